Context: an optimization exercise on an open-source flow, tuned for small area, a short achievable clock period and few clock cycles per item. The choices shown serve that exercise and are no tape-out recipe. Only simulation tests tie the RTL to the original design; equivalence was not proved. The runs stand in the order in which they began. Some may have run side by side, so a run need not build on the results above it, and the first need not be the original design. Not every run is shown, and edits may drop behaviour that the tests do not exercise.

==> design.v <==
module aes_sbox (
    input  wire [7:0] in,
    output reg  [7:0] out
);
    always @(*) begin
        case (in)
            8'h00: out = 8'h63;
            8'h01: out = 8'h7c;
            8'h02: out = 8'h77;
            8'h03: out = 8'h7b;
            8'h04: out = 8'hf2;
            8'h05: out = 8'h6b;
            8'h06: out = 8'h6f;
            8'h07: out = 8'hc5;
            8'h08: out = 8'h30;
            8'h09: out = 8'h01;
            8'h0a: out = 8'h67;
            8'h0b: out = 8'h2b;
            8'h0c: out = 8'hfe;
            8'h0d: out = 8'hd7;
            8'h0e: out = 8'hab;
            8'h0f: out = 8'h76;
            8'h10: out = 8'hca;
            8'h11: out = 8'h82;
            8'h12: out = 8'hc9;
            8'h13: out = 8'h7d;
            8'h14: out = 8'hfa;
            8'h15: out = 8'h59;
            8'h16: out = 8'h47;
            8'h17: out = 8'hf0;
            8'h18: out = 8'had;
            8'h19: out = 8'hd4;
            8'h1a: out = 8'ha2;
            8'h1b: out = 8'haf;
            8'h1c: out = 8'h9c;
            8'h1d: out = 8'ha4;
            8'h1e: out = 8'h72;
            8'h1f: out = 8'hc0;
            8'h20: out = 8'hb7;
            8'h21: out = 8'hfd;
            8'h22: out = 8'h93;
            8'h23: out = 8'h26;
            8'h24: out = 8'h36;
            8'h25: out = 8'h3f;
            8'h26: out = 8'hf7;
            8'h27: out = 8'hcc;
            8'h28: out = 8'h34;
            8'h29: out = 8'ha5;
            8'h2a: out = 8'he5;
            8'h2b: out = 8'hf1;
            8'h2c: out = 8'h71;
            8'h2d: out = 8'hd8;
            8'h2e: out = 8'h31;
            8'h2f: out = 8'h15;
            8'h30: out = 8'h04;
            8'h31: out = 8'hc7;
            8'h32: out = 8'h23;
            8'h33: out = 8'hc3;
            8'h34: out = 8'h18;
            8'h35: out = 8'h96;
            8'h36: out = 8'h05;
            8'h37: out = 8'h9a;
            8'h38: out = 8'h07;
            8'h39: out = 8'h12;
            8'h3a: out = 8'h80;
            8'h3b: out = 8'he2;
            8'h3c: out = 8'heb;
            8'h3d: out = 8'h27;
            8'h3e: out = 8'hb2;
            8'h3f: out = 8'h75;
            8'h40: out = 8'h09;
            8'h41: out = 8'h83;
            8'h42: out = 8'h2c;
            8'h43: out = 8'h1a;
            8'h44: out = 8'h1b;
            8'h45: out = 8'h6e;
            8'h46: out = 8'h5a;
            8'h47: out = 8'ha0;
            8'h48: out = 8'h52;
            8'h49: out = 8'h3b;
            8'h4a: out = 8'hd6;
            8'h4b: out = 8'hb3;
            8'h4c: out = 8'h29;
            8'h4d: out = 8'he3;
            8'h4e: out = 8'h2f;
            8'h4f: out = 8'h84;
            8'h50: out = 8'h53;
            8'h51: out = 8'hd1;
            8'h52: out = 8'h00;
            8'h53: out = 8'hed;
            8'h54: out = 8'h20;
            8'h55: out = 8'hfc;
            8'h56: out = 8'hb1;
            8'h57: out = 8'h5b;
            8'h58: out = 8'h6a;
            8'h59: out = 8'hcb;
            8'h5a: out = 8'hbe;
            8'h5b: out = 8'h39;
            8'h5c: out = 8'h4a;
            8'h5d: out = 8'h4c;
            8'h5e: out = 8'h58;
            8'h5f: out = 8'hcf;
            8'h60: out = 8'hd0;
            8'h61: out = 8'hef;
            8'h62: out = 8'haa;
            8'h63: out = 8'hfb;
            8'h64: out = 8'h43;
            8'h65: out = 8'h4d;
            8'h66: out = 8'h33;
            8'h67: out = 8'h85;
            8'h68: out = 8'h45;
            8'h69: out = 8'hf9;
            8'h6a: out = 8'h02;
            8'h6b: out = 8'h7f;
            8'h6c: out = 8'h50;
            8'h6d: out = 8'h3c;
            8'h6e: out = 8'h9f;
            8'h6f: out = 8'ha8;
            8'h70: out = 8'h51;
            8'h71: out = 8'ha3;
            8'h72: out = 8'h40;
            8'h73: out = 8'h8f;
            8'h74: out = 8'h92;
            8'h75: out = 8'h9d;
            8'h76: out = 8'h38;
            8'h77: out = 8'hf5;
            8'h78: out = 8'hbc;
            8'h79: out = 8'hb6;
            8'h7a: out = 8'hda;
            8'h7b: out = 8'h21;
            8'h7c: out = 8'h10;
            8'h7d: out = 8'hff;
            8'h7e: out = 8'hf3;
            8'h7f: out = 8'hd2;
            8'h80: out = 8'hcd;
            8'h81: out = 8'h0c;
            8'h82: out = 8'h13;
            8'h83: out = 8'hec;
            8'h84: out = 8'h5f;
            8'h85: out = 8'h97;
            8'h86: out = 8'h44;
            8'h87: out = 8'h17;
            8'h88: out = 8'hc4;
            8'h89: out = 8'ha7;
            8'h8a: out = 8'h7e;
            8'h8b: out = 8'h3d;
            8'h8c: out = 8'h64;
            8'h8d: out = 8'h5d;
            8'h8e: out = 8'h19;
            8'h8f: out = 8'h73;
            8'h90: out = 8'h60;
            8'h91: out = 8'h81;
            8'h92: out = 8'h4f;
            8'h93: out = 8'hdc;
            8'h94: out = 8'h22;
            8'h95: out = 8'h2a;
            8'h96: out = 8'h90;
            8'h97: out = 8'h88;
            8'h98: out = 8'h46;
            8'h99: out = 8'hee;
            8'h9a: out = 8'hb8;
            8'h9b: out = 8'h14;
            8'h9c: out = 8'hde;
            8'h9d: out = 8'h5e;
            8'h9e: out = 8'h0b;
            8'h9f: out = 8'hdb;
            8'ha0: out = 8'he0;
            8'ha1: out = 8'h32;
            8'ha2: out = 8'h3a;
            8'ha3: out = 8'h0a;
            8'ha4: out = 8'h49;
            8'ha5: out = 8'h06;
            8'ha6: out = 8'h24;
            8'ha7: out = 8'h5c;
            8'ha8: out = 8'hc2;
            8'ha9: out = 8'hd3;
            8'haa: out = 8'hac;
            8'hab: out = 8'h62;
            8'hac: out = 8'h91;
            8'had: out = 8'h95;
            8'hae: out = 8'he4;
            8'haf: out = 8'h79;
            8'hb0: out = 8'he7;
            8'hb1: out = 8'hc8;
            8'hb2: out = 8'h37;
            8'hb3: out = 8'h6d;
            8'hb4: out = 8'h8d;
            8'hb5: out = 8'hd5;
            8'hb6: out = 8'h4e;
            8'hb7: out = 8'ha9;
            8'hb8: out = 8'h6c;
            8'hb9: out = 8'h56;
            8'hba: out = 8'hf4;
            8'hbb: out = 8'hea;
            8'hbc: out = 8'h65;
            8'hbd: out = 8'h7a;
            8'hbe: out = 8'hae;
            8'hbf: out = 8'h08;
            8'hc0: out = 8'hba;
            8'hc1: out = 8'h78;
            8'hc2: out = 8'h25;
            8'hc3: out = 8'h2e;
            8'hc4: out = 8'h1c;
            8'hc5: out = 8'ha6;
            8'hc6: out = 8'hb4;
            8'hc7: out = 8'hc6;
            8'hc8: out = 8'he8;
            8'hc9: out = 8'hdd;
            8'hca: out = 8'h74;
            8'hcb: out = 8'h1f;
            8'hcc: out = 8'h4b;
            8'hcd: out = 8'hbd;
            8'hce: out = 8'h8b;
            8'hcf: out = 8'h8a;
            8'hd0: out = 8'h70;
            8'hd1: out = 8'h3e;
            8'hd2: out = 8'hb5;
            8'hd3: out = 8'h66;
            8'hd4: out = 8'h48;
            8'hd5: out = 8'h03;
            8'hd6: out = 8'hf6;
            8'hd7: out = 8'h0e;
            8'hd8: out = 8'h61;
            8'hd9: out = 8'h35;
            8'hda: out = 8'h57;
            8'hdb: out = 8'hb9;
            8'hdc: out = 8'h86;
            8'hdd: out = 8'hc1;
            8'hde: out = 8'h1d;
            8'hdf: out = 8'h9e;
            8'he0: out = 8'he1;
            8'he1: out = 8'hf8;
            8'he2: out = 8'h98;
            8'he3: out = 8'h11;
            8'he4: out = 8'h69;
            8'he5: out = 8'hd9;
            8'he6: out = 8'h8e;
            8'he7: out = 8'h94;
            8'he8: out = 8'h9b;
            8'he9: out = 8'h1e;
            8'hea: out = 8'h87;
            8'heb: out = 8'he9;
            8'hec: out = 8'hce;
            8'hed: out = 8'h55;
            8'hee: out = 8'h28;
            8'hef: out = 8'hdf;
            8'hf0: out = 8'h8c;
            8'hf1: out = 8'ha1;
            8'hf2: out = 8'h89;
            8'hf3: out = 8'h0d;
            8'hf4: out = 8'hbf;
            8'hf5: out = 8'he6;
            8'hf6: out = 8'h42;
            8'hf7: out = 8'h68;
            8'hf8: out = 8'h41;
            8'hf9: out = 8'h99;
            8'hfa: out = 8'h2d;
            8'hfb: out = 8'h0f;
            8'hfc: out = 8'hb0;
            8'hfd: out = 8'h54;
            8'hfe: out = 8'hbb;
            8'hff: out = 8'h16;
            default: out = 8'h00;
        endcase
    end
endmodule
module aes256_core (
    input  wire         clk,
    input  wire         rst,         
    input  wire         start,
    input  wire [255:0] key,
    input  wire [127:0] block_in,
    output wire         ready,
    output reg          done,
    output wire [127:0] block_out
);
    reg         busy;
    reg  [3:0]  round;       
    reg [127:0] state;
    reg [127:0] key_prev;    
    reg [127:0] key_cur;     
    wire accept = start && ready;
    assign ready     = !busy;
    assign block_out = state;
    wire [127:0] sub_bytes;
    wire [127:0] shift_rows;
    wire [127:0] mix_columns;
    genvar i;
    generate
        for (i = 0; i < 16; i = i + 1) begin : g_sbox
            aes_sbox u_sbox (
                .in  (state[127 - 8*i -: 8]),
                .out (sub_bytes[127 - 8*i -: 8])
            );
        end
    endgenerate
    generate
        for (i = 0; i < 16; i = i + 1) begin : g_shift
            localparam integer R = i % 4;
            localparam integer C = i / 4;
            localparam integer SRC = 4 * ((C + R) % 4) + R;
            assign shift_rows[127 - 8*i -: 8] = sub_bytes[127 - 8*SRC -: 8];
        end
    endgenerate
    function [7:0] xtime(input [7:0] b);
        xtime = {b[6:0], 1'b0} ^ (b[7] ? 8'h1b : 8'h00);
    endfunction
    function [31:0] mix_column(input [31:0] col);
        reg [7:0] a0, a1, a2, a3;
        begin
            a0 = col[31:24];
            a1 = col[23:16];
            a2 = col[15:8];
            a3 = col[7:0];
            mix_column[31:24] = xtime(a0) ^ (xtime(a1) ^ a1) ^ a2 ^ a3;
            mix_column[23:16] = a0 ^ xtime(a1) ^ (xtime(a2) ^ a2) ^ a3;
            mix_column[15:8]  = a0 ^ a1 ^ xtime(a2) ^ (xtime(a3) ^ a3);
            mix_column[7:0]   = (xtime(a0) ^ a0) ^ a1 ^ a2 ^ xtime(a3);
        end
    endfunction
    generate
        for (i = 0; i < 4; i = i + 1) begin : g_mix
            assign mix_columns[127 - 32*i -: 32] = mix_column(shift_rows[127 - 32*i -: 32]);
        end
    endgenerate
    wire last_round = (round == 4'd14);
    wire [127:0] round_out = (last_round ? shift_rows : mix_columns) ^ key_cur;
    wire [3:0]  next_group = round + 4'd1;
    wire [31:0] last_word  = key_cur[31:0];
    wire [31:0] sub_in     = next_group[0] ? last_word : {last_word[23:0], last_word[31:24]};
    wire [31:0] sub_word;
    generate
        for (i = 0; i < 4; i = i + 1) begin : g_ksbox
            aes_sbox u_sbox (
                .in  (sub_in[31 - 8*i -: 8]),
                .out (sub_word[31 - 8*i -: 8])
            );
        end
    endgenerate
    reg [7:0] rcon;
    always @(*) begin
        case (next_group[3:1])
            3'd1:    rcon = 8'h01;
            3'd2:    rcon = 8'h02;
            3'd3:    rcon = 8'h04;
            3'd4:    rcon = 8'h08;
            3'd5:    rcon = 8'h10;
            3'd6:    rcon = 8'h20;
            3'd7:    rcon = 8'h40;
            default: rcon = 8'h00;
        endcase
    end
    wire [31:0] temp = sub_word ^ (next_group[0] ? 32'h0 : {rcon, 24'h0});
    wire [31:0] nk0  = key_prev[127:96] ^ temp;
    wire [31:0] nk1  = key_prev[95:64]  ^ nk0;
    wire [31:0] nk2  = key_prev[63:32]  ^ nk1;
    wire [31:0] nk3  = key_prev[31:0]   ^ nk2;
    always @(posedge clk) begin
        if (rst) begin
            busy  <= 1'b0;
            done  <= 1'b0;
            round <= 4'd0;
        end else begin
            done <= 1'b0;
            if (accept) begin
                busy  <= 1'b1;
                round <= 4'd1;
            end else if (busy) begin
                round <= round + 4'd1;
                if (last_round) begin
                    busy <= 1'b0;
                    done <= 1'b1;
                end
            end
        end
    end
    always @(posedge clk) begin
        if (accept) begin
            state    <= block_in ^ key[255:128];
            key_prev <= key[255:128];
            key_cur  <= key[127:0];
        end else if (busy) begin
            state    <= round_out;
            key_prev <= key_cur;
            key_cur  <= {nk0, nk1, nk2, nk3};
        end
    end
endmodule
==> run.sh <==
#!/bin/bash
# synth_recipe.tcl (not shown) runs the flow's synth.tcl, then flattens the netlist and writes it again
# the make line also repeats each setting of config.mk as NAME=value (left out here)
make -C /OpenROAD-flow-scripts/flow DESIGN_CONFIG=/design/flow/config.mk WORK_HOME=/design/flow/orfs CLKGATE_MAP_FILE= SYNTH_SCRIPT=/design/flow/synth_recipe.tcl finish
==> config.mk <==
export PLATFORM = sky130hd
export DESIGN_NAME = aes256_core
export DESIGN_NICKNAME = aes256_core
export VERILOG_FILES = /design/flow/design.v
export SDC_FILE = /design/flow/constraint.sdc
export NUM_CORES = 4
export LEC_CHECK = 0
export CAP_MARGIN = 20
export CELL_PAD_IN_SITES_DETAIL_PLACEMENT = 1
export CELL_PAD_IN_SITES_GLOBAL_PLACEMENT = 2
export CORE_MARGIN = 2
export CORE_UTILIZATION = 20
export PLACE_DENSITY = 0.35
export SLEW_MARGIN = 20
==> constraint.sdc <==
create_clock -name core_clock -period 10.0 [get_ports {clk}]
set_input_delay 2.0000 -clock core_clock [delete_from_list [all_inputs] [get_ports {clk}]]
set_output_delay 2.0000 -clock core_clock [all_outputs]
set_load 0.01 [all_outputs]
==> results of run 1 <==
## final timing paths
kind,from,to,slack (ns),cells after the start
max,round[0],g_sbox[11].u_sbox.out[3],2.71,17
min,key_cur[118],key_prev[118],0.57,2
max reg2reg,round[0],g_sbox[11].u_sbox.out[3],2.71,17
min reg2reg,key_cur[118],key_prev[118],0.57,2
## layout make-up
type | instances | area, sq um | area share
Multi-Input combinational cell | 12229 | 79000 | 0.681
Inverter | 158 | 613 | 0.00528
Sequential cell | 518 | 14200 | 0.123
Clock buffer | 121 | 2640 | 0.0228
Timing Repair Buffer | 1181 | 10500 | 0.0902
Antenna cell | 20 | 50.0 | 0.000431
Clock inverter | 60 | 698 | 0.00602
Tap cell | 6681 | 8360 | 0.0721
## cells in the mapped netlist, types with 290 or more instances
library cell,count,area (sq um)
a21oi_1,1286,6440
buf_2,648,3240
clkbuf_1,763,2860
o211ai_1,386,2900
nor3_1,506,2530
edfxtp_1,384,11500
nand3_1,481,2410
nand2_1,1913,7180
o21ai_0,1280,6410
a31oi_1,290,1810
nor2_1,1379,5180
xnor2_1,408,3570
a211oi_1,380,2850
## critical path, cell delays in order (launching register included)
cell	delay (ns)
dfxtp_4	0.48
inv_2	0.40
ha_1	0.45
nand3_4	0.57
buf_12	0.46
o21ai_0	0.91
a21oi_1	0.09
buf_4	0.24
o21a_1	0.20
buf_4	0.27
inv_1	0.14
buf_4	0.37
ha_1	0.63
o21ai_0	0.43
a21oi_1	0.24
a311oi_1	0.09
o31a_1	0.32
a311oi_1	0.73
## per-stage QoR
step / instances / hold slack, ns / utilization / setup WS [ns] / cell area, sq um
final: 20968 / 0.573 / 0.232 / 2.71 / 116000
after global routing: 20954 / 0.596 / 0.232 / 2.62 / 116000
after CTS: 20947 / 0.574 / 0.232 / 2.84 / 116000
after detailed placement: 20766 / 0.556 / 0.225 / 2.41 / 113000
after global placement: 20762 / 0.561 / 0.225 / 1.82 / 112000
after floorplan: 14550 / 0.518 / - / 0.269 / 100000
## per-layer routing
metal | part of all wire | vias to the layer above | routed length [um] | track usage
met3 | 0.061 | 1089 | 53000 | 0.0450
met1 | 0.44 | 67937 | 380000 | 0.437
li1 | - | 54788 | - | -
met5 | 0.00018 | - | 159 | 0
met4 | 0.055 | 22 | 47700 | 0.150
met2 | 0.44 | 6046 | 385000 | 0.513
## logic make-up (layout without fill, tap and decap cells)
| family | count (synthesis) | after routing | share of synthesized area |
|---|---|---|---|
| AO/OA/AOI/OAI | 5833 | 5833 | 0.391 |
| AND/OR/NAND/NOR | 5048 | 5048 | 0.224 |
| buffers and inverters | 1803 | 1520 | 0.0795 |
| XOR/XNOR | 780 | 780 | 0.0942 |
| flip-flops | 518 | 518 | 0.142 |
| multiplexers | 306 | 306 | 0.0371 |
| adder cells (fa/ha/maj) | 262 | 262 | 0.0327 |
| other | 0 | 20 | 0 |
## flip-flops by register name (all words and copies together) (netlist names)
name	cells
round	4
key_cur	128
busy	1
done	1
g_sbox.u_sbox.out	128
key_prev	128
state	128
==> flow_metrics.py, run 1 <==
metrics = {
    "layout": {
        "commonest_non_fill_non_tap_cells_in_the_layout": "1,908 x nand2_1, 1,371 x nor2_1, 1,274 x a21oi_1",
        "syn_to_final_growth_pct": 15.6,
        "layout-drive-gt1-share": 0.0868,
        "nNetsFinal": 14836,
        "mostFrequentLayoutCell": "nand2_1",
        "n_fill_cell": 60191,
    },
    "clock_network": {
        "root_buffer": "clkbuf_16",
        "clock_sinks": 518,
        "post_cts_resize_count": 0,
        "clock_tree.htree_level_count": 3,
        "clock_tree_from_tritoncts": "done",
        "total_cts_buffers": 99,
        "cts.clk_slew.worst_paths_ns": 0.06,
        "cts_hold_repair.buffers": 0,
        "setup_bufs_post_cts": 0,
        "clock_tree.buffer_depth": 4,
        "clock_latency_ns": 0.94,
    },
    "sta": {
        "drv_slew": 0,
        "fmax_mhz": 137,
        "hold_viol_final": 0,
        "rsz0062_at_grt": "false",
        "setup-tns-final_ns": 0,
        "layout_worst_path_cycle_share": 0.729,
        "setup_viol": 0,
        "clock-skew-final_ns": 0.0912,
        "tightestPinTransition_ns": 1.25,
        "period_needed_ns": 7.29,
        "slew_headroom": 0.161,
    },
    "global_routing": {
        "grt-ovfl-total": 0,
        "grt_pass1_vias": 128153,
        "grt_max_degree": 98,
        "globalRouteTotalUtil": 0.325,
        "grt_pass1_wl_um": 1170000,
        "grt_antenna_before_repair": 54,
    },
    "die": {
        "fp.dieArea_sq_mm": 0.507,
        "initial_cell_density_of_the_core": 0.200,
        "floorplan.die.height_um": 712,
        "placementRows": 260,
        "die_w_um": 712,
        "io-pin-count": 517,
        "floorplan.core_area_sq_mm": 0.501,
    },
    "placed_design": {
        "globalplace.congestion": 0.984,
        "hpwlAfterDp_um": 645000,
        "placement.io_buffers": 516,
    },
    "synth": {
        "synth_cells": 14550,
        "synth_seq_area_share": 0.142,
        "syn_area_sq_mm": 0.100,
        "synth-async-reset-ratio": 0,
        "edff_count_synth": 384,
        "ys_seq_elements": 518,
        "synthFlopType": "edfxtp_1",
        "synthDistinctLibCells": 128,
        "synth_fp_nets": 15199,
        "synth_area_per_cell_sq_um": 6.90,
        "yosys_warnings": 2,
    },
    "setup_path": {
        "path_class": "reg2reg",
        "worst_path_required_time_ns": 10.71,
        "critical_path_arrival_ns": 8.00,
        "end_kind": "register",
        "critical_path.startpoint_type": "register",
        "crit_fanout": 47,
    },
    "route": {
        "vias": 129882,
        "drt_initial_violations": 15022,
        "drt_pass1_iterations": 8,
        "detail_route.wirelength_um": 866000,
        "postRouteAntennaNets": 0,
        "route.detailed.wl_per_inst_um": 41.3,
        "vias_per_cell": 6.19,
        "drcViolationCount": 0,
    },
    "hold_path": {
        "hold_class": "reg2reg",
    },
    "run": {
        "cap_violations": 0,
    },
    "status": {
        "status": "no timing/DRC/antenna violations",
    },
}
Testbench counts, summed over its fixed seeds: cycles 48,000, items 3,200.
Power of run 1 is left out: the tool's default activity adds up to more than one toggle a clock period on the data nets, which glitch-free logic cannot reach.
==> run 2: changes to the inputs <==
==> design.v (replaced) <==
module aes_sbox_top (
    input  wire [7:0]  in,
    output wire [21:0] mid
);
    wire U0 = in[7], U1 = in[6], U2 = in[5], U3 = in[4];
    wire U4 = in[3], U5 = in[2], U6 = in[1], U7 = in[0];
    wire T1  = U0 ^ U3,   T2  = U0 ^ U5,   T3  = U0 ^ U6,   T4  = U3 ^ U5;
    wire T5  = U4 ^ U6,   T6  = T1 ^ T5,   T7  = U1 ^ U2,   T8  = U7 ^ T6;
    wire T9  = U7 ^ T7,   T10 = T6 ^ T7,   T11 = U1 ^ U5,   T12 = U2 ^ U5;
    wire T13 = T3 ^ T4,   T14 = T6 ^ T11,  T15 = T5 ^ T11,  T16 = T5 ^ T12;
    wire T17 = T9 ^ T16,  T18 = U3 ^ U7,   T19 = T7 ^ T18,  T20 = T1 ^ T19;
    wire T21 = U6 ^ U7,   T22 = T7 ^ T21,  T23 = T2 ^ T22,  T24 = T2 ^ T10;
    wire T25 = T20 ^ T17, T26 = T3 ^ T16,  T27 = T1 ^ T12;
    wire M1  = T13 & T6,  M2  = T23 & T8,  M3  = T14 ^ M1,  M4  = T19 & U7;
    wire M5  = M4 ^ M1,   M6  = T3 & T16,  M7  = T22 & T9,  M8  = T26 ^ M6;
    wire M9  = T20 & T17, M10 = M9 ^ M6,   M11 = T1 & T15,  M12 = T4 & T27;
    wire M13 = M12 ^ M11, M14 = T2 & T10,  M15 = M14 ^ M11, M16 = M3 ^ M2;
    wire M17 = M5 ^ T24,  M18 = M8 ^ M7,   M19 = M10 ^ M15, M20 = M16 ^ M13;
    wire M21 = M17 ^ M15, M22 = M18 ^ M13, M23 = M19 ^ T25, M24 = M22 ^ M23;
    wire M25 = M22 & M20, M26 = M21 ^ M25, M27 = M20 ^ M21, M28 = M23 ^ M25;
    wire M29 = M28 & M27, M30 = M26 & M24, M31 = M20 & M23, M32 = M27 & M31;
    wire M33 = M27 ^ M25, M34 = M21 & M22, M35 = M24 & M34, M36 = M24 ^ M25;
    wire M37 = M21 ^ M29, M38 = M32 ^ M33, M39 = M23 ^ M30, M40 = M35 ^ M36;
    assign mid = {M37, M38, M39, M40,
                  T1, T2, T3, T4, T6, T8, T9, T10, T13,
                  T15, T16, T17, T19, T20, T22, T23, T27, U7};
endmodule
module aes_sbox_bot (
    input  wire [21:0] mid,
    output wire [7:0]  out
);
    wire M37 = mid[21], M38 = mid[20], M39 = mid[19], M40 = mid[18];
    wire T1  = mid[17], T2  = mid[16], T3  = mid[15], T4  = mid[14];
    wire T6  = mid[13], T8  = mid[12], T9  = mid[11], T10 = mid[10];
    wire T13 = mid[9],  T15 = mid[8],  T16 = mid[7],  T17 = mid[6];
    wire T19 = mid[5],  T20 = mid[4],  T22 = mid[3],  T23 = mid[2];
    wire T27 = mid[1],  U7  = mid[0];
    wire M41 = M38 ^ M40, M42 = M37 ^ M39, M43 = M37 ^ M38, M44 = M39 ^ M40;
    wire M45 = M42 ^ M41;
    wire M46 = M44 & T6,  M47 = M40 & T8,  M48 = M39 & U7,  M49 = M43 & T16;
    wire M50 = M38 & T9,  M51 = M37 & T17, M52 = M42 & T15, M53 = M45 & T27;
    wire M54 = M41 & T10, M55 = M44 & T13, M56 = M40 & T23, M57 = M39 & T19;
    wire M58 = M43 & T3,  M59 = M38 & T22, M60 = M37 & T20, M61 = M42 & T1;
    wire M62 = M45 & T4,  M63 = M41 & T2;
    wire L0  = M61 ^ M62, L1  = M50 ^ M56, L2  = M46 ^ M48, L3  = M47 ^ M55;
    wire L4  = M54 ^ M58, L5  = M49 ^ M61, L6  = M62 ^ L5,  L7  = M46 ^ L3;
    wire L8  = M51 ^ M59, L9  = M52 ^ M53, L10 = M53 ^ L4,  L11 = M60 ^ L2;
    wire L12 = M48 ^ M51, L13 = M50 ^ L0,  L14 = M52 ^ M61, L15 = M55 ^ L1;
    wire L16 = M56 ^ L0,  L17 = M57 ^ L1,  L18 = M58 ^ L8,  L19 = M63 ^ L4;
    wire L20 = L0 ^ L1,   L21 = L1 ^ L7,   L22 = L3 ^ L12,  L23 = L18 ^ L2;
    wire L24 = L15 ^ L9,  L25 = L6 ^ L10,  L26 = L7 ^ L9,   L27 = L8 ^ L10;
    wire L28 = L11 ^ L14, L29 = L11 ^ L17;
    assign out[7] = L6 ^ L24;
    assign out[6] = ~(L16 ^ L26);
    assign out[5] = ~(L19 ^ L28);
    assign out[4] = L6 ^ L21;
    assign out[3] = L20 ^ L22;
    assign out[2] = L25 ^ L29;
    assign out[1] = ~(L13 ^ L27);
    assign out[0] = ~(L6 ^ L23);
endmodule
module aes_sbox (
    input  wire [7:0] in,
    output wire [7:0] out
);
    wire [21:0] mid;
    aes_sbox_top u_top (.in(in), .mid(mid));
    aes_sbox_bot u_bot (.mid(mid), .out(out));
endmodule
module aes256_core (
    input  wire         clk,
    input  wire         rst,         
    input  wire         start,
    input  wire [255:0] key,
    input  wire [127:0] block_in,
    output wire         ready,
    output reg          done,
    output wire [127:0] block_out
);
    genvar i;
    reg         a_v;             
    reg  [3:0]  a_r;             
    reg [127:0] a_x;             
    reg [127:0] a_k0;            
    reg [127:0] a_k1;            
    reg         b_v;
    reg  [3:0]  b_r;
    reg [351:0] b_m;             
    reg [127:0] b_k0;            
    reg [127:0] b_k1;            
    reg  [87:0] b_km;            
    reg         rdy;             
    reg [127:0] out_q;
    assign ready     = rdy;
    assign block_out = out_q;
    wire [127:0] ark = a_x ^ a_k0;
    wire [351:0] a_m;
    wire  [87:0] a_km;
    generate
        for (i = 0; i < 16; i = i + 1) begin : g_sa
            aes_sbox_top u_top (
                .in  (ark[127 - 8*i -: 8]),
                .mid (a_m[351 - 22*i -: 22])
            );
        end
        for (i = 0; i < 4; i = i + 1) begin : g_ka
            aes_sbox_top u_top (
                .in  (a_k1[31 - 8*i -: 8]),
                .mid (a_km[87 - 22*i -: 22])
            );
        end
    endgenerate
    wire [127:0] sub_bytes;
    wire [127:0] shift_rows;
    wire [127:0] mix_columns;
    wire  [31:0] sub_word;
    generate
        for (i = 0; i < 16; i = i + 1) begin : g_sb
            aes_sbox_bot u_bot (
                .mid (b_m[351 - 22*i -: 22]),
                .out (sub_bytes[127 - 8*i -: 8])
            );
        end
        for (i = 0; i < 4; i = i + 1) begin : g_kb
            aes_sbox_bot u_bot (
                .mid (b_km[87 - 22*i -: 22]),
                .out (sub_word[31 - 8*i -: 8])
            );
        end
    endgenerate
    generate
        for (i = 0; i < 16; i = i + 1) begin : g_shift
            localparam integer R = i % 4;
            localparam integer C = i / 4;
            localparam integer SRC = 4 * ((C + R) % 4) + R;
            assign shift_rows[127 - 8*i -: 8] = sub_bytes[127 - 8*SRC -: 8];
        end
    endgenerate
    function [7:0] xtime(input [7:0] b);
        xtime = {b[6:0], 1'b0} ^ (b[7] ? 8'h1b : 8'h00);
    endfunction
    function [31:0] mix_column(input [31:0] col);
        reg [7:0] a0, a1, a2, a3;
        begin
            a0 = col[31:24];
            a1 = col[23:16];
            a2 = col[15:8];
            a3 = col[7:0];
            mix_column[31:24] = xtime(a0 ^ a1) ^ a1 ^ a2 ^ a3;
            mix_column[23:16] = xtime(a1 ^ a2) ^ a2 ^ a3 ^ a0;
            mix_column[15:8]  = xtime(a2 ^ a3) ^ a3 ^ a0 ^ a1;
            mix_column[7:0]   = xtime(a3 ^ a0) ^ a0 ^ a1 ^ a2;
        end
    endfunction
    generate
        for (i = 0; i < 4; i = i + 1) begin : g_mix
            assign mix_columns[127 - 32*i -: 32] = mix_column(shift_rows[127 - 32*i -: 32]);
        end
    endgenerate
    reg [7:0] rcon;
    always @(*) begin
        case (b_r[3:1])
            3'd0:    rcon = 8'h01;
            3'd1:    rcon = 8'h02;
            3'd2:    rcon = 8'h04;
            3'd3:    rcon = 8'h08;
            3'd4:    rcon = 8'h10;
            3'd5:    rcon = 8'h20;
            3'd6:    rcon = 8'h40;
            default: rcon = 8'h80;
        endcase
    end
    wire [31:0] temp = b_r[0] ? sub_word
                              : ({sub_word[23:0], sub_word[31:24]} ^ {rcon, 24'h0});
    wire [31:0] p0 = b_k0[127:96];
    wire [31:0] p1 = p0 ^ b_k0[95:64];
    wire [31:0] p2 = p1 ^ b_k0[63:32];
    wire [31:0] p3 = p2 ^ b_k0[31:0];
    wire [127:0] k_next = {p0 ^ temp, p1 ^ temp, p2 ^ temp, p3 ^ temp};
    wire b_last = (b_r == 4'd13);
    wire take   = !b_v || b_last;    
    always @(posedge clk) begin
        b_m  <= a_m;
        b_km <= a_km;
        b_k0 <= a_k0;
        b_k1 <= a_k1;
        b_r  <= a_r;
        if (rdy) begin
            a_x  <= block_in;
            a_k0 <= key[255:128];
            a_k1 <= key[127:0];
            a_r  <= 4'd0;
        end else begin
            a_x  <= mix_columns;
            a_k0 <= b_k1;
            a_k1 <= k_next;
            a_r  <= b_r + 4'd1;
        end
        out_q <= shift_rows ^ b_k1;
        if (rst) begin
            a_v  <= 1'b0;
            b_v  <= 1'b0;
            rdy  <= 1'b1;
            done <= 1'b0;
        end else begin
            a_v  <= rdy ? start : b_v;
            b_v  <= a_v;
            rdy  <= !a_v || (a_r == 4'd13);
            done <= b_v && b_last;
        end
    end
endmodule
==> run 2 against run 1 <==
Non-clock buffer count down 540. Die area decreased by 36%. Setup slack improved by 2.9 ns. Synthesized cell count shrank 56%. Register-to-register slack improved by 2.9 ns. Cell area fell by 30%. Utilization is 2.1 points higher. Via count shrank 64%. Clock skew is 0.048 ns lower. Synthesized area decreased by 36%. Flip-flop and latch count rose by 698. Wire length decreased by 64%.
==> flow_metrics.py, run 2 <==
metrics = {
    "synth": {
        "synth_fp_nets": 6822,
        "synth-async-reset-ratio": 0,
        "yosys_warnings": 1,
        "synth_seq_area_share": 0.378,
        "synthTopCellsByCount": "1,335 x xnor2_1, 1,216 x dfxtp_1, 639 x xor2_1",
        "synthFlopType": "dfxtp_1",
        "syn_area_sq_mm": 0.0644,
        "yosys.area.top_type": "dfxtp_1",
        "synth_cells": 6393,
        "post-synth-top-area-fraction": 0.378,
        "yosys.cell_count.top_type": "xnor2_1",
        "ys_seq_elements": 1216,
        "netlist_top_cells_area": "dfxtp_1 38%, xnor2_1 18%, xor2_1 8.7%, xnor3_1 5.6%, mux2_2 4.5%",
        "synth_area_per_cell_sq_um": 10.1,
        "synthDistinctLibCells": 81,
        "edff_count_synth": 0,
    },
    "sta": {
        "drv_slew": 0,
        "period_needed_ns": 4.35,
        "whs_ns": 0.291,
        "fmax_mhz": 230,
        "setup_viol": 0,
        "tightestPinTransition_ns": 1.21,
        "rsz0062_at_grt": "false",
        "clock-skew-final_ns": 0.0432,
        "setup-tns-final_ns": 0,
        "hold_viol_final": 0,
        "layout_worst_path_cycle_share": 0.435,
        "slew_headroom": 0.188,
    },
    "setup_path": {
        "critical_path.startpoint_type": "register",
        "reg2reg_to": "a_x[12]",
        "critical_path_arrival_ns": 4.98,
        "count_of_cells_along_the_worst_register_to_register_path": 10,
        "setup.reg_to_reg.worst_slack_ns": 5.65,
        "worst_path_required_time_ns": 10.63,
        "timing.critical_path.from": "b_m[216]",
        "path_class": "reg2reg",
        "crit_fanout": 12,
        "timing.rr.start": "b_m[216]",
        "end_kind": "register",
        "critical_path.endpoint": "a_x[12]",
    },
    "clock_network": {
        "clock_latency_ns": 0.86,
        "root_buffer": "clkbuf_16",
        "clock_tree_from_tritoncts": "done",
        "post_cts_resize_count": 0,
        "cts_hold_repair.buffers": 0,
        "clock_tree.buffer_depth": 4,
        "setup_bufs_post_cts": 0,
        "clock_sinks": 1216,
        "cts.clk_slew.worst_paths_ns": 0.06,
        "clock_tree.htree_level_count": 4,
        "total_cts_buffers": 170,
    },
    "layout": {
        "registers.top_by_ff_count": "b_m",
        "syn_to_final_growth_pct": 25.6,
        "layout-drive-gt1-share": 0.104,
        "commonest_non_fill_non_tap_cells_in_the_layout": "1,319 x xnor2_1, 1,215 x dfxtp_1, 633 x xor2_1",
        "flip_flop_count_of_the_largest_register_after_layout": 352,
        "nNetsFinal": 7415,
        "mostFrequentLayoutCell": "xnor2_1",
        "finalNonFillerCells": 11440,
    },
    "route": {
        "vias_per_cell": 4.03,
        "route.detailed.wl_per_inst_um": 27.3,
        "detail_route.wirelength_um": 312000,
        "drt_initial_violations": 1976,
        "drt_pass1_iterations": 5,
        "drcViolationCount": 0,
        "postRouteAntennaNets": 0,
        "vias": 46113,
    },
    "placed_design": {
        "placement.io_buffers": 516,
        "hpwlAfterDp_um": 259000,
        "post_place_cells": 11118,
        "globalplace.congestion": 0.767,
    },
    "die": {
        "placementRows": 208,
        "floorplan.die.height_um": 572,
        "io-pin-count": 517,
        "fp.dieArea_sq_mm": 0.327,
        "floorplan.core_area_sq_mm": 0.321,
        "die_w_um": 572,
        "initial_cell_density_of_the_core": 0.201,
    },
    "global_routing": {
        "grt-ovfl-total": 0,
        "globalRouteTotalUtil": 0.187,
        "grt_pass1_vias": 49247,
        "grt_antenna_before_repair": 46,
        "grt_max_degree": 145,
        "grt_pass1_wl_um": 423000,
    },
    "run": {
        "cap_violations": 0,
    },
    "status": {
        "status": "no timing/DRC/antenna violations",
    },
    "hold_path": {
        "hold_class": "reg2reg",
    },
}
-- run 2: cell types whose count changed after synthesis, moves of 384 or more --
cell and change:
a21oi_1 -1090, nand3_1 -426, nand2_1 -1415, nor2_1 -1173, dfxtp_1 +1082, nor3_1 -455, xor2_1 +462, buf_2 -598
clkbuf_1 -620, o21ai_0 -899, edfxtp_1 -384, xnor2_1 +927
-- run 2: final cells by class --
class,count,area (sq um)
Fill cell,36176,240000
Sequential cell,1216,24300
Multi-Input combinational cell,4712,38500
Timing Repair Buffer,641,6130
Antenna cell,14,35.0
Tap cell,4305,5390
Clock inverter,66,767
Inverter,245,920
Clock buffer,241,4910
-- run 2: cells by family (layout without fill, tap and decap cells) --
| logic type | count (synthesis) | count (layout) | share of synthesized area |
|---|---|---|---|
| multiplexers | 437 | 437 | 0.0729 |
| buffers and inverters | 465 | 1193 | 0.0284 |
| flip-flops | 1216 | 1216 | 0.378 |
| AO/OA/AOI/OAI | 984 | 984 | 0.0939 |
| adder cells (fa/ha/maj) | 42 | 42 | 0.00816 |
| XOR/XNOR | 2198 | 2198 | 0.345 |
| other | 0 | 14 | 0 |
| AND/OR/NAND/NOR | 1051 | 1051 | 0.0742 |
-- run 2: stage by stage --
step | worst slack (ns) | instance area, sq um | util
2_1_floorplan | 6.75 | 64400 | -
3_3_place_gp | 5.25 | 75200 | 0.234
3_5_place_dp | 5.49 | 75200 | 0.234
4_1_cts | 5.49 | 80900 | 0.252
5_1_grt | 5.40 | 80900 | 0.252
6_report | 5.65 | 81000 | 0.252
-- run 2: layer usage --
layer  vias up  GRT usage  wire (um)
li1      22499          -          -
met1     22633      0.258     151000
met2       739      0.314     147000
met3       232     0.0230       9250
met4        10     0.0345       5170
met5         -          0         64
-- run 2: critical path, cell delays in order, from the launching register on --
cell     delay (ns)
dfxtp_1        0.67
xor2_1         0.68
and2_1         0.28
nor2_1         0.06
o22ai_1        0.32
xnor2_1        0.13
buf_4          0.20
xnor3_1        0.65
xnor3_1        0.29
xnor2_1        0.13
o21ai_0        0.73
-- run 2: how the worst min path moves through the flow --
stage	start	end	slack, ns	cells past startpoint
2_1_floorplan	a_k1[100]	b_k1[100]	0.31	0
3_3_place_gp	a_k1[45]	b_k1[45]	0.31	0
3_5_place_dp	a_k1[45]	b_k1[45]	0.31	0
4_1_cts	a_k1[115]	b_k1[115]	0.29	0
5_1_grt	a_k1[115]	b_k1[115]	0.30	0
6_report	a_k1[115]	b_k1[115]	0.29	0
Testbench counts for the RTL of run 2, summed over its fixed seeds: cycles 44,816, items 3,200.
Power of run 2 is left out for the same reason.
==> run 3: changes to the inputs <==
--- a/config.mk
+++ b/config.mk
@@ -7,3 +7,3 @@
 export LEC_CHECK = 0
-export CAP_MARGIN = 20
+export CAP_MARGIN = 40
 export CELL_PAD_IN_SITES_DETAIL_PLACEMENT = 1
@@ -11,4 +11,5 @@
 export CORE_MARGIN = 2
-export CORE_UTILIZATION = 20
-export PLACE_DENSITY = 0.35
-export SLEW_MARGIN = 20
+export CORE_UTILIZATION = 45
+export PLACE_DENSITY = 0.6
+export SETUP_SLACK_MARGIN = 5
+export SLEW_MARGIN = 60
==> run 3 against run 2 <==
Still clean. Count of clock-buffer cells in the layout is 44 lower. Hold slack better by 0.029 ns. Die area down 55%. Setup slack better by 0.21 ns. Critical path depth is 1 lower. Cell area fell by 2.3%. Register-to-register slack gained 0.21 ns. Global-route usage rose by 13 points. Utilization grew 31 points. Sequential share of layout area grew 0.77 points. Wire length shrank 25%. Largest cell class unchanged. Highest routed layer unchanged.
==> flow_metrics.py, run 3 <==
metrics = {
    "setup_path": {
        "cpPeakStageDelay_ns": 0.67,
        "crit_fanout": 11,
        "reg2reg_to": "a_x[17]",
        "setup.reg_to_reg.worst_slack_ns": 5.86,
        "timing.rr.start": "b_m[329]",
        "critical_path_buf_inv_count": 0,
        "count_of_cells_along_the_worst_register_to_register_path": 9,
        "critical-path-slowest-cell": "dfxtp_1",
        "timing.critical_path.mode_cell": "xnor3_1",
        "cp_cell_sequence": "xnor2_4 > mux2i_1 > o22ai_2 > xnor3_1 > xor3_2 > xor2_2 > xnor3_1 > xnor2_1 > mux2_2",
        "critical_path_arrival_ns": 4.81,
        "path_delay_family": "XOR/XNOR gates",
        "critical_path.startpoint_type": "register",
        "worst_path_required_time_ns": 10.67,
        "path_depth": 9,
        "end_kind": "register",
        "path_class": "reg2reg",
    },
    "placed_design": {
        "placement.io_buffers": 516,
        "globalplace.congestion": 0.903,
        "hpwlAfterDp_um": 191000,
    },
    "sta": {
        "setup_viol": 0,
        "rsz0062_at_grt": "false",
        "tightestPinTransition_ns": 0.647,
        "fmax_mhz": 241,
        "period_needed_ns": 4.14,
        "layout_worst_path_cycle_share": 0.414,
        "setup-tns-final_ns": 0,
        "drv_slew": 0,
        "slew_headroom": 0.567,
        "clock-skew-final_ns": 0.0198,
        "hold_viol_final": 0,
    },
    "layout": {
        "mostFrequentLayoutCell": "dfxtp_1",
        "registers.top_by_ff_count": "b_m",
        "syn_to_final_growth_pct": 22.7,
        "nNetsFinal": 7332,
        "flip_flop_count_of_the_largest_register_after_layout": 352,
        "layout-drive-gt1-share": 0.137,
        "commonest_non_fill_non_tap_cells_in_the_layout": "1,175 x dfxtp_1, 1,129 x xnor2_1, 571 x xor2_1",
        "n_fill_cell": 15096,
        "finish.utilization": 0.558,
    },
    "route": {
        "detail_route.wirelength_um": 236000,
        "vias_per_cell": 5.26,
        "drt_initial_violations": 2898,
        "postRouteAntennaNets": 0,
        "drcViolationCount": 0,
        "vias": 46883,
        "route.detailed.wl_per_inst_um": 26.4,
        "drt_pass1_iterations": 5,
    },
    "clock_network": {
        "clock_tree.htree_level_count": 4,
        "clock_sinks": 1216,
        "clock_tree.buffer_depth": 3,
        "setup_bufs_post_cts": 0,
        "root_buffer": "clkbuf_16",
        "cts_hold_repair.buffers": 0,
        "cts.clk_slew.worst_paths_ns": 0.06,
        "clock_latency_ns": 0.79,
        "post_cts_resize_count": 0,
        "total_cts_buffers": 140,
        "clock_tree_from_tritoncts": "done",
    },
    "synth": {
        "synthTopCellsByCount": "1,335 x xnor2_1, 1,216 x dfxtp_1, 639 x xor2_1",
        "yosys_warnings": 1,
        "ys_seq_elements": 1216,
        "post-synth-top-area-fraction": 0.378,
        "fraction_of_synthesized_cell_area_in_xor_and_xnor_cells": 0.345,
        "yosys.area.top_type": "dfxtp_1",
        "netlist_top_cells_area": "dfxtp_1 38%, xnor2_1 18%, xor2_1 8.7%, xnor3_1 5.6%, mux2_2 4.5%",
        "synthFlopType": "dfxtp_1",
        "synth-async-reset-ratio": 0,
        "synth_compound_area_frac": 0.0939,
        "synth_seq_area_share": 0.378,
        "largest_family_of_logic_cells_by_synthesized_area": "XOR/XNOR gates",
        "synthMuxAreaShare": 0.0729,
        "edff_count_synth": 0,
        "synth_fp_nets": 6822,
        "yosys.area_share.adder": 0.00816,
        "yosys.cell_count.top_type": "xnor2_1",
        "synthDistinctLibCells": 81,
        "post_synth_and_or_nand_nor_area_fraction": 0.0742,
        "synth_area_per_cell_sq_um": 10.1,
        "syn_area_sq_mm": 0.0644,
        "synth_cells": 6393,
    },
    "global_routing": {
        "globalRouteTotalUtil": 0.316,
        "grt_max_degree": 81,
        "grt_antenna_before_repair": 17,
        "grt_pass1_vias": 48227,
        "grt-ovfl-total": 0,
        "grt_pass1_wl_um": 336000,
    },
    "die": {
        "io-pin-count": 517,
        "fp.dieArea_sq_mm": 0.146,
        "die_w_um": 382,
        "floorplan.core_area_sq_mm": 0.142,
        "placementRows": 138,
        "initial_cell_density_of_the_core": 0.455,
        "floorplan.die.height_um": 382,
    },
    "hold_path": {
        "hold_class": "reg2reg",
        "whs_endpoint": "b_k1[62]",
        "hold-path-cell-count": 0,
        "timing.hold.worst.start": "a_k1[62]",
    },
    "run": {
        "cap_violations": 0,
    },
    "status": {
        "status": "no timing/DRC/antenna violations",
    },
}
-- run 3: cell counts after synthesis --
No cell type changed its count.
-- run 3: worst register-to-register path, cell delays in order (launching register included) --
cell and delay [ns]:
dfxtp_1 0.67, xnor2_4 0.23, mux2i_1 0.14, o22ai_2 0.29
xnor3_1 0.58, xor3_2 0.68, xor2_2 0.45, xnor3_1 0.50
xnor2_1 0.16, mux2_2 0.32
-- run 3: routing by layer --
metal  share of wire  routed length [um]  global-route usage
met1            0.45              106000               0.428
met2            0.46              109000               0.511
met3           0.045               10600              0.0394
met4           0.044               10300               0.124
met5        0.000051                  12                   0
-- run 3: metrics by stage --
step	setup WS (ns)	cell area [sq um]	hold slack (ns)	instances
after global routing	5.73	79100	0.326	8902
after detailed placement	5.91	73500	0.313	8649
final	5.86	79100	0.320	8908
after global placement	5.68	71400	0.310	8626
after floorplan	6.75	64400	0.310	6393
after CTS	5.88	78300	0.320	8900
-- run 3: cell families (layout without fill, tap and decap cells) --
family | count (synthesis) | in the layout
xor+xnor | 2198 | 2198
flops | 1216 | 1216
simple gates | 1051 | 1051
compound gates | 984 | 984
buf+inv | 465 | 1084
mux | 437 | 437
fa+ha+maj | 42 | 42
other cells | 0 | 6
-- run 3: layout make-up --
class | count | area (sq um) | share of cell area
diodes | 6 | 15.0 | 0.000190
clock buffers | 197 | 4050 | 0.0512
clock inverters | 54 | 707 | 0.00894
inverters | 245 | 922 | 0.0117
multi-input cells | 4712 | 40900 | 0.517
flip-flops and latches | 1216 | 24400 | 0.308
well taps | 1890 | 2360 | 0.0299
repair buffers | 588 | 5780 | 0.0730
-- run 3: worst max-delay path by stage --
stage / start / to
6_report: b_m[329] / a_x[17]
5_1_grt: b_m[329] / a_x[17]
4_1_cts: b_m[329] / a_x[17]
3_5_place_dp: b_m[329] / a_x[17]
3_3_place_gp: b_m[304] / a_x[36]
2_1_floorplan: b_m[327] / a_x[17]
Power of run 3 is left out for the same reason.
==> run 4: changes to the inputs <==
==> flow/run.sh (new file) <==
#!/bin/bash
set -euo pipefail
bash standard.sh SETUP_SLACK_MARGIN=7 finish > flow.log 2>&1
==> standard.sh (new file) <==
#!/bin/bash
# synth_recipe.tcl (not shown) runs the flow's synth.tcl, then flattens the netlist and writes it again
# the make line also repeats each setting of config.mk as NAME=value (left out here)
make -C /OpenROAD-flow-scripts/flow DESIGN_CONFIG=/design/flow/config.mk WORK_HOME=/design/flow/orfs CLKGATE_MAP_FILE= SYNTH_SCRIPT=/design/flow/synth_recipe.tcl "${@:-finish}"
removed: run.sh
==> run 4 against run 3 <==
Critical path depth is the same. Synthesized area is the same. Non-clock buffer count grew 740. Flip-flop and latch count is the same. Setup slack gained 0.74 ns. Hold slack lost 0.0062 ns. Cell area grew 19%.
==> flow_metrics.py, run 4 <==
metrics = {
    "clock_network": {
        "clock_tree_from_tritoncts": "done",
        "root_buffer": "clkbuf_16",
        "clock_latency_ns": 0.81,
        "clock_tree.buffer_depth": 3,
        "cts.clk_slew.worst_paths_ns": 0.08,
        "cts_hold_repair.buffers": 0,
        "clock_tree.htree_level_count": 4,
        "clock_sinks": 1216,
        "total_cts_buffers": 137,
    },
    "layout": {
        "mostFrequentLayoutCell": "dfxtp_1",
        "flip_flop_count_of_the_largest_register_after_layout": 352,
        "commonest_non_fill_non_tap_cells_in_the_layout": "946 x dfxtp_1, 788 x xnor2_1, 668 x buf_4",
        "layout-drive-gt1-share": 0.360,
        "nNetsFinal": 8071,
        "syn_to_final_growth_pct": 46.2,
        "registers.top_by_ff_count": "b_m",
    },
    "route": {
        "drcViolationCount": 0,
        "drt_initial_violations": 3652,
        "postRouteAntennaNets": 0,
        "vias": 53072,
        "detail_route.wirelength_um": 282000,
        "route.detailed.wl_per_inst_um": 29.3,
        "drt_pass1_iterations": 5,
        "vias_per_cell": 5.50,
    },
    "die": {
        "initial_cell_density_of_the_core": 0.455,
        "floorplan.core_area_sq_mm": 0.142,
        "fp.dieArea_sq_mm": 0.146,
        "floorplan.die.height_um": 382,
        "placementRows": 138,
        "io-pin-count": 517,
        "die_w_um": 382,
    },
    "hold_path": {
        "hold_class": "reg2reg",
        "whs_endpoint": "b_k1[106]",
        "timing.hold.worst.start": "a_k1[106]",
        "hold-path-cell-count": 0,
    },
    "synth": {
        "synthTopCellsByCount": "1,335 x xnor2_1, 1,216 x dfxtp_1, 639 x xor2_1",
        "netlist_top_cells_area": "dfxtp_1 38%, xnor2_1 18%, xor2_1 8.7%, xnor3_1 5.6%, mux2_2 4.5%",
        "yosys_warnings": 1,
        "yosys.area.top_type": "dfxtp_1",
        "edff_count_synth": 0,
        "synthDistinctLibCells": 81,
        "synthFlopType": "dfxtp_1",
        "yosys.cell_count.top_type": "xnor2_1",
        "ys_seq_elements": 1216,
        "synth_cells": 6393,
        "synth_seq_area_share": 0.378,
        "syn_area_sq_mm": 0.0644,
        "post-synth-top-area-fraction": 0.378,
        "synth_area_per_cell_sq_um": 10.1,
        "synth-async-reset-ratio": 0,
        "synth_fp_nets": 6822,
    },
    "sta": {
        "slew_headroom": 0.538,
        "layout_worst_path_cycle_share": 0.340,
        "fmax_mhz": 294,
        "period_needed_ns": 3.40,
        "whs_ns": 0.314,
        "drv_slew": 0,
        "setup_viol": 0,
        "rsz0062_at_grt": "true",
        "clock-skew-final_ns": 0.0366,
        "hold_viol_final": 0,
        "tightestPinTransition_ns": 0.687,
        "setup-tns-final_ns": 0,
    },
    "setup_path": {
        "end_kind": "register",
        "critical_path_arrival_ns": 4.04,
        "timing.rr.start": "b_m[42]",
        "reg2reg_to": "a_x[75]",
        "crit_fanout": 11,
        "count_of_cells_along_the_worst_register_to_register_path": 9,
        "critical_path.startpoint_type": "register",
        "worst_path_required_time_ns": 10.64,
        "path_class": "reg2reg",
        "setup.reg_to_reg.worst_slack_ns": 6.60,
    },
    "global_routing": {
        "grt_antenna_before_repair": 22,
        "grt_max_degree": 91,
        "grt-ovfl-total": 0,
        "grt_pass1_vias": 52222,
        "globalRouteTotalUtil": 0.335,
        "grt_pass1_wl_um": 358000,
    },
    "status": {
        "status": "no timing/DRC/antenna violations",
    },
    "placed_design": {
        "hpwlAfterDp_um": 188000,
        "placement.io_buffers": 516,
        "globalplace.congestion": 0.902,
    },
    "run": {
        "cap_violations": 0,
    },
}
-- run 4: cells by family after synthesis --
logic type                 Yosys count  synth area share
xor gates and xnor gates          2198             0.345
adders and majority gates           42           0.00816
AOI/OAI and AO/OA                  984            0.0939
DFF                               1216             0.378
and+or+nand+nor                   1051            0.0742
muxes                              437            0.0729
buffers and inverters              465            0.0284
-- run 4: per-layer routing --
layer	global-route usage	up-vias	share of wire
met5	0	-	0.000096
met4	0.151	4	0.064
met3	0.0419	658	0.055
met2	0.557	1897	0.48
met1	0.436	26842	0.40
li1	-	23671	-
-- run 4: repair_timing --
item | 4_1_cts | 5_1_grt
setup buffers | 341 | 401
pin swaps | 245 | 341
gates resized for setup | 1502 | 675
cloned | 2 | 1
setup endpoints to repair | 460 | 383
-- run 4: worst max path at each step --
stage,from,end,slack (ns)
detailed placement,b_m[107],a_x[20],6.02
global placement,b_km[65],a_k1[24],5.35
CTS,rdy,ready,6.57
finish,b_m[42],a_x[75],6.60
global route,rdy,ready,6.60
floorplan,b_m[65],a_x[60],6.96
-- run 4: worst max-delay path: stages (launching register included) --
cell and delay [ns]:
dfxtp_4 0.41, xnor2_2 0.28, nor2_1 0.10, o21ai_0 0.22, o21ai_2 0.14, xnor2_2 0.22, xnor3_2 0.66, xor2_4 0.34
xnor3_1 0.41, o21ai_0 0.46
-- run 4: through the flow --
step	std cells	util	cell area (sq um)	setup WS (ns)
final	9651	0.664	94200	6.60
after global routing	9645	0.664	94200	6.60
after detailed placement	8646	0.520	73700	6.02
after floorplan	6393	-	64700	6.96
after global placement	8623	0.506	71700	5.35
after CTS	9241	0.610	86500	6.57
-- run 4: final cells by class --
class / instances / area [sq um]
Multi-Input combinational cell: 4714 / 48900
Fill cell: 14084 / 47600
Sequential cell: 1216 / 24900
Timing Repair Buffer: 1328 / 12300
Clock buffer: 190 / 3980
Tap cell: 1890 / 2360
Inverter: 245 / 932
Clock inverter: 62 / 772
Antenna cell: 6 / 15.0
Power of run 4 is left out for the same reason.
==> run 5: changes to the inputs <==
--- a/design.v
+++ b/design.v
@@ -187,3 +187,3 @@
         b_r  <= a_r;
-        if (rdy) begin
+        if (take) begin
             a_x  <= block_in;
@@ -205,3 +205,3 @@
         end else begin
-            a_v  <= rdy ? start : b_v;
+            a_v  <= take ? start : b_v;
             b_v  <= a_v;
==> run.sh (new file) <==
#!/bin/bash
# synth_recipe.tcl (not shown) runs the flow's synth.tcl, then flattens the netlist and writes it again
# the make line also repeats each setting of config.mk as NAME=value (left out here)
make -C /OpenROAD-flow-scripts/flow DESIGN_CONFIG=/design/flow/config.mk WORK_HOME=/design/flow/orfs CLKGATE_MAP_FILE= SYNTH_SCRIPT=/design/flow/synth_recipe.tcl finish
removed: flow/run.sh
removed: standard.sh
==> run 5 against run 4 <==
Setup slack worse by 0.77 ns. Flip-flop and latch count stayed put. Sequential share of layout area is 4.7 points higher. Critical endpoint is now a_x[76].
==> flow_metrics.py, run 5 <==
metrics = {
    "synth": {
        "netlist_top_cells_area": "dfxtp_1 38%, xnor2_1 19%, xor2_1 9.6%, nand2_1 5.8%, xnor3_1 4.4%",
        "synth_fp_nets": 7072,
        "synthFlopType": "dfxtp_1",
        "yosys_warnings": 1,
        "syn_area_sq_mm": 0.0638,
        "synthDistinctLibCells": 83,
        "yosys.cell_count.top_type": "xnor2_1",
        "ys_seq_elements": 1216,
        "edff_count_synth": 0,
        "post_synth_and_or_nand_nor_area_fraction": 0.109,
        "post-synth-top-area-fraction": 0.382,
        "synth_cells": 6643,
        "fraction_of_synthesized_cell_area_in_xor_and_xnor_cells": 0.349,
        "synth-async-reset-ratio": 0,
        "yosys.area_share.adder": 0.00840,
        "synth_area_per_cell_sq_um": 9.60,
        "largest_family_of_logic_cells_by_synthesized_area": "XOR/XNOR gates",
        "synth_seq_area_share": 0.382,
        "synthTopCellsByCount": "1,356 x xnor2_1, 1,216 x dfxtp_1, 982 x nand2_1",
        "synthMuxAreaShare": 0.0374,
        "yosys.area.top_type": "dfxtp_1",
        "synth_compound_area_frac": 0.0880,
    },
    "sta": {
        "slew_headroom": 0.531,
        "setup_viol": 0,
        "rsz0062_at_grt": "false",
        "clock-skew-final_ns": 0.0316,
        "setup-tns-final_ns": 0,
        "drv_slew": 0,
        "layout_worst_path_cycle_share": 0.417,
        "fmax_mhz": 240,
        "tightestPinTransition_ns": 0.699,
        "period_needed_ns": 4.17,
        "whs_ns": 0.321,
        "hold_viol_final": 0,
    },
    "layout": {
        "multi_input_area_sq_mm": 0.0400,
        "nNetsFinal": 7582,
        "syn_to_final_growth_pct": 22.6,
        "ff_latch_area_sq_mm": 0.0244,
        "commonest_non_fill_non_tap_cells_in_the_layout": "1,177 x dfxtp_1, 1,133 x xnor2_1, 981 x nand2_1",
        "mostFrequentLayoutCell": "dfxtp_1",
        "flip_flop_count_of_the_largest_register_after_layout": 352,
        "layout-drive-gt1-share": 0.114,
        "registers.top_by_ff_count": "b_m",
        "finalNonFillerCells": 9160,
        "finish.utilization": 0.554,
        "n_fill_cell": 15546,
    },
    "hold_path": {
        "hold_class": "reg2reg",
        "whs_endpoint": "b_k1[127]",
        "timing.hold.worst.start": "a_k1[127]",
        "hold-path-cell-count": 0,
    },
    "setup_path": {
        "critical-path-slowest-cell": "dfxtp_1",
        "cp_cell_sequence": "xnor2_2 > mux2i_1 > o22ai_2 > xnor3_1 > xor2_2 > xnor2_1 > xnor3_1 > xnor2_1 > o21ai_0",
        "timing.critical_path.from": "b_m[151]",
        "path_delay_family": "XOR/XNOR gates",
        "timing.rr.start": "b_m[151]",
        "setup.reg_to_reg.worst_slack_ns": 5.83,
        "path_class": "reg2reg",
        "end_kind": "register",
        "critical_path.startpoint_type": "register",
        "reg2reg_to": "a_x[76]",
        "cpPeakStageDelay_ns": 0.65,
        "critical_path_arrival_ns": 4.79,
        "worst_path_required_time_ns": 10.62,
        "crit_fanout": 11,
        "critical_path_buf_inv_count": 0,
        "count_of_cells_along_the_worst_register_to_register_path": 9,
    },
    "clock_network": {
        "clock_tree_from_tritoncts": "done",
        "root_buffer": "clkbuf_16",
        "clock_tree.htree_level_count": 4,
        "post_cts_resize_count": 0,
        "clock_sinks": 1216,
        "clock_latency_ns": 0.80,
        "clock_tree.buffer_depth": 3,
        "setup_bufs_post_cts": 0,
        "cts.clk_slew.worst_paths_ns": 0.06,
        "cts_hold_repair.buffers": 0,
        "total_cts_buffers": 140,
    },
    "run": {
        "cap_violations": 0,
    },
    "global_routing": {
        "grt_pass1_wl_um": 343000,
        "grt_max_degree": 82,
        "grt_pass1_vias": 49273,
        "grt_antenna_before_repair": 15,
        "globalRouteTotalUtil": 0.324,
        "grt-ovfl-total": 0,
    },
    "die": {
        "io-pin-count": 517,
        "floorplan.die.height_um": 380,
        "placementRows": 138,
        "die_w_um": 380,
        "floorplan.core_area_sq_mm": 0.141,
        "fp.dieArea_sq_mm": 0.145,
        "initial_cell_density_of_the_core": 0.452,
    },
    "placed_design": {
        "post_place_cells": 8901,
        "placement.io_buffers": 516,
        "globalplace.congestion": 0.921,
        "hpwlAfterDp_um": 195000,
    },
    "route": {
        "route.detailed.wl_per_inst_um": 26.2,
        "vias": 47955,
        "drt_initial_violations": 3337,
        "drt_pass1_iterations": 7,
        "vias_per_cell": 5.24,
        "detail_route.wirelength_um": 240000,
        "postRouteAntennaNets": 0,
        "drcViolationCount": 0,
    },
    "status": {
        "status": "no timing/DRC/antenna violations",
    },
}
==> run 5: cell type report <==
type | count | area share
Multi-Input combinational cell | 5000 | 0.511
Clock buffer | 190 | 0.0514
Clock inverter | 64 | 0.0102
Inverter | 198 | 0.00950
Timing Repair Buffer | 597 | 0.0753
Antenna cell | 5 | 0.000160
Tap cell | 1890 | 0.0302
Sequential cell | 1216 | 0.312
==> run 5: worst max path at each step <==
stage / slack, ns / to / cells past startpoint
global placement: 5.76 / a_x[76] / 9
CTS: 5.88 / a_x[76] / 9
detailed placement: 5.88 / a_x[76] / 9
finish: 5.83 / a_x[76] / 9
global route: 5.74 / a_x[76] / 9
floorplan: 6.91 / b_m[41] / 10
==> run 5: through the flow <==
stage,setup WS (ns),area [sq um]
detailed placement,5.88,72700
global placement,5.76,70900
floorplan,6.91,63800
global route,5.74,78200
CTS,5.88,77500
finish,5.83,78200
==> run 5: worst register-to-register path, delay by kind of cell, from the launching register on <==
kind / cells / cell delay (ns)
multiplexers: 1 / 0.15
flip-flops: 1 / 0.65
AO/OA/AOI/OAI: 2 / 0.76
XOR/XNOR: 6 / 2.45
==> run 5: cells by family (layout without fill, tap and decap cells) <==
group | Yosys count | after routing
muxes | 228 | 228
AOI/OAI and AO/OA | 904 | 904
and+or+nand+nor | 1575 | 1575
other | 0 | 5
buffers and inverters | 427 | 1049
xor gates and xnor gates | 2250 | 2250
adders and majority gates | 43 | 43
DFF | 1216 | 1216
==> run 5: per-layer routing <==
layer | wire length, um | share of wire | GRT usage | up-vias
met3 | 11800 | 0.049 | 0.0456 | 288
met1 | 111000 | 0.46 | 0.449 | 23779
met5 | 13 | 0.000054 | 0 | -
li1 | - | - | - | 22669
met2 | 109000 | 0.46 | 0.518 | 1217
met4 | 7980 | 0.033 | 0.103 | 2
Testbench counts for the RTL of run 5, summed over its fixed seeds: cycles 44,816, items 3,200.
Power of run 5 is left out for the same reason.
==> run 6: changes to the inputs <==
--- a/config.mk
+++ b/config.mk
@@ -7,2 +7,3 @@
 export LEC_CHECK = 0
+export ABC_AREA = 1
 export CAP_MARGIN = 40
==> run 6 against run 5 <==
Flip-flop and latch count did not move. Die area increased by 11%. Critical path depth decreased by 8. Clock skew rose by 0.0040 ns. Sequential share of layout area is 2.2 points lower. Setup slack improved by 0.39 ns. Register-to-register slack improved by 0.66 ns.
==> flow_metrics.py, run 6 <==
metrics = {
    "layout": {
        "nNetsFinal": 11773,
        "mostFrequentLayoutCell": "nand2_1",
        "flip_flop_count_of_the_largest_register_after_layout": 352,
        "n_fill_cell": 20582,
        "layout-drive-gt1-share": 0.0505,
        "syn_to_final_growth_pct": 18.6,
        "commonest_non_fill_non_tap_cells_in_the_layout": "5,147 x nand2_1, 1,214 x dfxtp_1, 1,159 x nand3_1",
        "registers.top_by_ff_count": "b_m",
    },
    "sta": {
        "slew_headroom": 0.570,
        "setup_viol": 0,
        "fmax_mhz": 265,
        "drv_slew": 0,
        "period_needed_ns": 3.78,
        "clock-skew-final_ns": 0.0357,
        "rsz0062_at_grt": "false",
        "layout_worst_path_cycle_share": 0.378,
        "hold_viol_final": 0,
        "tightestPinTransition_ns": 0.644,
        "post-route-worst-setup-slack_ns": 6.22,
        "setup-tns-final_ns": 0,
    },
    "setup_path": {
        "cp_cell_sequence": "clkdlybuf4s50_1",
        "critical-path-slowest-cell": "clkdlybuf4s50_1",
        "cpPeakStageDelay_ns": 0.57,
        "path_class": "reg2out",
        "critical_path_arrival_ns": 1.78,
        "critical_path_buf_inv_count": 1,
        "end_kind": "output port",
        "setup.reg_to_reg.worst_slack_ns": 6.49,
        "worst_path_required_time_ns": 8.00,
        "path_delay_family": "buffers and inverters",
        "crit_fanout": 1,
        "critical_path.startpoint_type": "register",
    },
    "synth": {
        "synthMuxAreaShare": 0,
        "synth_compound_area_frac": 0.0107,
        "synth-async-reset-ratio": 0,
        "post-synth-top-area-fraction": 0.344,
        "synthFlopType": "dfxtp_1",
        "yosys.cell_count.top_type": "nand2_1",
        "synth_area_per_cell_sq_um": 6.57,
        "synth_seq_area_share": 0.344,
        "edff_count_synth": 0,
        "netlist_top_cells_area": "dfxtp_1 34%, nand2_1 27%, xor2_1 8.9%, nand3_1 8.2%, xnor2_1 6.6%",
        "synth_fp_nets": 11206,
        "synthTopCellsByCount": "5,149 x nand2_1, 1,216 x dfxtp_1, 1,159 x nand3_1",
        "synth_cells": 10777,
        "syn_area_sq_mm": 0.0708,
        "yosys.area_share.adder": 0.00742,
        "yosys_warnings": 1,
        "synthDistinctLibCells": 40,
        "yosys.area.top_type": "dfxtp_1",
        "largest_family_of_logic_cells_by_synthesized_area": "simple AND/OR/NAND/NOR gates",
        "ys_seq_elements": 1216,
        "fraction_of_synthesized_cell_area_in_xor_and_xnor_cells": 0.181,
        "post_synth_and_or_nand_nor_area_fraction": 0.392,
    },
    "clock_network": {
        "root_buffer": "clkbuf_16",
        "clock_tree_from_tritoncts": "done",
        "post_cts_resize_count": 0,
        "clock_latency_ns": 0.81,
        "cts_hold_repair.buffers": 0,
        "clock_tree.htree_level_count": 4,
        "clock_tree.buffer_depth": 3,
        "cts.clk_slew.worst_paths_ns": 0.06,
        "clock_sinks": 1216,
        "setup_bufs_post_cts": 0,
        "total_cts_buffers": 142,
    },
    "hold_path": {
        "hold_class": "reg2reg",
    },
    "global_routing": {
        "grt-ovfl-total": 0,
        "globalRouteTotalUtil": 0.377,
        "grt_pass1_wl_um": 456000,
        "grt_antenna_before_repair": 13,
        "grt_max_degree": 90,
        "grt_pass1_vias": 73119,
    },
    "placed_design": {
        "detailedPlace.worstSlack_ns": 6.67,
        "globalplace.congestion": 1.03,
        "placement.io_buffers": 516,
        "hpwlAfterDp_um": 258000,
    },
    "die": {
        "floorplan.die.height_um": 401,
        "placementRows": 145,
        "io-pin-count": 517,
        "initial_cell_density_of_the_core": 0.453,
        "floorplan.core_area_sq_mm": 0.156,
        "fp.dieArea_sq_mm": 0.161,
        "die_w_um": 401,
    },
    "route": {
        "drt_initial_violations": 5735,
        "vias": 72333,
        "detail_route.wirelength_um": 313000,
        "drt_pass1_iterations": 6,
        "vias_per_cell": 5.35,
        "drcViolationCount": 0,
        "route.detailed.wl_per_inst_um": 23.1,
        "postRouteAntennaNets": 0,
    },
    "run": {
        "cap_violations": 0,
    },
    "status": {
        "status": "no timing/DRC/antenna violations",
    },
}
==> run 6: worst reg2reg max path, stage by stage, from the launching register on <==
cell	delay, ns
dfxtp_1	0.55
xor2_2	0.40
xor2_1	0.35
inv_1	0.23
nand2_1	0.13
nand2_1	0.25
xor2_1	0.27
ha_1	0.25
xnor2_1	0.30
inv_1	0.11
nand3_1	0.12
nand2_1	0.10
inv_2	0.10
nand3_1	0.12
nand2_1	0.11
inv_1	0.04
==> run 6: worst paths after layout <==
check             startpoint        end  cells after the start
hold / removal     a_k1[115]  b_k1[115]                      0
setup / recovery         rdy      ready                      1
setup reg to reg    a_x[119]   b_m[327]                     15
hold reg to reg    a_k1[115]  b_k1[115]                      0
==> run 6: area by class of cell <==
type / count / area (sq um) / area share
inverter: 1127 / 4250 / 0.0506
clock buffer: 189 / 4000 / 0.0476
sequential: 1216 / 24300 / 0.290
timing repair buffer: 530 / 5410 / 0.0644
tap: 2058 / 2570 / 0.0307
multi-input combinational: 8327 / 42500 / 0.506
antenna: 3 / 7.51 / 0.0000894
clock inverter: 71 / 882 / 0.0105
==> run 6: kinds of logic after synthesis <==
| logic type | count (synthesis) |
|---|---|
| AO/OA/AOI/OAI | 145 |
| XOR/XNOR | 1362 |
| adder cells (fa/ha/maj) | 42 |
| buffers and inverters | 1234 |
| flip-flops | 1216 |
| AND/OR/NAND/NOR | 6778 |
==> run 6: per-layer routing <==
metal,GRT usage,wire length (um),up-vias
li1,-,-,34080
met1,0.484,130000,35093
met4,0.222,21100,2
met3,0.0591,23300,631
met2,0.599,138000,2527
met5,0,13,-
==> run 6: through the flow <==
step                area, sq um  hold WS (ns)  utilization  std cells
finish                    84000         0.316        0.538      13521
detailed placement        78800         0.313        0.505      13255
global placement          78200         0.310        0.501      13254
floorplan                 70800         0.310            -      10777
global route              84000         0.321        0.538      13520
CTS                       83700         0.319        0.536      13515
Power of run 6 is left out for the same reason.
==> run 7: changes to the inputs <==
==> flow/run.sh (new file) <==
#!/bin/bash
set -euo pipefail
bash standard.sh SETUP_SLACK_MARGIN=6.5 finish > flow.log 2>&1
==> standard.sh (new file) <==
#!/bin/bash
# synth_recipe.tcl (not shown) runs the flow's synth.tcl, then flattens the netlist and writes it again
# the make line also repeats each setting of config.mk as NAME=value (left out here)
make -C /OpenROAD-flow-scripts/flow DESIGN_CONFIG=/design/flow/config.mk WORK_HOME=/design/flow/orfs CLKGATE_MAP_FILE= SYNTH_SCRIPT=/design/flow/synth_recipe.tcl "${@:-finish}"
--- a/config.mk
+++ b/config.mk
@@ -7,3 +7,2 @@
 export LEC_CHECK = 0
-export ABC_AREA = 1
 export CAP_MARGIN = 40
@@ -12,5 +11,4 @@
 export CORE_MARGIN = 2
-export CORE_UTILIZATION = 45
-export PLACE_DENSITY = 0.6
-export SETUP_SLACK_MARGIN = 5
+export CORE_UTILIZATION = 55
+export PLACE_DENSITY = 0.7
 export SLEW_MARGIN = 60
removed: run.sh
==> run 7 against run 6 <==
Still clean on timing, DRC and antenna. Wire length shrank 3.3%. Utilization grew 16 points. Clock skew grew 0.0030 ns. Non-clock buffer count grew 100. Hold slack gained 0.0014 ns. Critical path depth grew 8. Via count shrank 23%. Synthesized cell count shrank 38%. Final cell count shrank 35%. Maximum frequency shrank 4.5%. Register-to-register slack lost 0.45 ns. Setup slack lost 0.18 ns. Largest cell class unchanged. Highest routed layer unchanged.
==> flow_metrics.py, run 7 <==
metrics = {
    "synth": {
        "synthDistinctLibCells": 83,
        "netlist_top_cells_area": "dfxtp_1 38%, xnor2_1 19%, xor2_1 9.6%, nand2_1 5.8%, xnor3_1 4.4%",
        "synth_fp_nets": 7072,
        "yosys_warnings": 1,
        "syn_area_sq_mm": 0.0638,
        "yosys.area.top_type": "dfxtp_1",
        "synth_cells": 6643,
        "synthFlopType": "dfxtp_1",
        "yosys.cell_count.top_type": "xnor2_1",
        "ys_seq_elements": 1216,
        "synth_seq_area_share": 0.382,
        "post-synth-top-area-fraction": 0.382,
        "synth_area_per_cell_sq_um": 9.60,
        "edff_count_synth": 0,
        "synthTopCellsByCount": "1,356 x xnor2_1, 1,216 x dfxtp_1, 982 x nand2_1",
        "synth-async-reset-ratio": 0,
    },
    "die": {
        "floorplan.die.height_um": 345,
        "initial_cell_density_of_the_core": 0.556,
        "die_w_um": 345,
        "placementRows": 124,
        "floorplan.core_area_sq_mm": 0.115,
        "io-pin-count": 517,
        "fp.dieArea_sq_mm": 0.119,
    },
    "setup_path": {
        "cp_cell_sequence": "xor2_4 > a21oi_1 > nor4_2 > xor2_1 > xnor3_2 > xor2_2 > xnor2_1 > xnor2_1 > o21ai_0",
        "critical_path_buf_inv_count": 0,
        "path_class": "reg2reg",
        "critical-path-slowest-cell": "xnor3_2",
        "path_delay_family": "XOR/XNOR gates",
        "timing.rr.start": "b_m[284]",
        "critical_path.startpoint_type": "register",
        "count_of_cells_along_the_worst_register_to_register_path": 9,
        "worst_path_required_time_ns": 10.65,
        "timing.critical_path.mode_cell": "xnor2_1",
        "crit_fanout": 9,
        "critical_path_arrival_ns": 4.61,
        "reg2reg_to": "a_x[81]",
        "setup.reg_to_reg.worst_slack_ns": 6.04,
        "end_kind": "register",
        "cpPeakStageDelay_ns": 0.54,
    },
    "global_routing": {
        "grt_util_met2": 0.656,
        "gr-usage-met1": 0.530,
        "grt_antenna_before_repair": 36,
        "grt_pass1_vias": 54380,
        "grt-ovfl-total": 0,
        "grt.busiest_layer": "met2",
        "globalRouteTotalUtil": 0.422,
        "global_route.usage.met3": 0.0884,
        "grt_pass1_wl_um": 366000,
        "grt_max_degree": 109,
    },
    "route": {
        "postRouteAntennaNets": 0,
        "vias_per_cell": 6.36,
        "vias": 56049,
        "drt_pass1_iterations": 6,
        "drcViolationCount": 0,
        "route.detailed.wl_per_inst_um": 34.3,
        "drt_initial_violations": 6752,
        "detail_route.wirelength_um": 302000,
    },
    "clock_network": {
        "root_buffer": "clkbuf_16",
        "cts_hold_repair.buffers": 0,
        "clock_tree.buffer_depth": 3,
        "clock_tree.htree_level_count": 4,
        "clock_tree_from_tritoncts": "done",
        "clock_latency_ns": 0.82,
        "cts.clk_slew.worst_paths_ns": 0.07,
        "clock_sinks": 1216,
        "total_cts_buffers": 134,
    },
    "layout": {
        "nNetsFinal": 7609,
        "registers.top_by_ff_count": "b_m",
        "n_fill_cell": 11813,
        "layout-drive-gt1-share": 0.147,
        "syn_to_final_growth_pct": 25.2,
        "mostFrequentLayoutCell": "dfxtp_1",
        "flip_flop_count_of_the_largest_register_after_layout": 352,
        "commonest_non_fill_non_tap_cells_in_the_layout": "1,119 x dfxtp_1, 1,052 x xnor2_1, 981 x nand2_1",
    },
    "hold_path": {
        "whs_endpoint": "b_k1[110]",
        "hold-path-cell-count": 0,
        "hold_class": "reg2reg",
        "timing.hold.worst.start": "a_k1[110]",
    },
    "sta": {
        "slew_headroom": 0.428,
        "setup-tns-final_ns": 0,
        "rsz0062_at_grt": "true",
        "layout_worst_path_cycle_share": 0.396,
        "fmax_mhz": 253,
        "drv_slew": 0,
        "tightestPinTransition_ns": 0.852,
        "hold_viol_final": 0,
        "clock-skew-final_ns": 0.0387,
        "period_needed_ns": 3.96,
        "setup_viol": 0,
    },
    "placed_design": {
        "globalplace.congestion": 0.977,
        "hpwlAfterDp_um": 189000,
        "placement.io_buffers": 516,
    },
    "status": {
        "status": "no timing/DRC/antenna violations",
    },
    "run": {
        "cap_violations": 0,
    },
}
==> run 7: layout make-up <==
type	count	area [sq um]	area share
diodes	15	37.5	0.000470
inverters	198	743	0.00931
clock inverters	56	681	0.00852
multi-input cells	5000	42200	0.528
well taps	1512	1890	0.0237
repair buffers	630	6040	0.0756
clock buffers	181	3800	0.0476
flip-flops and latches	1216	24500	0.307
==> run 7: what timing repair did <==
action	4_1_cts	5_1_grt
setup buffers	11	47
pin swaps	13	31
gates resized for setup	271	204
endpoints found under the setup margin	265	167
==> run 7: per-layer routing <==
layer | up-vias | part of all wire
met3 | 1521 | 0.11
met1 | 27562 | 0.35
met5 | - | 0.00055
met4 | 24 | 0.10
li1 | 22692 | -
met2 | 4250 | 0.44
==> run 7: through the flow <==
stage          cell area, sq um  setup slack (ns)  instances   util  hold WS, ns
2_1_floorplan             63800              6.91       6643      -        0.310
4_1_cts                   77100              6.47       8743  0.672        0.323
6_report                  79900              6.04       8808  0.697        0.317
3_3_place_gp              70200              5.89       8481  0.613        0.310
5_1_grt                   79800              5.84       8793  0.696        0.323
3_5_place_dp              72000              6.03       8495  0.628        0.313
==> run 7: how the worst max path moves through the flow <==
stage,cells after the start,end,from,slack (ns)
floorplan,10,b_m[41],a_k0[15],6.91
global placement,9,a_x[42],b_m[194],5.89
detailed placement,8,a_x[82],b_m[40],6.03
CTS,9,a_x[51],b_m[63],6.47
global route,9,a_x[81],b_m[284],5.84
finish,9,a_x[81],b_m[284],6.04
==> run 7: worst register-to-register path: cells and delay by family (launching register included) <==
kind                      cells  cell delay (ns)
DFF                           1             0.50
xor gates and xnor gates      6             2.26
AOI/OAI and AO/OA             2             0.61
and+or+nand+nor               1             0.43
==> run 7: logic make-up after synthesis <==
group / after synthesis / share of synthesized area
xor gates and xnor gates: 2250 / 0.349
DFF: 1216 / 0.382
and+or+nand+nor: 1575 / 0.109
muxes: 228 / 0.0374
buffers and inverters: 427 / 0.0268
adders and majority gates: 43 / 0.00840
AOI/OAI and AO/OA: 904 / 0.0880
Power of run 7 is left out for the same reason.
==> run 8: changes to the inputs <==
--- a/config.mk
+++ b/config.mk
@@ -7,2 +7,3 @@
 export LEC_CHECK = 0
+export ABC_AREA = 1
 export CAP_MARGIN = 40
==> run 8 against run 7 <==
The run now fails in global placement without I/O. Synthesized cell count grew 62%. Synthesized area increased by 11%.
==> flow_metrics.py, run 8 <==
metrics = {
    "status": {
        "status": "did not finish",
        "error_line": "[ERROR GPL-0301] Utilization 111.866 % exceeds 100%.",
        "lastStage": "global placement without I/O",
    },
    "synth": {
        "synthDistinctLibCells": 40,
        "edff_count_synth": 0,
        "synthFlopType": "dfxtp_1",
        "yosys.area.top_type": "dfxtp_1",
        "syn_area_sq_mm": 0.0708,
        "synth_cells": 10777,
        "netlist_top_cells_area": "dfxtp_1 34%, nand2_1 27%, xor2_1 8.9%, nand3_1 8.2%, xnor2_1 6.6%",
        "synth_seq_area_share": 0.344,
        "ys_seq_elements": 1216,
        "yosys_warnings": 1,
        "yosys.cell_count.top_type": "nand2_1",
        "synthTopCellsByCount": "5,149 x nand2_1, 1,216 x dfxtp_1, 1,159 x nand3_1",
        "synth_area_per_cell_sq_um": 6.57,
        "synth-async-reset-ratio": 0,
        "post-synth-top-area-fraction": 0.344,
        "synth_fp_nets": 11206,
    },
    "die": {
        "initial_cell_density_of_the_core": 0.555,
        "floorplan.die.height_um": 363,
        "placementRows": 131,
        "die_w_um": 363,
    },
}
-- run 8: cell types whose count changed after synthesis, moves of 68 or more --
cell	before	now
mux2i_1	144	0
nand3_1	52	1159
nand3b_1	4	96
inv_1	198	1087
xnor2_1	1356	531
nand2_1	982	5149
clkbuf_1	147	79
nor2b_1	86	0
o21ai_0	344	92
a21oi_1	197	18
xnor3_1	125	0
mux2_2	84	0
-- run 8: logic make-up after synthesis --
kind of cell	share of synthesized area
flops	0.344
fa+ha+maj	0.00742
simple gates	0.392
xor+xnor	0.181
compound gates	0.0107
buf+inv	0.0656
==> run 9: changes to the inputs <==
==> flow/run.sh (replaced) <==
#!/bin/bash
set -euo pipefail
bash standard.sh synth floorplan > flow_synth_floorplan.log 2>&1
bash standard.sh SETUP_SLACK_MARGIN=6.5 finish > flow_place_route.log 2>&1
==> run 9 against run 8 <==
The flow again stops in global placement without I/O. Synthesized area unchanged. Synthesized cell count unchanged.
==> flow_metrics.py, run 9 <==
metrics = {
    "synth": {
        "edff_count_synth": 0,
        "netlist_top_cells_area": "dfxtp_1 34%, nand2_1 27%, xor2_1 8.9%, nand3_1 8.2%, xnor2_1 6.6%",
        "yosys_warnings": 1,
        "synthDistinctLibCells": 40,
        "synth_cells": 10777,
        "ys_seq_elements": 1216,
        "post-synth-top-area-fraction": 0.344,
        "synth_fp_nets": 11206,
        "syn_area_sq_mm": 0.0708,
        "synth_area_per_cell_sq_um": 6.57,
        "synth_seq_area_share": 0.344,
        "yosys.cell_count.top_type": "nand2_1",
        "yosys.area.top_type": "dfxtp_1",
        "synth-async-reset-ratio": 0,
        "synthFlopType": "dfxtp_1",
        "synthTopCellsByCount": "5,149 x nand2_1, 1,216 x dfxtp_1, 1,159 x nand3_1",
    },
    "status": {
        "status": "did not finish",
        "error_line": "[ERROR GPL-0301] Utilization 111.866 % exceeds 100%.",
        "lastStage": "global placement without I/O",
    },
    "die": {
        "die_w_um": 363,
        "initial_cell_density_of_the_core": 0.555,
        "floorplan.die.height_um": 363,
        "placementRows": 131,
    },
}
run 9: cell counts after synthesis:
Identical to the previous run, type by type.
run 9: kinds of logic after synthesis:
logic type,after synthesis,share of synthesized area
buffers and inverters,1234,0.0656
AO/OA/AOI/OAI,145,0.0107
AND/OR/NAND/NOR,6778,0.392
XOR/XNOR,1362,0.181
flip-flops,1216,0.344
adder cells (fa/ha/maj),42,0.00742
==> run 10: changes to the inputs <==
==> run.sh (new file) <==
#!/bin/bash
# synth_recipe.tcl (not shown) runs the flow's synth.tcl, then flattens the netlist and writes it again
# the make line also repeats each setting of config.mk as NAME=value (left out here)
make -C /OpenROAD-flow-scripts/flow DESIGN_CONFIG=/design/flow/config.mk WORK_HOME=/design/flow/orfs CLKGATE_MAP_FILE= SYNTH_SCRIPT=/design/flow/synth_recipe.tcl finish
--- a/config.mk
+++ b/config.mk
@@ -9,7 +9,8 @@
 export CAP_MARGIN = 40
-export CELL_PAD_IN_SITES_DETAIL_PLACEMENT = 1
-export CELL_PAD_IN_SITES_GLOBAL_PLACEMENT = 2
+export CELL_PAD_IN_SITES_DETAIL_PLACEMENT = 0
+export CELL_PAD_IN_SITES_GLOBAL_PLACEMENT = 0
 export CORE_MARGIN = 2
-export CORE_UTILIZATION = 55
-export PLACE_DENSITY = 0.7
+export CORE_UTILIZATION = 45
+export PLACE_DENSITY = 0.6
+export SETUP_SLACK_MARGIN = 5
 export SLEW_MARGIN = 60
removed: flow/run.sh
removed: standard.sh
==> run 10 against run 9 <==
Now clean on timing, DRC and antenna. Synthesized area unchanged. Synthesized cell count unchanged.
==> flow_metrics.py, run 10 <==
metrics = {
    "synth": {
        "synthMuxAreaShare": 0,
        "yosys_warnings": 1,
        "synth_seq_area_share": 0.344,
        "syn_area_sq_mm": 0.0708,
        "ys_seq_elements": 1216,
        "synth_area_per_cell_sq_um": 6.57,
        "largest_family_of_logic_cells_by_synthesized_area": "simple AND/OR/NAND/NOR gates",
        "synth-async-reset-ratio": 0,
        "synthFlopType": "dfxtp_1",
        "netlist_top_cells_area": "dfxtp_1 34%, nand2_1 27%, xor2_1 8.9%, nand3_1 8.2%, xnor2_1 6.6%",
        "fraction_of_synthesized_cell_area_in_xor_and_xnor_cells": 0.181,
        "yosys.area.top_type": "dfxtp_1",
        "edff_count_synth": 0,
        "yosys.cell_count.top_type": "nand2_1",
        "synth_compound_area_frac": 0.0107,
        "synthTopCellsByCount": "5,149 x nand2_1, 1,216 x dfxtp_1, 1,159 x nand3_1",
        "yosys.area_share.adder": 0.00742,
        "synthDistinctLibCells": 40,
        "post_synth_and_or_nand_nor_area_fraction": 0.392,
        "synth_cells": 10777,
        "post-synth-top-area-fraction": 0.344,
        "synth_fp_nets": 11206,
    },
    "sta": {
        "slew_headroom": 0.583,
        "clock-skew-final_ns": 0.0301,
        "fmax_mhz": 266,
        "drv_slew": 0,
        "rsz0062_at_grt": "false",
        "whs_ns": 0.325,
        "setup-tns-final_ns": 0,
        "setup_viol": 0,
        "period_needed_ns": 3.76,
        "tightestPinTransition_ns": 0.624,
        "hold_viol_final": 0,
        "layout_worst_path_cycle_share": 0.376,
    },
    "die": {
        "floorplan.die.height_um": 401,
        "initial_cell_density_of_the_core": 0.453,
        "die_w_um": 401,
        "placementRows": 145,
        "io-pin-count": 517,
        "fp.dieArea_sq_mm": 0.161,
        "floorplan.core_area_sq_mm": 0.156,
    },
    "setup_path": {
        "cpPeakStageDelay_ns": 0.57,
        "crit_fanout": 1,
        "cp_cell_sequence": "clkdlybuf4s50_1",
        "path_class": "reg2out",
        "worst_path_required_time_ns": 8.00,
        "critical_path_arrival_ns": 1.76,
        "count_of_cells_along_the_worst_register_to_register_path": 16,
        "critical_path.startpoint_type": "register",
        "critical-path-slowest-cell": "clkdlybuf4s50_1",
        "path_delay_family": "buffers and inverters",
        "path_depth": 1,
        "end_kind": "output port",
        "critical_path_buf_inv_count": 1,
    },
    "global_routing": {
        "globalRouteTotalUtil": 0.345,
        "grt_pass1_wl_um": 410000,
        "grt-ovfl-total": 0,
        "grt_max_degree": 134,
        "grt_pass1_vias": 63975,
        "grt_antenna_before_repair": 12,
    },
    "clock_network": {
        "clock_tree.htree_level_count": 4,
        "clock_tree_from_tritoncts": "done",
        "cts.clk_slew.worst_paths_ns": 0.06,
        "root_buffer": "clkbuf_16",
        "setup_bufs_post_cts": 0,
        "cts_hold_repair.buffers": 0,
        "clock_sinks": 1216,
        "clock_tree.buffer_depth": 3,
        "post_cts_resize_count": 0,
        "total_cts_buffers": 137,
        "clock_latency_ns": 0.81,
    },
    "layout": {
        "flip_flop_count_of_the_largest_register_after_layout": 352,
        "finalNonFillerCells": 13513,
        "nNetsFinal": 11771,
        "n_fill_cell": 15319,
        "finalInstanceArea_sq_mm": 0.0842,
        "registers.top_by_ff_count": "b_m",
        "commonest_non_fill_non_tap_cells_in_the_layout": "5,146 x nand2_1, 1,214 x dfxtp_1, 1,159 x nand3_1",
        "mostFrequentLayoutCell": "nand2_1",
        "syn_to_final_growth_pct": 18.8,
        "layout-drive-gt1-share": 0.0520,
    },
    "run": {
        "cap_violations": 0,
    },
    "placed_design": {
        "globalplace.congestion": 1.00,
        "post_place_cells": 13258,
        "hpwlAfterDp_um": 239000,
        "dpl-instance-area_sq_mm": 0.0790,
        "placement.io_buffers": 516,
    },
    "route": {
        "detail_route.wirelength_um": 286000,
        "drt_pass1_iterations": 7,
        "vias_per_cell": 5.14,
        "route.detailed.wl_per_inst_um": 21.2,
        "vias": 69431,
        "drcViolationCount": 0,
        "drt_initial_violations": 6892,
        "postRouteAntennaNets": 0,
    },
    "hold_path": {
        "hold_class": "reg2reg",
        "hold-path-cell-count": 0,
    },
    "status": {
        "status": "no timing/DRC/antenna violations",
    },
}
-- run 10: final timing paths --
kind | startpoint | slack [ns] | to
min | a_k1[62] | 0.32 | b_k1[62]
max | done | 6.24 | done
min reg2reg | a_k1[62] | 0.32 | b_k1[62]
max reg2reg | a_x[70] | 6.56 | b_m[195]
-- run 10: cell families (layout without fill, tap and decap cells) --
group | count (synthesis) | count (layout)
XOR/XNOR | 1362 | 1362
flip-flops | 1216 | 1216
other | 0 | 3
AND/OR/NAND/NOR | 6778 | 6778
adder cells (fa/ha/maj) | 42 | 42
buffers and inverters | 1234 | 1909
AO/OA/AOI/OAI | 145 | 145
-- run 10: per-layer routing --
layer	global-route usage	part of all wire	vias to the layer above
met5	0	0.00020	-
met4	0.170	0.054	8
met3	0.0563	0.080	537
met2	0.536	0.43	2766
met1	0.464	0.43	32035
li1	-	-	34085
-- run 10: layout make-up --
class	instances	area [sq um]	area share
Timing Repair Buffer	533	5460	0.0649
Tap cell	2058	2570	0.0306
Antenna cell	3	7.51	0.0000892
Clock buffer	183	3870	0.0460
Inverter	1127	4250	0.0505
Clock inverter	66	943	0.0112
Sequential cell	1216	24300	0.289
Multi-Input combinational cell	8327	42700	0.507
-- run 10: metrics by stage --
| step | utilization | setup WS [ns] |
|---|---|---|
| after floorplan | - | 7.27 |
| after global placement | 0.501 | 6.09 |
| after detailed placement | 0.506 | 6.55 |
| after CTS | 0.537 | 6.18 |
| after global routing | 0.539 | 6.20 |
| final | 0.539 | 6.24 |
Power of run 10 is left out for the same reason.
==> run 11: changes to the inputs <==
==> flow/run.sh (new file) <==
#!/bin/bash
set -euo pipefail
bash standard.sh synth floorplan > flow_synth_floorplan.log 2>&1
bash standard.sh SETUP_SLACK_MARGIN=6.5 finish > flow_place_route.log 2>&1
==> standard.sh (new file) <==
#!/bin/bash
# synth_recipe.tcl (not shown) runs the flow's synth.tcl, then flattens the netlist and writes it again
# the make line also repeats each setting of config.mk as NAME=value (left out here)
make -C /OpenROAD-flow-scripts/flow DESIGN_CONFIG=/design/flow/config.mk WORK_HOME=/design/flow/orfs CLKGATE_MAP_FILE= SYNTH_SCRIPT=/design/flow/synth_recipe.tcl "${@:-finish}"
--- a/config.mk
+++ b/config.mk
@@ -14,3 +14,2 @@
 export PLACE_DENSITY = 0.6
-export SETUP_SLACK_MARGIN = 5
 export SLEW_MARGIN = 60
removed: run.sh
==> run 11 against run 10 <==
Still clean on timing, DRC and antenna. Non-clock buffer count unchanged. Flip-flop and latch count unchanged. Synthesized area unchanged. Hold slack about the same. Cell area about the same. Count of clock-buffer cells in the layout unchanged. Critical path depth unchanged. Die area unchanged. Wire length about the same. Setup slack better by 0.32 ns. Final cell count about the same. Utilization about the same. Critical endpoint is now block_out[18].
==> flow_metrics.py, run 11 <==
metrics = {
    "layout": {
        "layout-drive-gt1-share": 0.0527,
        "nNetsFinal": 11771,
        "commonest_non_fill_non_tap_cells_in_the_layout": "5,146 x nand2_1, 1,212 x dfxtp_1, 1,159 x nand3_1",
        "mostFrequentLayoutCell": "nand2_1",
        "registers.top_by_ff_count": "b_m",
        "flip_flop_count_of_the_largest_register_after_layout": 352,
        "syn_to_final_growth_pct": 18.7,
        "finish.utilization": 0.538,
    },
    "sta": {
        "tightestPinTransition_ns": 0.616,
        "rsz0062_at_grt": "false",
        "hold_viol_final": 0,
        "fmax_mhz": 291,
        "setup-tns-final_ns": 0,
        "setup_viol": 0,
        "slew_headroom": 0.586,
        "drv_slew": 0,
        "clock-skew-final_ns": 0.0295,
        "layout_worst_path_cycle_share": 0.344,
        "period_needed_ns": 3.44,
    },
    "synth": {
        "yosys.cell_count.top_type": "nand2_1",
        "yosys_warnings": 1,
        "syn_area_sq_mm": 0.0708,
        "synth_cells": 10777,
        "synthFlopType": "dfxtp_1",
        "synth_seq_area_share": 0.344,
        "netlist_top_cells_area": "dfxtp_1 34%, nand2_1 27%, xor2_1 8.9%, nand3_1 8.2%, xnor2_1 6.6%",
        "ys_seq_elements": 1216,
        "synth_fp_nets": 11206,
        "post-synth-top-area-fraction": 0.344,
        "synth-async-reset-ratio": 0,
        "yosys.area.top_type": "dfxtp_1",
        "edff_count_synth": 0,
        "synthTopCellsByCount": "5,149 x nand2_1, 1,216 x dfxtp_1, 1,159 x nand3_1",
        "synth_area_per_cell_sq_um": 6.57,
        "synthDistinctLibCells": 40,
    },
    "setup_path": {
        "path_class": "reg2out",
        "critical_path_buf_inv_count": 1,
        "critical_path_arrival_ns": 1.44,
        "crit_fanout": 1,
        "critical-path-slowest-cell": "dfxtp_1",
        "cp_cell_sequence": "dlygate4sd2_1",
        "timing.critical_path.from": "out_q[18]",
        "count_of_cells_along_the_worst_register_to_register_path": 16,
        "cpPeakStageDelay_ns": 0.37,
        "path_depth": 1,
        "worst_path_required_time_ns": 8.00,
        "reg2reg_to": "b_m[197]",
        "path_delay_family": "flip-flops",
        "end_kind": "output port",
        "critical_path.startpoint_type": "register",
        "critical_path.endpoint": "block_out[18]",
        "timing.rr.start": "a_x[69]",
        "setup.reg_to_reg.worst_slack_ns": 6.59,
    },
    "die": {
        "initial_cell_density_of_the_core": 0.453,
        "io-pin-count": 517,
        "die_w_um": 401,
        "floorplan.core_area_sq_mm": 0.156,
        "fp.dieArea_sq_mm": 0.161,
        "placementRows": 145,
        "floorplan.die.height_um": 401,
    },
    "clock_network": {
        "clock_latency_ns": 0.80,
        "cts_hold_repair.buffers": 0,
        "clock_tree.htree_level_count": 4,
        "total_cts_buffers": 137,
        "clock_tree_from_tritoncts": "done",
        "clock_sinks": 1216,
        "cts.clk_slew.worst_paths_ns": 0.07,
        "root_buffer": "clkbuf_16",
        "setup_bufs_post_cts": 0,
        "clock_tree.buffer_depth": 3,
    },
    "global_routing": {
        "grt_pass1_vias": 63997,
        "grt_antenna_before_repair": 12,
        "grt_pass1_wl_um": 410000,
        "grt-ovfl-total": 0,
        "globalRouteTotalUtil": 0.345,
        "grt_max_degree": 134,
    },
    "route": {
        "drt_pass1_iterations": 6,
        "route.detailed.wl_per_inst_um": 21.2,
        "vias_per_cell": 5.14,
        "postRouteAntennaNets": 0,
        "vias": 69381,
        "drcViolationCount": 0,
        "detail_route.wirelength_um": 286000,
        "drt_initial_violations": 6816,
    },
    "hold_path": {
        "hold_class": "reg2reg",
        "hold-path-cell-count": 0,
    },
    "placed_design": {
        "placement.io_buffers": 516,
        "globalplace.congestion": 1.00,
        "hpwlAfterDp_um": 239000,
    },
    "status": {
        "status": "no timing/DRC/antenna violations",
    },
    "run": {
        "cap_violations": 0,
    },
}
run 11: how the worst min path moves through the flow:
stage               slack [ns]         to      start
finish                    0.32  b_k1[118]  a_k1[118]
global placement          0.31  b_k1[104]  a_k1[104]
global route              0.33   b_k1[99]   a_k1[99]
CTS                       0.32  b_k1[118]  a_k1[118]
floorplan                 0.31  b_k1[100]  a_k1[100]
detailed placement        0.31  b_k1[124]  a_k1[124]
run 11: repair_timing:
action | in CTS | in global routing
gates resized for setup | 134 | 11
cloned | 0 | 0
setup endpoints to repair | 130 | 24
run 11: logic make-up after synthesis:
group | share of synthesized area
flops | 0.344
simple gates | 0.392
xor+xnor | 0.181
fa+ha+maj | 0.00742
compound gates | 0.0107
buf+inv | 0.0656
run 11: final cells by class:
class,count,area (sq um)
well taps,2058,2570
clock inverters,66,943
flip-flops and latches,1216,24300
diodes,1,2.50
clock buffers,183,3870
fillers,15378,72100
repair buffers,533,5310
inverters,1127,4250
multi-input cells,8327,42800
run 11: through the flow:
| step | cell area [sq um] | setup slack [ns] | instances | hold WS (ns) |
|---|---|---|---|---|
| 6_report | 84100 | 6.56 | 13511 | 0.325 |
| 5_1_grt | 84100 | 6.51 | 13510 | 0.329 |
| 4_1_cts | 83700 | 6.24 | 13507 | 0.325 |
| 3_5_place_dp | 79000 | 6.55 | 13258 | 0.312 |
| 3_3_place_gp | 78200 | 6.09 | 13253 | 0.310 |
| 2_1_floorplan | 70800 | 7.27 | 10777 | 0.310 |
run 11: metal layers:
metal,share of wire,vias up,GRT usage,wire length [um]
met1,0.43,32042,0.464,123000
met3,0.081,517,0.0564,23200
li1,-,34065,-,-
met5,0.00020,-,0,58
met4,0.053,8,0.170,15200
met2,0.43,2749,0.536,124000
Power of run 11 is left out for the same reason.
==> run 12: changes to the inputs <==
==> flow/run.sh (replaced) <==
#!/bin/bash
set -euo pipefail
bash standard.sh synth floorplan > flow_synth_floorplan.log 2>&1
bash standard.sh SETUP_SLACK_MARGIN=7 "BUFFER_PORTS_ARGS=-buffer_cell sky130_fd_sc_hd__buf_1" finish > flow_place_route.log 2>&1
--- a/config.mk
+++ b/config.mk
@@ -13,2 +13,3 @@
 export CORE_UTILIZATION = 45
+export CTS_BUF_LIST = sky130_fd_sc_hd__clkbuf_8
 export PLACE_DENSITY = 0.6
==> run 12 against run 11 <==
Maximum frequency rose by 0.46%. Sequential share of layout area decreased by 0.14 points. Cell area increased by 1.4%. Count of clock-buffer cells in the layout rose by 65. First-iteration DRC count fell by 2.5%. Global-route usage about the same. Flip-flop and latch count stayed put. Wire length grew 1.9%. Synthesized cell count unchanged. Die area did not move.
==> flow_metrics.py, run 12 <==
metrics = {
    "global_routing": {
        "grt_pass1_vias": 64021,
        "grt_pass1_wl_um": 411000,
        "grt_max_degree": 128,
        "globalRouteTotalUtil": 0.346,
        "grt-ovfl-total": 0,
        "grt_antenna_before_repair": 21,
    },
    "setup_path": {
        "path_depth": 1,
        "timing.critical_path.from": "done",
        "end_kind": "output port",
        "path_delay_family": "flip-flops",
        "timing.rr.start": "b_km[63]",
        "critical_path_arrival_ns": 1.43,
        "reg2reg_to": "a_k1[19]",
        "cp_cell_sequence": "buf_6",
        "count_of_cells_along_the_worst_register_to_register_path": 14,
        "setup.reg_to_reg.worst_slack_ns": 7.04,
        "crit_fanout": 1,
        "critical_path.startpoint_type": "register",
        "critical_path_buf_inv_count": 1,
        "worst_path_required_time_ns": 8.00,
        "critical_path.endpoint": "done",
        "cpPeakStageDelay_ns": 0.37,
        "critical-path-slowest-cell": "dfxtp_4",
        "path_class": "reg2out",
    },
    "synth": {
        "synthDistinctLibCells": 40,
        "yosys.area.top_type": "dfxtp_1",
        "synth_cells": 10777,
        "synth_seq_area_share": 0.344,
        "syn_area_sq_mm": 0.0708,
        "edff_count_synth": 0,
        "ys_seq_elements": 1216,
        "synthFlopType": "dfxtp_1",
        "synthTopCellsByCount": "5,149 x nand2_1, 1,216 x dfxtp_1, 1,159 x nand3_1",
        "yosys_warnings": 1,
        "post-synth-top-area-fraction": 0.344,
        "synth_area_per_cell_sq_um": 6.57,
        "synth_fp_nets": 11206,
        "netlist_top_cells_area": "dfxtp_1 34%, nand2_1 27%, xor2_1 8.9%, nand3_1 8.2%, xnor2_1 6.6%",
        "yosys.cell_count.top_type": "nand2_1",
        "synth-async-reset-ratio": 0,
    },
    "sta": {
        "tightestPinTransition_ns": 0.747,
        "drv_slew": 0,
        "layout_worst_path_cycle_share": 0.343,
        "period_needed_ns": 3.43,
        "setup-tns-final_ns": 0,
        "setup_viol": 0,
        "fmax_mhz": 292,
        "rsz0062_at_grt": "true",
        "clock-skew-final_ns": 0.0754,
        "slew_headroom": 0.501,
        "hold_viol_final": 0,
    },
    "die": {
        "floorplan.die.height_um": 401,
        "floorplan.core_area_sq_mm": 0.156,
        "initial_cell_density_of_the_core": 0.453,
        "placementRows": 145,
        "fp.dieArea_sq_mm": 0.161,
        "die_w_um": 401,
        "io-pin-count": 517,
    },
    "placed_design": {
        "globalplace.congestion": 0.989,
        "hpwlAfterDp_um": 239000,
        "post_place_cells": 13257,
        "placement.io_buffers": 516,
    },
    "route": {
        "drcViolationCount": 0,
        "drt_pass1_iterations": 9,
        "vias": 70255,
        "vias_per_cell": 5.11,
        "detail_route.wirelength_um": 291000,
        "postRouteAntennaNets": 0,
        "drt_initial_violations": 6644,
        "route.detailed.wl_per_inst_um": 21.2,
    },
    "hold_path": {
        "hold_class": "reg2reg",
    },
    "status": {
        "status": "no timing/DRC/antenna violations",
    },
    "clock_network": {
        "total_cts_buffers": 205,
        "clock_sinks": 1216,
        "root_buffer": "clkbuf_8",
        "cts.clk_slew.worst_paths_ns": 0.06,
        "clock_tree_from_tritoncts": "done",
        "clock_tree.htree_level_count": 4,
        "clock_latency_ns": 0.96,
        "clock_tree.buffer_depth": 3,
    },
    "layout": {
        "flip_flop_count_of_the_largest_register_after_layout": 352,
        "syn_to_final_growth_pct": 20.4,
        "layout-drive-gt1-share": 0.117,
        "nNetsFinal": 11934,
        "mostFrequentLayoutCell": "nand2_1",
        "registers.top_by_ff_count": "b_m",
        "commonest_non_fill_non_tap_cells_in_the_layout": "5,034 x nand2_1, 1,146 x nand3_1, 1,140 x inv_1",
        "finalNonFillerCells": 13740,
    },
    "run": {
        "cap_violations": 0,
    },
}
run 12: cell counts after synthesis:
No cell type changed its count.
run 12: worst min-delay path by stage:
stage                   start  depth (start not counted)   endpoint
global route         a_k1[69]                          0   b_k1[69]
CTS                  a_k1[69]                          0   b_k1[69]
floorplan           a_k1[100]                          0  b_k1[100]
detailed placement  a_k1[117]                          0  b_k1[117]
global placement    a_k1[117]                          0  b_k1[117]
finish               a_k1[85]                          0   b_k1[85]
run 12: metrics by stage:
stage | area, sq um | worst slack (ns) | hold slack [ns] | util
floorplan | 70800 | 7.27 | 0.310 | -
global placement | 75000 | 5.98 | 0.310 | 0.480
detailed placement | 75800 | 6.75 | 0.312 | 0.485
CTS | 81800 | 6.49 | 0.309 | 0.524
global route | 85200 | 6.52 | 0.319 | 0.546
finish | 85200 | 6.57 | 0.304 | 0.546
run 12: timing repair:
item	4_1_cts	5_1_grt
cloned	0	3
endpoints found under the setup margin	278	372
hold endpoints to repair	0	0
resized for setup	314	484
pin swaps	15	92
hold buffers	0	0
setup buffers	14	81
run 12: cells by family (layout without fill, tap and decap cells):
group	count (synthesis)	after routing	synth area share
fa+ha+maj	42	42	0.00742
buf+inv	1234	2126	0.0656
xor+xnor	1362	1362	0.181
flops	1216	1216	0.344
simple gates	6778	6780	0.392
compound gates	145	145	0.0107
other cells	0	11	0
run 12: layout make-up:
class	instances	area, sq um
timing repair buffer	625	3670
multi-input combinational	8329	45600
tap	2058	2570
sequential	1216	24600
fill	15449	71000
clock buffer	248	3410
clock inverter	125	1150
timing repair inverter	1	11.3
antenna	11	27.5
inverter	1127	4260
run 12: metal layers:
layer	vias up	GRT usage	routed length (um)
met5	-	0	49
met4	8	0.156	14700
met3	544	0.0550	23800
met2	2767	0.538	127000
met1	32547	0.471	126000
li1	34389	-	-
Power of run 12 is left out for the same reason.
==> run 13: changes to the inputs <==
==> flow/run.sh (replaced) <==
#!/bin/bash
set -euo pipefail
bash standard.sh synth floorplan > flow_synth_floorplan.log 2>&1
bash standard.sh SETUP_SLACK_MARGIN=6.5 "BUFFER_PORTS_ARGS=-buffer_cell sky130_fd_sc_hd__buf_1" finish > flow_place_route.log 2>&1
==> run 13 against run 12 <==
Wire length fell by 1.7%. Utilization shrank 2.8 points. Die area is the same. Final cell count decreased by 0.71%. Via count down 1.4%. Still clean on timing, DRC and antenna. Clock skew increased by 0.0023 ns.
==> flow_metrics.py, run 13 <==
metrics = {
    "die": {
        "fp.dieArea_sq_mm": 0.161,
        "die_w_um": 401,
        "floorplan.die.height_um": 401,
        "io-pin-count": 517,
        "placementRows": 145,
        "floorplan.core_area_sq_mm": 0.156,
        "initial_cell_density_of_the_core": 0.453,
    },
    "clock_network": {
        "root_buffer": "clkbuf_8",
        "clock_tree_from_tritoncts": "done",
        "setup_bufs_post_cts": 0,
        "clock_latency_ns": 0.97,
        "post_cts_resize_count": 32,
        "clock_tree.htree_level_count": 4,
        "cts.clk_slew.worst_paths_ns": 0.06,
        "clock_tree.buffer_depth": 3,
        "clock_sinks": 1216,
        "cts_hold_repair.buffers": 0,
        "total_cts_buffers": 205,
    },
    "global_routing": {
        "grt_antenna_before_repair": 16,
        "globalRouteTotalUtil": 0.344,
        "grt_pass1_vias": 63738,
        "grt_pass1_wl_um": 409000,
        "grt-ovfl-total": 0,
        "grt_max_degree": 128,
    },
    "placed_design": {
        "globalplace.congestion": 0.989,
        "placement.io_buffers": 516,
        "hpwlAfterDp_um": 239000,
    },
    "sta": {
        "drv_slew": 0,
        "hold_viol_final": 0,
        "setup-tns-final_ns": 0,
        "rsz0062_at_grt": "true",
        "period_needed_ns": 3.45,
        "layout_worst_path_cycle_share": 0.345,
        "tightestPinTransition_ns": 0.665,
        "setup_viol": 0,
        "slew_headroom": 0.553,
        "clock-skew-final_ns": 0.0777,
        "fmax_mhz": 290,
    },
    "setup_path": {
        "end_kind": "output port",
        "worst_path_required_time_ns": 8.00,
        "critical_path_arrival_ns": 1.45,
        "crit_fanout": 1,
        "critical_path.startpoint_type": "register",
        "critical-path-slowest-cell": "dfxtp_2",
        "cp_cell_sequence": "buf_6",
        "path_delay_family": "flip-flops",
        "critical_path_buf_inv_count": 1,
        "count_of_cells_along_the_worst_register_to_register_path": 13,
        "cpPeakStageDelay_ns": 0.39,
        "path_depth": 1,
        "path_class": "reg2out",
    },
    "hold_path": {
        "hold_class": "reg2reg",
        "hold-path-cell-count": 0,
    },
    "synth": {
        "synth_cells": 10777,
        "synth_seq_area_share": 0.344,
        "netlist_top_cells_area": "dfxtp_1 34%, nand2_1 27%, xor2_1 8.9%, nand3_1 8.2%, xnor2_1 6.6%",
        "yosys_warnings": 1,
        "syn_area_sq_mm": 0.0708,
        "yosys.area.top_type": "dfxtp_1",
        "synthDistinctLibCells": 40,
        "yosys.cell_count.top_type": "nand2_1",
        "synth_area_per_cell_sq_um": 6.57,
        "edff_count_synth": 0,
        "synth-async-reset-ratio": 0,
        "synthTopCellsByCount": "5,149 x nand2_1, 1,216 x dfxtp_1, 1,159 x nand3_1",
        "synth_fp_nets": 11206,
        "post-synth-top-area-fraction": 0.344,
        "synthFlopType": "dfxtp_1",
        "ys_seq_elements": 1216,
    },
    "route": {
        "postRouteAntennaNets": 0,
        "vias": 69299,
        "drt_pass1_iterations": 8,
        "drcViolationCount": 0,
        "detail_route.wirelength_um": 286000,
        "vias_per_cell": 5.08,
        "route.detailed.wl_per_inst_um": 21.0,
        "drt_initial_violations": 6274,
    },
    "layout": {
        "finish.utilization": 0.517,
        "mostFrequentLayoutCell": "nand2_1",
        "registers.top_by_ff_count": "b_m",
        "syn_to_final_growth_pct": 14.1,
        "commonest_non_fill_non_tap_cells_in_the_layout": "5,147 x nand2_1, 1,207 x dfxtp_1, 1,159 x nand3_1",
        "nNetsFinal": 11838,
        "layout-drive-gt1-share": 0.0623,
        "flip_flop_count_of_the_largest_register_after_layout": 352,
    },
    "status": {
        "status": "no timing/DRC/antenna violations",
    },
    "run": {
        "cap_violations": 0,
    },
}
==> run 13: cells by family (layout without fill, tap and decap cells) <==
kind of cell | count (synthesis) | after routing | synth area share
and+or+nand+nor | 6778 | 6778 | 0.392
xor gates and xnor gates | 1362 | 1362 | 0.181
buffers and inverters | 1234 | 2032 | 0.0656
DFF | 1216 | 1216 | 0.344
AOI/OAI and AO/OA | 145 | 145 | 0.0107
adders and majority gates | 42 | 42 | 0.00742
other | 0 | 9 | 0
==> run 13: through the flow <==
stage          hold WS [ns]  setup slack [ns]  area (sq um)  cells
2_1_floorplan         0.310              7.27         70800  10777
3_3_place_gp          0.310              5.98         75000  13255
3_5_place_dp          0.312              6.75         75800  13257
4_1_cts               0.309              6.44         80400  13630
5_1_grt               0.319              6.43         80800  13640
6_report              0.295              6.55         80800  13642
==> run 13: layout make-up <==
class,count,area [sq um]
clock buffer,248,3410
tap,2058,2570
fill,15887,75400
inverter,1127,4250
sequential,1216,24400
antenna,9,22.5
timing repair buffer,532,2240
multi-input combinational,8327,42800
clock inverter,125,1150
==> run 13: final timing paths <==
path | startpoint | endpoint | slack, ns
setup / recovery | done | done | 6.55
hold / removal | a_k1[85] | b_k1[85] | 0.29
setup reg to reg | a_k1[13] | b_km[41] | 6.65
hold reg to reg | a_k1[85] | b_k1[85] | 0.29
==> run 13: routing by layer <==
layer	up-vias	GRT usage	share of wire
li1	34231	-	-
met1	31998	0.467	0.44
met2	2585	0.534	0.43
met3	477	0.0580	0.077
met4	8	0.157	0.049
met5	-	0	0.00019
Power of run 13 is left out for the same reason.
==> run 14: changes to the inputs <==
--- a/config.mk
+++ b/config.mk
@@ -12,5 +12,5 @@
 export CORE_MARGIN = 2
-export CORE_UTILIZATION = 45
+export CORE_UTILIZATION = 60
 export CTS_BUF_LIST = sky130_fd_sc_hd__clkbuf_8
-export PLACE_DENSITY = 0.6
+export PLACE_DENSITY = 0.72
 export SLEW_MARGIN = 60
==> run 14 against run 13 <==
Still clean on timing, DRC and antenna. Wire length fell by 7.6%. Count of clock-buffer cells in the layout rose by 9. Hold slack improved by 0.011 ns. Final cell count fell by 3.9%. Synthesized cell count did not move. Non-clock buffer count fell by 3. Synthesized area did not move. Cell area fell by 1.2%.
==> flow_metrics.py, run 14 <==
metrics = {
    "synth": {
        "yosys.area.top_type": "dfxtp_1",
        "synth_area_per_cell_sq_um": 6.57,
        "synth_seq_area_share": 0.344,
        "synthTopCellsByCount": "5,149 x nand2_1, 1,216 x dfxtp_1, 1,159 x nand3_1",
        "yosys_warnings": 1,
        "synth-async-reset-ratio": 0,
        "synthFlopType": "dfxtp_1",
        "edff_count_synth": 0,
        "netlist_top_cells_area": "dfxtp_1 34%, nand2_1 27%, xor2_1 8.9%, nand3_1 8.2%, xnor2_1 6.6%",
        "yosys.cell_count.top_type": "nand2_1",
        "ys_seq_elements": 1216,
        "synth_cells": 10777,
        "synth_fp_nets": 11206,
        "syn_area_sq_mm": 0.0708,
        "synthDistinctLibCells": 40,
        "post-synth-top-area-fraction": 0.344,
    },
    "global_routing": {
        "grt_pass1_wl_um": 383000,
        "grt_antenna_before_repair": 23,
        "grt-ovfl-total": 0,
        "grt_max_degree": 84,
        "grt_pass1_vias": 64753,
        "globalRouteTotalUtil": 0.423,
    },
    "setup_path": {
        "critical_path_buf_inv_count": 1,
        "path_delay_family": "flip-flops",
        "path_class": "reg2out",
        "critical-path-slowest-cell": "dfxtp_1",
        "setup.reg_to_reg.worst_slack_ns": 6.62,
        "crit_fanout": 1,
        "critical_path.startpoint_type": "register",
        "worst_path_required_time_ns": 8.00,
        "cpPeakStageDelay_ns": 0.37,
        "end_kind": "output port",
        "cp_cell_sequence": "buf_2",
        "critical_path_arrival_ns": 1.45,
    },
    "sta": {
        "rsz0062_at_grt": "false",
        "setup-tns-final_ns": 0,
        "period_needed_ns": 3.45,
        "setup_viol": 0,
        "clock-skew-final_ns": 0.0571,
        "fmax_mhz": 290,
        "slew_headroom": 0.533,
        "tightestPinTransition_ns": 0.695,
        "layout_worst_path_cycle_share": 0.345,
        "hold_viol_final": 0,
        "drv_slew": 0,
    },
    "clock_network": {
        "clock_tree.htree_level_count": 4,
        "clock_latency_ns": 0.96,
        "cts_hold_repair.buffers": 0,
        "root_buffer": "clkbuf_8",
        "cts.clk_slew.worst_paths_ns": 0.06,
        "setup_bufs_post_cts": 0,
        "clock_tree.buffer_depth": 3,
        "clock_sinks": 1216,
        "total_cts_buffers": 201,
        "clock_tree_from_tritoncts": "done",
    },
    "route": {
        "drt_initial_violations": 7965,
        "drt_pass1_iterations": 8,
        "detail_route.wirelength_um": 264000,
        "route.detailed.wl_per_inst_um": 20.2,
        "vias_per_cell": 5.43,
        "drcViolationCount": 0,
        "postRouteAntennaNets": 0,
        "vias": 71185,
    },
    "die": {
        "io-pin-count": 517,
        "placementRows": 126,
        "floorplan.die.height_um": 348,
        "initial_cell_density_of_the_core": 0.602,
        "fp.dieArea_sq_mm": 0.121,
        "floorplan.core_area_sq_mm": 0.118,
        "die_w_um": 348,
    },
    "status": {
        "status": "no timing/DRC/antenna violations",
    },
    "layout": {
        "flip_flop_count_of_the_largest_register_after_layout": 352,
        "commonest_non_fill_non_tap_cells_in_the_layout": "5,148 x nand2_1, 1,214 x dfxtp_1, 1,159 x nand3_1",
        "mostFrequentLayoutCell": "nand2_1",
        "ff_latch_area_sq_mm": 0.0243,
        "registers.top_by_ff_count": "b_m",
        "n_fill_cell": 10368,
        "syn_to_final_growth_pct": 12.7,
        "layout-drive-gt1-share": 0.0587,
        "multi_input_area_sq_mm": 0.0425,
        "nNetsFinal": 11831,
    },
    "hold_path": {
        "hold_class": "reg2reg",
    },
    "placed_design": {
        "hpwlAfterDp_um": 216000,
        "globalplace.congestion": 1.11,
        "placement.io_buffers": 516,
    },
    "run": {
        "cap_violations": 0,
    },
}
run 14: cell counts after synthesis:
Identical to the previous run, type by type.
run 14: cell type report:
type / count / share of cell area
Multi-Input combinational cell: 8327 / 0.533
Timing Repair Buffer: 529 / 0.0278
Clock buffer: 257 / 0.0443
Inverter: 1127 / 0.0532
Sequential cell: 1216 / 0.305
Clock inverter: 110 / 0.0130
Tap cell: 1536 / 0.0241
Antenna cell: 4 / 0.000125
run 14: timing repair:
item,in CTS,in global routing
gates cloned,0,0
endpoints found under the setup margin,10,15
gates resized for setup,10,12
run 14: cell families after synthesis:
| family | synth area share |
|---|---|
| adders and majority gates | 0.00742 |
| and+or+nand+nor | 0.392 |
| AOI/OAI and AO/OA | 0.0107 |
| buffers and inverters | 0.0656 |
| DFF | 0.344 |
| xor gates and xnor gates | 0.181 |
run 14: worst paths after layout:
kind | end | depth (start not counted) | startpoint
hold / removal | b_k1[120] | 0 | a_k1[120]
setup reg to reg | b_m[153] | 16 | a_k0[53]
setup / recovery | block_out[64] | 1 | out_q[64]
hold reg to reg | b_k1[120] | 0 | a_k1[120]
run 14: through the flow:
step,area (sq um),util,hold slack (ns),worst slack (ns),cells
2_1_floorplan,70800,-,0.310,7.27,10777
3_3_place_gp,74400,0.632,0.310,6.49,12729
3_5_place_dp,75000,0.638,0.312,6.75,12735
4_1_cts,79600,0.677,0.301,6.50,13102
5_1_grt,79800,0.679,0.296,6.51,13104
6_report,79800,0.679,0.305,6.55,13106
run 14: per-layer routing:
metal / global-route usage / vias up / part of all wire
met3: 0.0867 / 728 / 0.11
met1: 0.547 / 32558 / 0.40
met2: 0.645 / 3652 / 0.42
li1: - / 34229 / -
met4: 0.268 / 18 / 0.072
met5: 0 / - / 0.00043
run 14: worst reg2reg max path, cell delays in order, from the launching register on:
cell and delay [ns]:
dfxtp_1 0.36, xnor2_1 0.47, xor2_1 0.36, nand2_1 0.09, nand2_1 0.20, xor2_1 0.22, inv_1 0.09, ha_1 0.31
xor2_1 0.20, xor2_1 0.28, nand2_1 0.10, nand2_1 0.16, inv_1 0.07, nor2_1 0.14, o21ai_1 0.10, nand2_1 0.07
inv_1 0.03
Power of run 14 is left out for the same reason.
==> run 15: changes to the inputs <==
--- a/config.mk
+++ b/config.mk
@@ -8,3 +8,3 @@
 export ABC_AREA = 1
-export CAP_MARGIN = 40
+export CAP_MARGIN = 20
 export CELL_PAD_IN_SITES_DETAIL_PLACEMENT = 0
@@ -12,5 +12,5 @@
 export CORE_MARGIN = 2
-export CORE_UTILIZATION = 60
+export CORE_UTILIZATION = 45
 export CTS_BUF_LIST = sky130_fd_sc_hd__clkbuf_8
-export PLACE_DENSITY = 0.72
-export SLEW_MARGIN = 60
+export PLACE_DENSITY = 0.6
+export SLEW_MARGIN = 20
==> run 15 against run 14 <==
Clock skew down 0.0011 ns. Flip-flop and latch count unchanged. Synthesized cell count unchanged. Cell area up 0.58%. Via count down 2.5%. Hold slack better by 0.016 ns. First-iteration DRC count down 20%. Wire length up 8.3%. Highest routed layer unchanged.
==> flow_metrics.py, run 15 <==
metrics = {
    "layout": {
        "n_fill_cell": 15917,
        "finalNonFillerCells": 13647,
        "flip_flop_count_of_the_largest_register_after_layout": 352,
        "syn_to_final_growth_pct": 13.4,
        "commonest_non_fill_non_tap_cells_in_the_layout": "5,148 x nand2_1, 1,210 x dfxtp_1, 1,159 x nand3_1",
        "registers.top_by_ff_count": "b_m",
        "finalInstanceArea_sq_mm": 0.0803,
        "layout-drive-gt1-share": 0.0568,
        "nNetsFinal": 11834,
        "mostFrequentLayoutCell": "nand2_1",
    },
    "clock_network": {
        "clock_tree.htree_level_count": 4,
        "cts_hold_repair.buffers": 0,
        "clock_sinks": 1216,
        "clock_latency_ns": 0.95,
        "total_cts_buffers": 206,
        "clock_tree.buffer_depth": 3,
        "root_buffer": "clkbuf_8",
        "clock_tree_from_tritoncts": "done",
        "cts.clk_slew.worst_paths_ns": 0.06,
        "setup_bufs_post_cts": 0,
    },
    "placed_design": {
        "dpl-instance-area_sq_mm": 0.0750,
        "hpwlAfterDp_um": 239000,
        "detailedPlace.worstSlack_ns": 5.91,
        "globalplace.congestion": 0.989,
        "placement.io_buffers": 516,
        "post_place_cells": 13255,
    },
    "setup_path": {
        "count_of_cells_along_the_worst_register_to_register_path": 14,
        "cp_cell_sequence": "buf_1",
        "crit_fanout": 1,
        "end_kind": "output port",
        "timing.rr.start": "b_km[40]",
        "worst_path_required_time_ns": 8.00,
        "setup.reg_to_reg.worst_slack_ns": 6.66,
        "path_class": "reg2out",
        "critical_path_arrival_ns": 1.42,
        "reg2reg_to": "a_k1[17]",
        "cpPeakStageDelay_ns": 0.33,
        "critical_path_buf_inv_count": 1,
        "critical_path.startpoint_type": "register",
        "critical-path-slowest-cell": "dfxtp_1",
        "path_delay_family": "flip-flops",
    },
    "die": {
        "die_w_um": 401,
        "io-pin-count": 517,
        "initial_cell_density_of_the_core": 0.453,
        "fp.dieArea_sq_mm": 0.161,
        "floorplan.core_area_sq_mm": 0.156,
        "floorplan.die.height_um": 401,
        "placementRows": 145,
    },
    "sta": {
        "slew_headroom": 0.202,
        "tightestPinTransition_ns": 1.19,
        "clock-skew-final_ns": 0.0560,
        "rsz0062_at_grt": "false",
        "layout_worst_path_cycle_share": 0.342,
        "fmax_mhz": 292,
        "drv_slew": 0,
        "period_needed_ns": 3.42,
        "setup_viol": 0,
        "post-route-worst-setup-slack_ns": 6.58,
        "hold_viol_final": 0,
        "setup-tns-final_ns": 0,
    },
    "synth": {
        "yosys.area.top_type": "dfxtp_1",
        "synth_cells": 10777,
        "yosys.cell_count.top_type": "nand2_1",
        "syn_area_sq_mm": 0.0708,
        "post-synth-top-area-fraction": 0.344,
        "synth-async-reset-ratio": 0,
        "synthTopCellsByCount": "5,149 x nand2_1, 1,216 x dfxtp_1, 1,159 x nand3_1",
        "synth_fp_nets": 11206,
        "synth_seq_area_share": 0.344,
        "yosys_warnings": 1,
        "edff_count_synth": 0,
        "ys_seq_elements": 1216,
        "synthDistinctLibCells": 40,
        "netlist_top_cells_area": "dfxtp_1 34%, nand2_1 27%, xor2_1 8.9%, nand3_1 8.2%, xnor2_1 6.6%",
        "synthFlopType": "dfxtp_1",
        "synth_area_per_cell_sq_um": 6.57,
    },
    "route": {
        "vias": 69374,
        "detail_route.wirelength_um": 286000,
        "vias_per_cell": 5.08,
        "drt_pass1_iterations": 8,
        "route.detailed.wl_per_inst_um": 21.0,
        "drt_initial_violations": 6407,
        "postRouteAntennaNets": 0,
        "drcViolationCount": 0,
    },
    "hold_path": {
        "whs_endpoint": "b_k1[90]",
        "hold_class": "reg2reg",
        "hold-path-cell-count": 0,
        "timing.hold.worst.start": "a_k1[90]",
    },
    "global_routing": {
        "grt-ovfl-total": 0,
        "grt_max_degree": 128,
        "grt_antenna_before_repair": 18,
        "grt_pass1_wl_um": 409000,
        "globalRouteTotalUtil": 0.344,
        "grt_pass1_vias": 63597,
    },
    "run": {
        "cap_violations": 0,
    },
    "status": {
        "status": "no timing/DRC/antenna violations",
    },
}
-- run 15: cell counts after synthesis --
Identical to the previous run, type by type.
-- run 15: repair_timing --
action | 4_1_cts | 5_1_grt
gates cloned | 0 | 0
setup endpoints to repair | 136 | 143
gates resized for setup | 33 | 44
-- run 15: routing by layer --
metal,share of wire,GRT usage
met5,0.000094,0
met4,0.051,0.160
met3,0.078,0.0547
met2,0.43,0.532
met1,0.44,0.470
-- run 15: logic make-up after synthesis --
| logic type | synth area share |
|---|---|
| buffers and inverters | 0.0656 |
| AOI/OAI and AO/OA | 0.0107 |
| adders and majority gates | 0.00742 |
| xor gates and xnor gates | 0.181 |
| DFF | 0.344 |
| and+or+nand+nor | 0.392 |
-- run 15: layout make-up --
| type | count | area, sq um | area share |
|---|---|---|---|
| timing repair buffer | 527 | 2100 | 0.0261 |
| antenna | 13 | 32.5 | 0.000405 |
| sequential | 1216 | 24400 | 0.303 |
| tap | 2058 | 2570 | 0.0321 |
| inverter | 1127 | 4240 | 0.0528 |
| clock buffer | 262 | 3610 | 0.0449 |
| clock inverter | 117 | 1260 | 0.0157 |
| multi-input combinational | 8327 | 42100 | 0.525 |
-- run 15: worst max-delay path by stage --
stage	start	endpoint	slack, ns	cells after the start
after floorplan	a_k0[37]	b_m[107]	7.27	16
after global placement	b_r[1]	a_k0[35]	5.98	8
after detailed placement	b_r[1]	a_k0[34]	5.91	8
after CTS	done	done	6.49	1
after global routing	out_q[0]	block_out[0]	6.50	1
final	out_q[83]	block_out[83]	6.58	1
-- run 15: stage by stage --
| step | hold WS, ns | util |
|---|---|---|
| finish | 0.322 | 0.514 |
| global route | 0.306 | 0.514 |
| CTS | 0.317 | 0.512 |
| detailed placement | 0.312 | 0.480 |
| global placement | 0.310 | 0.480 |
| floorplan | 0.310 | - |
Power of run 15 is left out for the same reason.
==> run 16: changes to the inputs <==
==> flow/run.sh (replaced) <==
#!/bin/bash
set -euo pipefail
bash standard.sh synth floorplan > flow_synth_floorplan.log 2>&1
bash standard.sh SETUP_SLACK_MARGIN=7 "BUFFER_PORTS_ARGS=-buffer_cell sky130_fd_sc_hd__buf_1" finish > flow_place_route.log 2>&1
--- a/config.mk
+++ b/config.mk
@@ -13,3 +13,2 @@
 export CORE_UTILIZATION = 45
-export CTS_BUF_LIST = sky130_fd_sc_hd__clkbuf_8
 export PLACE_DENSITY = 0.6
==> run 16 against run 15 <==
Via count grew 0.65%. Global-route usage is 0.067 points higher. Clock skew fell by 0.033 ns. Hold slack got worse by 0.0029 ns. Final cell count shrank 0.13%. Cell area up 6.1%. Sequential share of layout area is 1.5 points lower. Utilization is 3.1 points higher. Maximum frequency rose by 5.4%. Largest cell class unchanged.
==> flow_metrics.py, run 16 <==
metrics = {
    "setup_path": {
        "path_class": "reg2out",
        "cpPeakStageDelay_ns": 0.36,
        "critical_path_arrival_ns": 1.25,
        "worst_path_required_time_ns": 8.00,
        "crit_fanout": 1,
        "setup.reg_to_reg.worst_slack_ns": 7.08,
        "critical-path-slowest-cell": "dfxtp_4",
        "timing.rr.start": "b_km[41]",
        "end_kind": "output port",
        "count_of_cells_along_the_worst_register_to_register_path": 13,
        "timing.critical_path.from": "done",
        "path_delay_family": "flip-flops",
        "critical_path_buf_inv_count": 1,
        "cp_cell_sequence": "buf_6",
        "reg2reg_to": "a_k1[40]",
        "critical_path.startpoint_type": "register",
    },
    "route": {
        "postRouteAntennaNets": 0,
        "vias": 69825,
        "drt_pass1_iterations": 6,
        "detail_route.wirelength_um": 291000,
        "route.detailed.wl_per_inst_um": 21.3,
        "drt_initial_violations": 6438,
        "drcViolationCount": 0,
        "vias_per_cell": 5.12,
    },
    "hold_path": {
        "hold_class": "reg2reg",
        "whs_endpoint": "b_k1[116]",
        "hold-path-cell-count": 0,
        "timing.hold.worst.start": "a_k1[116]",
    },
    "synth": {
        "post-synth-top-area-fraction": 0.344,
        "synthTopCellsByCount": "5,149 x nand2_1, 1,216 x dfxtp_1, 1,159 x nand3_1",
        "yosys_warnings": 1,
        "yosys.cell_count.top_type": "nand2_1",
        "yosys.area.top_type": "dfxtp_1",
        "synth_fp_nets": 11206,
        "netlist_top_cells_area": "dfxtp_1 34%, nand2_1 27%, xor2_1 8.9%, nand3_1 8.2%, xnor2_1 6.6%",
        "synth_area_per_cell_sq_um": 6.57,
        "synthDistinctLibCells": 40,
        "edff_count_synth": 0,
        "synth_cells": 10777,
        "synth_seq_area_share": 0.344,
        "ys_seq_elements": 1216,
        "synthFlopType": "dfxtp_1",
        "synth-async-reset-ratio": 0,
        "syn_area_sq_mm": 0.0708,
    },
    "clock_network": {
        "clock_tree_from_tritoncts": "done",
        "clock_tree.htree_level_count": 4,
        "clock_tree.buffer_depth": 3,
        "clock_latency_ns": 0.78,
        "root_buffer": "clkbuf_16",
        "clock_sinks": 1216,
        "cts.clk_slew.worst_paths_ns": 0.06,
        "total_cts_buffers": 138,
    },
    "die": {
        "floorplan.core_area_sq_mm": 0.156,
        "io-pin-count": 517,
        "die_w_um": 401,
        "placementRows": 145,
        "floorplan.die.height_um": 401,
        "fp.dieArea_sq_mm": 0.161,
        "initial_cell_density_of_the_core": 0.453,
    },
    "sta": {
        "setup-tns-final_ns": 0,
        "fmax_mhz": 308,
        "period_needed_ns": 3.25,
        "layout_worst_path_cycle_share": 0.325,
        "hold_viol_final": 0,
        "setup_viol": 0,
        "clock-skew-final_ns": 0.0228,
        "post-route-worst-setup-slack_ns": 6.75,
        "slew_headroom": 0.360,
        "tightestPinTransition_ns": 0.957,
        "rsz0062_at_grt": "true",
        "drv_slew": 0,
    },
    "global_routing": {
        "grt_antenna_before_repair": 19,
        "grt_max_degree": 128,
        "grt_pass1_vias": 63255,
        "globalRouteTotalUtil": 0.345,
        "grt-ovfl-total": 0,
        "grt_pass1_wl_um": 409000,
    },
    "layout": {
        "syn_to_final_growth_pct": 20.3,
        "nNetsFinal": 11889,
        "commonest_non_fill_non_tap_cells_in_the_layout": "5,023 x nand2_1, 1,147 x nand3_1, 1,085 x inv_1",
        "flip_flop_count_of_the_largest_register_after_layout": 352,
        "finalInstanceArea_sq_mm": 0.0852,
        "mostFrequentLayoutCell": "nand2_1",
        "n_fill_cell": 15357,
        "layout-drive-gt1-share": 0.109,
        "registers.top_by_ff_count": "b_m",
    },
    "placed_design": {
        "placement.io_buffers": 516,
        "detailedPlace.worstSlack_ns": 5.91,
        "hpwlAfterDp_um": 239000,
        "dpl-instance-area_sq_mm": 0.0750,
        "globalplace.congestion": 0.989,
    },
    "status": {
        "status": "no timing/DRC/antenna violations",
    },
    "run": {
        "cap_violations": 0,
    },
}
==> run 16: kinds of logic (layout without fill, tap and decap cells) <==
kind of cell	count (synthesis)	count (layout)	synth area share
AOI/OAI and AO/OA	145	145	0.0107
xor gates and xnor gates	1362	1362	0.181
and+or+nand+nor	6778	6780	0.392
buffers and inverters	1234	2017	0.0656
other	0	9	0
adders and majority gates	42	42	0.00742
DFF	1216	1216	0.344
==> run 16: timing repair <==
action	in CTS	in global routing
cloned	0	3
hold buffers	0	0
gates resized for setup	362	515
setup endpoints to repair	475	470
setup buffers	9	111
pin swaps	13	92
==> run 16: through the flow <==
step	instances	hold WS, ns	util
6_report	13629	0.319	0.545
4_1_cts	13506	0.312	0.521
5_1_grt	13623	0.327	0.545
2_1_floorplan	10777	0.310	-
3_5_place_dp	13255	0.312	0.480
3_3_place_gp	13255	0.310	0.480
==> run 16: area by class of cell <==
type | count | area [sq um] | area share
multi-input cells | 8329 | 45500 | 0.534
inverters | 1127 | 4250 | 0.0499
repair buffers | 648 | 3720 | 0.0437
diodes | 9 | 22.5 | 0.000264
clock inverters | 63 | 716 | 0.00840
well taps | 2058 | 2570 | 0.0302
clock buffers | 179 | 3900 | 0.0458
flip-flops and latches | 1216 | 24500 | 0.288
==> run 16: worst max path at each step <==
stage          slack (ns)  cells after the start  endpoint
2_1_floorplan        7.27                     16  b_m[107]
3_3_place_gp         5.98                      8  a_k0[35]
3_5_place_dp         5.91                      8  a_k0[34]
4_1_cts              6.70                      1      done
5_1_grt              6.72                      1      done
6_report             6.75                      1      done
==> run 16: metal layers <==
metal	up-vias	track usage	part of all wire
met3	503	0.0550	0.077
li1	34266	-	-
met5	-	0	0.00020
met2	2639	0.539	0.44
met4	8	0.150	0.051
met1	32409	0.470	0.44
Power of run 16 is left out for the same reason.
==> run 17: changes to the inputs <==
==> flow/run.sh (replaced) <==
#!/bin/bash
set -euo pipefail
bash standard.sh synth floorplan > flow_synth_floorplan.log 2>&1
bash standard.sh SETUP_SLACK_MARGIN=6.5 "BUFFER_PORTS_ARGS=-buffer_cell sky130_fd_sc_hd__buf_1" finish > flow_place_route.log 2>&1
--- a/config.mk
+++ b/config.mk
@@ -7,3 +7,2 @@
 export LEC_CHECK = 0
-export ABC_AREA = 1
 export CAP_MARGIN = 20
@@ -13,2 +12,3 @@
 export CORE_UTILIZATION = 45
+export CTS_BUF_LIST = sky130_fd_sc_hd__clkbuf_8
 export PLACE_DENSITY = 0.6
==> run 17 against run 16 <==
Non-clock buffer count decreased by 62. Utilization is 1.2 points lower. Clock skew up 0.029 ns. Critical path depth grew 8. Maximum frequency fell by 8.7%. Final cell count fell by 32%. Wire length is 24% lower. Critical path type is now reg2reg. Critical endpoint is now a_k1[26].
==> flow_metrics.py, run 17 <==
metrics = {
    "setup_path": {
        "timing.critical_path.mode_cell": "xnor3_1",
        "critical_path_arrival_ns": 4.41,
        "end_kind": "register",
        "critical-path-slowest-cell": "xnor3_1",
        "timing.critical_path.from": "b_km[87]",
        "critical_path.startpoint_type": "register",
        "crit_fanout": 8,
        "cpPeakStageDelay_ns": 0.50,
        "critical_path_buf_inv_count": 0,
        "timing.rr.start": "b_km[87]",
        "cp_cell_sequence": "xnor2_2 > mux2i_1 > o22ai_2 > xnor3_1 > xnor3_1 > a32oi_1 > nand3_1 > xnor3_1 > mux2_2",
        "worst_path_required_time_ns": 10.86,
        "path_delay_family": "XOR/XNOR gates",
        "path_class": "reg2reg",
    },
    "route": {
        "drt_pass1_iterations": 6,
        "drcViolationCount": 0,
        "vias": 48083,
        "drt_initial_violations": 4406,
        "vias_per_cell": 5.19,
        "route.detailed.wl_per_inst_um": 23.7,
        "detail_route.wirelength_um": 220000,
        "postRouteAntennaNets": 0,
    },
    "sta": {
        "whs_ns": 0.315,
        "slew_headroom": 0.116,
        "setup_viol": 0,
        "layout_worst_path_cycle_share": 0.355,
        "clock-skew-final_ns": 0.0513,
        "fmax_mhz": 281,
        "period_needed_ns": 3.55,
        "hold_viol_final": 0,
        "post-route-worst-setup-slack_ns": 6.45,
        "drv_slew": 0,
        "setup-tns-final_ns": 0,
        "tightestPinTransition_ns": 1.32,
        "rsz0062_at_grt": "true",
    },
    "die": {
        "fp.dieArea_sq_mm": 0.145,
        "initial_cell_density_of_the_core": 0.452,
        "floorplan.die.height_um": 380,
        "die_w_um": 380,
        "io-pin-count": 517,
        "placementRows": 138,
        "floorplan.core_area_sq_mm": 0.141,
    },
    "global_routing": {
        "grt_antenna_before_repair": 21,
        "grt-ovfl-total": 0,
        "globalRouteTotalUtil": 0.294,
        "grt_pass1_vias": 45761,
        "grt_max_degree": 243,
        "grt_pass1_wl_um": 311000,
    },
    "synth": {
        "netlist_top_cells_area": "dfxtp_1 38%, xnor2_1 19%, xor2_1 9.6%, nand2_1 5.8%, xnor3_1 4.4%",
        "yosys.cell_count.top_type": "xnor2_1",
        "synth_area_per_cell_sq_um": 9.60,
        "synthDistinctLibCells": 83,
        "synth_cells": 6643,
        "syn_area_sq_mm": 0.0638,
        "yosys.area.top_type": "dfxtp_1",
        "yosys_warnings": 1,
        "synth_fp_nets": 7072,
        "synth_seq_area_share": 0.382,
        "synthFlopType": "dfxtp_1",
        "synthTopCellsByCount": "1,356 x xnor2_1, 1,216 x dfxtp_1, 982 x nand2_1",
        "synth-async-reset-ratio": 0,
        "ys_seq_elements": 1216,
        "edff_count_synth": 0,
        "post-synth-top-area-fraction": 0.382,
    },
    "clock_network": {
        "cts.clk_slew.worst_paths_ns": 0.07,
        "total_cts_buffers": 202,
        "clock_tree.buffer_depth": 3,
        "clock_tree.htree_level_count": 4,
        "clock_tree_from_tritoncts": "done",
        "cts_hold_repair.buffers": 0,
        "root_buffer": "clkbuf_8",
        "clock_sinks": 1216,
        "clock_latency_ns": 0.97,
    },
    "layout": {
        "layout-drive-gt1-share": 0.142,
        "mostFrequentLayoutCell": "xnor2_1",
        "nNetsFinal": 7633,
        "registers.top_by_ff_count": "b_m",
        "flip_flop_count_of_the_largest_register_after_layout": 352,
        "commonest_non_fill_non_tap_cells_in_the_layout": "1,182 x xnor2_1, 1,106 x dfxtp_1, 981 x nand2_1",
        "syn_to_final_growth_pct": 18.0,
        "n_fill_cell": 12997,
        "finish.utilization": 0.533,
    },
    "status": {
        "status": "no timing/DRC/antenna violations",
    },
    "run": {
        "cap_violations": 0,
    },
    "hold_path": {
        "timing.hold.worst.start": "a_k1[78]",
        "hold_class": "reg2reg",
    },
    "placed_design": {
        "hpwlAfterDp_um": 177000,
        "globalplace.congestion": 0.964,
        "placement.io_buffers": 516,
        "detailedPlace.worstSlack_ns": 5.97,
    },
}
run 17: changes by cell type in the layout (fill, tap and decap cells not counted), moves of 109 or more:
cell       previous run  this run
clkbuf_16           142         0
nand2_2             145         0
nand3_1            1147        52
xnor3_1               0       109
xnor2_1             401      1182
a21oi_1              16       197
clkbuf_8             23       241
o21ai_0              91       343
mux2i_1               0       132
nand2_1            5023       981
inv_1              1085       246
run 17: final cells by class:
| cell class | instances | area (sq um) | share of cell area |
|---|---|---|---|
| diodes | 11 | 27.5 | 0.000366 |
| clock buffers | 241 | 3320 | 0.0441 |
| clock inverters | 130 | 1270 | 0.0169 |
| inverters | 198 | 743 | 0.00988 |
| multi-input cells | 5000 | 40200 | 0.534 |
| flip-flops and latches | 1216 | 24500 | 0.326 |
| well taps | 1890 | 2360 | 0.0314 |
| repair buffers | 586 | 2810 | 0.0374 |
run 17: worst register-to-register path, delay by kind of cell, from the launching register on:
kind | cells | cell delay [ns]
muxes | 2 | 0.41
and+or+nand+nor | 1 | 0.38
AOI/OAI and AO/OA | 2 | 0.59
DFF | 1 | 0.41
xor gates and xnor gates | 4 | 1.67
run 17: routing by layer:
metal / up-vias / share of wire / global-route usage
met5: - / 0.00014 / 0
met4: 6 / 0.042 / 0.114
met3: 370 / 0.069 / 0.0465
met2: 1768 / 0.45 / 0.459
met1: 23103 / 0.44 / 0.407
li1: 22836 / - / -
run 17: final timing paths:
check             slack (ns)  cells after the start       end
setup reg to reg        6.45                      9  a_k1[26]
hold reg to reg         0.31                      0  b_k1[78]
setup / recovery        6.45                      9  a_k1[26]
hold / removal          0.31                      0  b_k1[78]
run 17: kinds of logic (layout without fill, tap and decap cells):
group,Yosys count,after routing,share of synthesized area
muxes,228,228,0.0374
and+or+nand+nor,1575,1575,0.109
buffers and inverters,427,1155,0.0268
xor gates and xnor gates,2250,2250,0.349
adders and majority gates,43,43,0.00840
other,0,11,0
DFF,1216,1216,0.382
AOI/OAI and AO/OA,904,904,0.0880
run 17: metrics by stage:
| step | instance area (sq um) | instances |
|---|---|---|
| 2_1_floorplan | 63800 | 6643 |
| 3_3_place_gp | 67600 | 8866 |
| 3_5_place_dp | 67600 | 8866 |
| 4_1_cts | 73600 | 9239 |
| 5_1_grt | 75200 | 9262 |
| 6_report | 75200 | 9272 |
run 17: repair_timing:
item	in CTS	in global routing
endpoints found under the setup margin	356	224
setup buffers	2	22
resized for setup	349	216
pin swaps	5	17
Power of run 17 is left out for the same reason.
==> run 18: changes to the inputs <==
--- a/config.mk
+++ b/config.mk
@@ -7,3 +7,3 @@
 export LEC_CHECK = 0
-export CAP_MARGIN = 20
+export CAP_MARGIN = 40
 export CELL_PAD_IN_SITES_DETAIL_PLACEMENT = 0
@@ -14,2 +14,2 @@
 export PLACE_DENSITY = 0.6
-export SLEW_MARGIN = 20
+export SLEW_MARGIN = 60
==> run 18 against run 17 <==
Wire length is 0.36% higher. Sequential share of layout area is 0.40 points lower. Largest cell class unchanged. Flip-flop and latch count stayed put. Hold slack worse by 0.020 ns. Register-to-register slack better by 0.12 ns.
==> flow_metrics.py, run 18 <==
metrics = {
    "layout": {
        "layout-drive-gt1-share": 0.159,
        "flip_flop_count_of_the_largest_register_after_layout": 352,
        "registers.top_by_ff_count": "b_m",
        "syn_to_final_growth_pct": 19.4,
        "mostFrequentLayoutCell": "xnor2_1",
        "nNetsFinal": 7654,
        "commonest_non_fill_non_tap_cells_in_the_layout": "1,116 x xnor2_1, 1,100 x dfxtp_1, 981 x nand2_1",
        "n_fill_cell": 12811,
        "finish.utilization": 0.540,
    },
    "global_routing": {
        "grt_antenna_before_repair": 18,
        "grt_pass1_wl_um": 312000,
        "grt-ovfl-total": 0,
        "grt_max_degree": 102,
        "globalRouteTotalUtil": 0.295,
        "grt_pass1_vias": 45962,
    },
    "clock_network": {
        "root_buffer": "clkbuf_8",
        "clock_sinks": 1216,
        "clock_tree.buffer_depth": 3,
        "clock_tree.htree_level_count": 4,
        "cts.clk_slew.worst_paths_ns": 0.07,
        "cts_hold_repair.buffers": 0,
        "clock_tree_from_tritoncts": "done",
        "total_cts_buffers": 201,
        "clock_latency_ns": 0.98,
    },
    "synth": {
        "ys_seq_elements": 1216,
        "synthFlopType": "dfxtp_1",
        "synthTopCellsByCount": "1,356 x xnor2_1, 1,216 x dfxtp_1, 982 x nand2_1",
        "netlist_top_cells_area": "dfxtp_1 38%, xnor2_1 19%, xor2_1 9.6%, nand2_1 5.8%, xnor3_1 4.4%",
        "yosys.area.top_type": "dfxtp_1",
        "synth_fp_nets": 7072,
        "synthDistinctLibCells": 83,
        "yosys.cell_count.top_type": "xnor2_1",
        "synth_cells": 6643,
        "post-synth-top-area-fraction": 0.382,
        "synth_seq_area_share": 0.382,
        "syn_area_sq_mm": 0.0638,
        "yosys_warnings": 1,
        "edff_count_synth": 0,
        "synth_area_per_cell_sq_um": 9.60,
        "synth-async-reset-ratio": 0,
    },
    "sta": {
        "fmax_mhz": 288,
        "clock-skew-final_ns": 0.0670,
        "hold_viol_final": 0,
        "slew_headroom": 0.521,
        "period_needed_ns": 3.47,
        "setup-tns-final_ns": 0,
        "setup_viol": 0,
        "drv_slew": 0,
        "layout_worst_path_cycle_share": 0.347,
        "tightestPinTransition_ns": 0.711,
        "rsz0062_at_grt": "true",
    },
    "route": {
        "postRouteAntennaNets": 0,
        "drt_pass1_iterations": 6,
        "route.detailed.wl_per_inst_um": 23.8,
        "drcViolationCount": 0,
        "drt_initial_violations": 4053,
        "vias_per_cell": 5.17,
        "vias": 48013,
        "detail_route.wirelength_um": 221000,
    },
    "placed_design": {
        "globalplace.congestion": 0.964,
        "placement.io_buffers": 516,
        "hpwlAfterDp_um": 178000,
    },
    "die": {
        "io-pin-count": 517,
        "floorplan.core_area_sq_mm": 0.141,
        "floorplan.die.height_um": 380,
        "placementRows": 138,
        "fp.dieArea_sq_mm": 0.145,
        "die_w_um": 380,
        "initial_cell_density_of_the_core": 0.452,
    },
    "setup_path": {
        "critical_path.startpoint_type": "register",
        "path_delay_family": "flip-flops",
        "end_kind": "output port",
        "path_class": "reg2out",
        "worst_path_required_time_ns": 8.00,
        "critical_path_buf_inv_count": 1,
        "cp_cell_sequence": "buf_6",
        "critical_path_arrival_ns": 1.47,
        "critical-path-slowest-cell": "dfxtp_4",
        "cpPeakStageDelay_ns": 0.37,
        "crit_fanout": 1,
    },
    "hold_path": {
        "hold_class": "reg2reg",
    },
    "status": {
        "status": "no timing/DRC/antenna violations",
    },
    "run": {
        "cap_violations": 0,
    },
}
-- run 18: cell types whose count changed in the layout (fill, tap and decap cells not counted), sizes merged --
cell and delta:
buf +23, bufinv -6, clkbuf +10, clkinvlp -3, diode -4, inv -8
-- run 18: cells by family after synthesis --
kind of cell | share of synthesized area
AOI/OAI and AO/OA | 0.0880
muxes | 0.0374
DFF | 0.382
xor gates and xnor gates | 0.349
and+or+nand+nor | 0.109
adders and majority gates | 0.00840
buffers and inverters | 0.0268
-- run 18: routing by layer --
metal,global-route usage,routed length [um],vias up
met1,0.406,97200,23078
li1,-,-,22856
met4,0.122,9990,6
met2,0.461,98100,1708
met3,0.0457,15300,365
met5,0,31,-
-- run 18: final cells by class --
| cell class | instances | area [sq um] | share of cell area |
|---|---|---|---|
| clock buffer | 252 | 3470 | 0.0455 |
| timing repair buffer | 608 | 3160 | 0.0415 |
| inverter | 198 | 743 | 0.00976 |
| multi-input combinational | 5000 | 40900 | 0.536 |
| sequential | 1216 | 24500 | 0.322 |
| antenna | 7 | 17.5 | 0.000230 |
| tap | 1890 | 2360 | 0.0310 |
| clock inverter | 113 | 1040 | 0.0137 |
-- run 18: worst paths after layout --
| check | end | slack (ns) | cells past startpoint | start |
|---|---|---|---|---|
| max | block_out[77] | 6.53 | 1 | out_q[77] |
| max reg2reg | a_k1[1] | 6.57 | 9 | b_km[86] |
| min | b_k1[86] | 0.29 | 0 | a_k1[86] |
| min reg2reg | b_k1[86] | 0.29 | 0 | a_k1[86] |
-- run 18: repair_timing --
item                                    in CTS  in global routing
setup buffers                                3                 21
pin swaps                                    5                 21
endpoints found under the setup margin     193                128
gates resized for setup                    259                114
-- run 18: stage by stage --
stage / std cells / setup slack, ns / hold WS, ns / instance area [sq um]
2_1_floorplan: 6643 / 6.91 / 0.310 / 63800
3_3_place_gp: 8866 / 5.99 / 0.310 / 67600
3_5_place_dp: 8886 / 6.16 / 0.312 / 69400
4_1_cts: 9254 / 6.43 / 0.279 / 74700
5_1_grt: 9279 / 6.41 / 0.324 / 76200
6_report: 9284 / 6.53 / 0.295 / 76200
Power of run 18 is left out for the same reason.
==> run 19: changes to the inputs <==
==> flow/run.sh (replaced) <==
#!/bin/bash
set -euo pipefail
bash standard.sh synth floorplan > flow_synth_floorplan.log 2>&1
bash standard.sh SETUP_SLACK_MARGIN=7 "BUFFER_PORTS_ARGS=-buffer_cell sky130_fd_sc_hd__buf_1" finish > flow_place_route.log 2>&1
--- a/config.mk
+++ b/config.mk
@@ -12,3 +12,2 @@
 export CORE_UTILIZATION = 45
-export CTS_BUF_LIST = sky130_fd_sc_hd__clkbuf_8
 export PLACE_DENSITY = 0.6
==> run 19 against run 18 <==
Synthesized area did not move. Final cell count rose by 3.5%. Hold slack improved by 0.020 ns. Sequential share of layout area fell by 3.3 points. Global-route usage rose by 0.75 points. Wire length rose by 5.4%. Maximum frequency rose by 5.7%. Die area did not move. Register-to-register slack improved by 0.37 ns. First-iteration DRC count rose by 14%. Count of clock-buffer cells in the layout fell by 68.
==> flow_metrics.py, run 19 <==
metrics = {
    "route": {
        "vias_per_cell": 5.26,
        "vias": 50542,
        "drt_pass1_iterations": 5,
        "drt_initial_violations": 4615,
        "postRouteAntennaNets": 0,
        "top_layer": "met5",
        "dr_wl_met2_um": 105000,
        "wl_met3_um": 17300,
        "detail_route.wirelength_um": 232000,
        "detail_route.wirelength.met1_um": 98500,
        "route.detailed.wl_per_inst_um": 24.2,
        "drcViolationCount": 0,
    },
    "status": {
        "status": "no timing/DRC/antenna violations",
    },
    "global_routing": {
        "grt-ovfl-total": 0,
        "globalRouteTotalUtil": 0.303,
        "grt_pass1_vias": 47323,
        "grt_pass1_wl_um": 320000,
        "grt_max_degree": 102,
        "grt_antenna_before_repair": 14,
    },
    "sta": {
        "fmax_mhz": 305,
        "rsz0062_at_grt": "true",
        "setup_viol": 0,
        "clock-skew-final_ns": 0.0457,
        "slew_headroom": 0.458,
        "period_needed_ns": 3.28,
        "setup-tns-final_ns": 0,
        "hold_viol_final": 0,
        "layout_worst_path_cycle_share": 0.328,
        "tightestPinTransition_ns": 0.812,
        "drv_slew": 0,
    },
    "clock_network": {
        "clock_latency_ns": 0.81,
        "clock_tree.htree_level_count": 4,
        "root_buffer": "clkbuf_16",
        "cts_hold_repair.buffers": 0,
        "total_cts_buffers": 135,
        "clock_tree_from_tritoncts": "done",
        "clock_sinks": 1216,
        "clock_tree.buffer_depth": 3,
        "cts.clk_slew.worst_paths_ns": 0.06,
    },
    "die": {
        "io-pin-count": 517,
        "floorplan.die.height_um": 380,
        "initial_cell_density_of_the_core": 0.452,
        "fp.dieArea_sq_mm": 0.145,
        "placementRows": 138,
        "floorplan.core_area_sq_mm": 0.141,
        "die_w_um": 380,
    },
    "placed_design": {
        "hpwlAfterDp_um": 178000,
        "placement.io_buffers": 516,
        "globalplace.congestion": 0.964,
    },
    "run": {
        "cap_violations": 0,
    },
    "setup_path": {
        "end_kind": "output port",
        "timing.rr.start": "b_km[81]",
        "cpPeakStageDelay_ns": 0.37,
        "reg2reg_to": "a_k1[1]",
        "critical_path_arrival_ns": 1.28,
        "path_delay_family": "flip-flops",
        "cp_cell_sequence": "buf_6",
        "critical-path-slowest-cell": "dfxtp_4",
        "count_of_cells_along_the_worst_register_to_register_path": 10,
        "critical_path_buf_inv_count": 1,
        "crit_fanout": 1,
        "worst_path_required_time_ns": 8.00,
        "path_class": "reg2out",
        "setup.reg_to_reg.worst_slack_ns": 6.94,
        "critical_path.startpoint_type": "register",
    },
    "layout": {
        "commonest_non_fill_non_tap_cells_in_the_layout": "978 x nand2_1, 956 x dfxtp_1, 906 x xnor2_1",
        "mostFrequentLayoutCell": "nand2_1",
        "syn_to_final_growth_pct": 35.2,
        "registers.top_by_ff_count": "b_m",
        "flip_flop_count_of_the_largest_register_after_layout": 352,
        "nNetsFinal": 8038,
        "layout-drive-gt1-share": 0.279,
    },
    "hold_path": {
        "hold_class": "reg2reg",
        "hold-path-cell-count": 0,
        "timing.hold.worst.start": "a_k1[48]",
        "whs_endpoint": "b_k1[48]",
    },
    "synth": {
        "synthDistinctLibCells": 83,
        "largest_family_of_logic_cells_by_synthesized_area": "XOR/XNOR gates",
        "synthTopCellsByCount": "1,356 x xnor2_1, 1,216 x dfxtp_1, 982 x nand2_1",
        "fraction_of_synthesized_cell_area_in_xor_and_xnor_cells": 0.349,
        "edff_count_synth": 0,
        "netlist_top_cells_area": "dfxtp_1 38%, xnor2_1 19%, xor2_1 9.6%, nand2_1 5.8%, xnor3_1 4.4%",
        "synth_area_per_cell_sq_um": 9.60,
        "yosys.area.top_type": "dfxtp_1",
        "synthMuxAreaShare": 0.0374,
        "synth_compound_area_frac": 0.0880,
        "post-synth-top-area-fraction": 0.382,
        "synth_fp_nets": 7072,
        "synthFlopType": "dfxtp_1",
        "post_synth_and_or_nand_nor_area_fraction": 0.109,
        "yosys.area_share.adder": 0.00840,
        "synth-async-reset-ratio": 0,
        "synth_seq_area_share": 0.382,
        "synth_cells": 6643,
        "syn_area_sq_mm": 0.0638,
        "ys_seq_elements": 1216,
        "yosys.cell_count.top_type": "xnor2_1",
        "yosys_warnings": 1,
    },
}
[run 19: cell families after synthesis]
| logic type | Yosys count |
|---|---|
| compound gates | 904 |
| simple gates | 1575 |
| buf+inv | 427 |
| flops | 1216 |
| xor+xnor | 2250 |
| mux | 228 |
| fa+ha+maj | 43 |
[run 19: layout make-up]
class | count | area [sq um]
clock buffers | 184 | 3860
inverters | 198 | 748
well taps | 1890 | 2360
flip-flops and latches | 1216 | 24900
multi-input cells | 5003 | 46200
diodes | 4 | 10.0
clock inverters | 60 | 837
fillers | 11399 | 54800
repair buffers | 1055 | 7290
[run 19: per-layer routing]
layer / vias to the layer above / GRT usage
li1: 23545 / -
met1: 24550 / 0.413
met2: 2040 / 0.476
met3: 401 / 0.0456
met4: 6 / 0.128
met5: - / 0
[run 19: what timing repair did]
action / in CTS / in global routing
setup buffers: 178 / 293
setup endpoints to repair: 452 / 361
pin swaps: 175 / 278
gates cloned: 0 / 3
resized for setup: 928 / 528
[run 19: worst reg2reg max path: stages (launching register included)]
cell,delay [ns]
dfxtp_1,0.53
nor2b_1,0.13
o21ai_0,0.27
o211ai_1,0.21
xnor2_2,0.17
buf_4,0.16
xor3_2,0.44
mux2i_4,0.28
xnor2_4,0.21
xnor3_1,0.26
mux2_2,0.27
[run 19: worst max path at each step]
stage / from / to / slack, ns / cells after the start
after floorplan: a_k0[15] / b_m[41] / 6.91 / 10
after CTS: out_q[116] / block_out[116] / 6.65 / 1
final: out_q[116] / block_out[116] / 6.72 / 1
after global routing: out_q[116] / block_out[116] / 6.68 / 1
after global placement: b_r[0] / a_k1[6] / 5.99 / 6
after detailed placement: b_m[40] / a_x[82] / 6.16 / 8
[run 19: stage by stage]
| stage | util | hold WS [ns] | instance area [sq um] | std cells | worst slack, ns |
|---|---|---|---|---|---|
| after floorplan | - | 0.310 | 63800 | 6643 | 6.91 |
| after global placement | 0.479 | 0.310 | 67600 | 8866 | 5.99 |
| after detailed placement | 0.492 | 0.312 | 69400 | 8886 | 6.16 |
| after CTS | 0.569 | 0.316 | 80300 | 9308 | 6.65 |
| after global routing | 0.611 | 0.325 | 86200 | 9606 | 6.68 |
| final | 0.611 | 0.314 | 86200 | 9610 | 6.72 |
Power of run 19 is left out for the same reason.

afterwards: timing with drivers on the ports:
How much do the figures lean on ideal ports? The routed layouts below were timed once more, with nothing changed but the port constraints.
Step 1 sets driving cells, clkbuf_16 on the clock port and buf_2 on the other inputs (assumed; they add their load-dependent delay and slew).
Step 2 also shifts input and output timing later by t, the mid clock arrival at the registers, as if the neighbouring blocks saw the same clock.
a / b / c = no drivers / after step 1 / after step 2; a / b = the first two.
| run | t, ns | setup slack, ns | worst hold slack (ns) | clock arrival spread, ns | cell pins on the clock port's net |
|---|---|---|---|---|---|
| run 1 | 0.995 | 2.709 / 2.709 / 2.215 | 0.573 / 0.573 / 0.573 | 0.091 / 0.091 | 1 |
| run 2 | 0.940 | 5.649 / 5.649 / 5.649 | 0.291 / 0.291 / 0.291 | 0.050 / 0.050 | 1 |
| run 3 | 0.867 | 5.858 / 5.858 / 5.858 | 0.320 / 0.320 / 0.320 | 0.022 / 0.023 | 1 |
| run 4 | 0.873 | 6.601 / 6.535 / 6.601 | 0.314 / 0.314 / 0.314 | 0.037 / 0.037 | 1 |
| run 5 | 0.863 | 5.830 / 5.830 / 5.830 | 0.321 / 0.321 / 0.321 | 0.036 / 0.035 | 1 |
| run 6 | 0.883 | 6.220 / 6.128 / 6.485 | 0.316 / 0.316 / 0.316 | 0.037 / 0.038 | 1 |
| run 7 | 0.882 | 6.044 / 6.044 / 6.044 | 0.317 / 0.317 / 0.317 | 0.044 / 0.044 | 1 |
| run 10 | 0.877 | 6.235 / 6.149 / 6.560 | 0.325 / 0.325 / 0.325 | 0.031 / 0.031 | 1 |
| run 11 | 0.877 | 6.559 / 6.472 / 6.588 | 0.325 / 0.325 / 0.325 | 0.031 / 0.030 | 1 |
| run 12 | 1.011 | 6.575 / 6.489 / 7.042 | 0.304 / 0.304 / 0.304 | 0.084 / 0.084 | 1 |
| run 13 | 1.021 | 6.548 / 6.460 / 6.648 | 0.295 / 0.295 / 0.295 | 0.082 / 0.082 | 1 |
| run 14 | 1.011 | 6.548 / 6.465 / 6.622 | 0.305 / 0.305 / 0.305 | 0.058 / 0.059 | 1 |
| run 15 | 1.013 | 6.579 / 6.492 / 6.659 | 0.322 / 0.322 / 0.322 | 0.058 / 0.058 | 1 |
| run 16 | 0.857 | 6.755 / 6.666 / 7.085 | 0.319 / 0.319 / 0.319 | 0.026 / 0.026 | 1 |
| run 17 | 1.026 | 6.447 / 6.447 / 6.447 | 0.315 / 0.315 / 0.315 | 0.055 / 0.056 | 1 |
| run 18 | 1.032 | 6.530 / 6.449 / 6.570 | 0.295 / 0.295 / 0.295 | 0.068 / 0.069 | 1 |
| run 19 | 0.876 | 6.717 / 6.629 / 6.938 | 0.314 / 0.314 / 0.314 | 0.046 / 0.046 | 1 |
After both steps setup and hold are still met in every run listed. The setup slack of run 1, which loses most, moves by 0.000 ns with the drivers and by -0.494 ns with both steps.
